Context: an optimization exercise on an open-source flow, tuned for small area, a short achievable clock period and few clock cycles per item. The choices shown serve that exercise and are no tape-out recipe.
At most, simulation tests tie the RTL to the original design; equivalence was not proved.
Runs are listed by start time; runs that overlapped did not see each other's results, and the first one shown may already differ from the original design.
Some runs may be left out. An edit can pass the tests and still lose a function that they never use.
No functional check of the RTL was part of runs 6, 7 and 9.

$ cat flow/design.v
module hinge_cmp (
    input  wire        clk,
    input  wire        rst,
    input  wire        start,
    input  wire        clear,
    input  wire [23:0] clear_u,
    input  wire        form,
    input  wire        integ,
    input  wire [23:0] e_in,
    input  wire [23:0] b0,
    input  wire [23:0] b1,
    input  wire [23:0] b2,
    input  wire [23:0] b3,
    input  wire [23:0] a1,
    input  wire [23:0] a2,
    input  wire [23:0] a3,
    input  wire [5:0]  xb,
    input  wire [5:0]  xa,
    input  wire [5:0]  xe,
    input  wire [5:0]  xu,
    input  wire [23:0] u_min,
    input  wire [23:0] u_max,
    output wire        ready,
    output reg         done,
    output reg  [23:0] u_lim,
    output reg  [23:0] u_raw,
    output reg         sat,
    output reg         ovf,
    output reg         clamp
);
    localparam S_IDLE = 2'd0;
    localparam S_MAC  = 2'd1;
    localparam S_RND  = 2'd2;
    localparam signed [63:0] ACC_MAX = 64'sh7FFF_FFFF_FFFF_FFFF;
    localparam signed [63:0] ACC_MIN = 64'sh8000_0000_0000_0000;
    localparam signed [48:0] MANT_MAX = 49'sd8388607;
    localparam signed [48:0] MANT_MIN = -49'sd8388607;
    reg [1:0] state;
    reg [2:0] step;
    reg        form_q;
    reg        integ_q;
    reg [23:0] e0_q;
    reg [23:0] b0_q, b1_q, b2_q, b3_q, a1_q, a2_q, a3_q;
    reg [5:0]  xb_q, xa_q, xe_q, xu_q;
    reg [23:0] umin_q, umax_q;
    reg [23:0] e1, e2, e3;
    reg [23:0] u1, u2, u3;
    reg signed [63:0] acc;
    reg               sat_q;
    assign ready = (state == S_IDLE);
    reg [23:0] coef, data;
    always @(*) begin
        case (step)
            3'd0: begin coef = b0_q; data = e0_q; end
            3'd1: begin coef = b1_q; data = e1;   end
            3'd2: begin coef = b2_q; data = e2;   end
            3'd3: begin coef = b3_q; data = e3;   end
            3'd4: begin coef = a1_q; data = u1;   end
            3'd5: begin coef = a2_q; data = u2;   end
            default: begin coef = a3_q; data = u3; end
        endcase
    end
    wire signed [47:0] prod = $signed(coef) * $signed(data);
    wire signed [8:0] sh_b = $signed({{3{xb_q[5]}}, xb_q}) + $signed({{3{xe_q[5]}}, xe_q})
                           - $signed({{3{xu_q[5]}}, xu_q}) - 9'sd7;
    wire signed [8:0] sh_a = $signed({{3{xa_q[5]}}, xa_q}) - 9'sd7;
    wire signed [8:0] sh   = (step < 3'd4) ? sh_b : sh_a;
    wire signed [159:0] prod_w = {{112{prod[47]}}, prod};
    wire        [8:0]   sh_neg = -sh;
    wire signed [159:0] shifted = sh[8] ? (prod_w >>> sh_neg[6:0]) : (prod_w <<< sh[6:0]);
    wire fits64 = (shifted[159:63] == {97{shifted[159]}});
    wire signed [63:0] term = fits64 ? shifted[63:0] : (prod[47] ? ACC_MIN : ACC_MAX);
    wire signed [64:0] sum = {acc[63], acc} + {term[63], term};
    wire sum_ovf = (sum[64] != sum[63]);
    wire signed [63:0] acc_next = sum_ovf ? (sum[64] ? ACC_MIN : ACC_MAX) : sum[63:0];
    wire last_step = form_q ? (step == 3'd6) : (step == 3'd5);
    wire [2:0] step_next = (!form_q && step == 3'd2) ? 3'd4 : step + 3'd1;
    wire signed [64:0] acc_rnd = {acc[63], acc} + 65'sd32768;
    wire signed [48:0] rnd     = acc_rnd[64:16];
    wire rnd_hi = (rnd > MANT_MAX);
    wire rnd_lo = (rnd < MANT_MIN);
    wire [23:0] raw = rnd_hi ? MANT_MAX[23:0] : (rnd_lo ? MANT_MIN[23:0] : rnd[23:0]);
    wire lim_lo = ($signed(raw) < $signed(umin_q));
    wire lim_hi = ($signed(raw) > $signed(umax_q));
    wire [23:0] lim = lim_lo ? umin_q : (lim_hi ? umax_q : raw);
    wire sat_all = sat_q | rnd_hi | rnd_lo;
    wire push_raw = integ_q & ~sat_all & ~(lim_lo | lim_hi);
    always @(posedge clk) begin
        if (rst) begin
            state <= S_IDLE;
            step  <= 3'd0;
            done  <= 1'b0;
            e1 <= 24'd0; e2 <= 24'd0; e3 <= 24'd0;
            u1 <= 24'd0; u2 <= 24'd0; u3 <= 24'd0;
        end else begin
            done <= 1'b0;
            case (state)
                S_IDLE: begin
                    if (clear) begin
                        e1 <= 24'd0; e2 <= 24'd0; e3 <= 24'd0;
                        u1 <= clear_u; u2 <= clear_u; u3 <= clear_u;
                    end else if (start) begin
                        form_q  <= form;
                        integ_q <= integ;
                        e0_q    <= e_in;
                        b0_q <= b0; b1_q <= b1; b2_q <= b2; b3_q <= b3;
                        a1_q <= a1; a2_q <= a2; a3_q <= a3;
                        xb_q <= xb; xa_q <= xa; xe_q <= xe; xu_q <= xu;
                        umin_q <= u_min; umax_q <= u_max;
                        acc   <= 64'sd0;
                        sat_q <= 1'b0;
                        step  <= 3'd0;
                        state <= S_MAC;
                    end
                end
                S_MAC: begin
                    acc   <= acc_next;
                    sat_q <= sat_q | ~fits64 | sum_ovf;
                    step  <= step_next;
                    if (last_step)
                        state <= S_RND;
                end
                default: begin
                    u_raw <= raw;
                    u_lim <= lim;
                    sat   <= sat_all;
                    ovf   <= rnd_hi | rnd_lo;
                    clamp <= lim_lo | lim_hi;
                    done  <= 1'b1;
                    e1 <= e0_q; e2 <= e1; e3 <= e2;
                    u1 <= push_raw ? raw : u1; u2 <= u1; u3 <= u2;
                    state <= S_IDLE;
                end
            endcase
        end
    end
endmodule
$ cat flow/run.sh
#!/bin/bash
# synth_recipe.tcl (not shown) runs the flow's synth.tcl, then flattens the netlist and writes it again
# the make line also repeats each setting of config.mk as NAME=value (left out here)
make -C /OpenROAD-flow-scripts/flow DESIGN_CONFIG=/design/flow/config.mk WORK_HOME=/design/flow/orfs CLKGATE_MAP_FILE= SYNTH_SCRIPT=/design/flow/synth_recipe.tcl finish
$ cat flow/config.mk
export PLATFORM = sky130hd
export DESIGN_NAME = hinge_cmp
export DESIGN_NICKNAME = hinge_cmp
export VERILOG_FILES = /design/flow/design.v
export SDC_FILE = /design/flow/constraint.sdc
export NUM_CORES = 4
export LEC_CHECK = 0
export CAP_MARGIN = 20
export CORE_MARGIN = 2
export CORE_UTILIZATION = 40
export PLACE_DENSITY = 0.6
export SLEW_MARGIN = 20
$ cat flow/constraint.sdc
create_clock -name core_clock -period 17.0 [get_ports {clk}]
set_input_delay 3.4000 -clock core_clock [delete_from_list [all_inputs] [get_ports {clk}]]
set_output_delay 3.4000 -clock core_clock [all_outputs]
set_load 0.01 [all_outputs]
==> flow_summary_export.csv, run 1 <==
group,metric,value,unit
critical_path,slowest_delay,670,ps
run_status,status,"timing/DRC/antenna clean",
final_layout,largest-register,"acc",
floorplan,die_x,393,um
synthesis,synth_area_per_cell,8.65,um2
final_layout,area_growth,17.2,%
critical_path,worstSetupEndpointType,"flop",
critical_path,crit_path_top_delay_cell,"fa_1",
critical_path,crit_fanout,37,
timing,skew,59.4,ps
critical_path,r2r_start,"step[0]$_SDFFE_PP0P_",
clocking,cts_buffer_depth,3,
final_layout,final_cells,9531,
floorplan,die-area,155000,um2
synthesis,syn_inst,7010,
critical_path,worstSetupStartpoint,"step[0]$_SDFFE_PP0P_",
clocking,clock_sinks,532,
floorplan,start_util,40.4,%
critical_path,cp.arrival,16830,ps
synthesis,synth_ff_type,"edfxtp_1",
floorplan,core_area,150000,um2
placement,gp_congestion,1.04,
detailed_routing,firstDrtPassIters,6,
timing,hold_viol,0,
floorplan,die_h,393,um
final_layout,final_layout_size_suffix_gt1_share,10.8,%
final_layout,largest_reg_flops,64,
critical_path,endpoint,"acc[27]$_SDFFCE_PN0P_",
detailed_routing,viasPerCell,6.02,
synthesis,seq_area_frac_synth,23.9,%
detailed_routing,drtIter0Drc,5788,
final_layout,fillerInstances,14600,
timing,fin_crit,16500,ps
timing,max_slew.worst_pin.slew,1130,ps
clocking,clkLatencyLatePin,650,ps
critical_path,cpMostUsedCell,"buf_4",
timing,finalSetupViolCount,0,
clocking,cts_buffers,52,
critical_path,required,17340,ps
global_routing,grt_max_degree,179,
timing,setup_slack,503,ps
placement,port_buffers,346,
final_layout,seq_area,14500,um2
clocking,hold_buffers,0,
clocking,htree_num_levels,2,
detailed_routing,drt_wl_total,256,mm
synthesis,ys.warnings.count,1,
global_routing,track_usage,32.6,%
final_layout,multi_input_area,42100,um2
timing,finalCritPeriodShare,97.0,%
detailed_routing,ant_nets,0,
job,maxCapViolations,0,
global_routing,grt_pass1_wl,379,mm
global_routing,antenna_found_initial,18,
detailed_routing,vias,57400,
worst_hold_path,hold_start,"e3[18]$_SDFFE_PP0P_",
synthesis,synth_cell_types,106,
critical_path,crit_type,"reg2reg",
synthesis,async_flop_share,0,%
placement,place_inst,9411,
synthesis,syn-num-nets,8185,
detailed_routing,wl_per_cell,26.8,um
clocking,clkSlewWorstSetupHoldPaths,70,ps
worst_hold_path,hp-class,"reg2reg",
timing,slew_viol_final,0,
critical_path,worstReg2RegEnd,"acc[27]$_SDFFCE_PN0P_",
timing,relSlewSlack,24.9,%
clocking,clockRootBuffer,"clkbuf_16",
timing,max_freq,0.0606,GHz
critical_path,reg2reg_depth,62,
synthesis,synth_seq_cells,532,
synthesis,synth_edf_count,382,
global_routing,first_global_vias,57300,
detailed_routing,drc_errors,0,
synthesis,synth_area,60600,um2
floorplan,num_rows,142,
floorplan,io_pins,347,
final_layout,fin_nets,8637,
critical_path,start_kind,"flop",
critical_path,ff2ff_setup_slack,500,ps
placement,place_hpwl,203,mm
placement,post-place-ws,190,ps
clocking,cts_tree,"built",
global_routing,grt_overflow,0,
cells by family after synthesis:
group                    synth area share, %
AND/OR/NAND/NOR                         16.7
buffers and inverters                   7.73
flip-flops                              23.9
AO/OA/AOI/OAI                           20.3
adder cells (fa/ha/maj)                 25.8
multiplexers                            3.40
XOR/XNOR                                2.24
stage by stage:
stage,hold WS [ps],util [%],cell area [um2],TNS [ps]
after floorplan,442,-,60600,0
after global placement,456,45.9,68800,0
after detailed placement,458,45.9,68900,0
after CTS,478,47.0,70500,0
after global routing,494,47.3,71100,-296
final,476,47.3,71100,0
cells in the mapped netlist (22+ instances only):
library cell | instances | area share [%]
nor3_1 | 126 | 1.0
o31ai_1 | 38 | 0.47
clkbuf_1 | 373 | 2.3
inv_1 | 789 | 4.9
a21o_1 | 85 | 1.1
nor2b_1 | 50 | 0.52
and2_1 | 59 | 0.61
a22o_1 | 100 | 1.4
nand4_1 | 83 | 0.86
nand2b_1 | 52 | 0.54
a211oi_1 | 79 | 0.98
buf_1 | 41 | 0.25
a31oi_1 | 58 | 0.60
a2111oi_0 | 22 | 0.32
a22oi_1 | 98 | 1.2
and3_1 | 41 | 0.42
or3_1 | 43 | 0.44
ha_1 | 266 | 5.5
a221oi_1 | 36 | 0.52
nand3_1 | 137 | 1.1
a311oi_1 | 57 | 0.82
nor2_1 | 665 | 4.1
mux2_2 | 52 | 0.97
fa_1 | 615 | 20
mux2i_1 | 142 | 2.3
xor2_1 | 52 | 0.75
o21bai_1 | 25 | 0.31
a21oi_1 | 408 | 3.4
o22ai_1 | 57 | 0.59
o21ai_0 | 301 | 2.5
o211ai_1 | 67 | 0.83
xnor2_1 | 103 | 1.5
nor4_1 | 48 | 0.50
a221o_1 | 22 | 0.36
or2_2 | 28 | 0.29
nand2_1 | 837 | 5.2
edfxtp_1 | 382 | 19
o21a_1 | 43 | 0.53
dfxtp_1 | 150 | 5.0
area by class of cell:
| type | instances | share of cell area, % |
|---|---|---|
| multi-input combinational | 5255 | 59.3 |
| sequential | 532 | 20.4 |
| timing repair buffer | 830 | 10.2 |
| inverter | 791 | 4.18 |
| tap | 2016 | 3.55 |
| clock buffer | 64 | 1.91 |
| clock inverter | 34 | 0.467 |
| antenna | 9 | 0.0317 |
critical path: cells and delay by family, from the launching register on:
kind,cells,cell delay [ps]
AND/OR/NAND/NOR,12,3370
AO/OA/AOI/OAI,23,5310
buffers and inverters,15,2200
adder cells (fa/ha/maj),10,4540
XOR/XNOR,2,290
flip-flops,1,380
per-layer routing:
layer	wire length (um)	track usage, %
met2	117000	52.9
met5	84	0
met1	104000	42.7
met3	20200	5.18
met4	14200	14.9
worst min path at each step:
stage                           to  cells past startpoint
6_report       e3[18]$_SDFFE_PP0P_                      1
5_1_grt         e3[6]$_SDFFE_PP0P_                      1
4_1_cts        e3[18]$_SDFFE_PP0P_                      1
3_3_place_gp   e3[17]$_SDFFE_PP0P_                      1
2_1_floorplan  e3[12]$_SDFFE_PP0P_                      1
3_5_place_dp   e3[16]$_SDFFE_PP0P_                      1
what timing repair did:
action                     CTS  global route
pin swaps                    0             4
gates cloned                 0             2
resized for setup            1            99
setup endpoints to repair    1            65
setup buffers                0            10
layout by cell type, fill, tap and decap left out, types with 83 or more instances in the layout:
| cell | instances |
|---|---|
| a21o_1 | 83 |
| a21oi_1 | 403 |
| a22o_1 | 100 |
| a22oi_1 | 98 |
| buf_4 | 468 |
| clkdlybuf4s50_1 | 345 |
| dfxtp_1 | 148 |
| edfxtp_1 | 382 |
| fa_1 | 613 |
| ha_1 | 263 |
| inv_1 | 787 |
| mux2i_1 | 140 |
| nand2_1 | 836 |
| nand3_1 | 136 |
| nand4_1 | 83 |
| nor2_1 | 657 |
| nor3_1 | 121 |
| o21ai_0 | 282 |
| xnor2_1 | 96 |
Testbench counts, summed over its fixed seeds: cycles 186,246, samples 23,233.
Power of run 1 is left out: the tool's default activity adds up to more than one toggle a clock period on the data nets, which glitch-free logic cannot reach.
==> inputs of run 2 (changes only) <==
==> flow/design.v (replaced) <==
module hinge_cmp (
    input  wire        clk,
    input  wire        rst,
    input  wire        start,
    input  wire        clear,
    input  wire [23:0] clear_u,
    input  wire        form,
    input  wire        integ,
    input  wire [23:0] e_in,
    input  wire [23:0] b0,
    input  wire [23:0] b1,
    input  wire [23:0] b2,
    input  wire [23:0] b3,
    input  wire [23:0] a1,
    input  wire [23:0] a2,
    input  wire [23:0] a3,
    input  wire [5:0]  xb,
    input  wire [5:0]  xa,
    input  wire [5:0]  xe,
    input  wire [5:0]  xu,
    input  wire [23:0] u_min,
    input  wire [23:0] u_max,
    output wire        ready,
    output reg         done,
    output reg  [23:0] u_lim,
    output reg  [23:0] u_raw,
    output reg         sat,
    output reg         ovf,
    output reg         clamp
);
    localparam signed [63:0] ACC_MAX = 64'sh7FFF_FFFF_FFFF_FFFF;
    localparam signed [63:0] ACC_MIN = 64'sh8000_0000_0000_0000;
    reg  [6:0] ph;
    reg        form_q;
    reg        ready_q;
    wire       acc_s = ready_q & start;
    wire       acc_c = ready_q & clear;
    wire last_ph = form_q ? ph[6] : ph[5];
    wire [6:0] ph_next = acc_s ? 7'b0000001 :
                         {ph[5] & form_q, ph[4], ph[3] | (ph[2] & ~form_q), ph[2] & form_q,
                          ph[1], ph[0], 1'b0};
    assign ready = ready_q;
    reg [23:0] cq0, cq1, cq2, cq3, cq4, cq5, cq6;
    reg [5:0]  xb_q, xa_q, xe_q, xu_q;
    reg [23:0] umin_q, umax_q, umin_r, umax_r;
    reg        integ_q, integ_r;
    reg [23:0] eh0, eh1, eh2, eh3;
    reg [23:0] u1, u2, u3;
    wire is_b = ph[0] | ph[1] | ph[2] | ph[3];
    wire [23:0] dsel = is_b  ? eh0 :
                       ph[4] ? u1 :
                       ph[5] ? u2 : u3;
    wire [47:0] ms_w, mc_w;
    booth_mul mul (.x(dsel), .y(cq0), .s(ms_w), .c(mc_w));
    wire signed [8:0] sh_b = $signed({{3{xb_q[5]}}, xb_q}) + $signed({{3{xe_q[5]}}, xe_q})
                           - $signed({{3{xu_q[5]}}, xu_q}) - 9'sd7;
    wire signed [8:0] sh_a = $signed({{3{xa_q[5]}}, xa_q}) - 9'sd7;
    wire signed [8:0] sh   = is_b ? sh_b : sh_a;
    wire        shd_w = sh[8];
    wire [6:0]  sha_w = sh[8] ? ((sh < -9'sd47) ? 7'd47 : 7'd0 - sh[6:0])
                              : ((sh > 9'sd64) ? 7'd64 : sh[6:0]);
    reg [47:0] ms, mc;
    reg        shd;
    reg [6:0]  sha;
    reg        m_first;
    wire [47:0] prod = ms + mc;
    wire        psg  = prod[47];
    wire [63:0] lsh  = {{16{psg}}, prod} << sha;
    reg  [47:0] hm;
    integer i;
    always @(*) begin
        for (i = 0; i < 48; i = i + 1)
            hm[i] = (i + sha >= 63);
    end
    wire fit_l = (sha == 7'd64) ? (prod == 48'd0) : ~|((prod ^ {48{psg}}) & hm);
    wire [47:0] rsh  = $signed(prod) >>> sha[5:0];
    wire [63:0] term_w = shd ? {{16{rsh[47]}}, rsh} :
                         fit_l ? lsh : (psg ? ACC_MIN : ACC_MAX);
    wire tsat_w = ~shd & ~fit_l;
    reg  [63:0] term;
    reg         tsat, t_first;
    reg  [63:0] acc;
    reg         sat_a;
    wire [63:0] acc_in = t_first ? 64'd0 : acc;
    wire [64:0] sum = {acc_in[63], acc_in} + {term[63], term};
    wire sum_ovf = sum[64] ^ sum[63];
    wire [63:0] acc_nx = sum_ovf ? (sum[64] ? ACC_MIN : ACC_MAX) : sum[63:0];
    reg         m_last, t_last, a_last;
    wire [48:0] rnd = {acc[63], acc[63:16]} + {48'd0, acc[15]};
    wire rnd_hi = ~rnd[48] & (rnd[47:23] != 25'd0);
    wire rnd_lo =  rnd[48] & ((rnd[47:23] != {25{1'b1}}) | (rnd[22:0] == 23'd0));
    wire [23:0] raw = rnd_hi ? 24'h7FFFFF : rnd_lo ? 24'h800001 : rnd[23:0];
    wire lim_lo = $signed(raw) < $signed(umin_r);
    wire lim_hi = $signed(raw) > $signed(umax_r);
    wire [23:0] lim = lim_lo ? umin_r : lim_hi ? umax_r : raw;
    wire sat_all = sat_a | rnd_hi | rnd_lo;
    wire push = integ_r & ~sat_all & ~(lim_lo | lim_hi);
    reg  kill;    
    always @(posedge clk) begin
        if (ready_q) begin
            cq0 <= b0; cq1 <= b1; cq2 <= b2;
            cq3 <= form ? b3 : a1;
            cq4 <= form ? a1 : a2;
            cq5 <= a2; cq6 <= a3;
            xb_q <= xb; xa_q <= xa; xe_q <= xe; xu_q <= xu;
            umin_q <= u_min; umax_q <= u_max; integ_q <= integ;
            form_q <= form;
        end else begin
            cq0 <= cq1; cq1 <= cq2; cq2 <= cq3; cq3 <= cq4; cq4 <= cq5; cq5 <= cq6;
        end
        if (last_ph) begin
            umin_r <= umin_q; umax_r <= umax_q; integ_r <= integ_q;
        end
        ms <= ms_w; mc <= mc_w;
        shd <= shd_w; sha <= sha_w;
        m_first <= ph[0];
        term    <= term_w;
        tsat    <= tsat_w;
        t_first <= m_first;
        acc   <= acc_nx;
        sat_a <= (t_first ? 1'b0 : sat_a) | tsat | sum_ovf;
        u_raw <= raw;
        u_lim <= lim;
        sat   <= sat_all;
        ovf   <= rnd_hi | rnd_lo;
        clamp <= lim_lo | lim_hi;
        if (rst) begin
            ph <= 7'd0;
            ready_q <= 1'b1;
            m_last <= 1'b0;
            t_last <= 1'b0;
            a_last <= 1'b0;
            done <= 1'b0;
            kill <= 1'b0;
            eh1 <= 24'd0; eh2 <= 24'd0; eh3 <= 24'd0;
            u1 <= 24'd0; u2 <= 24'd0; u3 <= 24'd0;
        end else begin
            ph <= ph_next;
            ready_q <= acc_s ? 1'b0 : (ready_q | (form_q ? ph[5] : ph[4]));
            m_last <= last_ph;
            t_last <= m_last;
            a_last <= t_last;
            done <= a_last;
            if (ready_q) begin
                eh0 <= e_in;
            end
            if (acc_c) begin
                eh1 <= 24'd0; eh2 <= 24'd0; eh3 <= 24'd0;
            end else if (ph[0] | ph[1] | ph[2]) begin
                eh0 <= eh1; eh1 <= eh2; eh2 <= eh3; eh3 <= eh0;
            end
            if (acc_c) begin
                u1 <= clear_u; u2 <= clear_u; u3 <= clear_u;
            end else if (a_last & ~kill) begin
                u1 <= push ? raw : u1; u2 <= u1; u3 <= u2;
            end
            if (acc_c)
                kill <= (|ph) | m_last | t_last;
            else if (a_last)
                kill <= 1'b0;
        end
    end
endmodule
module booth_mul(input [23:0] x, input [23:0] y, output [47:0] s, output [47:0] c);
  wire one0 = y[0] ^ 1'b0;
  wire two0 = (y[1] & ~y[0] & ~1'b0) | (~y[1] & y[0] & 1'b0);
  wire neg0 = y[1];
  wire pp0_0 = ((one0 & x[0]) | (two0 & 1'b0)) ^ neg0;
  wire pp0_1 = ((one0 & x[1]) | (two0 & x[0])) ^ neg0;
  wire pp0_2 = ((one0 & x[2]) | (two0 & x[1])) ^ neg0;
  wire pp0_3 = ((one0 & x[3]) | (two0 & x[2])) ^ neg0;
  wire pp0_4 = ((one0 & x[4]) | (two0 & x[3])) ^ neg0;
  wire pp0_5 = ((one0 & x[5]) | (two0 & x[4])) ^ neg0;
  wire pp0_6 = ((one0 & x[6]) | (two0 & x[5])) ^ neg0;
  wire pp0_7 = ((one0 & x[7]) | (two0 & x[6])) ^ neg0;
  wire pp0_8 = ((one0 & x[8]) | (two0 & x[7])) ^ neg0;
  wire pp0_9 = ((one0 & x[9]) | (two0 & x[8])) ^ neg0;
  wire pp0_10 = ((one0 & x[10]) | (two0 & x[9])) ^ neg0;
  wire pp0_11 = ((one0 & x[11]) | (two0 & x[10])) ^ neg0;
  wire pp0_12 = ((one0 & x[12]) | (two0 & x[11])) ^ neg0;
  wire pp0_13 = ((one0 & x[13]) | (two0 & x[12])) ^ neg0;
  wire pp0_14 = ((one0 & x[14]) | (two0 & x[13])) ^ neg0;
  wire pp0_15 = ((one0 & x[15]) | (two0 & x[14])) ^ neg0;
  wire pp0_16 = ((one0 & x[16]) | (two0 & x[15])) ^ neg0;
  wire pp0_17 = ((one0 & x[17]) | (two0 & x[16])) ^ neg0;
  wire pp0_18 = ((one0 & x[18]) | (two0 & x[17])) ^ neg0;
  wire pp0_19 = ((one0 & x[19]) | (two0 & x[18])) ^ neg0;
  wire pp0_20 = ((one0 & x[20]) | (two0 & x[19])) ^ neg0;
  wire pp0_21 = ((one0 & x[21]) | (two0 & x[20])) ^ neg0;
  wire pp0_22 = ((one0 & x[22]) | (two0 & x[21])) ^ neg0;
  wire pp0_23 = ((one0 & x[23]) | (two0 & x[22])) ^ neg0;
  wire pp0_24 = ((one0 & x[23]) | (two0 & x[23])) ^ neg0;
  wire pp0_25 = ((one0 & x[23]) | (two0 & x[23])) ^ neg0;
  wire one1 = y[2] ^ y[1];
  wire two1 = (y[3] & ~y[2] & ~y[1]) | (~y[3] & y[2] & y[1]);
  wire neg1 = y[3];
  wire pp1_0 = ((one1 & x[0]) | (two1 & 1'b0)) ^ neg1;
  wire pp1_1 = ((one1 & x[1]) | (two1 & x[0])) ^ neg1;
  wire pp1_2 = ((one1 & x[2]) | (two1 & x[1])) ^ neg1;
  wire pp1_3 = ((one1 & x[3]) | (two1 & x[2])) ^ neg1;
  wire pp1_4 = ((one1 & x[4]) | (two1 & x[3])) ^ neg1;
  wire pp1_5 = ((one1 & x[5]) | (two1 & x[4])) ^ neg1;
  wire pp1_6 = ((one1 & x[6]) | (two1 & x[5])) ^ neg1;
  wire pp1_7 = ((one1 & x[7]) | (two1 & x[6])) ^ neg1;
  wire pp1_8 = ((one1 & x[8]) | (two1 & x[7])) ^ neg1;
  wire pp1_9 = ((one1 & x[9]) | (two1 & x[8])) ^ neg1;
  wire pp1_10 = ((one1 & x[10]) | (two1 & x[9])) ^ neg1;
  wire pp1_11 = ((one1 & x[11]) | (two1 & x[10])) ^ neg1;
  wire pp1_12 = ((one1 & x[12]) | (two1 & x[11])) ^ neg1;
  wire pp1_13 = ((one1 & x[13]) | (two1 & x[12])) ^ neg1;
  wire pp1_14 = ((one1 & x[14]) | (two1 & x[13])) ^ neg1;
  wire pp1_15 = ((one1 & x[15]) | (two1 & x[14])) ^ neg1;
  wire pp1_16 = ((one1 & x[16]) | (two1 & x[15])) ^ neg1;
  wire pp1_17 = ((one1 & x[17]) | (two1 & x[16])) ^ neg1;
  wire pp1_18 = ((one1 & x[18]) | (two1 & x[17])) ^ neg1;
  wire pp1_19 = ((one1 & x[19]) | (two1 & x[18])) ^ neg1;
  wire pp1_20 = ((one1 & x[20]) | (two1 & x[19])) ^ neg1;
  wire pp1_21 = ((one1 & x[21]) | (two1 & x[20])) ^ neg1;
  wire pp1_22 = ((one1 & x[22]) | (two1 & x[21])) ^ neg1;
  wire pp1_23 = ((one1 & x[23]) | (two1 & x[22])) ^ neg1;
  wire pp1_24 = ((one1 & x[23]) | (two1 & x[23])) ^ neg1;
  wire pp1_25 = ((one1 & x[23]) | (two1 & x[23])) ^ neg1;
  wire one2 = y[4] ^ y[3];
  wire two2 = (y[5] & ~y[4] & ~y[3]) | (~y[5] & y[4] & y[3]);
  wire neg2 = y[5];
  wire pp2_0 = ((one2 & x[0]) | (two2 & 1'b0)) ^ neg2;
  wire pp2_1 = ((one2 & x[1]) | (two2 & x[0])) ^ neg2;
  wire pp2_2 = ((one2 & x[2]) | (two2 & x[1])) ^ neg2;
  wire pp2_3 = ((one2 & x[3]) | (two2 & x[2])) ^ neg2;
  wire pp2_4 = ((one2 & x[4]) | (two2 & x[3])) ^ neg2;
  wire pp2_5 = ((one2 & x[5]) | (two2 & x[4])) ^ neg2;
  wire pp2_6 = ((one2 & x[6]) | (two2 & x[5])) ^ neg2;
  wire pp2_7 = ((one2 & x[7]) | (two2 & x[6])) ^ neg2;
  wire pp2_8 = ((one2 & x[8]) | (two2 & x[7])) ^ neg2;
  wire pp2_9 = ((one2 & x[9]) | (two2 & x[8])) ^ neg2;
  wire pp2_10 = ((one2 & x[10]) | (two2 & x[9])) ^ neg2;
  wire pp2_11 = ((one2 & x[11]) | (two2 & x[10])) ^ neg2;
  wire pp2_12 = ((one2 & x[12]) | (two2 & x[11])) ^ neg2;
  wire pp2_13 = ((one2 & x[13]) | (two2 & x[12])) ^ neg2;
  wire pp2_14 = ((one2 & x[14]) | (two2 & x[13])) ^ neg2;
  wire pp2_15 = ((one2 & x[15]) | (two2 & x[14])) ^ neg2;
  wire pp2_16 = ((one2 & x[16]) | (two2 & x[15])) ^ neg2;
  wire pp2_17 = ((one2 & x[17]) | (two2 & x[16])) ^ neg2;
  wire pp2_18 = ((one2 & x[18]) | (two2 & x[17])) ^ neg2;
  wire pp2_19 = ((one2 & x[19]) | (two2 & x[18])) ^ neg2;
  wire pp2_20 = ((one2 & x[20]) | (two2 & x[19])) ^ neg2;
  wire pp2_21 = ((one2 & x[21]) | (two2 & x[20])) ^ neg2;
  wire pp2_22 = ((one2 & x[22]) | (two2 & x[21])) ^ neg2;
  wire pp2_23 = ((one2 & x[23]) | (two2 & x[22])) ^ neg2;
  wire pp2_24 = ((one2 & x[23]) | (two2 & x[23])) ^ neg2;
  wire pp2_25 = ((one2 & x[23]) | (two2 & x[23])) ^ neg2;
  wire one3 = y[6] ^ y[5];
  wire two3 = (y[7] & ~y[6] & ~y[5]) | (~y[7] & y[6] & y[5]);
  wire neg3 = y[7];
  wire pp3_0 = ((one3 & x[0]) | (two3 & 1'b0)) ^ neg3;
  wire pp3_1 = ((one3 & x[1]) | (two3 & x[0])) ^ neg3;
  wire pp3_2 = ((one3 & x[2]) | (two3 & x[1])) ^ neg3;
  wire pp3_3 = ((one3 & x[3]) | (two3 & x[2])) ^ neg3;
  wire pp3_4 = ((one3 & x[4]) | (two3 & x[3])) ^ neg3;
  wire pp3_5 = ((one3 & x[5]) | (two3 & x[4])) ^ neg3;
  wire pp3_6 = ((one3 & x[6]) | (two3 & x[5])) ^ neg3;
  wire pp3_7 = ((one3 & x[7]) | (two3 & x[6])) ^ neg3;
  wire pp3_8 = ((one3 & x[8]) | (two3 & x[7])) ^ neg3;
  wire pp3_9 = ((one3 & x[9]) | (two3 & x[8])) ^ neg3;
  wire pp3_10 = ((one3 & x[10]) | (two3 & x[9])) ^ neg3;
  wire pp3_11 = ((one3 & x[11]) | (two3 & x[10])) ^ neg3;
  wire pp3_12 = ((one3 & x[12]) | (two3 & x[11])) ^ neg3;
  wire pp3_13 = ((one3 & x[13]) | (two3 & x[12])) ^ neg3;
  wire pp3_14 = ((one3 & x[14]) | (two3 & x[13])) ^ neg3;
  wire pp3_15 = ((one3 & x[15]) | (two3 & x[14])) ^ neg3;
  wire pp3_16 = ((one3 & x[16]) | (two3 & x[15])) ^ neg3;
  wire pp3_17 = ((one3 & x[17]) | (two3 & x[16])) ^ neg3;
  wire pp3_18 = ((one3 & x[18]) | (two3 & x[17])) ^ neg3;
  wire pp3_19 = ((one3 & x[19]) | (two3 & x[18])) ^ neg3;
  wire pp3_20 = ((one3 & x[20]) | (two3 & x[19])) ^ neg3;
  wire pp3_21 = ((one3 & x[21]) | (two3 & x[20])) ^ neg3;
  wire pp3_22 = ((one3 & x[22]) | (two3 & x[21])) ^ neg3;
  wire pp3_23 = ((one3 & x[23]) | (two3 & x[22])) ^ neg3;
  wire pp3_24 = ((one3 & x[23]) | (two3 & x[23])) ^ neg3;
  wire pp3_25 = ((one3 & x[23]) | (two3 & x[23])) ^ neg3;
  wire one4 = y[8] ^ y[7];
  wire two4 = (y[9] & ~y[8] & ~y[7]) | (~y[9] & y[8] & y[7]);
  wire neg4 = y[9];
  wire pp4_0 = ((one4 & x[0]) | (two4 & 1'b0)) ^ neg4;
  wire pp4_1 = ((one4 & x[1]) | (two4 & x[0])) ^ neg4;
  wire pp4_2 = ((one4 & x[2]) | (two4 & x[1])) ^ neg4;
  wire pp4_3 = ((one4 & x[3]) | (two4 & x[2])) ^ neg4;
  wire pp4_4 = ((one4 & x[4]) | (two4 & x[3])) ^ neg4;
  wire pp4_5 = ((one4 & x[5]) | (two4 & x[4])) ^ neg4;
  wire pp4_6 = ((one4 & x[6]) | (two4 & x[5])) ^ neg4;
  wire pp4_7 = ((one4 & x[7]) | (two4 & x[6])) ^ neg4;
  wire pp4_8 = ((one4 & x[8]) | (two4 & x[7])) ^ neg4;
  wire pp4_9 = ((one4 & x[9]) | (two4 & x[8])) ^ neg4;
  wire pp4_10 = ((one4 & x[10]) | (two4 & x[9])) ^ neg4;
  wire pp4_11 = ((one4 & x[11]) | (two4 & x[10])) ^ neg4;
  wire pp4_12 = ((one4 & x[12]) | (two4 & x[11])) ^ neg4;
  wire pp4_13 = ((one4 & x[13]) | (two4 & x[12])) ^ neg4;
  wire pp4_14 = ((one4 & x[14]) | (two4 & x[13])) ^ neg4;
  wire pp4_15 = ((one4 & x[15]) | (two4 & x[14])) ^ neg4;
  wire pp4_16 = ((one4 & x[16]) | (two4 & x[15])) ^ neg4;
  wire pp4_17 = ((one4 & x[17]) | (two4 & x[16])) ^ neg4;
  wire pp4_18 = ((one4 & x[18]) | (two4 & x[17])) ^ neg4;
  wire pp4_19 = ((one4 & x[19]) | (two4 & x[18])) ^ neg4;
  wire pp4_20 = ((one4 & x[20]) | (two4 & x[19])) ^ neg4;
  wire pp4_21 = ((one4 & x[21]) | (two4 & x[20])) ^ neg4;
  wire pp4_22 = ((one4 & x[22]) | (two4 & x[21])) ^ neg4;
  wire pp4_23 = ((one4 & x[23]) | (two4 & x[22])) ^ neg4;
  wire pp4_24 = ((one4 & x[23]) | (two4 & x[23])) ^ neg4;
  wire pp4_25 = ((one4 & x[23]) | (two4 & x[23])) ^ neg4;
  wire one5 = y[10] ^ y[9];
  wire two5 = (y[11] & ~y[10] & ~y[9]) | (~y[11] & y[10] & y[9]);
  wire neg5 = y[11];
  wire pp5_0 = ((one5 & x[0]) | (two5 & 1'b0)) ^ neg5;
  wire pp5_1 = ((one5 & x[1]) | (two5 & x[0])) ^ neg5;
  wire pp5_2 = ((one5 & x[2]) | (two5 & x[1])) ^ neg5;
  wire pp5_3 = ((one5 & x[3]) | (two5 & x[2])) ^ neg5;
  wire pp5_4 = ((one5 & x[4]) | (two5 & x[3])) ^ neg5;
  wire pp5_5 = ((one5 & x[5]) | (two5 & x[4])) ^ neg5;
  wire pp5_6 = ((one5 & x[6]) | (two5 & x[5])) ^ neg5;
  wire pp5_7 = ((one5 & x[7]) | (two5 & x[6])) ^ neg5;
  wire pp5_8 = ((one5 & x[8]) | (two5 & x[7])) ^ neg5;
  wire pp5_9 = ((one5 & x[9]) | (two5 & x[8])) ^ neg5;
  wire pp5_10 = ((one5 & x[10]) | (two5 & x[9])) ^ neg5;
  wire pp5_11 = ((one5 & x[11]) | (two5 & x[10])) ^ neg5;
  wire pp5_12 = ((one5 & x[12]) | (two5 & x[11])) ^ neg5;
  wire pp5_13 = ((one5 & x[13]) | (two5 & x[12])) ^ neg5;
  wire pp5_14 = ((one5 & x[14]) | (two5 & x[13])) ^ neg5;
  wire pp5_15 = ((one5 & x[15]) | (two5 & x[14])) ^ neg5;
  wire pp5_16 = ((one5 & x[16]) | (two5 & x[15])) ^ neg5;
  wire pp5_17 = ((one5 & x[17]) | (two5 & x[16])) ^ neg5;
  wire pp5_18 = ((one5 & x[18]) | (two5 & x[17])) ^ neg5;
  wire pp5_19 = ((one5 & x[19]) | (two5 & x[18])) ^ neg5;
  wire pp5_20 = ((one5 & x[20]) | (two5 & x[19])) ^ neg5;
  wire pp5_21 = ((one5 & x[21]) | (two5 & x[20])) ^ neg5;
  wire pp5_22 = ((one5 & x[22]) | (two5 & x[21])) ^ neg5;
  wire pp5_23 = ((one5 & x[23]) | (two5 & x[22])) ^ neg5;
  wire pp5_24 = ((one5 & x[23]) | (two5 & x[23])) ^ neg5;
  wire pp5_25 = ((one5 & x[23]) | (two5 & x[23])) ^ neg5;
  wire one6 = y[12] ^ y[11];
  wire two6 = (y[13] & ~y[12] & ~y[11]) | (~y[13] & y[12] & y[11]);
  wire neg6 = y[13];
  wire pp6_0 = ((one6 & x[0]) | (two6 & 1'b0)) ^ neg6;
  wire pp6_1 = ((one6 & x[1]) | (two6 & x[0])) ^ neg6;
  wire pp6_2 = ((one6 & x[2]) | (two6 & x[1])) ^ neg6;
  wire pp6_3 = ((one6 & x[3]) | (two6 & x[2])) ^ neg6;
  wire pp6_4 = ((one6 & x[4]) | (two6 & x[3])) ^ neg6;
  wire pp6_5 = ((one6 & x[5]) | (two6 & x[4])) ^ neg6;
  wire pp6_6 = ((one6 & x[6]) | (two6 & x[5])) ^ neg6;
  wire pp6_7 = ((one6 & x[7]) | (two6 & x[6])) ^ neg6;
  wire pp6_8 = ((one6 & x[8]) | (two6 & x[7])) ^ neg6;
  wire pp6_9 = ((one6 & x[9]) | (two6 & x[8])) ^ neg6;
  wire pp6_10 = ((one6 & x[10]) | (two6 & x[9])) ^ neg6;
  wire pp6_11 = ((one6 & x[11]) | (two6 & x[10])) ^ neg6;
  wire pp6_12 = ((one6 & x[12]) | (two6 & x[11])) ^ neg6;
  wire pp6_13 = ((one6 & x[13]) | (two6 & x[12])) ^ neg6;
  wire pp6_14 = ((one6 & x[14]) | (two6 & x[13])) ^ neg6;
  wire pp6_15 = ((one6 & x[15]) | (two6 & x[14])) ^ neg6;
  wire pp6_16 = ((one6 & x[16]) | (two6 & x[15])) ^ neg6;
  wire pp6_17 = ((one6 & x[17]) | (two6 & x[16])) ^ neg6;
  wire pp6_18 = ((one6 & x[18]) | (two6 & x[17])) ^ neg6;
  wire pp6_19 = ((one6 & x[19]) | (two6 & x[18])) ^ neg6;
  wire pp6_20 = ((one6 & x[20]) | (two6 & x[19])) ^ neg6;
  wire pp6_21 = ((one6 & x[21]) | (two6 & x[20])) ^ neg6;
  wire pp6_22 = ((one6 & x[22]) | (two6 & x[21])) ^ neg6;
  wire pp6_23 = ((one6 & x[23]) | (two6 & x[22])) ^ neg6;
  wire pp6_24 = ((one6 & x[23]) | (two6 & x[23])) ^ neg6;
  wire pp6_25 = ((one6 & x[23]) | (two6 & x[23])) ^ neg6;
  wire one7 = y[14] ^ y[13];
  wire two7 = (y[15] & ~y[14] & ~y[13]) | (~y[15] & y[14] & y[13]);
  wire neg7 = y[15];
  wire pp7_0 = ((one7 & x[0]) | (two7 & 1'b0)) ^ neg7;
  wire pp7_1 = ((one7 & x[1]) | (two7 & x[0])) ^ neg7;
  wire pp7_2 = ((one7 & x[2]) | (two7 & x[1])) ^ neg7;
  wire pp7_3 = ((one7 & x[3]) | (two7 & x[2])) ^ neg7;
  wire pp7_4 = ((one7 & x[4]) | (two7 & x[3])) ^ neg7;
  wire pp7_5 = ((one7 & x[5]) | (two7 & x[4])) ^ neg7;
  wire pp7_6 = ((one7 & x[6]) | (two7 & x[5])) ^ neg7;
  wire pp7_7 = ((one7 & x[7]) | (two7 & x[6])) ^ neg7;
  wire pp7_8 = ((one7 & x[8]) | (two7 & x[7])) ^ neg7;
  wire pp7_9 = ((one7 & x[9]) | (two7 & x[8])) ^ neg7;
  wire pp7_10 = ((one7 & x[10]) | (two7 & x[9])) ^ neg7;
  wire pp7_11 = ((one7 & x[11]) | (two7 & x[10])) ^ neg7;
  wire pp7_12 = ((one7 & x[12]) | (two7 & x[11])) ^ neg7;
  wire pp7_13 = ((one7 & x[13]) | (two7 & x[12])) ^ neg7;
  wire pp7_14 = ((one7 & x[14]) | (two7 & x[13])) ^ neg7;
  wire pp7_15 = ((one7 & x[15]) | (two7 & x[14])) ^ neg7;
  wire pp7_16 = ((one7 & x[16]) | (two7 & x[15])) ^ neg7;
  wire pp7_17 = ((one7 & x[17]) | (two7 & x[16])) ^ neg7;
  wire pp7_18 = ((one7 & x[18]) | (two7 & x[17])) ^ neg7;
  wire pp7_19 = ((one7 & x[19]) | (two7 & x[18])) ^ neg7;
  wire pp7_20 = ((one7 & x[20]) | (two7 & x[19])) ^ neg7;
  wire pp7_21 = ((one7 & x[21]) | (two7 & x[20])) ^ neg7;
  wire pp7_22 = ((one7 & x[22]) | (two7 & x[21])) ^ neg7;
  wire pp7_23 = ((one7 & x[23]) | (two7 & x[22])) ^ neg7;
  wire pp7_24 = ((one7 & x[23]) | (two7 & x[23])) ^ neg7;
  wire pp7_25 = ((one7 & x[23]) | (two7 & x[23])) ^ neg7;
  wire one8 = y[16] ^ y[15];
  wire two8 = (y[17] & ~y[16] & ~y[15]) | (~y[17] & y[16] & y[15]);
  wire neg8 = y[17];
  wire pp8_0 = ((one8 & x[0]) | (two8 & 1'b0)) ^ neg8;
  wire pp8_1 = ((one8 & x[1]) | (two8 & x[0])) ^ neg8;
  wire pp8_2 = ((one8 & x[2]) | (two8 & x[1])) ^ neg8;
  wire pp8_3 = ((one8 & x[3]) | (two8 & x[2])) ^ neg8;
  wire pp8_4 = ((one8 & x[4]) | (two8 & x[3])) ^ neg8;
  wire pp8_5 = ((one8 & x[5]) | (two8 & x[4])) ^ neg8;
  wire pp8_6 = ((one8 & x[6]) | (two8 & x[5])) ^ neg8;
  wire pp8_7 = ((one8 & x[7]) | (two8 & x[6])) ^ neg8;
  wire pp8_8 = ((one8 & x[8]) | (two8 & x[7])) ^ neg8;
  wire pp8_9 = ((one8 & x[9]) | (two8 & x[8])) ^ neg8;
  wire pp8_10 = ((one8 & x[10]) | (two8 & x[9])) ^ neg8;
  wire pp8_11 = ((one8 & x[11]) | (two8 & x[10])) ^ neg8;
  wire pp8_12 = ((one8 & x[12]) | (two8 & x[11])) ^ neg8;
  wire pp8_13 = ((one8 & x[13]) | (two8 & x[12])) ^ neg8;
  wire pp8_14 = ((one8 & x[14]) | (two8 & x[13])) ^ neg8;
  wire pp8_15 = ((one8 & x[15]) | (two8 & x[14])) ^ neg8;
  wire pp8_16 = ((one8 & x[16]) | (two8 & x[15])) ^ neg8;
  wire pp8_17 = ((one8 & x[17]) | (two8 & x[16])) ^ neg8;
  wire pp8_18 = ((one8 & x[18]) | (two8 & x[17])) ^ neg8;
  wire pp8_19 = ((one8 & x[19]) | (two8 & x[18])) ^ neg8;
  wire pp8_20 = ((one8 & x[20]) | (two8 & x[19])) ^ neg8;
  wire pp8_21 = ((one8 & x[21]) | (two8 & x[20])) ^ neg8;
  wire pp8_22 = ((one8 & x[22]) | (two8 & x[21])) ^ neg8;
  wire pp8_23 = ((one8 & x[23]) | (two8 & x[22])) ^ neg8;
  wire pp8_24 = ((one8 & x[23]) | (two8 & x[23])) ^ neg8;
  wire pp8_25 = ((one8 & x[23]) | (two8 & x[23])) ^ neg8;
  wire one9 = y[18] ^ y[17];
  wire two9 = (y[19] & ~y[18] & ~y[17]) | (~y[19] & y[18] & y[17]);
  wire neg9 = y[19];
  wire pp9_0 = ((one9 & x[0]) | (two9 & 1'b0)) ^ neg9;
  wire pp9_1 = ((one9 & x[1]) | (two9 & x[0])) ^ neg9;
  wire pp9_2 = ((one9 & x[2]) | (two9 & x[1])) ^ neg9;
  wire pp9_3 = ((one9 & x[3]) | (two9 & x[2])) ^ neg9;
  wire pp9_4 = ((one9 & x[4]) | (two9 & x[3])) ^ neg9;
  wire pp9_5 = ((one9 & x[5]) | (two9 & x[4])) ^ neg9;
  wire pp9_6 = ((one9 & x[6]) | (two9 & x[5])) ^ neg9;
  wire pp9_7 = ((one9 & x[7]) | (two9 & x[6])) ^ neg9;
  wire pp9_8 = ((one9 & x[8]) | (two9 & x[7])) ^ neg9;
  wire pp9_9 = ((one9 & x[9]) | (two9 & x[8])) ^ neg9;
  wire pp9_10 = ((one9 & x[10]) | (two9 & x[9])) ^ neg9;
  wire pp9_11 = ((one9 & x[11]) | (two9 & x[10])) ^ neg9;
  wire pp9_12 = ((one9 & x[12]) | (two9 & x[11])) ^ neg9;
  wire pp9_13 = ((one9 & x[13]) | (two9 & x[12])) ^ neg9;
  wire pp9_14 = ((one9 & x[14]) | (two9 & x[13])) ^ neg9;
  wire pp9_15 = ((one9 & x[15]) | (two9 & x[14])) ^ neg9;
  wire pp9_16 = ((one9 & x[16]) | (two9 & x[15])) ^ neg9;
  wire pp9_17 = ((one9 & x[17]) | (two9 & x[16])) ^ neg9;
  wire pp9_18 = ((one9 & x[18]) | (two9 & x[17])) ^ neg9;
  wire pp9_19 = ((one9 & x[19]) | (two9 & x[18])) ^ neg9;
  wire pp9_20 = ((one9 & x[20]) | (two9 & x[19])) ^ neg9;
  wire pp9_21 = ((one9 & x[21]) | (two9 & x[20])) ^ neg9;
  wire pp9_22 = ((one9 & x[22]) | (two9 & x[21])) ^ neg9;
  wire pp9_23 = ((one9 & x[23]) | (two9 & x[22])) ^ neg9;
  wire pp9_24 = ((one9 & x[23]) | (two9 & x[23])) ^ neg9;
  wire pp9_25 = ((one9 & x[23]) | (two9 & x[23])) ^ neg9;
  wire one10 = y[20] ^ y[19];
  wire two10 = (y[21] & ~y[20] & ~y[19]) | (~y[21] & y[20] & y[19]);
  wire neg10 = y[21];
  wire pp10_0 = ((one10 & x[0]) | (two10 & 1'b0)) ^ neg10;
  wire pp10_1 = ((one10 & x[1]) | (two10 & x[0])) ^ neg10;
  wire pp10_2 = ((one10 & x[2]) | (two10 & x[1])) ^ neg10;
  wire pp10_3 = ((one10 & x[3]) | (two10 & x[2])) ^ neg10;
  wire pp10_4 = ((one10 & x[4]) | (two10 & x[3])) ^ neg10;
  wire pp10_5 = ((one10 & x[5]) | (two10 & x[4])) ^ neg10;
  wire pp10_6 = ((one10 & x[6]) | (two10 & x[5])) ^ neg10;
  wire pp10_7 = ((one10 & x[7]) | (two10 & x[6])) ^ neg10;
  wire pp10_8 = ((one10 & x[8]) | (two10 & x[7])) ^ neg10;
  wire pp10_9 = ((one10 & x[9]) | (two10 & x[8])) ^ neg10;
  wire pp10_10 = ((one10 & x[10]) | (two10 & x[9])) ^ neg10;
  wire pp10_11 = ((one10 & x[11]) | (two10 & x[10])) ^ neg10;
  wire pp10_12 = ((one10 & x[12]) | (two10 & x[11])) ^ neg10;
  wire pp10_13 = ((one10 & x[13]) | (two10 & x[12])) ^ neg10;
  wire pp10_14 = ((one10 & x[14]) | (two10 & x[13])) ^ neg10;
  wire pp10_15 = ((one10 & x[15]) | (two10 & x[14])) ^ neg10;
  wire pp10_16 = ((one10 & x[16]) | (two10 & x[15])) ^ neg10;
  wire pp10_17 = ((one10 & x[17]) | (two10 & x[16])) ^ neg10;
  wire pp10_18 = ((one10 & x[18]) | (two10 & x[17])) ^ neg10;
  wire pp10_19 = ((one10 & x[19]) | (two10 & x[18])) ^ neg10;
  wire pp10_20 = ((one10 & x[20]) | (two10 & x[19])) ^ neg10;
  wire pp10_21 = ((one10 & x[21]) | (two10 & x[20])) ^ neg10;
  wire pp10_22 = ((one10 & x[22]) | (two10 & x[21])) ^ neg10;
  wire pp10_23 = ((one10 & x[23]) | (two10 & x[22])) ^ neg10;
  wire pp10_24 = ((one10 & x[23]) | (two10 & x[23])) ^ neg10;
  wire pp10_25 = ((one10 & x[23]) | (two10 & x[23])) ^ neg10;
  wire one11 = y[22] ^ y[21];
  wire two11 = (y[23] & ~y[22] & ~y[21]) | (~y[23] & y[22] & y[21]);
  wire neg11 = y[23];
  wire pp11_0 = ((one11 & x[0]) | (two11 & 1'b0)) ^ neg11;
  wire pp11_1 = ((one11 & x[1]) | (two11 & x[0])) ^ neg11;
  wire pp11_2 = ((one11 & x[2]) | (two11 & x[1])) ^ neg11;
  wire pp11_3 = ((one11 & x[3]) | (two11 & x[2])) ^ neg11;
  wire pp11_4 = ((one11 & x[4]) | (two11 & x[3])) ^ neg11;
  wire pp11_5 = ((one11 & x[5]) | (two11 & x[4])) ^ neg11;
  wire pp11_6 = ((one11 & x[6]) | (two11 & x[5])) ^ neg11;
  wire pp11_7 = ((one11 & x[7]) | (two11 & x[6])) ^ neg11;
  wire pp11_8 = ((one11 & x[8]) | (two11 & x[7])) ^ neg11;
  wire pp11_9 = ((one11 & x[9]) | (two11 & x[8])) ^ neg11;
  wire pp11_10 = ((one11 & x[10]) | (two11 & x[9])) ^ neg11;
  wire pp11_11 = ((one11 & x[11]) | (two11 & x[10])) ^ neg11;
  wire pp11_12 = ((one11 & x[12]) | (two11 & x[11])) ^ neg11;
  wire pp11_13 = ((one11 & x[13]) | (two11 & x[12])) ^ neg11;
  wire pp11_14 = ((one11 & x[14]) | (two11 & x[13])) ^ neg11;
  wire pp11_15 = ((one11 & x[15]) | (two11 & x[14])) ^ neg11;
  wire pp11_16 = ((one11 & x[16]) | (two11 & x[15])) ^ neg11;
  wire pp11_17 = ((one11 & x[17]) | (two11 & x[16])) ^ neg11;
  wire pp11_18 = ((one11 & x[18]) | (two11 & x[17])) ^ neg11;
  wire pp11_19 = ((one11 & x[19]) | (two11 & x[18])) ^ neg11;
  wire pp11_20 = ((one11 & x[20]) | (two11 & x[19])) ^ neg11;
  wire pp11_21 = ((one11 & x[21]) | (two11 & x[20])) ^ neg11;
  wire pp11_22 = ((one11 & x[22]) | (two11 & x[21])) ^ neg11;
  wire pp11_23 = ((one11 & x[23]) | (two11 & x[22])) ^ neg11;
  wire pp11_24 = ((one11 & x[23]) | (two11 & x[23])) ^ neg11;
  wire pp11_25 = ((one11 & x[23]) | (two11 & x[23])) ^ neg11;
  wire hs0 = pp0_16 ^ pp1_14;
  wire hc0 = pp0_16 & pp1_14;
  wire hs1 = pp0_17 ^ pp1_15;
  wire hc1 = pp0_17 & pp1_15;
  wire fs2 = pp0_18 ^ pp1_16 ^ pp2_14;
  wire fc2 = (pp0_18 & pp1_16) | (pp0_18 & pp2_14) | (pp1_16 & pp2_14);
  wire hs3 = pp3_12 ^ pp4_10;
  wire hc3 = pp3_12 & pp4_10;
  wire fs4 = pp0_19 ^ pp1_17 ^ pp2_15;
  wire fc4 = (pp0_19 & pp1_17) | (pp0_19 & pp2_15) | (pp1_17 & pp2_15);
  wire hs5 = pp3_13 ^ pp4_11;
  wire hc5 = pp3_13 & pp4_11;
  wire fs6 = pp0_20 ^ pp1_18 ^ pp2_16;
  wire fc6 = (pp0_20 & pp1_18) | (pp0_20 & pp2_16) | (pp1_18 & pp2_16);
  wire fs7 = pp3_14 ^ pp4_12 ^ pp5_10;
  wire fc7 = (pp3_14 & pp4_12) | (pp3_14 & pp5_10) | (pp4_12 & pp5_10);
  wire hs8 = pp6_8 ^ pp7_6;
  wire hc8 = pp6_8 & pp7_6;
  wire fs9 = pp0_21 ^ pp1_19 ^ pp2_17;
  wire fc9 = (pp0_21 & pp1_19) | (pp0_21 & pp2_17) | (pp1_19 & pp2_17);
  wire fs10 = pp3_15 ^ pp4_13 ^ pp5_11;
  wire fc10 = (pp3_15 & pp4_13) | (pp3_15 & pp5_11) | (pp4_13 & pp5_11);
  wire hs11 = pp6_9 ^ pp7_7;
  wire hc11 = pp6_9 & pp7_7;
  wire fs12 = pp0_22 ^ pp1_20 ^ pp2_18;
  wire fc12 = (pp0_22 & pp1_20) | (pp0_22 & pp2_18) | (pp1_20 & pp2_18);
  wire fs13 = pp3_16 ^ pp4_14 ^ pp5_12;
  wire fc13 = (pp3_16 & pp4_14) | (pp3_16 & pp5_12) | (pp4_14 & pp5_12);
  wire fs14 = pp6_10 ^ pp7_8 ^ pp8_6;
  wire fc14 = (pp6_10 & pp7_8) | (pp6_10 & pp8_6) | (pp7_8 & pp8_6);
  wire hs15 = pp9_4 ^ pp10_2;
  wire hc15 = pp9_4 & pp10_2;
  wire fs16 = pp0_23 ^ pp1_21 ^ pp2_19;
  wire fc16 = (pp0_23 & pp1_21) | (pp0_23 & pp2_19) | (pp1_21 & pp2_19);
  wire fs17 = pp3_17 ^ pp4_15 ^ pp5_13;
  wire fc17 = (pp3_17 & pp4_15) | (pp3_17 & pp5_13) | (pp4_15 & pp5_13);
  wire fs18 = pp6_11 ^ pp7_9 ^ pp8_7;
  wire fc18 = (pp6_11 & pp7_9) | (pp6_11 & pp8_7) | (pp7_9 & pp8_7);
  wire hs19 = pp9_5 ^ pp10_3;
  wire hc19 = pp9_5 & pp10_3;
  wire fs20 = pp0_24 ^ pp1_22 ^ pp2_20;
  wire fc20 = (pp0_24 & pp1_22) | (pp0_24 & pp2_20) | (pp1_22 & pp2_20);
  wire fs21 = pp3_18 ^ pp4_16 ^ pp5_14;
  wire fc21 = (pp3_18 & pp4_16) | (pp3_18 & pp5_14) | (pp4_16 & pp5_14);
  wire fs22 = pp6_12 ^ pp7_10 ^ pp8_8;
  wire fc22 = (pp6_12 & pp7_10) | (pp6_12 & pp8_8) | (pp7_10 & pp8_8);
  wire hs23 = pp9_6 ^ pp10_4;
  wire hc23 = pp9_6 & pp10_4;
  wire fs24 = ~pp0_25 ^ pp1_23 ^ pp2_21;
  wire fc24 = (~pp0_25 & pp1_23) | (~pp0_25 & pp2_21) | (pp1_23 & pp2_21);
  wire fs25 = pp3_19 ^ pp4_17 ^ pp5_15;
  wire fc25 = (pp3_19 & pp4_17) | (pp3_19 & pp5_15) | (pp4_17 & pp5_15);
  wire fs26 = pp6_13 ^ pp7_11 ^ pp8_9;
  wire fc26 = (pp6_13 & pp7_11) | (pp6_13 & pp8_9) | (pp7_11 & pp8_9);
  wire fs27 = pp9_7 ^ pp10_5 ^ pp11_3;
  wire fc27 = (pp9_7 & pp10_5) | (pp9_7 & pp11_3) | (pp10_5 & pp11_3);
  wire fs28 = pp1_24 ^ pp2_22 ^ pp3_20;
  wire fc28 = (pp1_24 & pp2_22) | (pp1_24 & pp3_20) | (pp2_22 & pp3_20);
  wire fs29 = pp4_18 ^ pp5_16 ^ pp6_14;
  wire fc29 = (pp4_18 & pp5_16) | (pp4_18 & pp6_14) | (pp5_16 & pp6_14);
  wire fs30 = pp7_12 ^ pp8_10 ^ pp9_8;
  wire fc30 = (pp7_12 & pp8_10) | (pp7_12 & pp9_8) | (pp8_10 & pp9_8);
  wire hs31 = pp10_6 ^ pp11_4;
  wire hc31 = pp10_6 & pp11_4;
  wire fs32 = ~pp1_25 ^ pp2_23 ^ pp3_21;
  wire fc32 = (~pp1_25 & pp2_23) | (~pp1_25 & pp3_21) | (pp2_23 & pp3_21);
  wire fs33 = pp4_19 ^ pp5_17 ^ pp6_15;
  wire fc33 = (pp4_19 & pp5_17) | (pp4_19 & pp6_15) | (pp5_17 & pp6_15);
  wire fs34 = pp7_13 ^ pp8_11 ^ pp9_9;
  wire fc34 = (pp7_13 & pp8_11) | (pp7_13 & pp9_9) | (pp8_11 & pp9_9);
  wire fs35 = pp2_24 ^ pp3_22 ^ pp4_20;
  wire fc35 = (pp2_24 & pp3_22) | (pp2_24 & pp4_20) | (pp3_22 & pp4_20);
  wire fs36 = pp5_18 ^ pp6_16 ^ pp7_14;
  wire fc36 = (pp5_18 & pp6_16) | (pp5_18 & pp7_14) | (pp6_16 & pp7_14);
  wire hs37 = pp8_12 ^ pp9_10;
  wire hc37 = pp8_12 & pp9_10;
  wire fs38 = ~pp2_25 ^ pp3_23 ^ pp4_21;
  wire fc38 = (~pp2_25 & pp3_23) | (~pp2_25 & pp4_21) | (pp3_23 & pp4_21);
  wire fs39 = pp5_19 ^ pp6_17 ^ pp7_15;
  wire fc39 = (pp5_19 & pp6_17) | (pp5_19 & pp7_15) | (pp6_17 & pp7_15);
  wire fs40 = pp3_24 ^ pp4_22 ^ pp5_20;
  wire fc40 = (pp3_24 & pp4_22) | (pp3_24 & pp5_20) | (pp4_22 & pp5_20);
  wire hs41 = pp6_18 ^ pp7_16;
  wire hc41 = pp6_18 & pp7_16;
  wire fs42 = ~pp3_25 ^ pp4_23 ^ pp5_21;
  wire fc42 = (~pp3_25 & pp4_23) | (~pp3_25 & pp5_21) | (pp4_23 & pp5_21);
  wire hs43 = pp4_24 ^ pp5_22;
  wire hc43 = pp4_24 & pp5_22;
  wire hs44 = pp0_10 ^ pp1_8;
  wire hc44 = pp0_10 & pp1_8;
  wire hs45 = pp0_11 ^ pp1_9;
  wire hc45 = pp0_11 & pp1_9;
  wire fs46 = pp0_12 ^ pp1_10 ^ pp2_8;
  wire fc46 = (pp0_12 & pp1_10) | (pp0_12 & pp2_8) | (pp1_10 & pp2_8);
  wire hs47 = pp3_6 ^ pp4_4;
  wire hc47 = pp3_6 & pp4_4;
  wire fs48 = pp0_13 ^ pp1_11 ^ pp2_9;
  wire fc48 = (pp0_13 & pp1_11) | (pp0_13 & pp2_9) | (pp1_11 & pp2_9);
  wire hs49 = pp3_7 ^ pp4_5;
  wire hc49 = pp3_7 & pp4_5;
  wire fs50 = pp0_14 ^ pp1_12 ^ pp2_10;
  wire fc50 = (pp0_14 & pp1_12) | (pp0_14 & pp2_10) | (pp1_12 & pp2_10);
  wire fs51 = pp3_8 ^ pp4_6 ^ pp5_4;
  wire fc51 = (pp3_8 & pp4_6) | (pp3_8 & pp5_4) | (pp4_6 & pp5_4);
  wire hs52 = pp6_2 ^ pp7_0;
  wire hc52 = pp6_2 & pp7_0;
  wire fs53 = pp0_15 ^ pp1_13 ^ pp2_11;
  wire fc53 = (pp0_15 & pp1_13) | (pp0_15 & pp2_11) | (pp1_13 & pp2_11);
  wire fs54 = pp3_9 ^ pp4_7 ^ pp5_5;
  wire fc54 = (pp3_9 & pp4_7) | (pp3_9 & pp5_5) | (pp4_7 & pp5_5);
  wire hs55 = pp6_3 ^ pp7_1;
  wire hc55 = pp6_3 & pp7_1;
  wire fs56 = hs0 ^ pp2_12 ^ pp3_10;
  wire fc56 = (hs0 & pp2_12) | (hs0 & pp3_10) | (pp2_12 & pp3_10);
  wire fs57 = pp4_8 ^ pp5_6 ^ pp6_4;
  wire fc57 = (pp4_8 & pp5_6) | (pp4_8 & pp6_4) | (pp5_6 & pp6_4);
  wire fs58 = pp7_2 ^ pp8_0 ^ neg8;
  wire fc58 = (pp7_2 & pp8_0) | (pp7_2 & neg8) | (pp8_0 & neg8);
  wire fs59 = hc0 ^ hs1 ^ pp2_13;
  wire fc59 = (hc0 & hs1) | (hc0 & pp2_13) | (hs1 & pp2_13);
  wire fs60 = pp3_11 ^ pp4_9 ^ pp5_7;
  wire fc60 = (pp3_11 & pp4_9) | (pp3_11 & pp5_7) | (pp4_9 & pp5_7);
  wire fs61 = pp6_5 ^ pp7_3 ^ pp8_1;
  wire fc61 = (pp6_5 & pp7_3) | (pp6_5 & pp8_1) | (pp7_3 & pp8_1);
  wire fs62 = hc1 ^ fs2 ^ hs3;
  wire fc62 = (hc1 & fs2) | (hc1 & hs3) | (fs2 & hs3);
  wire fs63 = pp5_8 ^ pp6_6 ^ pp7_4;
  wire fc63 = (pp5_8 & pp6_6) | (pp5_8 & pp7_4) | (pp6_6 & pp7_4);
  wire fs64 = pp8_2 ^ pp9_0 ^ neg9;
  wire fc64 = (pp8_2 & pp9_0) | (pp8_2 & neg9) | (pp9_0 & neg9);
  wire fs65 = fc2 ^ hc3 ^ fs4;
  wire fc65 = (fc2 & hc3) | (fc2 & fs4) | (hc3 & fs4);
  wire fs66 = hs5 ^ pp5_9 ^ pp6_7;
  wire fc66 = (hs5 & pp5_9) | (hs5 & pp6_7) | (pp5_9 & pp6_7);
  wire fs67 = pp7_5 ^ pp8_3 ^ pp9_1;
  wire fc67 = (pp7_5 & pp8_3) | (pp7_5 & pp9_1) | (pp8_3 & pp9_1);
  wire fs68 = fc4 ^ hc5 ^ fs6;
  wire fc68 = (fc4 & hc5) | (fc4 & fs6) | (hc5 & fs6);
  wire fs69 = fs7 ^ hs8 ^ pp8_4;
  wire fc69 = (fs7 & hs8) | (fs7 & pp8_4) | (hs8 & pp8_4);
  wire fs70 = pp9_2 ^ pp10_0 ^ neg10;
  wire fc70 = (pp9_2 & pp10_0) | (pp9_2 & neg10) | (pp10_0 & neg10);
  wire fs71 = fc6 ^ fc7 ^ hc8;
  wire fc71 = (fc6 & fc7) | (fc6 & hc8) | (fc7 & hc8);
  wire fs72 = fs9 ^ fs10 ^ hs11;
  wire fc72 = (fs9 & fs10) | (fs9 & hs11) | (fs10 & hs11);
  wire fs73 = pp8_5 ^ pp9_3 ^ pp10_1;
  wire fc73 = (pp8_5 & pp9_3) | (pp8_5 & pp10_1) | (pp9_3 & pp10_1);
  wire fs74 = fc9 ^ fc10 ^ hc11;
  wire fc74 = (fc9 & fc10) | (fc9 & hc11) | (fc10 & hc11);
  wire fs75 = fs12 ^ fs13 ^ fs14;
  wire fc75 = (fs12 & fs13) | (fs12 & fs14) | (fs13 & fs14);
  wire fs76 = hs15 ^ pp11_0 ^ neg11;
  wire fc76 = (hs15 & pp11_0) | (hs15 & neg11) | (pp11_0 & neg11);
  wire fs77 = fc12 ^ fc13 ^ fc14;
  wire fc77 = (fc12 & fc13) | (fc12 & fc14) | (fc13 & fc14);
  wire fs78 = hc15 ^ fs16 ^ fs17;
  wire fc78 = (hc15 & fs16) | (hc15 & fs17) | (fs16 & fs17);
  wire fs79 = fs18 ^ hs19 ^ pp11_1;
  wire fc79 = (fs18 & hs19) | (fs18 & pp11_1) | (hs19 & pp11_1);
  wire fs80 = fc16 ^ fc17 ^ fc18;
  wire fc80 = (fc16 & fc17) | (fc16 & fc18) | (fc17 & fc18);
  wire fs81 = hc19 ^ fs20 ^ fs21;
  wire fc81 = (hc19 & fs20) | (hc19 & fs21) | (fs20 & fs21);
  wire fs82 = fs22 ^ hs23 ^ pp11_2;
  wire fc82 = (fs22 & hs23) | (fs22 & pp11_2) | (hs23 & pp11_2);
  wire fs83 = fc20 ^ fc21 ^ fc22;
  wire fc83 = (fc20 & fc21) | (fc20 & fc22) | (fc21 & fc22);
  wire fs84 = hc23 ^ fs24 ^ fs25;
  wire fc84 = (hc23 & fs24) | (hc23 & fs25) | (fs24 & fs25);
  wire fs85 = fs26 ^ fs27 ^ 1'b1;
  wire fc85 = (fs26 & fs27) | (fs26 & 1'b1) | (fs27 & 1'b1);
  wire fs86 = fc24 ^ fc25 ^ fc26;
  wire fc86 = (fc24 & fc25) | (fc24 & fc26) | (fc25 & fc26);
  wire fs87 = fc27 ^ fs28 ^ fs29;
  wire fc87 = (fc27 & fs28) | (fc27 & fs29) | (fs28 & fs29);
  wire fs88 = fs30 ^ hs31 ^ 1'b1;
  wire fc88 = (fs30 & hs31) | (fs30 & 1'b1) | (hs31 & 1'b1);
  wire fs89 = fc28 ^ fc29 ^ fc30;
  wire fc89 = (fc28 & fc29) | (fc28 & fc30) | (fc29 & fc30);
  wire fs90 = hc31 ^ fs32 ^ fs33;
  wire fc90 = (hc31 & fs32) | (hc31 & fs33) | (fs32 & fs33);
  wire fs91 = fs34 ^ pp10_7 ^ pp11_5;
  wire fc91 = (fs34 & pp10_7) | (fs34 & pp11_5) | (pp10_7 & pp11_5);
  wire fs92 = fc32 ^ fc33 ^ fc34;
  wire fc92 = (fc32 & fc33) | (fc32 & fc34) | (fc33 & fc34);
  wire fs93 = fs35 ^ fs36 ^ hs37;
  wire fc93 = (fs35 & fs36) | (fs35 & hs37) | (fs36 & hs37);
  wire fs94 = pp10_8 ^ pp11_6 ^ 1'b1;
  wire fc94 = (pp10_8 & pp11_6) | (pp10_8 & 1'b1) | (pp11_6 & 1'b1);
  wire fs95 = fc35 ^ fc36 ^ hc37;
  wire fc95 = (fc35 & fc36) | (fc35 & hc37) | (fc36 & hc37);
  wire fs96 = fs38 ^ fs39 ^ pp8_13;
  wire fc96 = (fs38 & fs39) | (fs38 & pp8_13) | (fs39 & pp8_13);
  wire fs97 = pp9_11 ^ pp10_9 ^ pp11_7;
  wire fc97 = (pp9_11 & pp10_9) | (pp9_11 & pp11_7) | (pp10_9 & pp11_7);
  wire fs98 = fc38 ^ fc39 ^ fs40;
  wire fc98 = (fc38 & fc39) | (fc38 & fs40) | (fc39 & fs40);
  wire fs99 = hs41 ^ pp8_14 ^ pp9_12;
  wire fc99 = (hs41 & pp8_14) | (hs41 & pp9_12) | (pp8_14 & pp9_12);
  wire fs100 = pp10_10 ^ pp11_8 ^ 1'b1;
  wire fc100 = (pp10_10 & pp11_8) | (pp10_10 & 1'b1) | (pp11_8 & 1'b1);
  wire fs101 = fc40 ^ hc41 ^ fs42;
  wire fc101 = (fc40 & hc41) | (fc40 & fs42) | (hc41 & fs42);
  wire fs102 = pp6_19 ^ pp7_17 ^ pp8_15;
  wire fc102 = (pp6_19 & pp7_17) | (pp6_19 & pp8_15) | (pp7_17 & pp8_15);
  wire fs103 = pp9_13 ^ pp10_11 ^ pp11_9;
  wire fc103 = (pp9_13 & pp10_11) | (pp9_13 & pp11_9) | (pp10_11 & pp11_9);
  wire fs104 = fc42 ^ hs43 ^ pp6_20;
  wire fc104 = (fc42 & hs43) | (fc42 & pp6_20) | (hs43 & pp6_20);
  wire fs105 = pp7_18 ^ pp8_16 ^ pp9_14;
  wire fc105 = (pp7_18 & pp8_16) | (pp7_18 & pp9_14) | (pp8_16 & pp9_14);
  wire fs106 = pp10_12 ^ pp11_10 ^ 1'b1;
  wire fc106 = (pp10_12 & pp11_10) | (pp10_12 & 1'b1) | (pp11_10 & 1'b1);
  wire fs107 = hc43 ^ ~pp4_25 ^ pp5_23;
  wire fc107 = (hc43 & ~pp4_25) | (hc43 & pp5_23) | (~pp4_25 & pp5_23);
  wire fs108 = pp6_21 ^ pp7_19 ^ pp8_17;
  wire fc108 = (pp6_21 & pp7_19) | (pp6_21 & pp8_17) | (pp7_19 & pp8_17);
  wire fs109 = pp9_15 ^ pp10_13 ^ pp11_11;
  wire fc109 = (pp9_15 & pp10_13) | (pp9_15 & pp11_11) | (pp10_13 & pp11_11);
  wire fs110 = pp5_24 ^ pp6_22 ^ pp7_20;
  wire fc110 = (pp5_24 & pp6_22) | (pp5_24 & pp7_20) | (pp6_22 & pp7_20);
  wire fs111 = pp8_18 ^ pp9_16 ^ pp10_14;
  wire fc111 = (pp8_18 & pp9_16) | (pp8_18 & pp10_14) | (pp9_16 & pp10_14);
  wire hs112 = pp11_12 ^ 1'b1;
  wire hc112 = pp11_12 & 1'b1;
  wire fs113 = ~pp5_25 ^ pp6_23 ^ pp7_21;
  wire fc113 = (~pp5_25 & pp6_23) | (~pp5_25 & pp7_21) | (pp6_23 & pp7_21);
  wire fs114 = pp8_19 ^ pp9_17 ^ pp10_15;
  wire fc114 = (pp8_19 & pp9_17) | (pp8_19 & pp10_15) | (pp9_17 & pp10_15);
  wire fs115 = pp6_24 ^ pp7_22 ^ pp8_20;
  wire fc115 = (pp6_24 & pp7_22) | (pp6_24 & pp8_20) | (pp7_22 & pp8_20);
  wire hs116 = pp9_18 ^ pp10_16;
  wire hc116 = pp9_18 & pp10_16;
  wire fs117 = ~pp6_25 ^ pp7_23 ^ pp8_21;
  wire fc117 = (~pp6_25 & pp7_23) | (~pp6_25 & pp8_21) | (pp7_23 & pp8_21);
  wire hs118 = pp7_24 ^ pp8_22;
  wire hc118 = pp7_24 & pp8_22;
  wire hs119 = pp0_6 ^ pp1_4;
  wire hc119 = pp0_6 & pp1_4;
  wire hs120 = pp0_7 ^ pp1_5;
  wire hc120 = pp0_7 & pp1_5;
  wire fs121 = pp0_8 ^ pp1_6 ^ pp2_4;
  wire fc121 = (pp0_8 & pp1_6) | (pp0_8 & pp2_4) | (pp1_6 & pp2_4);
  wire hs122 = pp3_2 ^ pp4_0;
  wire hc122 = pp3_2 & pp4_0;
  wire fs123 = pp0_9 ^ pp1_7 ^ pp2_5;
  wire fc123 = (pp0_9 & pp1_7) | (pp0_9 & pp2_5) | (pp1_7 & pp2_5);
  wire hs124 = pp3_3 ^ pp4_1;
  wire hc124 = pp3_3 & pp4_1;
  wire fs125 = hs44 ^ pp2_6 ^ pp3_4;
  wire fc125 = (hs44 & pp2_6) | (hs44 & pp3_4) | (pp2_6 & pp3_4);
  wire fs126 = pp4_2 ^ pp5_0 ^ neg5;
  wire fc126 = (pp4_2 & pp5_0) | (pp4_2 & neg5) | (pp5_0 & neg5);
  wire fs127 = hc44 ^ hs45 ^ pp2_7;
  wire fc127 = (hc44 & hs45) | (hc44 & pp2_7) | (hs45 & pp2_7);
  wire fs128 = pp3_5 ^ pp4_3 ^ pp5_1;
  wire fc128 = (pp3_5 & pp4_3) | (pp3_5 & pp5_1) | (pp4_3 & pp5_1);
  wire fs129 = hc45 ^ fs46 ^ hs47;
  wire fc129 = (hc45 & fs46) | (hc45 & hs47) | (fs46 & hs47);
  wire fs130 = pp5_2 ^ pp6_0 ^ neg6;
  wire fc130 = (pp5_2 & pp6_0) | (pp5_2 & neg6) | (pp6_0 & neg6);
  wire fs131 = fc46 ^ hc47 ^ fs48;
  wire fc131 = (fc46 & hc47) | (fc46 & fs48) | (hc47 & fs48);
  wire fs132 = hs49 ^ pp5_3 ^ pp6_1;
  wire fc132 = (hs49 & pp5_3) | (hs49 & pp6_1) | (pp5_3 & pp6_1);
  wire fs133 = fc48 ^ hc49 ^ fs50;
  wire fc133 = (fc48 & hc49) | (fc48 & fs50) | (hc49 & fs50);
  wire fs134 = fs51 ^ hs52 ^ neg7;
  wire fc134 = (fs51 & hs52) | (fs51 & neg7) | (hs52 & neg7);
  wire fs135 = fc50 ^ fc51 ^ hc52;
  wire fc135 = (fc50 & fc51) | (fc50 & hc52) | (fc51 & hc52);
  wire fs136 = fs53 ^ fs54 ^ hs55;
  wire fc136 = (fs53 & fs54) | (fs53 & hs55) | (fs54 & hs55);
  wire fs137 = fc53 ^ fc54 ^ hc55;
  wire fc137 = (fc53 & fc54) | (fc53 & hc55) | (fc54 & hc55);
  wire fs138 = fs56 ^ fs57 ^ fs58;
  wire fc138 = (fs56 & fs57) | (fs56 & fs58) | (fs57 & fs58);
  wire fs139 = fc56 ^ fc57 ^ fc58;
  wire fc139 = (fc56 & fc57) | (fc56 & fc58) | (fc57 & fc58);
  wire fs140 = fs59 ^ fs60 ^ fs61;
  wire fc140 = (fs59 & fs60) | (fs59 & fs61) | (fs60 & fs61);
  wire fs141 = fc59 ^ fc60 ^ fc61;
  wire fc141 = (fc59 & fc60) | (fc59 & fc61) | (fc60 & fc61);
  wire fs142 = fs62 ^ fs63 ^ fs64;
  wire fc142 = (fs62 & fs63) | (fs62 & fs64) | (fs63 & fs64);
  wire fs143 = fc62 ^ fc63 ^ fc64;
  wire fc143 = (fc62 & fc63) | (fc62 & fc64) | (fc63 & fc64);
  wire fs144 = fs65 ^ fs66 ^ fs67;
  wire fc144 = (fs65 & fs66) | (fs65 & fs67) | (fs66 & fs67);
  wire fs145 = fc65 ^ fc66 ^ fc67;
  wire fc145 = (fc65 & fc66) | (fc65 & fc67) | (fc66 & fc67);
  wire fs146 = fs68 ^ fs69 ^ fs70;
  wire fc146 = (fs68 & fs69) | (fs68 & fs70) | (fs69 & fs70);
  wire fs147 = fc68 ^ fc69 ^ fc70;
  wire fc147 = (fc68 & fc69) | (fc68 & fc70) | (fc69 & fc70);
  wire fs148 = fs71 ^ fs72 ^ fs73;
  wire fc148 = (fs71 & fs72) | (fs71 & fs73) | (fs72 & fs73);
  wire fs149 = fc71 ^ fc72 ^ fc73;
  wire fc149 = (fc71 & fc72) | (fc71 & fc73) | (fc72 & fc73);
  wire fs150 = fs74 ^ fs75 ^ fs76;
  wire fc150 = (fs74 & fs75) | (fs74 & fs76) | (fs75 & fs76);
  wire fs151 = fc74 ^ fc75 ^ fc76;
  wire fc151 = (fc74 & fc75) | (fc74 & fc76) | (fc75 & fc76);
  wire fs152 = fs77 ^ fs78 ^ fs79;
  wire fc152 = (fs77 & fs78) | (fs77 & fs79) | (fs78 & fs79);
  wire fs153 = fc77 ^ fc78 ^ fc79;
  wire fc153 = (fc77 & fc78) | (fc77 & fc79) | (fc78 & fc79);
  wire fs154 = fs80 ^ fs81 ^ fs82;
  wire fc154 = (fs80 & fs81) | (fs80 & fs82) | (fs81 & fs82);
  wire fs155 = fc80 ^ fc81 ^ fc82;
  wire fc155 = (fc80 & fc81) | (fc80 & fc82) | (fc81 & fc82);
  wire fs156 = fs83 ^ fs84 ^ fs85;
  wire fc156 = (fs83 & fs84) | (fs83 & fs85) | (fs84 & fs85);
  wire fs157 = fc83 ^ fc84 ^ fc85;
  wire fc157 = (fc83 & fc84) | (fc83 & fc85) | (fc84 & fc85);
  wire fs158 = fs86 ^ fs87 ^ fs88;
  wire fc158 = (fs86 & fs87) | (fs86 & fs88) | (fs87 & fs88);
  wire fs159 = fc86 ^ fc87 ^ fc88;
  wire fc159 = (fc86 & fc87) | (fc86 & fc88) | (fc87 & fc88);
  wire fs160 = fs89 ^ fs90 ^ fs91;
  wire fc160 = (fs89 & fs90) | (fs89 & fs91) | (fs90 & fs91);
  wire fs161 = fc89 ^ fc90 ^ fc91;
  wire fc161 = (fc89 & fc90) | (fc89 & fc91) | (fc90 & fc91);
  wire fs162 = fs92 ^ fs93 ^ fs94;
  wire fc162 = (fs92 & fs93) | (fs92 & fs94) | (fs93 & fs94);
  wire fs163 = fc92 ^ fc93 ^ fc94;
  wire fc163 = (fc92 & fc93) | (fc92 & fc94) | (fc93 & fc94);
  wire fs164 = fs95 ^ fs96 ^ fs97;
  wire fc164 = (fs95 & fs96) | (fs95 & fs97) | (fs96 & fs97);
  wire fs165 = fc95 ^ fc96 ^ fc97;
  wire fc165 = (fc95 & fc96) | (fc95 & fc97) | (fc96 & fc97);
  wire fs166 = fs98 ^ fs99 ^ fs100;
  wire fc166 = (fs98 & fs99) | (fs98 & fs100) | (fs99 & fs100);
  wire fs167 = fc98 ^ fc99 ^ fc100;
  wire fc167 = (fc98 & fc99) | (fc98 & fc100) | (fc99 & fc100);
  wire fs168 = fs101 ^ fs102 ^ fs103;
  wire fc168 = (fs101 & fs102) | (fs101 & fs103) | (fs102 & fs103);
  wire fs169 = fc101 ^ fc102 ^ fc103;
  wire fc169 = (fc101 & fc102) | (fc101 & fc103) | (fc102 & fc103);
  wire fs170 = fs104 ^ fs105 ^ fs106;
  wire fc170 = (fs104 & fs105) | (fs104 & fs106) | (fs105 & fs106);
  wire fs171 = fc104 ^ fc105 ^ fc106;
  wire fc171 = (fc104 & fc105) | (fc104 & fc106) | (fc105 & fc106);
  wire fs172 = fs107 ^ fs108 ^ fs109;
  wire fc172 = (fs107 & fs108) | (fs107 & fs109) | (fs108 & fs109);
  wire fs173 = fc107 ^ fc108 ^ fc109;
  wire fc173 = (fc107 & fc108) | (fc107 & fc109) | (fc108 & fc109);
  wire fs174 = fs110 ^ fs111 ^ hs112;
  wire fc174 = (fs110 & fs111) | (fs110 & hs112) | (fs111 & hs112);
  wire fs175 = fc110 ^ fc111 ^ hc112;
  wire fc175 = (fc110 & fc111) | (fc110 & hc112) | (fc111 & hc112);
  wire fs176 = fs113 ^ fs114 ^ pp11_13;
  wire fc176 = (fs113 & fs114) | (fs113 & pp11_13) | (fs114 & pp11_13);
  wire fs177 = fc113 ^ fc114 ^ fs115;
  wire fc177 = (fc113 & fc114) | (fc113 & fs115) | (fc114 & fs115);
  wire fs178 = hs116 ^ pp11_14 ^ 1'b1;
  wire fc178 = (hs116 & pp11_14) | (hs116 & 1'b1) | (pp11_14 & 1'b1);
  wire fs179 = fc115 ^ hc116 ^ fs117;
  wire fc179 = (fc115 & hc116) | (fc115 & fs117) | (hc116 & fs117);
  wire fs180 = pp9_19 ^ pp10_17 ^ pp11_15;
  wire fc180 = (pp9_19 & pp10_17) | (pp9_19 & pp11_15) | (pp10_17 & pp11_15);
  wire fs181 = fc117 ^ hs118 ^ pp9_20;
  wire fc181 = (fc117 & hs118) | (fc117 & pp9_20) | (hs118 & pp9_20);
  wire fs182 = pp10_18 ^ pp11_16 ^ 1'b1;
  wire fc182 = (pp10_18 & pp11_16) | (pp10_18 & 1'b1) | (pp11_16 & 1'b1);
  wire fs183 = hc118 ^ ~pp7_25 ^ pp8_23;
  wire fc183 = (hc118 & ~pp7_25) | (hc118 & pp8_23) | (~pp7_25 & pp8_23);
  wire fs184 = pp9_21 ^ pp10_19 ^ pp11_17;
  wire fc184 = (pp9_21 & pp10_19) | (pp9_21 & pp11_17) | (pp10_19 & pp11_17);
  wire fs185 = pp8_24 ^ pp9_22 ^ pp10_20;
  wire fc185 = (pp8_24 & pp9_22) | (pp8_24 & pp10_20) | (pp9_22 & pp10_20);
  wire hs186 = pp11_18 ^ 1'b1;
  wire hc186 = pp11_18 & 1'b1;
  wire fs187 = ~pp8_25 ^ pp9_23 ^ pp10_21;
  wire fc187 = (~pp8_25 & pp9_23) | (~pp8_25 & pp10_21) | (pp9_23 & pp10_21);
  wire hs188 = pp9_24 ^ pp10_22;
  wire hc188 = pp9_24 & pp10_22;
  wire hs189 = pp0_4 ^ pp1_2;
  wire hc189 = pp0_4 & pp1_2;
  wire hs190 = pp0_5 ^ pp1_3;
  wire hc190 = pp0_5 & pp1_3;
  wire fs191 = hs119 ^ pp2_2 ^ pp3_0;
  wire fc191 = (hs119 & pp2_2) | (hs119 & pp3_0) | (pp2_2 & pp3_0);
  wire fs192 = hc119 ^ hs120 ^ pp2_3;
  wire fc192 = (hc119 & hs120) | (hc119 & pp2_3) | (hs120 & pp2_3);
  wire fs193 = hc120 ^ fs121 ^ hs122;
  wire fc193 = (hc120 & fs121) | (hc120 & hs122) | (fs121 & hs122);
  wire fs194 = fc121 ^ hc122 ^ fs123;
  wire fc194 = (fc121 & hc122) | (fc121 & fs123) | (hc122 & fs123);
  wire fs195 = fc123 ^ hc124 ^ fs125;
  wire fc195 = (fc123 & hc124) | (fc123 & fs125) | (hc124 & fs125);
  wire fs196 = fc125 ^ fc126 ^ fs127;
  wire fc196 = (fc125 & fc126) | (fc125 & fs127) | (fc126 & fs127);
  wire fs197 = fc127 ^ fc128 ^ fs129;
  wire fc197 = (fc127 & fc128) | (fc127 & fs129) | (fc128 & fs129);
  wire fs198 = fc129 ^ fc130 ^ fs131;
  wire fc198 = (fc129 & fc130) | (fc129 & fs131) | (fc130 & fs131);
  wire fs199 = fc131 ^ fc132 ^ fs133;
  wire fc199 = (fc131 & fc132) | (fc131 & fs133) | (fc132 & fs133);
  wire fs200 = fc133 ^ fc134 ^ fs135;
  wire fc200 = (fc133 & fc134) | (fc133 & fs135) | (fc134 & fs135);
  wire fs201 = fc135 ^ fc136 ^ fs137;
  wire fc201 = (fc135 & fc136) | (fc135 & fs137) | (fc136 & fs137);
  wire fs202 = fc137 ^ fc138 ^ fs139;
  wire fc202 = (fc137 & fc138) | (fc137 & fs139) | (fc138 & fs139);
  wire fs203 = fc139 ^ fc140 ^ fs141;
  wire fc203 = (fc139 & fc140) | (fc139 & fs141) | (fc140 & fs141);
  wire fs204 = fc141 ^ fc142 ^ fs143;
  wire fc204 = (fc141 & fc142) | (fc141 & fs143) | (fc142 & fs143);
  wire fs205 = fc143 ^ fc144 ^ fs145;
  wire fc205 = (fc143 & fc144) | (fc143 & fs145) | (fc144 & fs145);
  wire fs206 = fc145 ^ fc146 ^ fs147;
  wire fc206 = (fc145 & fc146) | (fc145 & fs147) | (fc146 & fs147);
  wire fs207 = fc147 ^ fc148 ^ fs149;
  wire fc207 = (fc147 & fc148) | (fc147 & fs149) | (fc148 & fs149);
  wire fs208 = fc149 ^ fc150 ^ fs151;
  wire fc208 = (fc149 & fc150) | (fc149 & fs151) | (fc150 & fs151);
  wire fs209 = fc151 ^ fc152 ^ fs153;
  wire fc209 = (fc151 & fc152) | (fc151 & fs153) | (fc152 & fs153);
  wire fs210 = fc153 ^ fc154 ^ fs155;
  wire fc210 = (fc153 & fc154) | (fc153 & fs155) | (fc154 & fs155);
  wire fs211 = fc155 ^ fc156 ^ fs157;
  wire fc211 = (fc155 & fc156) | (fc155 & fs157) | (fc156 & fs157);
  wire fs212 = fc157 ^ fc158 ^ fs159;
  wire fc212 = (fc157 & fc158) | (fc157 & fs159) | (fc158 & fs159);
  wire fs213 = fc159 ^ fc160 ^ fs161;
  wire fc213 = (fc159 & fc160) | (fc159 & fs161) | (fc160 & fs161);
  wire fs214 = fc161 ^ fc162 ^ fs163;
  wire fc214 = (fc161 & fc162) | (fc161 & fs163) | (fc162 & fs163);
  wire fs215 = fc163 ^ fc164 ^ fs165;
  wire fc215 = (fc163 & fc164) | (fc163 & fs165) | (fc164 & fs165);
  wire fs216 = fc165 ^ fc166 ^ fs167;
  wire fc216 = (fc165 & fc166) | (fc165 & fs167) | (fc166 & fs167);
  wire fs217 = fc167 ^ fc168 ^ fs169;
  wire fc217 = (fc167 & fc168) | (fc167 & fs169) | (fc168 & fs169);
  wire fs218 = fc169 ^ fc170 ^ fs171;
  wire fc218 = (fc169 & fc170) | (fc169 & fs171) | (fc170 & fs171);
  wire fs219 = fc171 ^ fc172 ^ fs173;
  wire fc219 = (fc171 & fc172) | (fc171 & fs173) | (fc172 & fs173);
  wire fs220 = fc173 ^ fc174 ^ fs175;
  wire fc220 = (fc173 & fc174) | (fc173 & fs175) | (fc174 & fs175);
  wire fs221 = fc175 ^ fc176 ^ fs177;
  wire fc221 = (fc175 & fc176) | (fc175 & fs177) | (fc176 & fs177);
  wire fs222 = fc177 ^ fc178 ^ fs179;
  wire fc222 = (fc177 & fc178) | (fc177 & fs179) | (fc178 & fs179);
  wire fs223 = fc179 ^ fc180 ^ fs181;
  wire fc223 = (fc179 & fc180) | (fc179 & fs181) | (fc180 & fs181);
  wire fs224 = fc181 ^ fc182 ^ fs183;
  wire fc224 = (fc181 & fc182) | (fc181 & fs183) | (fc182 & fs183);
  wire fs225 = fc183 ^ fc184 ^ fs185;
  wire fc225 = (fc183 & fc184) | (fc183 & fs185) | (fc184 & fs185);
  wire fs226 = fc185 ^ hc186 ^ fs187;
  wire fc226 = (fc185 & hc186) | (fc185 & fs187) | (hc186 & fs187);
  wire fs227 = fc187 ^ hs188 ^ pp11_20;
  wire fc227 = (fc187 & hs188) | (fc187 & pp11_20) | (hs188 & pp11_20);
  wire fs228 = hc188 ^ ~pp9_25 ^ pp10_23;
  wire fc228 = (hc188 & ~pp9_25) | (hc188 & pp10_23) | (~pp9_25 & pp10_23);
  wire hs229 = pp10_24 ^ pp11_22;
  wire hc229 = pp10_24 & pp11_22;
  wire hs230 = pp0_2 ^ pp1_0;
  wire hc230 = pp0_2 & pp1_0;
  wire hs231 = pp0_3 ^ pp1_1;
  wire hc231 = pp0_3 & pp1_1;
  wire fs232 = hs189 ^ pp2_0 ^ neg2;
  wire fc232 = (hs189 & pp2_0) | (hs189 & neg2) | (pp2_0 & neg2);
  wire fs233 = hc189 ^ hs190 ^ pp2_1;
  wire fc233 = (hc189 & hs190) | (hc189 & pp2_1) | (hs190 & pp2_1);
  wire fs234 = hc190 ^ fs191 ^ neg3;
  wire fc234 = (hc190 & fs191) | (hc190 & neg3) | (fs191 & neg3);
  wire fs235 = fc191 ^ fs192 ^ pp3_1;
  wire fc235 = (fc191 & fs192) | (fc191 & pp3_1) | (fs192 & pp3_1);
  wire fs236 = fc192 ^ fs193 ^ neg4;
  wire fc236 = (fc192 & fs193) | (fc192 & neg4) | (fs193 & neg4);
  wire fs237 = fc193 ^ fs194 ^ hs124;
  wire fc237 = (fc193 & fs194) | (fc193 & hs124) | (fs194 & hs124);
  wire fs238 = fc194 ^ fs195 ^ fs126;
  wire fc238 = (fc194 & fs195) | (fc194 & fs126) | (fs195 & fs126);
  wire fs239 = fc195 ^ fs196 ^ fs128;
  wire fc239 = (fc195 & fs196) | (fc195 & fs128) | (fs196 & fs128);
  wire fs240 = fc196 ^ fs197 ^ fs130;
  wire fc240 = (fc196 & fs197) | (fc196 & fs130) | (fs197 & fs130);
  wire fs241 = fc197 ^ fs198 ^ fs132;
  wire fc241 = (fc197 & fs198) | (fc197 & fs132) | (fs198 & fs132);
  wire fs242 = fc198 ^ fs199 ^ fs134;
  wire fc242 = (fc198 & fs199) | (fc198 & fs134) | (fs199 & fs134);
  wire fs243 = fc199 ^ fs200 ^ fs136;
  wire fc243 = (fc199 & fs200) | (fc199 & fs136) | (fs200 & fs136);
  wire fs244 = fc200 ^ fs201 ^ fs138;
  wire fc244 = (fc200 & fs201) | (fc200 & fs138) | (fs201 & fs138);
  wire fs245 = fc201 ^ fs202 ^ fs140;
  wire fc245 = (fc201 & fs202) | (fc201 & fs140) | (fs202 & fs140);
  wire fs246 = fc202 ^ fs203 ^ fs142;
  wire fc246 = (fc202 & fs203) | (fc202 & fs142) | (fs203 & fs142);
  wire fs247 = fc203 ^ fs204 ^ fs144;
  wire fc247 = (fc203 & fs204) | (fc203 & fs144) | (fs204 & fs144);
  wire fs248 = fc204 ^ fs205 ^ fs146;
  wire fc248 = (fc204 & fs205) | (fc204 & fs146) | (fs205 & fs146);
  wire fs249 = fc205 ^ fs206 ^ fs148;
  wire fc249 = (fc205 & fs206) | (fc205 & fs148) | (fs206 & fs148);
  wire fs250 = fc206 ^ fs207 ^ fs150;
  wire fc250 = (fc206 & fs207) | (fc206 & fs150) | (fs207 & fs150);
  wire fs251 = fc207 ^ fs208 ^ fs152;
  wire fc251 = (fc207 & fs208) | (fc207 & fs152) | (fs208 & fs152);
  wire fs252 = fc208 ^ fs209 ^ fs154;
  wire fc252 = (fc208 & fs209) | (fc208 & fs154) | (fs209 & fs154);
  wire fs253 = fc209 ^ fs210 ^ fs156;
  wire fc253 = (fc209 & fs210) | (fc209 & fs156) | (fs210 & fs156);
  wire fs254 = fc210 ^ fs211 ^ fs158;
  wire fc254 = (fc210 & fs211) | (fc210 & fs158) | (fs211 & fs158);
  wire fs255 = fc211 ^ fs212 ^ fs160;
  wire fc255 = (fc211 & fs212) | (fc211 & fs160) | (fs212 & fs160);
  wire fs256 = fc212 ^ fs213 ^ fs162;
  wire fc256 = (fc212 & fs213) | (fc212 & fs162) | (fs213 & fs162);
  wire fs257 = fc213 ^ fs214 ^ fs164;
  wire fc257 = (fc213 & fs214) | (fc213 & fs164) | (fs214 & fs164);
  wire fs258 = fc214 ^ fs215 ^ fs166;
  wire fc258 = (fc214 & fs215) | (fc214 & fs166) | (fs215 & fs166);
  wire fs259 = fc215 ^ fs216 ^ fs168;
  wire fc259 = (fc215 & fs216) | (fc215 & fs168) | (fs216 & fs168);
  wire fs260 = fc216 ^ fs217 ^ fs170;
  wire fc260 = (fc216 & fs217) | (fc216 & fs170) | (fs217 & fs170);
  wire fs261 = fc217 ^ fs218 ^ fs172;
  wire fc261 = (fc217 & fs218) | (fc217 & fs172) | (fs218 & fs172);
  wire fs262 = fc218 ^ fs219 ^ fs174;
  wire fc262 = (fc218 & fs219) | (fc218 & fs174) | (fs219 & fs174);
  wire fs263 = fc219 ^ fs220 ^ fs176;
  wire fc263 = (fc219 & fs220) | (fc219 & fs176) | (fs220 & fs176);
  wire fs264 = fc220 ^ fs221 ^ fs178;
  wire fc264 = (fc220 & fs221) | (fc220 & fs178) | (fs221 & fs178);
  wire fs265 = fc221 ^ fs222 ^ fs180;
  wire fc265 = (fc221 & fs222) | (fc221 & fs180) | (fs222 & fs180);
  wire fs266 = fc222 ^ fs223 ^ fs182;
  wire fc266 = (fc222 & fs223) | (fc222 & fs182) | (fs223 & fs182);
  wire fs267 = fc223 ^ fs224 ^ fs184;
  wire fc267 = (fc223 & fs224) | (fc223 & fs184) | (fs224 & fs184);
  wire fs268 = fc224 ^ fs225 ^ hs186;
  wire fc268 = (fc224 & fs225) | (fc224 & hs186) | (fs225 & hs186);
  wire fs269 = fc225 ^ fs226 ^ pp11_19;
  wire fc269 = (fc225 & fs226) | (fc225 & pp11_19) | (fs226 & pp11_19);
  wire fs270 = fc226 ^ fs227 ^ 1'b1;
  wire fc270 = (fc226 & fs227) | (fc226 & 1'b1) | (fs227 & 1'b1);
  wire fs271 = fc227 ^ fs228 ^ pp11_21;
  wire fc271 = (fc227 & fs228) | (fc227 & pp11_21) | (fs228 & pp11_21);
  wire fs272 = fc228 ^ hs229 ^ 1'b1;
  wire fc272 = (fc228 & hs229) | (fc228 & 1'b1) | (hs229 & 1'b1);
  wire fs273 = hc229 ^ ~pp10_25 ^ pp11_23;
  wire fc273 = (hc229 & ~pp10_25) | (hc229 & pp11_23) | (~pp10_25 & pp11_23);
  wire hs274 = pp11_24 ^ 1'b1;
  wire hc274 = pp11_24 & 1'b1;
  assign s = {hc274, fc273, fc272, fc271, fc270, fc269, fc268, fc267, fc266, fc265, fc264, fc263, fc262, fc261, fc260, fc259, fc258, fc257, fc256, fc255, fc254, fc253, fc252, fc251, fc250, fc249, fc248, fc247, fc246, fc245, fc244, fc243, fc242, fc241, fc240, fc239, fc238, fc237, fc236, fc235, fc234, fc233, fc232, hc231, hc230, hs230, pp0_1, pp0_0};
  assign c = {~pp11_25, hs274, fs273, fs272, fs271, fs270, fs269, fs268, fs267, fs266, fs265, fs264, fs263, fs262, fs261, fs260, fs259, fs258, fs257, fs256, fs255, fs254, fs253, fs252, fs251, fs250, fs249, fs248, fs247, fs246, fs245, fs244, fs243, fs242, fs241, fs240, fs239, fs238, fs237, fs236, fs235, fs234, fs233, fs232, hs231, neg1, 1'b0, neg0};
endmodule
--- a/flow/config.mk
+++ b/flow/config.mk
@@ -7,2 +7,3 @@
 export LEC_CHECK = 0
+export ABC_AREA = 1
 export CAP_MARGIN = 20
==> flow_summary_export.csv, run 2 <==
group,metric,value,unit
run_status,status,"timing/DRC/antenna clean",
final_layout,final_common_cell,"nand2_1",
critical_path,r2r_start,"ph[2]$_SDFF_PP0_",
detailed_routing,drc_errors,0,
job,maxCapViolations,0,
clocking,post-cts-setup-buffers,0,
detailed_routing,wl_per_cell,21.8,um
timing,finalSetupViolCount,0,
global_routing,antenna_found_initial,10,
placement,post-place-ws,10530,ps
clocking,hold_buffers,0,
timing,relSlewSlack,24.6,%
clocking,cts_buffers,84,
floorplan,die-area,146000,um2
clocking,cts_buffer_depth,3,
timing,setup_slack,10360,ps
detailed_routing,vias,57600,
synthesis,yosysMostFrequentCell,"nand2_1",
final_layout,area_growth,13.9,%
timing,max_slew.worst_pin.slew,1130,ps
final_layout,post-route-util,46.0,%
timing,finalCritPeriodShare,39.0,%
clocking,clkSlewWorstSetupHoldPaths,70,ps
critical_path,crit_fanout,44,
synthesis,synth_edf_count,171,
synthesis,synth_area,57300,um2
global_routing,grt_max_degree,159,
clocking,htree_num_levels,3,
global_routing,grt_overflow,0,
final_layout,fin_nets,9101,
detailed_routing,drtIter0Drc,6728,
critical_path,crit_path_top_delay_cell,"inv_1",
clocking,cts_tree,"built",
detailed_routing,ant_nets,0,
placement,place_hpwl,168,mm
clocking,clock_sinks,757,
timing,hold_viol,0,
timing,max_freq,0.151,GHz
critical_path,worstReg2RegEnd,"mc[29]$_DFF_P_",
floorplan,die_x,383,um
clocking,clkLatencyLatePin,760,ps
placement,port_buffers,346,
synthesis,ys.warnings.count,1,
worst_hold_path,hp-class,"reg2reg",
synthesis,syn-num-nets,9018,
synthesis,synth_area_per_cell,6.94,um2
clocking,cts_resized,0,
timing,slew_viol_final,0,
placement,gp_congestion,1.00,
critical_path,slowest_delay,830,ps
critical_path,worstSetupEndpointType,"flop",
detailed_routing,firstDrtPassIters,8,
timing,fin_crit,6640,ps
global_routing,first_global_vias,55700,
worst_hold_path,holdPathEnd,"cq0[18]$_DFF_P_",
floorplan,die_h,383,um
critical_path,cpMostUsedCell,"inv_1",
worst_hold_path,worstHoldPathCells,2,
critical_path,start_kind,"flop",
worst_hold_path,hold_start,"cq1[18]$_DFF_P_",
timing,grt_setup_unrepaired,"false",
clocking,clockRootBuffer,"clkbuf_16",
placement,place_area,62200,um2
floorplan,io_pins,347,
synthesis,synth_cell_types,63,
final_layout,mostFrequentLayoutCells,"nand2_1, inv_1, nor2_1, dfxtp_1, nand3_1",
synthesis,synth_top_area_share,20.5,%
critical_path,cp.arrival,7230,ps
global_routing,track_usage,29.9,%
final_layout,design_area,65300,um2
floorplan,num_rows,138,
final_layout,final_layout_size_suffix_gt1_share,4.00,%
detailed_routing,drt_wl_total,225,mm
critical_path,crit_type,"reg2reg",
final_layout,top_regs,"acc: 64 flops, term: 64 flops, ms: 48 flops",
timing,tns,0,ps
critical_path,required,17590,ps
critical_path,path_cells,"nor3_2, inv_2, nor2_4, buf_4, inv_1, nand2_1, nand2_1, inv_1, o211ai_1, o21ai_0, inv_1, fa_1, inv_1, fa_1, inv_1, fa_1, inv_1, fa_1, inv_1, fa_1",
floorplan,start_util,40.4,%
floorplan,core_area,142000,um2
synthesis,synth_ff_type,"dfxtp_1",
global_routing,grt_pass1_wl,338,mm
synthesis,yosys-top-cells-count,"nand2_1, inv_1, nor2_1",
synthesis,synth_top_area_cell,"dfxtp_1",
final_layout,fillerInstances,14600,
detailed_routing,viasPerCell,5.58,
synthesis,async_flop_share,0,%
timing,skew,111,ps
critical_path,reg2reg_depth,20,
synthesis,syn_inst,8264,
synthesis,seq_area_frac_synth,29.4,%
synthesis,synthTopCellsByArea,"dfxtp_1, nand2_1, edfxtp_1",
synthesis,synth_seq_cells,757,
critical_path,ff2ff_setup_slack,10360,ps
## run 2: cell count changes after synthesis, moves of 92 or more
cell | before | now
nand2_1 | 837 | 2232
dfxtp_1 | 150 | 586
nand3_1 | 137 | 537
fa_1 | 615 | 229
xor2_1 | 52 | 366
o22ai_1 | 57 | 276
o21ai_0 | 301 | 516
edfxtp_1 | 382 | 171
mux2i_1 | 142 | 2
inv_1 | 789 | 916
a22o_1 | 100 | 2
a22oi_1 | 98 | 6
## run 2: worst max-delay path by stage
stage	startpoint	to	depth (start not counted)	slack [ps]
after CTS	ph[2]$_SDFF_PP0_	mc[29]$_DFF_P_	20	10470
after floorplan	ready_q$_SDFF_PP1_	ready	0	11110
final	ph[2]$_SDFF_PP0_	mc[29]$_DFF_P_	20	10360
after global placement	ph[2]$_SDFF_PP0_	mc[29]$_DFF_P_	20	10480
after detailed placement	ph[2]$_SDFF_PP0_	mc[29]$_DFF_P_	20	10530
after global routing	ph[2]$_SDFF_PP0_	mc[29]$_DFF_P_	20	9960
## run 2: cells by family (layout without fill, tap and decap cells)
logic type                 Yosys count  count (layout)  share of synthesized area, %
xor gates and xnor gates           414             414                          6.33
DFF                                757             757                          29.4
AOI/OAI and AO/OA                 1559            1559                          15.7
and+or+nand+nor                   3675            3675                          26.0
buffers and inverters             1394            1547                          9.40
other                                0               1                             0
adders and majority gates          463             463                          13.1
muxes                                2               2                        0.0349
## run 2: per-layer routing
layer | wire, um | vias up | global-route usage (%)
li1 | - | 27200 | -
met1 | 93900 | 27100 | 39.0
met2 | 101000 | 2744 | 48.0
met3 | 19900 | 550 | 6.29
met5 | 72 | - | 0
met4 | 10000 | 12 | 11.9
## run 2: per-stage QoR
step           hold slack [ps]  instances
2_1_floorplan              310       8264
3_3_place_gp               385      10100
3_5_place_dp               389      10200
4_1_cts                    399      10300
5_1_grt                    418      10300
6_report                   403      10300
## run 2: layout make-up
cell class / count / area, um2 / area share, %
sequential: 757 / 16900 / 25.9
clock inverter: 42 / 596 / 0.912
tap: 1890 / 2360 / 3.62
antenna: 1 / 2.50 / 0.00383
clock buffer: 114 / 2440 / 3.74
timing repair buffer: 448 / 4270 / 6.54
multi-input combinational: 6113 / 35200 / 53.9
inverter: 943 / 3550 / 5.44
## run 2: worst max-delay path, delay by kind of cell (launching register included)
family          cells  cell delay, ps
simple gates        4             980
fa+ha+maj           5            2280
buf+inv             9            2370
compound gates      2             480
flops               1             330
Testbench counts for the RTL of run 2, summed over its fixed seeds: cycles 139,812, samples 23,233.
Power of run 2 is not shown: the default activity estimate is doubtful for this run.
==> inputs of run 3 (changes only) <==
--- a/flow/config.mk
+++ b/flow/config.mk
@@ -10,4 +10,4 @@
 export CORE_MARGIN = 2
-export CORE_UTILIZATION = 40
-export PLACE_DENSITY = 0.6
+export CORE_UTILIZATION = 55
+export PLACE_DENSITY = 0.7
 export SLEW_MARGIN = 20
==> flow_summary_export.csv, run 3 <==
group,metric,value,unit
critical_path,crit_path_top_delay_cell,"nand2_1",
detailed_routing,drtIter0Drc,7120,
critical_path,crit_type,"reg2reg",
clocking,hold_buffers,0,
worst_hold_path,hold_start,"m_first$_DFF_P_",
clocking,cts_buffer_depth,3,
critical_path,r2r_start,"ph[2]$_SDFF_PP0_",
critical_path,worstReg2RegEnd,"mc[31]$_DFF_P_",
timing,slew_viol_final,0,
worst_hold_path,worstHoldPathCells,0,
final_layout,mostFrequentLayoutCells,"nand2_1, inv_1, nor2_1, dfxtp_1, nand3_1",
synthesis,synth_cell_types,63,
clocking,cts_resized,0,
global_routing,antenna_found_initial,22,
timing,max_slew.worst_pin.slew,1150,ps
global_routing,use_met1,50.1,%
clocking,clockRootBuffer,"clkbuf_16",
floorplan,io_pins,347,
global_routing,grt_max_degree,103,
timing,fin_crit,6590,ps
global_routing,groute.layer.met2.usage,62.3,%
clocking,clock_sinks,757,
detailed_routing,firstDrtPassIters,7,
synthesis,synthTopCellsByArea,"dfxtp_1, nand2_1, edfxtp_1",
timing,tns,0,ps
run_status,status,"timing/DRC/antenna clean",
detailed_routing,wl_per_cell,22.0,um
global_routing,grt-busiest-layer,"met2",
floorplan,num_rows,118,
worst_hold_path,hp-class,"reg2reg",
timing,max_freq,0.152,GHz
detailed_routing,drt_wl_total,216,mm
global_routing,track_usage,39.1,%
critical_path,slowest_delay,600,ps
clocking,clkSlewWorstSetupHoldPaths,70,ps
synthesis,synth_top_area_share,20.5,%
critical_path,path_cells,"nor3_2, buf_4, inv_2, nor2_4, buf_4, o311ai_0, nand2_1, inv_1, o21ai_0, fa_1, fa_1, fa_1, inv_1, fa_1, inv_1, fa_1",
synthesis,synth_edf_count,171,
final_layout,fin_nets,9106,
synthesis,syn_inst,8264,
clocking,post-cts-setup-buffers,0,
synthesis,synth_area,57300,um2
detailed_routing,ant_nets,0,
floorplan,die_h,327,um
critical_path,required,17540,ps
clocking,htree_num_levels,3,
final_layout,final_layout_size_suffix_gt1_share,4.03,%
critical_path,cpMostUsedCell,"fa_1",
detailed_routing,vias,58500,
synthesis,synth_area_per_cell,6.94,um2
floorplan,die_x,327,um
clocking,cts_tree,"built",
critical_path,path_buf_inv,6,
global_routing,first_global_vias,55500,
synthesis,synth_ff_type,"dfxtp_1",
floorplan,start_util,55.4,%
job,maxCapViolations,0,
synthesis,synth_seq_cells,757,
critical_path,crit_fanout,58,
placement,place_hpwl,161,mm
synthesis,async_flop_share,0,%
timing,skew,73.7,ps
global_routing,grt_overflow,0,
timing,grt_setup_unrepaired,"false",
critical_path,worstSetupEndpointType,"flop",
detailed_routing,viasPerCell,5.96,
synthesis,syn-num-nets,9018,
critical_path,start_kind,"flop",
critical_path,reg2reg_depth,16,
critical_path,cp.arrival,7130,ps
timing,hold_viol,0,
clocking,cts_buffers,83,
placement,gp_congestion,1.04,
floorplan,core_area,103000,um2
critical_path,ff2ff_setup_slack,10410,ps
final_layout,area_growth,12.4,%
critical_path,worst_path_dominant_cell_family,"adder cells",
global_routing,grt_pass1_wl,325,mm
detailed_routing,drc_errors,0,
worst_hold_path,holdPathEnd,"t_first$_DFF_P_",
synthesis,seq_area_frac_synth,29.4,%
placement,port_buffers,346,
global_routing,grt_util_met3,8.69,%
final_layout,top_regs,"acc: 64 flops, term: 64 flops, ms: 48 flops",
floorplan,die-area,107000,um2
timing,relSlewSlack,22.7,%
synthesis,ys.warnings.count,1,
synthesis,yosys-top-cells-count,"nand2_1, inv_1, nor2_1",
synthesis,synth_top_area_cell,"dfxtp_1",
final_layout,fillerInstances,9720,
clocking,clkLatencyLatePin,700,ps
timing,finalCritPeriodShare,38.8,%
synthesis,yosysMostFrequentCell,"nand2_1",
timing,finalSetupViolCount,0,
final_layout,final_common_cell,"nand2_1",
run 3: kinds of logic after synthesis:
group                    share of synthesized area [%]
AO/OA/AOI/OAI                                     15.7
XOR/XNOR                                          6.33
adder cells (fa/ha/maj)                           13.1
buffers and inverters                             9.40
flip-flops                                        29.4
multiplexers                                    0.0349
AND/OR/NAND/NOR                                   26.0
run 3: through the flow:
stage | cell area (um2) | std cells | utilization, % | worst slack [ps] | hold WS, ps
floorplan | 57300 | 8264 | - | 11110 | 310
global placement | 61600 | 9647 | 59.5 | 10750 | 329
detailed placement | 61600 | 9647 | 59.5 | 10480 | 326
CTS | 64400 | 9801 | 62.2 | 10390 | 337
global route | 64400 | 9813 | 62.2 | 10140 | 345
finish | 64400 | 9814 | 62.2 | 10410 | 336
run 3: how the worst max path moves through the flow:
stage / start / end / depth (start not counted)
finish: ph[2]$_SDFF_PP0_ / mc[31]$_DFF_P_ / 16
global route: ph[2]$_SDFF_PP0_ / mc[31]$_DFF_P_ / 16
floorplan: ready_q$_SDFF_PP1_ / ready / 0
global placement: ph[2]$_SDFF_PP0_ / mc[25]$_DFF_P_ / 16
detailed placement: acc[16]$_DFF_P_ / u_lim[12]$_DFF_P_ / 29
CTS: acc[16]$_DFF_P_ / u_lim[9]$_DFF_P_ / 29
run 3: final cells by class:
class | count | area (um2) | area share (%)
Multi-Input combinational cell | 6113 | 35200 | 54.6
Antenna cell | 13 | 32.5 | 0.0505
Timing Repair Buffer | 454 | 4270 | 6.64
Tap cell | 1380 | 1730 | 2.68
Clock inverter | 35 | 378 | 0.587
Clock buffer | 119 | 2410 | 3.75
Inverter | 943 | 3550 | 5.51
Sequential cell | 757 | 16900 | 26.2
run 3: per-layer routing:
layer | part of all wire [%] | vias up | wire length (um)
met4 | 5.7 | 18 | 12400
met1 | 39 | 27100 | 83200
li1 | - | 27200 | -
met2 | 45 | 3454 | 96700
met3 | 11 | 701 | 23300
met5 | 0.057 | - | 122
Power of run 3 is not shown: the default activity estimate is doubtful for this run.
==> inputs of run 4 (changes only) <==
--- a/flow/design.v
+++ b/flow/design.v
@@ -43,2 +43,3 @@
     reg [23:0] cq0, cq1, cq2, cq3, cq4, cq5, cq6;
+    wire cq_dbl = ph[2] & ~form_q;
     reg [5:0]  xb_q, xa_q, xe_q, xu_q;
@@ -54,16 +55,22 @@
     booth_mul mul (.x(dsel), .y(cq0), .s(ms_w), .c(mc_w));
-    wire signed [8:0] sh_b = $signed({{3{xb_q[5]}}, xb_q}) + $signed({{3{xe_q[5]}}, xe_q})
-                           - $signed({{3{xu_q[5]}}, xu_q}) - 9'sd7;
-    wire signed [8:0] sh_a = $signed({{3{xa_q[5]}}, xa_q}) - 9'sd7;
-    wire signed [8:0] sh   = is_b ? sh_b : sh_a;
-    wire        shd_w = sh[8];
-    wire [6:0]  sha_w = sh[8] ? ((sh < -9'sd47) ? 7'd47 : 7'd0 - sh[6:0])
-                              : ((sh > 9'sd64) ? 7'd64 : sh[6:0]);
+    wire signed [8:0] tb = $signed({{3{xb_q[5]}}, xb_q}) + $signed({{3{xe_q[5]}}, xe_q})
+                         - $signed({{3{xu_q[5]}}, xu_q}) + 9'sd40;
+    wire signed [8:0] ta = $signed({{3{xa_q[5]}}, xa_q}) + 9'sd40;
+    wire signed [8:0] tr = is_b ? tb : ta;
+    wire [6:0] t_w = tr[8] ? 7'd0 : (tr > 9'sd111) ? 7'd111 : tr[6:0];
     reg [47:0] ms, mc;
-    reg        shd;
-    reg [6:0]  sha;
+    reg [6:0]  tsh;
     reg        m_first;
-    wire [47:0] prod = ms + mc;
+    wire [47:0] prod;
+    wire        prod_co;
+    add_bk48 cpa (.a(ms), .b(mc), .ci(1'b0), .s(prod), .co(prod_co));
     wire        psg  = prod[47];
-    wire [63:0] lsh  = {{16{psg}}, prod} << sha;
+    wire [111:0] x0 = {{64{psg}}, prod};
+    wire [111:0] x1 = tsh[0] ? {x0[110:0], 1'b0}  : x0;
+    wire [111:0] x2 = tsh[1] ? {x1[109:0], 2'b0}  : x1;
+    wire [111:0] x3 = tsh[2] ? {x2[107:0], 4'b0}  : x2;
+    wire [111:0] x4 = tsh[3] ? {x3[103:0], 8'b0}  : x3;
+    wire [111:0] x5 = tsh[4] ? {x4[95:0], 16'b0}  : x4;
+    wire [111:0] x6 = tsh[5] ? {x5[79:0], 32'b0}  : x5;
+    wire [111:0] x7 = tsh[6] ? {x6[47:0], 64'b0}  : x6;
     reg  [47:0] hm;
@@ -72,9 +79,7 @@
         for (i = 0; i < 48; i = i + 1)
-            hm[i] = (i + sha >= 63);
+            hm[i] = (i + tsh >= 110);
     end
-    wire fit_l = (sha == 7'd64) ? (prod == 48'd0) : ~|((prod ^ {48{psg}}) & hm);
-    wire [47:0] rsh  = $signed(prod) >>> sha[5:0];
-    wire [63:0] term_w = shd ? {{16{rsh[47]}}, rsh} :
-                         fit_l ? lsh : (psg ? ACC_MIN : ACC_MAX);
-    wire tsat_w = ~shd & ~fit_l;
+    wire fit = (tsh == 7'd111) ? (prod == 48'd0) : ~|((prod ^ {48{psg}}) & hm);
+    wire [63:0] term_w = fit ? x7[110:47] : (psg ? ACC_MIN : ACC_MAX);
+    wire tsat_w = ~fit;
     reg  [63:0] term;
@@ -84,3 +89,5 @@
     wire [63:0] acc_in = t_first ? 64'd0 : acc;
-    wire [64:0] sum = {acc_in[63], acc_in} + {term[63], term};
+    wire [64:0] sum;
+    wire        sum_co;
+    add_bk65 acc_add (.a({acc_in[63], acc_in}), .b({term[63], term}), .ci(1'b0), .s(sum), .co(sum_co));
     wire sum_ovf = sum[64] ^ sum[63];
@@ -101,5 +108,3 @@
             cq0 <= b0; cq1 <= b1; cq2 <= b2;
-            cq3 <= form ? b3 : a1;
-            cq4 <= form ? a1 : a2;
-            cq5 <= a2; cq6 <= a3;
+            cq3 <= b3; cq4 <= a1; cq5 <= a2; cq6 <= a3;
             xb_q <= xb; xa_q <= xa; xe_q <= xe; xu_q <= xu;
@@ -108,3 +113,5 @@
         end else begin
-            cq0 <= cq1; cq1 <= cq2; cq2 <= cq3; cq3 <= cq4; cq4 <= cq5; cq5 <= cq6;
+            cq0 <= cq_dbl ? cq2 : cq1;
+            cq1 <= cq_dbl ? cq3 : cq2;
+            cq2 <= cq3; cq3 <= cq4; cq4 <= cq5; cq5 <= cq6;
         end
@@ -114,3 +121,3 @@
         ms <= ms_w; mc <= mc_w;
-        shd <= shd_w; sha <= sha_w;
+        tsh <= t_w;
         m_first <= ph[0];
@@ -1065 +1072,322 @@
 endmodule
+module add_bk48(input [47:0] a, input [47:0] b, input ci, output [47:0] s, output co);
+  wire [47:0] g0 = a & b;
+  wire [47:0] p0 = a ^ b;
+  wire gc0 = g0[0] | (p0[0] & ci);
+  wire gn1 = g0[1] | (p0[1] & gc0);
+  wire gn2 = g0[3] | (p0[3] & g0[2]);
+  wire pn2 = p0[3] & p0[2];
+  wire gn3 = g0[5] | (p0[5] & g0[4]);
+  wire pn3 = p0[5] & p0[4];
+  wire gn4 = g0[7] | (p0[7] & g0[6]);
+  wire pn4 = p0[7] & p0[6];
+  wire gn5 = g0[9] | (p0[9] & g0[8]);
+  wire pn5 = p0[9] & p0[8];
+  wire gn6 = g0[11] | (p0[11] & g0[10]);
+  wire pn6 = p0[11] & p0[10];
+  wire gn7 = g0[13] | (p0[13] & g0[12]);
+  wire pn7 = p0[13] & p0[12];
+  wire gn8 = g0[15] | (p0[15] & g0[14]);
+  wire pn8 = p0[15] & p0[14];
+  wire gn9 = g0[17] | (p0[17] & g0[16]);
+  wire pn9 = p0[17] & p0[16];
+  wire gn10 = g0[19] | (p0[19] & g0[18]);
+  wire pn10 = p0[19] & p0[18];
+  wire gn11 = g0[21] | (p0[21] & g0[20]);
+  wire pn11 = p0[21] & p0[20];
+  wire gn12 = g0[23] | (p0[23] & g0[22]);
+  wire pn12 = p0[23] & p0[22];
+  wire gn13 = g0[25] | (p0[25] & g0[24]);
+  wire pn13 = p0[25] & p0[24];
+  wire gn14 = g0[27] | (p0[27] & g0[26]);
+  wire pn14 = p0[27] & p0[26];
+  wire gn15 = g0[29] | (p0[29] & g0[28]);
+  wire pn15 = p0[29] & p0[28];
+  wire gn16 = g0[31] | (p0[31] & g0[30]);
+  wire pn16 = p0[31] & p0[30];
+  wire gn17 = g0[33] | (p0[33] & g0[32]);
+  wire pn17 = p0[33] & p0[32];
+  wire gn18 = g0[35] | (p0[35] & g0[34]);
+  wire pn18 = p0[35] & p0[34];
+  wire gn19 = g0[37] | (p0[37] & g0[36]);
+  wire pn19 = p0[37] & p0[36];
+  wire gn20 = g0[39] | (p0[39] & g0[38]);
+  wire pn20 = p0[39] & p0[38];
+  wire gn21 = g0[41] | (p0[41] & g0[40]);
+  wire pn21 = p0[41] & p0[40];
+  wire gn22 = g0[43] | (p0[43] & g0[42]);
+  wire pn22 = p0[43] & p0[42];
+  wire gn23 = g0[45] | (p0[45] & g0[44]);
+  wire pn23 = p0[45] & p0[44];
+  wire gn24 = g0[47] | (p0[47] & g0[46]);
+  wire pn24 = p0[47] & p0[46];
+  wire gn25 = gn2 | (pn2 & gn1);
+  wire gn26 = gn4 | (pn4 & gn3);
+  wire pn26 = pn4 & pn3;
+  wire gn27 = gn6 | (pn6 & gn5);
+  wire pn27 = pn6 & pn5;
+  wire gn28 = gn8 | (pn8 & gn7);
+  wire pn28 = pn8 & pn7;
+  wire gn29 = gn10 | (pn10 & gn9);
+  wire pn29 = pn10 & pn9;
+  wire gn30 = gn12 | (pn12 & gn11);
+  wire pn30 = pn12 & pn11;
+  wire gn31 = gn14 | (pn14 & gn13);
+  wire pn31 = pn14 & pn13;
+  wire gn32 = gn16 | (pn16 & gn15);
+  wire pn32 = pn16 & pn15;
+  wire gn33 = gn18 | (pn18 & gn17);
+  wire pn33 = pn18 & pn17;
+  wire gn34 = gn20 | (pn20 & gn19);
+  wire pn34 = pn20 & pn19;
+  wire gn35 = gn22 | (pn22 & gn21);
+  wire pn35 = pn22 & pn21;
+  wire gn36 = gn24 | (pn24 & gn23);
+  wire pn36 = pn24 & pn23;
+  wire gn37 = gn26 | (pn26 & gn25);
+  wire gn38 = gn28 | (pn28 & gn27);
+  wire pn38 = pn28 & pn27;
+  wire gn39 = gn30 | (pn30 & gn29);
+  wire pn39 = pn30 & pn29;
+  wire gn40 = gn32 | (pn32 & gn31);
+  wire pn40 = pn32 & pn31;
+  wire gn41 = gn34 | (pn34 & gn33);
+  wire pn41 = pn34 & pn33;
+  wire gn42 = gn36 | (pn36 & gn35);
+  wire pn42 = pn36 & pn35;
+  wire gn43 = gn38 | (pn38 & gn37);
+  wire gn44 = gn40 | (pn40 & gn39);
+  wire pn44 = pn40 & pn39;
+  wire gn45 = gn42 | (pn42 & gn41);
+  wire pn45 = pn42 & pn41;
+  wire gn46 = gn44 | (pn44 & gn43);
+  wire gn47 = gn45 | (pn45 & gn46);
+  wire gn48 = gn39 | (pn39 & gn43);
+  wire gn49 = gn41 | (pn41 & gn46);
+  wire gn50 = gn27 | (pn27 & gn37);
+  wire gn51 = gn29 | (pn29 & gn43);
+  wire gn52 = gn31 | (pn31 & gn48);
+  wire gn53 = gn33 | (pn33 & gn46);
+  wire gn54 = gn35 | (pn35 & gn49);
+  wire gn55 = gn3 | (pn3 & gn25);
+  wire gn56 = gn5 | (pn5 & gn37);
+  wire gn57 = gn7 | (pn7 & gn50);
+  wire gn58 = gn9 | (pn9 & gn43);
+  wire gn59 = gn11 | (pn11 & gn51);
+  wire gn60 = gn13 | (pn13 & gn48);
+  wire gn61 = gn15 | (pn15 & gn52);
+  wire gn62 = gn17 | (pn17 & gn46);
+  wire gn63 = gn19 | (pn19 & gn53);
+  wire gn64 = gn21 | (pn21 & gn49);
+  wire gn65 = gn23 | (pn23 & gn54);
+  wire gn66 = g0[2] | (p0[2] & gn1);
+  wire gn67 = g0[4] | (p0[4] & gn25);
+  wire gn68 = g0[6] | (p0[6] & gn55);
+  wire gn69 = g0[8] | (p0[8] & gn37);
+  wire gn70 = g0[10] | (p0[10] & gn56);
+  wire gn71 = g0[12] | (p0[12] & gn50);
+  wire gn72 = g0[14] | (p0[14] & gn57);
+  wire gn73 = g0[16] | (p0[16] & gn43);
+  wire gn74 = g0[18] | (p0[18] & gn58);
+  wire gn75 = g0[20] | (p0[20] & gn51);
+  wire gn76 = g0[22] | (p0[22] & gn59);
+  wire gn77 = g0[24] | (p0[24] & gn48);
+  wire gn78 = g0[26] | (p0[26] & gn60);
+  wire gn79 = g0[28] | (p0[28] & gn52);
+  wire gn80 = g0[30] | (p0[30] & gn61);
+  wire gn81 = g0[32] | (p0[32] & gn46);
+  wire gn82 = g0[34] | (p0[34] & gn62);
+  wire gn83 = g0[36] | (p0[36] & gn53);
+  wire gn84 = g0[38] | (p0[38] & gn63);
+  wire gn85 = g0[40] | (p0[40] & gn49);
+  wire gn86 = g0[42] | (p0[42] & gn64);
+  wire gn87 = g0[44] | (p0[44] & gn54);
+  wire gn88 = g0[46] | (p0[46] & gn65);
+  assign s = {p0[47] ^ gn88, p0[46] ^ gn65, p0[45] ^ gn87, p0[44] ^ gn54, p0[43] ^ gn86, p0[42] ^ gn64, p0[41] ^ gn85, p0[40] ^ gn49, p0[39] ^ gn84, p0[38] ^ gn63, p0[37] ^ gn83, p0[36] ^ gn53, p0[35] ^ gn82, p0[34] ^ gn62, p0[33] ^ gn81, p0[32] ^ gn46, p0[31] ^ gn80, p0[30] ^ gn61, p0[29] ^ gn79, p0[28] ^ gn52, p0[27] ^ gn78, p0[26] ^ gn60, p0[25] ^ gn77, p0[24] ^ gn48, p0[23] ^ gn76, p0[22] ^ gn59, p0[21] ^ gn75, p0[20] ^ gn51, p0[19] ^ gn74, p0[18] ^ gn58, p0[17] ^ gn73, p0[16] ^ gn43, p0[15] ^ gn72, p0[14] ^ gn57, p0[13] ^ gn71, p0[12] ^ gn50, p0[11] ^ gn70, p0[10] ^ gn56, p0[9] ^ gn69, p0[8] ^ gn37, p0[7] ^ gn68, p0[6] ^ gn55, p0[5] ^ gn67, p0[4] ^ gn25, p0[3] ^ gn66, p0[2] ^ gn1, p0[1] ^ gc0, p0[0] ^ ci};
+  assign co = gn47;
+endmodule
+module add_bk65(input [64:0] a, input [64:0] b, input ci, output [64:0] s, output co);
+  wire [64:0] g0 = a & b;
+  wire [64:0] p0 = a ^ b;
+  wire gc0 = g0[0] | (p0[0] & ci);
+  wire gn1 = g0[1] | (p0[1] & gc0);
+  wire gn2 = g0[3] | (p0[3] & g0[2]);
+  wire pn2 = p0[3] & p0[2];
+  wire gn3 = g0[5] | (p0[5] & g0[4]);
+  wire pn3 = p0[5] & p0[4];
+  wire gn4 = g0[7] | (p0[7] & g0[6]);
+  wire pn4 = p0[7] & p0[6];
+  wire gn5 = g0[9] | (p0[9] & g0[8]);
+  wire pn5 = p0[9] & p0[8];
+  wire gn6 = g0[11] | (p0[11] & g0[10]);
+  wire pn6 = p0[11] & p0[10];
+  wire gn7 = g0[13] | (p0[13] & g0[12]);
+  wire pn7 = p0[13] & p0[12];
+  wire gn8 = g0[15] | (p0[15] & g0[14]);
+  wire pn8 = p0[15] & p0[14];
+  wire gn9 = g0[17] | (p0[17] & g0[16]);
+  wire pn9 = p0[17] & p0[16];
+  wire gn10 = g0[19] | (p0[19] & g0[18]);
+  wire pn10 = p0[19] & p0[18];
+  wire gn11 = g0[21] | (p0[21] & g0[20]);
+  wire pn11 = p0[21] & p0[20];
+  wire gn12 = g0[23] | (p0[23] & g0[22]);
+  wire pn12 = p0[23] & p0[22];
+  wire gn13 = g0[25] | (p0[25] & g0[24]);
+  wire pn13 = p0[25] & p0[24];
+  wire gn14 = g0[27] | (p0[27] & g0[26]);
+  wire pn14 = p0[27] & p0[26];
+  wire gn15 = g0[29] | (p0[29] & g0[28]);
+  wire pn15 = p0[29] & p0[28];
+  wire gn16 = g0[31] | (p0[31] & g0[30]);
+  wire pn16 = p0[31] & p0[30];
+  wire gn17 = g0[33] | (p0[33] & g0[32]);
+  wire pn17 = p0[33] & p0[32];
+  wire gn18 = g0[35] | (p0[35] & g0[34]);
+  wire pn18 = p0[35] & p0[34];
+  wire gn19 = g0[37] | (p0[37] & g0[36]);
+  wire pn19 = p0[37] & p0[36];
+  wire gn20 = g0[39] | (p0[39] & g0[38]);
+  wire pn20 = p0[39] & p0[38];
+  wire gn21 = g0[41] | (p0[41] & g0[40]);
+  wire pn21 = p0[41] & p0[40];
+  wire gn22 = g0[43] | (p0[43] & g0[42]);
+  wire pn22 = p0[43] & p0[42];
+  wire gn23 = g0[45] | (p0[45] & g0[44]);
+  wire pn23 = p0[45] & p0[44];
+  wire gn24 = g0[47] | (p0[47] & g0[46]);
+  wire pn24 = p0[47] & p0[46];
+  wire gn25 = g0[49] | (p0[49] & g0[48]);
+  wire pn25 = p0[49] & p0[48];
+  wire gn26 = g0[51] | (p0[51] & g0[50]);
+  wire pn26 = p0[51] & p0[50];
+  wire gn27 = g0[53] | (p0[53] & g0[52]);
+  wire pn27 = p0[53] & p0[52];
+  wire gn28 = g0[55] | (p0[55] & g0[54]);
+  wire pn28 = p0[55] & p0[54];
+  wire gn29 = g0[57] | (p0[57] & g0[56]);
+  wire pn29 = p0[57] & p0[56];
+  wire gn30 = g0[59] | (p0[59] & g0[58]);
+  wire pn30 = p0[59] & p0[58];
+  wire gn31 = g0[61] | (p0[61] & g0[60]);
+  wire pn31 = p0[61] & p0[60];
+  wire gn32 = g0[63] | (p0[63] & g0[62]);
+  wire pn32 = p0[63] & p0[62];
+  wire gn33 = gn2 | (pn2 & gn1);
+  wire gn34 = gn4 | (pn4 & gn3);
+  wire pn34 = pn4 & pn3;
+  wire gn35 = gn6 | (pn6 & gn5);
+  wire pn35 = pn6 & pn5;
+  wire gn36 = gn8 | (pn8 & gn7);
+  wire pn36 = pn8 & pn7;
+  wire gn37 = gn10 | (pn10 & gn9);
+  wire pn37 = pn10 & pn9;
+  wire gn38 = gn12 | (pn12 & gn11);
+  wire pn38 = pn12 & pn11;
+  wire gn39 = gn14 | (pn14 & gn13);
+  wire pn39 = pn14 & pn13;
+  wire gn40 = gn16 | (pn16 & gn15);
+  wire pn40 = pn16 & pn15;
+  wire gn41 = gn18 | (pn18 & gn17);
+  wire pn41 = pn18 & pn17;
+  wire gn42 = gn20 | (pn20 & gn19);
+  wire pn42 = pn20 & pn19;
+  wire gn43 = gn22 | (pn22 & gn21);
+  wire pn43 = pn22 & pn21;
+  wire gn44 = gn24 | (pn24 & gn23);
+  wire pn44 = pn24 & pn23;
+  wire gn45 = gn26 | (pn26 & gn25);
+  wire pn45 = pn26 & pn25;
+  wire gn46 = gn28 | (pn28 & gn27);
+  wire pn46 = pn28 & pn27;
+  wire gn47 = gn30 | (pn30 & gn29);
+  wire pn47 = pn30 & pn29;
+  wire gn48 = gn32 | (pn32 & gn31);
+  wire pn48 = pn32 & pn31;
+  wire gn49 = gn34 | (pn34 & gn33);
+  wire gn50 = gn36 | (pn36 & gn35);
+  wire pn50 = pn36 & pn35;
+  wire gn51 = gn38 | (pn38 & gn37);
+  wire pn51 = pn38 & pn37;
+  wire gn52 = gn40 | (pn40 & gn39);
+  wire pn52 = pn40 & pn39;
+  wire gn53 = gn42 | (pn42 & gn41);
+  wire pn53 = pn42 & pn41;
+  wire gn54 = gn44 | (pn44 & gn43);
+  wire pn54 = pn44 & pn43;
+  wire gn55 = gn46 | (pn46 & gn45);
+  wire pn55 = pn46 & pn45;
+  wire gn56 = gn48 | (pn48 & gn47);
+  wire pn56 = pn48 & pn47;
+  wire gn57 = gn50 | (pn50 & gn49);
+  wire gn58 = gn52 | (pn52 & gn51);
+  wire pn58 = pn52 & pn51;
+  wire gn59 = gn54 | (pn54 & gn53);
+  wire pn59 = pn54 & pn53;
+  wire gn60 = gn56 | (pn56 & gn55);
+  wire pn60 = pn56 & pn55;
+  wire gn61 = gn58 | (pn58 & gn57);
+  wire gn62 = gn60 | (pn60 & gn59);
+  wire pn62 = pn60 & pn59;
+  wire gn63 = gn62 | (pn62 & gn61);
+  wire gn64 = gn59 | (pn59 & gn61);
+  wire gn65 = gn51 | (pn51 & gn57);
+  wire gn66 = gn53 | (pn53 & gn61);
+  wire gn67 = gn55 | (pn55 & gn64);
+  wire gn68 = gn35 | (pn35 & gn49);
+  wire gn69 = gn37 | (pn37 & gn57);
+  wire gn70 = gn39 | (pn39 & gn65);
+  wire gn71 = gn41 | (pn41 & gn61);
+  wire gn72 = gn43 | (pn43 & gn66);
+  wire gn73 = gn45 | (pn45 & gn64);
+  wire gn74 = gn47 | (pn47 & gn67);
+  wire gn75 = gn3 | (pn3 & gn33);
+  wire gn76 = gn5 | (pn5 & gn49);
+  wire gn77 = gn7 | (pn7 & gn68);
+  wire gn78 = gn9 | (pn9 & gn57);
+  wire gn79 = gn11 | (pn11 & gn69);
+  wire gn80 = gn13 | (pn13 & gn65);
+  wire gn81 = gn15 | (pn15 & gn70);
+  wire gn82 = gn17 | (pn17 & gn61);
+  wire gn83 = gn19 | (pn19 & gn71);
+  wire gn84 = gn21 | (pn21 & gn66);
+  wire gn85 = gn23 | (pn23 & gn72);
+  wire gn86 = gn25 | (pn25 & gn64);
+  wire gn87 = gn27 | (pn27 & gn73);
+  wire gn88 = gn29 | (pn29 & gn67);
+  wire gn89 = gn31 | (pn31 & gn74);
+  wire gn90 = g0[2] | (p0[2] & gn1);
+  wire gn91 = g0[4] | (p0[4] & gn33);
+  wire gn92 = g0[6] | (p0[6] & gn75);
+  wire gn93 = g0[8] | (p0[8] & gn49);
+  wire gn94 = g0[10] | (p0[10] & gn76);
+  wire gn95 = g0[12] | (p0[12] & gn68);
+  wire gn96 = g0[14] | (p0[14] & gn77);
+  wire gn97 = g0[16] | (p0[16] & gn57);
+  wire gn98 = g0[18] | (p0[18] & gn78);
+  wire gn99 = g0[20] | (p0[20] & gn69);
+  wire gn100 = g0[22] | (p0[22] & gn79);
+  wire gn101 = g0[24] | (p0[24] & gn65);
+  wire gn102 = g0[26] | (p0[26] & gn80);
+  wire gn103 = g0[28] | (p0[28] & gn70);
+  wire gn104 = g0[30] | (p0[30] & gn81);
+  wire gn105 = g0[32] | (p0[32] & gn61);
+  wire gn106 = g0[34] | (p0[34] & gn82);
+  wire gn107 = g0[36] | (p0[36] & gn71);
+  wire gn108 = g0[38] | (p0[38] & gn83);
+  wire gn109 = g0[40] | (p0[40] & gn66);
+  wire gn110 = g0[42] | (p0[42] & gn84);
+  wire gn111 = g0[44] | (p0[44] & gn72);
+  wire gn112 = g0[46] | (p0[46] & gn85);
+  wire gn113 = g0[48] | (p0[48] & gn64);
+  wire gn114 = g0[50] | (p0[50] & gn86);
+  wire gn115 = g0[52] | (p0[52] & gn73);
+  wire gn116 = g0[54] | (p0[54] & gn87);
+  wire gn117 = g0[56] | (p0[56] & gn67);
+  wire gn118 = g0[58] | (p0[58] & gn88);
+  wire gn119 = g0[60] | (p0[60] & gn74);
+  wire gn120 = g0[62] | (p0[62] & gn89);
+  wire gn121 = g0[64] | (p0[64] & gn63);
+  assign s = {p0[64] ^ gn63, p0[63] ^ gn120, p0[62] ^ gn89, p0[61] ^ gn119, p0[60] ^ gn74, p0[59] ^ gn118, p0[58] ^ gn88, p0[57] ^ gn117, p0[56] ^ gn67, p0[55] ^ gn116, p0[54] ^ gn87, p0[53] ^ gn115, p0[52] ^ gn73, p0[51] ^ gn114, p0[50] ^ gn86, p0[49] ^ gn113, p0[48] ^ gn64, p0[47] ^ gn112, p0[46] ^ gn85, p0[45] ^ gn111, p0[44] ^ gn72, p0[43] ^ gn110, p0[42] ^ gn84, p0[41] ^ gn109, p0[40] ^ gn66, p0[39] ^ gn108, p0[38] ^ gn83, p0[37] ^ gn107, p0[36] ^ gn71, p0[35] ^ gn106, p0[34] ^ gn82, p0[33] ^ gn105, p0[32] ^ gn61, p0[31] ^ gn104, p0[30] ^ gn81, p0[29] ^ gn103, p0[28] ^ gn70, p0[27] ^ gn102, p0[26] ^ gn80, p0[25] ^ gn101, p0[24] ^ gn65, p0[23] ^ gn100, p0[22] ^ gn79, p0[21] ^ gn99, p0[20] ^ gn69, p0[19] ^ gn98, p0[18] ^ gn78, p0[17] ^ gn97, p0[16] ^ gn57, p0[15] ^ gn96, p0[14] ^ gn77, p0[13] ^ gn95, p0[12] ^ gn68, p0[11] ^ gn94, p0[10] ^ gn76, p0[9] ^ gn93, p0[8] ^ gn49, p0[7] ^ gn92, p0[6] ^ gn75, p0[5] ^ gn91, p0[4] ^ gn33, p0[3] ^ gn90, p0[2] ^ gn1, p0[1] ^ gc0, p0[0] ^ ci};
+  assign co = gn121;
+endmodule
--- a/flow/config.mk
+++ b/flow/config.mk
@@ -10,4 +10,4 @@
 export CORE_MARGIN = 2
-export CORE_UTILIZATION = 55
-export PLACE_DENSITY = 0.7
+export CORE_UTILIZATION = 40
+export PLACE_DENSITY = 0.6
 export SLEW_MARGIN = 20
==> flow_summary_export.csv, run 4 <==
group,metric,value,unit
critical_path,cp.arrival,8690,ps
job,maxCapViolations,0,
final_layout,area_growth,15.0,%
detailed_routing,viasPerCell,5.35,
critical_path,crit_fanout,52,
detailed_routing,ant_nets,0,
synthesis,ys.warnings.count,1,
floorplan,io_pins,347,
global_routing,grt_max_degree,114,
clocking,clkLatencyLatePin,730,ps
critical_path,worstReg2RegEnd,"term[6]$_DFF_P_",
final_layout,fin_nets,7810,
timing,fin_crit,8110,ps
critical_path,start_kind,"flop",
placement,gp_congestion,0.945,
timing,finalCritPeriodShare,47.7,%
critical_path,ff2ff_setup_slack,8890,ps
placement,port_buffers,346,
detailed_routing,vias,47100,
global_routing,first_global_vias,45000,
global_routing,antenna_found_initial,12,
synthesis,synth_cell_types,58,
synthesis,synth_area_per_cell,7.60,um2
floorplan,die_x,365,um
timing,tns,0,ps
critical_path,cpMostUsedCell,"o21ai_0",
clocking,cts_resized,0,
detailed_routing,firstDrtPassIters,7,
detailed_routing,wl_per_cell,19.8,um
final_layout,top_regs,"acc: 64 flops, term: 64 flops, ms: 48 flops",
detailed_routing,drt_wl_total,174,mm
detailed_routing,drc_errors,0,
critical_path,crit_type,"reg2reg",
synthesis,yosysMostFrequentCell,"nand2_1",
global_routing,track_usage,25.5,%
synthesis,syn_inst,6872,
critical_path,required,17580,ps
synthesis,synth_seq_cells,756,
final_layout,final_common_cell,"nand2_1",
worst_hold_path,hp-class,"reg2reg",
timing,slew_viol_final,0,
floorplan,die_h,365,um
synthesis,synth_area,52200,um2
detailed_routing,drtIter0Drc,4580,
floorplan,die-area,133000,um2
critical_path,r2r_start,"mc[0]$_DFF_P_",
synthesis,synth_top_area_share,22.4,%
critical_path,path_buf_inv,3,
synthesis,synthTopCellsByArea,"dfxtp_1, nand2_1, fa_1",
timing,relSlewSlack,6.75,%
final_layout,final_layout_size_suffix_gt1_share,5.16,%
critical_path,worstSetupEndpointType,"flop",
timing,skew,48.2,ps
timing,max_freq,0.123,GHz
clocking,htree_num_levels,3,
worst_hold_path,worstHoldPathCells,0,
synthesis,syn-num-nets,7693,
synthesis,seq_area_frac_synth,32.3,%
final_layout,fillerInstances,13000,
synthesis,yosys-top-cells-count,"nand2_1, inv_1, dfxtp_1",
clocking,post-cts-setup-buffers,0,
clocking,clkSlewWorstSetupHoldPaths,60,ps
placement,place_hpwl,126,mm
timing,hold_viol,0,
worst_hold_path,holdPathEnd,"m_first$_DFF_P_",
critical_path,crit_path_top_delay_cell,"nand2_1",
worst_hold_path,hold_start,"ph[0]$_SDFF_PP0_",
floorplan,core_area,129000,um2
clocking,clockRootBuffer,"clkbuf_16",
clocking,cts_buffers,84,
run_status,status,"timing/DRC/antenna clean",
clocking,hold_buffers,0,
final_layout,multi_input_area,30900,um2
clocking,cts_buffer_depth,3,
clocking,clock_sinks,756,
critical_path,slowest_delay,740,ps
timing,max_slew.worst_pin.slew,1380,ps
clocking,cts_tree,"built",
synthesis,synth_edf_count,171,
global_routing,grt_overflow,0,
synthesis,synth_ff_type,"dfxtp_1",
synthesis,synth_top_area_cell,"dfxtp_1",
floorplan,num_rows,132,
final_layout,mostFrequentLayoutCells,"nand2_1, inv_1, dfxtp_1, nor2_1, o21ai_0",
critical_path,worst_path_dominant_cell_family,"compound AO/OA/AOI/OAI gates",
critical_path,reg2reg_depth,30,
timing,finalSetupViolCount,0,
global_routing,grt_pass1_wl,265,mm
synthesis,async_flop_share,0,%
timing,grt_setup_unrepaired,"false",
floorplan,start_util,40.3,%
final_layout,seq_area,16900,um2
[run 4: worst max-delay path by stage]
stage	startpoint	end	slack [ps]	cells after the start
floorplan	ready_q$_SDFF_PP1_	ready	11110	0
global placement	mc[0]$_DFF_P_	term[19]$_DFF_P_	9050	32
detailed placement	mc[0]$_DFF_P_	term[29]$_DFF_P_	8870	32
CTS	mc[0]$_DFF_P_	term[28]$_DFF_P_	8830	30
global route	mc[0]$_DFF_P_	term[19]$_DFF_P_	8060	32
finish	mc[0]$_DFF_P_	term[6]$_DFF_P_	8890	30
[run 4: cell type report]
class,count,share of cell area [%]
Inverter,770,4.84
Clock inverter,45,0.952
Sequential cell,756,28.1
Timing Repair Buffer,442,6.96
Clock buffer,110,4.00
Multi-Input combinational cell,4935,51.5
Antenna cell,3,0.0125
Tap cell,1742,3.63
[run 4: per-layer routing]
| metal | vias up | track usage (%) | wire length (um) |
|---|---|---|---|
| met3 | 389 | 5.18 | 14000 |
| li1 | 22600 | - | - |
| met4 | 16 | 9.13 | 6260 |
| met5 | - | 0 | 115 |
| met2 | 2015 | 41.3 | 78800 |
| met1 | 22100 | 33.6 | 74700 |
[run 4: cells by family after synthesis]
family | count (synthesis) | share of synthesized area (%)
AND/OR/NAND/NOR | 2603 | 19.8
AO/OA/AOI/OAI | 1384 | 15.4
buffers and inverters | 1181 | 8.73
flip-flops | 756 | 32.3
adder cells (fa/ha/maj) | 528 | 16.7
XOR/XNOR | 410 | 6.88
multiplexers | 10 | 0.192
[run 4: metrics by stage]
step | area [um2] | std cells | hold WS, ps | util, % | setup WS, ps
detailed placement | 57100 | 8644 | 389 | 44.1 | 8870
global route | 60000 | 8802 | 407 | 46.4 | 8060
CTS | 60000 | 8799 | 396 | 46.4 | 8830
global placement | 57100 | 8644 | 381 | 44.1 | 9050
floorplan | 52200 | 6872 | 310 | - | 11110
finish | 60100 | 8803 | 398 | 46.4 | 8890
[run 4: worst reg2reg max path, delay by kind of cell (launching register included)]
kind | cells | cell delay, ps
and+or+nand+nor | 9 | 2040
buffers and inverters | 3 | 1380
adders and majority gates | 3 | 690
AOI/OAI and AO/OA | 15 | 3580
DFF | 1 | 310
Testbench counts for the RTL of run 4, summed over its fixed seeds: cycles 139,812, samples 23,233.
Power of run 4 is not shown: the default activity estimate is doubtful for this run.
==> inputs of run 5 (changes only) <==
==> flow/flow/run.sh (new file) <==
#!/bin/bash
# The standard layout (standard.sh, standard synthesis included), with
# repair_timing asked to keep a setup margin so the layout runs faster than
# the 17 ns constraint. Each step's full log is under orfs/logs; make's own
# output goes to flow_make.log.
set -uo pipefail
MARGIN=${MARGIN:-11}
bash standard.sh SETUP_SLACK_MARGIN=$MARGIN finish > flow_make.log 2>&1
==> flow/standard.sh (new file) <==
#!/bin/bash
# synth_recipe.tcl (not shown) runs the flow's synth.tcl, then flattens the netlist and writes it again
# the make line also repeats each setting of config.mk as NAME=value (left out here)
make -C /OpenROAD-flow-scripts/flow DESIGN_CONFIG=/design/flow/config.mk WORK_HOME=/design/flow/orfs CLKGATE_MAP_FILE= SYNTH_SCRIPT=/design/flow/synth_recipe.tcl "${@:-finish}"
removed: flow/run.sh
==> flow_summary_export.csv, run 5 <==
group,metric,value,unit
final_layout,fin_nets,7822,
placement,place_hpwl,126,mm
clocking,cts_tree,"built",
clocking,htree_num_levels,3,
critical_path,start_kind,"flop",
run_status,status,"timing/DRC/antenna clean",
detailed_routing,viasPerCell,5.36,
detailed_routing,firstDrtPassIters,8,
final_layout,seq_area,16900,um2
critical_path,worstSetupEndpointType,"flop",
clocking,clkLatencyLatePin,730,ps
timing,finalSetupViolCount,0,
timing,fin_crit,5840,ps
worst_hold_path,hp-class,"reg2reg",
floorplan,core_area,129000,um2
timing,tns,0,ps
detailed_routing,drt_wl_total,176,mm
critical_path,r2r_start,"ph[2]$_SDFF_PP0_",
floorplan,die_x,365,um
floorplan,num_rows,132,
synthesis,ys.warnings.count,1,
timing,finalCritPeriodShare,34.4,%
critical_path,cp.arrival,6410,ps
global_routing,first_global_vias,45200,
timing,skew,51.3,ps
global_routing,grt_pass1_wl,267,mm
final_layout,final_layout_size_suffix_gt1_share,5.69,%
detailed_routing,wl_per_cell,20.0,um
final_layout,final_common_cell,"nand2_1",
placement,place_inst,8644,
critical_path,worst_path_dominant_cell_family,"adder cells",
clocking,clock_sinks,756,
critical_path,ff2ff_setup_slack,11160,ps
global_routing,track_usage,25.7,%
synthesis,synth_edf_count,171,
synthesis,synth_ff_type,"dfxtp_1",
global_routing,grt_overflow,0,
critical_path,crit_path_top_delay_cell,"fa_1",
placement,port_buffers,346,
detailed_routing,drc_errors,0,
timing,relSlewSlack,17.4,%
critical_path,crit_fanout,75,
clocking,cts_buffer_depth,3,
final_layout,final_cells,8816,
detailed_routing,vias,47300,
final_layout,post-route-util,46.8,%
final_layout,fillerInstances,12900,
clocking,cts_buffers,84,
synthesis,synth_seq_cells,756,
job,maxCapViolations,0,
worst_hold_path,hold_start,"ph[0]$_SDFF_PP0_",
timing,max_slew.worst_pin.slew,1220,ps
final_layout,area_growth,16.0,%
worst_hold_path,worstHoldPathCells,0,
synthesis,async_flop_share,0,%
placement,gp_congestion,0.945,
clocking,clockRootBuffer,"clkbuf_16",
synthesis,synth_top_area_share,22.4,%
detailed_routing,drtIter0Drc,4708,
floorplan,start_util,40.3,%
synthesis,synth_area,52200,um2
floorplan,io_pins,347,
critical_path,worstReg2RegEnd,"mc[24]$_DFF_P_",
critical_path,reg2reg_depth,16,
floorplan,die-area,133000,um2
floorplan,die_h,365,um
synthesis,synth_top_area_cell,"dfxtp_1",
final_layout,mostFrequentLayoutCells,"nand2_1, inv_1, dfxtp_1, nor2_1, o21ai_0",
final_layout,top_regs,"acc: 64 flops, term: 64 flops, ms: 48 flops",
synthesis,synth_area_per_cell,7.60,um2
critical_path,slowest_delay,640,ps
timing,grt_setup_unrepaired,"false",
critical_path,worstSetupStartpoint,"ph[2]$_SDFF_PP0_",
synthesis,seq_area_frac_synth,32.3,%
detailed_routing,ant_nets,0,
synthesis,synthTopCellsByArea,"dfxtp_1, nand2_1, fa_1",
timing,hold_viol,0,
placement,post-place-ws,8870,ps
critical_path,path_buf_inv,5,
worst_hold_path,holdPathEnd,"m_first$_DFF_P_",
critical_path,required,17560,ps
timing,slew_viol_final,0,
timing,setup_slack,11160,ps
critical_path,crit_type,"reg2reg",
final_layout,multi_input_area,31200,um2
synthesis,syn_inst,6872,
timing,max_freq,0.171,GHz
synthesis,yosysMostFrequentCell,"nand2_1",
clocking,clkSlewWorstSetupHoldPaths,60,ps
synthesis,syn-num-nets,7693,
synthesis,yosys-top-cells-count,"nand2_1, inv_1, dfxtp_1",
global_routing,grt_max_degree,114,
critical_path,path_cells,"nor3_2, inv_2, buf_6, nor2_4, buf_8, o311ai_0, o21ai_2, buf_4, o22ai_1, xor2_1, fa_1, fa_1, fa_1, fa_1, inv_1, fa_1",
critical_path,cpMostUsedCell,"fa_1",
synthesis,synth_cell_types,58,
global_routing,antenna_found_initial,12,
run 5: cell counts after synthesis:
No cell type changed its count.
run 5: layer usage:
layer,GRT usage (%),vias to the layer above,part of all wire (%)
li1,-,22600,-
met1,33.7,22200,42
met2,41.5,2014,45
met3,5.21,441,8.2
met4,10.0,12,4.1
met5,0,-,0.049
run 5: worst max-delay path by stage:
stage	slack, ps	depth (start not counted)	to
after floorplan	11110	0	ready
after global placement	9050	32	term[19]$_DFF_P_
after detailed placement	8870	32	term[29]$_DFF_P_
after CTS	11000	32	term[53]$_DFF_P_
after global routing	10980	33	acc[39]$_DFF_P_
final	11160	16	mc[24]$_DFF_P_
run 5: repair_timing:
item                                    CTS  global route
setup buffers                             1             3
cloned                                    5             3
pin swaps                                 2             6
gates resized for setup                  46            43
endpoints found under the setup margin  146           193
hold buffers                              0             0
run 5: logic make-up after synthesis:
kind of cell / share of synthesized area, %
buffers and inverters: 8.73
xor gates and xnor gates: 6.88
AOI/OAI and AO/OA: 15.4
and+or+nand+nor: 19.8
muxes: 0.192
DFF: 32.3
adders and majority gates: 16.7
run 5: metrics by stage:
step | cell area (um2) | hold slack, ps
2_1_floorplan | 52200 | 310
3_3_place_gp | 57100 | 381
3_5_place_dp | 57100 | 389
4_1_cts | 60300 | 396
5_1_grt | 60500 | 407
6_report | 60500 | 404
run 5: cell type report:
class	instances	share of cell area, %
Timing Repair Buffer	451	7.34
Tap cell	1742	3.60
Sequential cell	756	27.8
Clock buffer	110	3.97
Antenna cell	4	0.0165
Multi-Input combinational cell	4938	51.5
Inverter	770	4.82
Clock inverter	45	0.944
Power of run 5 is not shown: the default activity estimate is doubtful for this run.
==> inputs of run 6 (changes only) <==
--- a/flow/design.v
+++ b/flow/design.v
@@ -38,5 +38,4 @@
     wire last_ph = form_q ? ph[6] : ph[5];
-    wire [6:0] ph_next = acc_s ? 7'b0000001 :
-                         {ph[5] & form_q, ph[4], ph[3] | (ph[2] & ~form_q), ph[2] & form_q,
-                          ph[1], ph[0], 1'b0};
+    wire [6:0] ph_next = {ph[5] & form_q, ph[4], ph[3] | (ph[2] & ~form_q), ph[2] & form_q,
+                          ph[1], ph[0], acc_s};
     assign ready = ready_q;
@@ -49,2 +48,4 @@
     reg [23:0] u1, u2, u3;
+    reg        clr_q;
+    reg [23:0] clru_q;
     wire is_b = ph[0] | ph[1] | ph[2] | ph[3];
@@ -111,2 +112,3 @@
             umin_q <= u_min; umax_q <= u_max; integ_q <= integ;
+            clru_q <= clear_u;
             form_q <= form;
@@ -141,2 +143,3 @@
             kill <= 1'b0;
+            clr_q <= 1'b0;
             eh1 <= 24'd0; eh2 <= 24'd0; eh3 <= 24'd0;
@@ -153,3 +156,4 @@
             end
-            if (acc_c) begin
+            clr_q <= acc_c;
+            if (clr_q) begin
                 eh1 <= 24'd0; eh2 <= 24'd0; eh3 <= 24'd0;
@@ -158,4 +162,4 @@
             end
-            if (acc_c) begin
-                u1 <= clear_u; u2 <= clear_u; u3 <= clear_u;
+            if (clr_q) begin
+                u1 <= clru_q; u2 <= clru_q; u3 <= clru_q;
             end else if (a_last & ~kill) begin
--- a/flow/flow/run.sh
+++ b/flow/flow/run.sh
@@ -6,3 +6,3 @@
 set -uo pipefail
-MARGIN=${MARGIN:-11}
+MARGIN=${MARGIN:-12}
 bash standard.sh SETUP_SLACK_MARGIN=$MARGIN finish > flow_make.log 2>&1
==> flow_summary_export.csv, run 6 <==
group,metric,value,unit
run_status,status,"timing/DRC/antenna clean",
critical_path,worstSetupEndpointType,"flop",
floorplan,num_rows,133,
timing,finalCritPeriodShare,31.0,%
clocking,hold_buffers,0,
global_routing,first_global_vias,46900,
synthesis,synth_top_area_cell,"dfxtp_1",
clocking,htree_num_levels,3,
timing,max_freq,0.190,GHz
critical_path,slowest_delay,350,ps
synthesis,yosysMostFrequentCell,"nand2_1",
timing,skew,36.4,ps
synthesis,synth_area_per_cell,7.64,um2
placement,gp_congestion,0.962,
detailed_routing,wl_met2,87.3,mm
job,maxCapViolations,0,
global_routing,grt_pass1_wl,285,mm
timing,finalSetupViolCount,0,
clocking,clkLatencyLatePin,720,ps
worst_hold_path,hp-class,"reg2reg",
synthesis,async_flop_share,0,%
synthesis,synth_seq_cells,781,
detailed_routing,drtIter0Drc,5508,
critical_path,start_kind,"flop",
detailed_routing,wl_met3,18.7,mm
synthesis,ys.warnings.count,1,
floorplan,core_area,132000,um2
timing,tns,0,ps
global_routing,grt_max_degree,126,
synthesis,syn-num-nets,7804,
synthesis,synth_edf_count,195,
detailed_routing,viasPerCell,5.50,
final_layout,fin_nets,8134,
floorplan,start_util,40.4,%
critical_path,ff2ff_setup_slack,11740,ps
clocking,clkSlewWorstSetupHoldPaths,60,ps
detailed_routing,top_layer_used,"met5",
placement,post-place-ws,8170,ps
detailed_routing,firstDrtPassIters,8,
timing,fin_crit,5260,ps
timing,grt_setup_unrepaired,"true",
timing,relSlewSlack,12.8,%
global_routing,grt_overflow,0,
critical_path,crit_type,"reg2reg",
detailed_routing,drt_wl_total,195,mm
global_routing,antenna_found_initial,16,
placement,port_buffers,346,
detailed_routing,ant_nets,0,
final_layout,top_regs,"acc: 64 flops, term: 64 flops, ms: 48 flops",
clocking,cts_buffers,87,
clocking,clock_sinks,781,
critical_path,crit_path_top_delay_cell,"fa_2",
final_layout,final_common_cell,"nand2_1",
synthesis,seq_area_frac_synth,33.0,%
final_layout,final_layout_size_suffix_gt1_share,11.3,%
detailed_routing,drc_errors,0,
floorplan,die-area,136000,um2
synthesis,syn_inst,6978,
floorplan,die_h,369,um
detailed_routing,wl_met1,80.8,mm
detailed_routing,vias,50300,
final_layout,mostFrequentLayoutCells,"nand2_1, inv_1, dfxtp_1, nor2_1, o21ai_0",
critical_path,required,17570,ps
clocking,cts_tree,"built",
critical_path,crit_fanout,10,
floorplan,die_x,369,um
timing,whs,410,ps
synthesis,synth_cell_types,62,
synthesis,synth_area,53300,um2
timing,max_slew.worst_pin.slew,1310,ps
final_layout,area_growth,24.1,%
placement,place_hpwl,129,mm
detailed_routing,wl_per_cell,21.4,um
timing,setup_slack,11740,ps
critical_path,cp.arrival,5830,ps
synthesis,yosys-top-cells-count,"nand2_1, inv_1, o21ai_0",
final_layout,fillerInstances,12600,
timing,hold_viol,0,
clocking,cts_buffer_depth,3,
floorplan,io_pins,347,
synthesis,synth_top_area_share,22.0,%
synthesis,synthTopCellsByArea,"dfxtp_1, nand2_1, edfxtp_1",
timing,slew_viol_final,0,
synthesis,synth_ff_type,"dfxtp_1",
clocking,clockRootBuffer,"clkbuf_16",
global_routing,track_usage,27.1,%
## run 6: changes by cell type in the layout (fill, tap and decap cells not counted), moves of 39 or more
| cell | before | now |
|---|---|---|
| inv_1 | 743 | 806 |
| o21ai_1 | 28 | 72 |
| xor2_1 | 404 | 349 |
| nand2_1 | 1776 | 1544 |
| buf_12 | 5 | 50 |
| buf_4 | 89 | 170 |
| clkdlybuf4s50_1 | 346 | 307 |
| nand2_2 | 10 | 58 |
| o21ai_0 | 478 | 537 |
| a31oi_1 | 151 | 88 |
## run 6: routing by layer
layer	up-vias	track usage, %
li1	23400	-
met4	18	9.95
met5	-	0
met3	499	5.60
met2	2529	42.7
met1	23800	36.5
## run 6: worst paths after layout
kind,start,cells after the start,to
setup reg to reg,mc[0]$_DFF_P_,32,term[7]$_DFF_P_
hold reg to reg,ph[0]$_SDFF_PP0_,0,m_first$_DFF_P_
setup / recovery,mc[0]$_DFF_P_,32,term[7]$_DFF_P_
hold / removal,ph[0]$_SDFF_PP0_,0,m_first$_DFF_P_
## run 6: final cells by class
class	instances	area, um2	area share, %
multi-input cells	4968	33100	50.1
clock buffers	115	2430	3.68
clock inverters	46	548	0.829
repair buffers	624	6910	10.5
diodes	3	7.51	0.0114
flip-flops and latches	781	17600	26.7
repair inverters	4	38.8	0.0587
inverters	842	3260	4.92
well taps	1755	2200	3.32
## run 6: repair_timing
action	4_1_cts	5_1_grt
cloned	37	27
pin swaps	63	136
setup buffers	82	73
endpoints found under the hold margin	0	0
endpoints found under the setup margin	296	220
resized for setup	299	376
## run 6: worst max-delay path: cells and delay by family (launching register included)
| kind | cells | cell delay (ps) |
|---|---|---|
| AO/OA/AOI/OAI | 15 | 1950 |
| adder cells (fa/ha/maj) | 3 | 620 |
| buffers and inverters | 5 | 570 |
| flip-flops | 1 | 340 |
| AND/OR/NAND/NOR | 9 | 1570 |
## run 6: metrics by stage
step,util [%],cells,cell area (um2)
finish,50.2,9138,66100
detailed placement,44.1,8754,58100
global route,50.2,9137,66100
global placement,44.1,8754,58100
CTS,48.2,9034,63500
floorplan,-,6978,53300
## run 6: logic make-up (layout without fill, tap and decap cells)
family	count (synthesis)	count (layout)	share of synthesized area, %
adder cells (fa/ha/maj)	533	533	16.5
flip-flops	781	781	33.0
XOR/XNOR	394	394	6.48
multiplexers	13	13	0.244
AO/OA/AOI/OAI	1493	1496	16.0
other	0	3	0
buffers and inverters	1255	1631	8.97
AND/OR/NAND/NOR	2509	2532	18.8
Power of run 6 is not shown: the default activity estimate is doubtful for this run.
==> inputs of run 7 (changes only) <==
--- a/flow/flow/run.sh
+++ b/flow/flow/run.sh
@@ -6,3 +6,3 @@
 set -uo pipefail
-MARGIN=${MARGIN:-12}
+MARGIN=${MARGIN:-12.5}
 bash standard.sh SETUP_SLACK_MARGIN=$MARGIN finish > flow_make.log 2>&1
==> flow_summary_export.csv, run 7 <==
group,metric,value,unit
global_routing,first_global_vias,49200,
detailed_routing,viasPerCell,5.56,
job,maxCapViolations,0,
floorplan,num_rows,133,
clocking,hold_buffers,0,
detailed_routing,wl_per_cell,22.5,um
synthesis,yosysMostFrequentCell,"nand2_1",
critical_path,start_kind,"flop",
timing,finalCritPeriodShare,30.5,%
synthesis,yosys-top-cells-count,"nand2_1, inv_1, o21ai_0",
detailed_routing,drt_wl_total,210,mm
final_layout,final_common_cell,"nand2_1",
synthesis,synthTopCellsByArea,"dfxtp_1, nand2_1, edfxtp_1",
floorplan,die_h,369,um
synthesis,synth_top_area_share,22.0,%
placement,port_buffers,346,
critical_path,crit_fanout,8,
timing,fin_crit,5180,ps
clocking,clkLatencyLatePin,730,ps
floorplan,io_pins,347,
detailed_routing,ant_nets,0,
synthesis,synth_area_per_cell,7.64,um2
global_routing,grt_pass1_wl,305,mm
detailed_routing,firstDrtPassIters,8,
synthesis,synth_edf_count,195,
floorplan,core_area,132000,um2
detailed_routing,vias,51900,
synthesis,synth_top_area_cell,"dfxtp_1",
global_routing,track_usage,29.1,%
global_routing,grt_max_degree,126,
timing,max_freq,0.193,GHz
detailed_routing,drc_errors,0,
critical_path,crit_type,"reg2reg",
timing,finalSetupViolCount,0,
global_routing,grt_overflow,0,
placement,gp_congestion,0.954,
synthesis,synth_ff_type,"dfxtp_1",
critical_path,slowest_delay,390,ps
floorplan,die_x,369,um
worst_hold_path,hp-class,"reg2reg",
timing,grt_setup_unrepaired,"true",
timing,max_slew.worst_pin.slew,1140,ps
synthesis,synth_seq_cells,781,
clocking,cts_buffers,86,
clocking,cts_buffer_depth,3,
final_layout,mostFrequentLayoutCells,"nand2_1, inv_1, nor2_1, dfxtp_1, o21ai_0",
critical_path,crit_path_top_delay_cell,"fa_2",
timing,relSlewSlack,23.9,%
clocking,clockRootBuffer,"clkbuf_16",
synthesis,async_flop_share,0,%
clocking,clock_sinks,781,
final_layout,fin_nets,8331,
critical_path,cp.arrival,5740,ps
synthesis,syn_inst,6978,
final_layout,area_growth,33.0,%
global_routing,antenna_found_initial,13,
synthesis,ys.warnings.count,1,
clocking,cts_tree,"built",
final_layout,final_layout_size_suffix_gt1_share,21.0,%
clocking,clkSlewWorstSetupHoldPaths,60,ps
timing,skew,61.4,ps
timing,tns,0,ps
floorplan,die-area,136000,um2
synthesis,synth_area,53300,um2
final_layout,top_regs,"acc: 64 flops, term: 64 flops, ms: 48 flops",
synthesis,synth_cell_types,62,
run_status,status,"timing/DRC/antenna clean",
timing,slew_viol_final,0,
floorplan,start_util,40.4,%
synthesis,syn-num-nets,7804,
critical_path,required,17560,ps
synthesis,seq_area_frac_synth,33.0,%
detailed_routing,drtIter0Drc,5876,
critical_path,worstSetupEndpointType,"flop",
timing,hold_viol,0,
placement,place_hpwl,130,mm
clocking,htree_num_levels,3,
run 7: cell counts after synthesis:
No cell type changed its count.
run 7: area by class of cell:
| type | instances | area [um2] |
|---|---|---|
| antenna | 6 | 15.0 |
| clock buffer | 114 | 2480 |
| clock inverter | 45 | 639 |
| fill | 11900 | 60900 |
| inverter | 842 | 3310 |
| multi-input combinational | 4973 | 35300 |
| sequential | 781 | 17700 |
| tap | 1755 | 2200 |
| timing repair buffer | 807 | 8970 |
| timing repair inverter | 14 | 219 |
run 7: kinds of logic after synthesis:
family | share of synthesized area [%]
and+or+nand+nor | 18.8
AOI/OAI and AO/OA | 16.0
buffers and inverters | 8.97
DFF | 33.0
adders and majority gates | 16.5
xor gates and xnor gates | 6.48
muxes | 0.244
run 7: stage by stage:
step	hold WS (ps)	cells	util, %	cell area (um2)	setup WS, ps
final	352	9337	53.8	70900	11820
after global routing	366	9334	53.8	70800	11630
after CTS	337	9227	51.3	67600	11840
after detailed placement	327	8759	44.2	58300	9170
after global placement	328	8759	44.2	58300	9280
after floorplan	310	6978	-	53600	12180
run 7: metal layers:
| metal | part of all wire (%) | GRT usage, % | up-vias |
|---|---|---|---|
| met3 | 10 | 6.43 | 661 |
| met2 | 45 | 45.9 | 2839 |
| met1 | 40 | 38.4 | 24600 |
| met4 | 5.0 | 12.5 | 18 |
| met5 | 0.065 | 0 | - |
| li1 | - | - | 23800 |
run 7: final timing paths:
path | from | end | slack [ps] | depth (start not counted)
worst max-delay path | ms[0]$_DFF_P_ | term[1]$_DFF_P_ | 11820 | 29
worst max register to register | ms[0]$_DFF_P_ | term[1]$_DFF_P_ | 11820 | 29
worst min-delay path | m_first$_DFF_P_ | t_first$_DFF_P_ | 350 | 0
worst min register to register | m_first$_DFF_P_ | t_first$_DFF_P_ | 350 | 0
run 7: critical path, delay by kind of cell (launching register included):
kind / cells / cell delay [ps]
and+or+nand+nor: 8 / 1610
buffers and inverters: 2 / 280
adders and majority gates: 3 / 670
DFF: 1 / 340
AOI/OAI and AO/OA: 16 / 2110
run 7: repair_timing:
| action | CTS | global route |
|---|---|---|
| gates resized for setup | 1000 | 637 |
| hold endpoints to repair | 0 | 0 |
| setup buffers | 240 | 95 |
| endpoints found under the setup margin | 362 | 291 |
| gates cloned | 69 | 9 |
| pin swaps | 259 | 210 |
Power of run 7 is left out: the tool's default activity adds up to more than one toggle a clock period on the data nets, which glitch-free logic cannot reach.
==> inputs of run 8 (changes only) <==
--- a/flow/design.v
+++ b/flow/design.v
@@ -41,2 +41,3 @@
     assign ready = ready_q;
+    wire       cap_en = ~|ph | last_ph;
     reg [23:0] cq0, cq1, cq2, cq3, cq4, cq5, cq6;
@@ -107,3 +108,3 @@
     always @(posedge clk) begin
-        if (ready_q) begin
+        if (cap_en) begin
             cq0 <= b0; cq1 <= b1; cq2 <= b2;
@@ -153,3 +154,3 @@
             done <= a_last;
-            if (ready_q) begin
+            if (cap_en) begin
                 eh0 <= e_in;
--- a/flow/flow/run.sh
+++ b/flow/flow/run.sh
@@ -6,3 +6,3 @@
 set -uo pipefail
-MARGIN=${MARGIN:-12.5}
+MARGIN=${MARGIN:-11.5}
 bash standard.sh SETUP_SLACK_MARGIN=$MARGIN finish > flow_make.log 2>&1
==> flow_summary_export.csv, run 8 <==
group,metric,value,unit
floorplan,io_pins,347,
final_layout,fin_nets,7958,
global_routing,antenna_found_initial,14,
clocking,cts_tree,"built",
critical_path,crit_type,"reg2reg",
global_routing,grt_overflow,0,
synthesis,synth_cell_types,61,
run_status,status,"timing/DRC/antenna clean",
detailed_routing,wl_per_cell,21.1,um
final_layout,mostFrequentLayoutCells,"nand2_1, inv_1, nor2_1, dfxtp_1, o21ai_0",
clocking,htree_num_levels,3,
synthesis,synth_area,53300,um2
critical_path,start_kind,"flop",
timing,grt_setup_unrepaired,"true",
final_layout,final_common_cell,"nand2_1",
critical_path,worstSetupEndpointType,"flop",
final_layout,post-route-util,47.8,%
floorplan,die-area,136000,um2
timing,relSlewSlack,24.2,%
synthesis,async_flop_share,0,%
clocking,clkSlewWorstSetupHoldPaths,60,ps
synthesis,synth_top_area_share,22.0,%
global_routing,track_usage,26.7,%
timing,tns,0,ps
critical_path,required,17560,ps
clocking,clkLatencyLatePin,710,ps
timing,skew,42.9,ps
timing,slew_viol_final,0,
synthesis,synth_ff_type,"dfxtp_1",
clocking,cts_buffers,87,
worst_hold_path,hp-class,"reg2reg",
timing,hold_viol,0,
placement,port_buffers,346,
detailed_routing,firstDrtPassIters,6,
global_routing,grt_pass1_wl,282,mm
floorplan,start_util,40.4,%
critical_path,crit_fanout,24,
worst_hold_path,hold_start,"umin_q[18]$_DFFE_PN_",
timing,max_freq,0.184,GHz
synthesis,synth_top_area_cell,"dfxtp_1",
synthesis,syn_inst,6929,
detailed_routing,drt_wl_total,189,mm
floorplan,core_area,132000,um2
timing,finalSetupViolCount,0,
global_routing,grt_max_degree,197,
floorplan,die_x,369,um
synthesis,yosysMostFrequentCell,"nand2_1",
clocking,clock_sinks,781,
clocking,cts_buffer_depth,3,
final_layout,top_regs,"acc: 64 flops, term: 64 flops, ms: 48 flops",
placement,gp_congestion,0.954,
synthesis,ys.warnings.count,1,
global_routing,first_global_vias,46300,
detailed_routing,drc_errors,0,
critical_path,worstSetupStartpoint,"cq0[7]$_DFF_P_",
synthesis,seq_area_frac_synth,33.0,%
timing,max_slew.worst_pin.slew,1140,ps
detailed_routing,drtIter0Drc,4656,
final_layout,final_layout_size_suffix_gt1_share,7.51,%
synthesis,syn-num-nets,7755,
synthesis,synth_edf_count,195,
detailed_routing,ant_nets,0,
clocking,clockRootBuffer,"clkbuf_16",
detailed_routing,viasPerCell,5.44,
timing,finalCritPeriodShare,32.0,%
synthesis,yosys-top-cells-count,"nand2_1, inv_1, o21ai_0",
synthesis,synth_seq_cells,781,
job,maxCapViolations,0,
timing,fin_crit,5430,ps
floorplan,die_h,369,um
critical_path,cp.arrival,6000,ps
placement,place_hpwl,133,mm
final_layout,area_growth,18.3,%
final_layout,fillerInstances,12900,
critical_path,r2r_start,"cq0[7]$_DFF_P_",
clocking,hold_buffers,0,
floorplan,num_rows,133,
synthesis,synthTopCellsByArea,"dfxtp_1, edfxtp_1, fa_1",
detailed_routing,vias,48700,
synthesis,synth_area_per_cell,7.70,um2
run 8: cell count changes after synthesis, moves of 18 or more:
cell      delta
nand2_1    -186
nand3_1     +63
o22ai_1     +32
clkbuf_1    +18
xor2_1      +20
run 8: final cells by class:
| cell class | count | area, um2 | area share [%] |
|---|---|---|---|
| well taps | 1755 | 2200 | 3.48 |
| flip-flops and latches | 781 | 17600 | 27.9 |
| diodes | 2 | 5.00 | 0.00793 |
| multi-input cells | 4889 | 31700 | 50.3 |
| inverters | 842 | 3230 | 5.12 |
| repair buffers | 531 | 5350 | 8.48 |
| clock buffers | 114 | 2440 | 3.87 |
| clock inverters | 48 | 509 | 0.807 |
run 8: metrics by stage:
step,cell area (um2),setup slack (ps),std cells,hold slack [ps]
6_report,63100,11570,8962,409
2_1_floorplan,53300,11880,6929,310
4_1_cts,62200,11460,8916,412
3_3_place_gp,58300,9290,8703,393
5_1_grt,63100,11400,8961,420
3_5_place_dp,58300,9090,8704,393
run 8: critical path: stages, from the launching register on:
cell and delay [ps]:
dfxtp_1 1040, inv_2 550, o21ai_1 250, buf_4 370
o22ai_1 160, xor2_1 190, fa_1 570, inv_1 80
fa_1 530, inv_1 50, fa_1 380, inv_1 100
fa_1 450, inv_1 100, fa_1 470
run 8: cell families after synthesis:
group	count (synthesis)	share of synthesized area, %
buf+inv	1266	9.06
mux	11	0.206
flops	781	33.0
simple gates	2396	18.1
compound gates	1523	16.3
fa+ha+maj	532	16.5
xor+xnor	420	6.90
run 8: metal layers:
| layer | global-route usage [%] | part of all wire (%) | vias to the layer above | routed length [um] |
|---|---|---|---|---|
| met3 | 5.49 | 8.5 | 401 | 16000 |
| met5 | 0 | 0.067 | - | 126 |
| met4 | 8.66 | 3.5 | 18 | 6640 |
| met1 | 36.0 | 43 | 23200 | 81100 |
| li1 | - | - | 23100 | - |
| met2 | 42.8 | 45 | 2050 | 85200 |
run 8: repair_timing:
| item | in CTS | in global routing |
|---|---|---|
| gates resized for setup | 112 | 145 |
| setup buffers | 39 | 35 |
| pin swaps | 21 | 51 |
| endpoints found under the hold margin | 0 | 0 |
| cloned | 11 | 9 |
| endpoints found under the setup margin | 230 | 212 |
run 8: path summary, 6_finish.rpt:
check / end / slack (ps) / cells past startpoint
worst max register to register: mc[29]$_DFF_P_ / 11570 / 14
worst min register to register: umin_r[18]$_DFFE_PP_ / 410 / 0
worst min-delay path: umin_r[18]$_DFFE_PP_ / 410 / 0
worst max-delay path: mc[29]$_DFF_P_ / 11570 / 14
Testbench counts for the RTL of run 8, summed over its fixed seeds: cycles 139,812, samples 23,233.
Power of run 8 is left out for the same reason.
==> inputs of run 9 (changes only) <==
--- a/flow/design.v
+++ b/flow/design.v
@@ -84,8 +84,9 @@
     wire fit = (tsh == 7'd111) ? (prod == 48'd0) : ~|((prod ^ {48{psg}}) & hm);
-    wire [63:0] term_w = fit ? x7[110:47] : (psg ? ACC_MIN : ACC_MAX);
-    wire tsat_w = ~fit;
-    reg  [63:0] term;
-    reg         tsat, t_first;
+    wire [63:0] win_w = x7[110:47];
+    reg  [63:0] win;
+    reg         tfit, tsg, t_first;
     reg  [63:0] acc;
     reg         sat_a;
+    wire [63:0] term = tfit ? win : {tsg, {63{~tsg}}};
+    wire        tsat = ~tfit;
     wire [63:0] acc_in = t_first ? 64'd0 : acc;
@@ -126,4 +127,5 @@
         m_first <= ph[0];
-        term    <= term_w;
-        tsat    <= tsat_w;
+        win     <= win_w;
+        tfit    <= fit;
+        tsg     <= psg;
         t_first <= m_first;
--- a/flow/flow/run.sh
+++ b/flow/flow/run.sh
@@ -6,3 +6,3 @@
 set -uo pipefail
-MARGIN=${MARGIN:-11.5}
+MARGIN=${MARGIN:-12}
 bash standard.sh SETUP_SLACK_MARGIN=$MARGIN finish > flow_make.log 2>&1
==> flow_summary_export.csv, run 9 <==
group,metric,value,unit
synthesis,yosys.area_share.simple,16.5,%
final_layout,fin_nets,8002,
worst_hold_path,holdPathEnd,"umax_r[23]$_DFFE_PP_",
global_routing,grt_pass1_wl,286,mm
worst_hold_path,hold_start,"umax_q[23]$_DFFE_PN_",
global_routing,grt_overflow,0,
final_layout,final_common_cell,"nand2_1",
synthesis,yosys.area_share.adder,16.5,%
detailed_routing,drtIter0Drc,5164,
floorplan,num_rows,134,
synthesis,syn_inst,6901,
worst_hold_path,worstHoldPathCells,0,
detailed_routing,drc_errors,0,
critical_path,reg2reg_depth,28,
clocking,clock_sinks,782,
critical_path,crit_path_top_delay_cell,"dfxtp_2",
timing,tns,0,ps
synthesis,synth_seq_cells,782,
floorplan,start_util,40.2,%
detailed_routing,vias,49500,
synthesis,ys.warnings.count,1,
critical_path,worstReg2RegEnd,"u1[18]$_SDFFE_PP0P_",
clocking,clkSlewWorstSetupHoldPaths,60,ps
placement,place_hpwl,130,mm
synthesis,synth_edf_count,195,
timing,grt_setup_unrepaired,"true",
synthesis,synth_cell_types,65,
detailed_routing,viasPerCell,5.49,
detailed_routing,ant_nets,0,
synthesis,synth_comb_area_leader,"compound AO/OA/AOI/OAI gates",
placement,port_buffers,346,
clocking,clkLatencyLatePin,710,ps
synthesis,synth_top_area_cell,"dfxtp_1",
final_layout,top_regs,"acc: 64 flops, win: 64 flops, ms: 48 flops",
global_routing,antenna_found_initial,9,
critical_path,worstSetupEndpointType,"flop",
clocking,cts_buffer_depth,3,
floorplan,die_x,369,um
global_routing,track_usage,27.0,%
clocking,cts_buffers,87,
synthesis,async_flop_share,0,%
clocking,clockRootBuffer,"clkbuf_16",
synthesis,yosysMostFrequentCell,"nand2_1",
detailed_routing,drt_wl_total,192,mm
floorplan,io_pins,347,
floorplan,core_area,133000,um2
run_status,status,"timing/DRC/antenna clean",
synthesis,seq_area_frac_synth,33.0,%
critical_path,required,17530,ps
timing,finalSetupViolCount,0,
synthesis,synth_area,53400,um2
timing,skew,37.6,ps
synthesis,synthTopCellsByArea,"dfxtp_1, edfxtp_1, fa_1",
synthesis,synth_area_per_cell,7.74,um2
critical_path,crit_fanout,8,
critical_path,start_kind,"flop",
timing,relSlewSlack,22.9,%
synthesis,syn-num-nets,7727,
synthesis,synthXorXnorAreaFrac,7.31,%
synthesis,synth_top_area_share,22.0,%
floorplan,die-area,137000,um2
synthesis,synthMuxAreaShare,0.262,%
clocking,htree_num_levels,3,
critical_path,r2r_start,"acc[16]$_DFF_P_",
timing,hold_viol,0,
timing,finalCritPeriodShare,29.5,%
final_layout,final_layout_size_suffix_gt1_share,10.1,%
detailed_routing,firstDrtPassIters,6,
timing,whs,399,ps
critical_path,cp.arrival,5550,ps
timing,slew_viol_final,0,
critical_path,ff2ff_setup_slack,11980,ps
final_layout,area_growth,21.1,%
global_routing,grt_max_degree,129,
clocking,cts_tree,"built",
timing,max_slew.worst_pin.slew,1160,ps
synthesis,synth_compound_area_share,17.0,%
placement,gp_congestion,0.948,
synthesis,synth_ff_type,"dfxtp_1",
critical_path,slowest_delay,350,ps
critical_path,cpMostUsedCell,"nand2_4",
job,maxCapViolations,0,
detailed_routing,wl_per_cell,21.3,um
critical_path,crit_type,"reg2reg",
worst_hold_path,hp-class,"reg2reg",
final_layout,mostFrequentLayoutCells,"nand2_1, inv_1, o21ai_0, dfxtp_1, nor2_1",
timing,fin_crit,5020,ps
synthesis,yosys-top-cells-count,"nand2_1, inv_1, o21ai_0",
floorplan,die_h,369,um
global_routing,first_global_vias,47500,
timing,max_freq,0.199,GHz
[run 9: worst max path at each step]
stage	from	end	slack [ps]	cells after the start
after global routing	acc[16]$_DFF_P_	u_lim[15]$_DFF_P_	11790	31
after CTS	mc[0]$_DFF_P_	win[15]$_SDFF_PP0_	12000	26
after detailed placement	ph[2]$_SDFF_PP0_	mc[25]$_DFF_P_	9760	16
after floorplan	rst	u3[15]$_SDFFE_PP0P_	12050	5
final	acc[16]$_DFF_P_	u1[18]$_SDFFE_PP0P_	11980	28
after global placement	ph[2]$_SDFF_PP0_	mc[25]$_DFF_P_	9950	16
[run 9: layout make-up]
type,count,area [um2]
Fill cell,12800,68200
Multi-Input combinational cell,4788,32200
Sequential cell,782,17600
Timing Repair Buffer,589,6230
Inverter,924,3540
Clock buffer,114,2430
Tap cell,1768,2210
Clock inverter,47,464
Timing Repair inverter,4,20.0
Antenna cell,5,12.5
[run 9: per-stage QoR]
stage | cells | setup WS, ps | instance area [um2] | utilization, %
floorplan | 6901 | 12050 | 53400 | -
global placement | 8690 | 9950 | 58400 | 43.9
detailed placement | 8691 | 9760 | 58400 | 43.9
CTS | 8933 | 12000 | 63100 | 47.5
global route | 9019 | 11790 | 64700 | 48.7
finish | 9021 | 11980 | 64700 | 48.7
[run 9: metal layers]
metal	part of all wire [%]	wire (um)	global-route usage (%)
met1	41	78700	35.0
met2	45	86300	43.0
met3	9.1	17500	6.03
met4	4.9	9360	11.9
met5	0.025	48	0
[run 9: cell families (layout without fill, tap and decap cells)]
kind of cell    count (synthesis)  after routing
simple gates                 2189           2203
flops                         782            782
fa+ha+maj                     534            534
mux                            14             14
compound gates               1587           1591
other cells                     0              5
xor+xnor                      446            446
buf+inv                      1349           1678
[run 9: worst max-delay path, delay by kind of cell, from the launching register on]
kind	cells	cell delay (ps)
adder cells (fa/ha/maj)	3	580
AND/OR/NAND/NOR	12	1760
flip-flops	1	350
AO/OA/AOI/OAI	5	960
XOR/XNOR	1	180
buffers and inverters	7	1000
[run 9: repair_timing]
item | in CTS | in global routing
endpoints found under the setup margin | 342 | 219
resized for setup | 246 | 220
pin swaps | 35 | 100
gates cloned | 27 | 17
setup buffers | 54 | 66
hold endpoints to repair | 0 | 0
hold buffers | 0 | 0
Power of run 9 is not shown: the default activity estimate is doubtful for this run.
==> inputs of run 10 (changes only) <==
--- a/flow/design.v
+++ b/flow/design.v
@@ -51,6 +51,7 @@
     reg [23:0] clru_q;
-    wire is_b = ph[0] | ph[1] | ph[2] | ph[3];
-    wire [23:0] dsel = is_b  ? eh0 :
-                       ph[4] ? u1 :
-                       ph[5] ? u2 : u3;
+    reg  sel_b, sel_u1, sel_u2;
+    wire is_b = sel_b;
+    wire [23:0] dsel = sel_b  ? eh0 :
+                       sel_u1 ? u1 :
+                       sel_u2 ? u2 : u3;
     wire [47:0] ms_w, mc_w;
@@ -83,3 +84,3 @@
     end
-    wire fit = (tsh == 7'd111) ? (prod == 48'd0) : ~|((prod ^ {48{psg}}) & hm);
+    wire fit = (tsh == 7'd111) ? (prod == 48'd0) : (~|(prod & hm) | &(prod | ~hm));
     wire [63:0] win_w = x7[110:47];
@@ -127,2 +128,5 @@
         m_first <= ph[0];
+        sel_b  <= |ph_next[3:0];
+        sel_u1 <= ph_next[4];
+        sel_u2 <= ph_next[5];
         win     <= win_w;
@@ -147,4 +151,2 @@
             clr_q <= 1'b0;
-            eh1 <= 24'd0; eh2 <= 24'd0; eh3 <= 24'd0;
-            u1 <= 24'd0; u2 <= 24'd0; u3 <= 24'd0;
         end else begin
@@ -156,16 +158,3 @@
             done <= a_last;
-            if (cap_en) begin
-                eh0 <= e_in;
-            end
             clr_q <= acc_c;
-            if (clr_q) begin
-                eh1 <= 24'd0; eh2 <= 24'd0; eh3 <= 24'd0;
-            end else if (ph[0] | ph[1] | ph[2]) begin
-                eh0 <= eh1; eh1 <= eh2; eh2 <= eh3; eh3 <= eh0;
-            end
-            if (clr_q) begin
-                u1 <= clru_q; u2 <= clru_q; u3 <= clru_q;
-            end else if (a_last & ~kill) begin
-                u1 <= push ? raw : u1; u2 <= u1; u3 <= u2;
-            end
             if (acc_c)
@@ -175,2 +164,22 @@
         end
+    end
+    reg rst_q;
+    always @(posedge clk) begin
+        rst_q <= rst;
+        if (cap_en)
+            eh0 <= e_in;
+        if (rst_q) begin
+            eh1 <= 24'd0; eh2 <= 24'd0; eh3 <= 24'd0;
+        end else if (clr_q) begin
+            eh1 <= 24'd0; eh2 <= 24'd0; eh3 <= 24'd0;
+        end else if (ph[0] | ph[1] | ph[2]) begin
+            eh0 <= eh1; eh1 <= eh2; eh2 <= eh3; eh3 <= eh0;
+        end
+        if (rst_q) begin
+            u1 <= 24'd0; u2 <= 24'd0; u3 <= 24'd0;
+        end else if (clr_q) begin
+            u1 <= clru_q; u2 <= clru_q; u3 <= clru_q;
+        end else if (a_last & ~kill) begin
+            u1 <= push ? raw : u1; u2 <= u1; u3 <= u2;
+        end
     end
==> flow_summary_export.csv, run 10 <==
group,metric,value,unit
critical_path,worstSetupEndpointType,"flop",
clocking,clock_sinks,786,
synthesis,seq_area_frac_synth,32.6,%
worst_hold_path,hp-class,"reg2reg",
synthesis,synth_area,53600,um2
critical_path,crit_path_top_delay_cell,"dfxtp_2",
clocking,htree_num_levels,3,
timing,grt_setup_unrepaired,"true",
floorplan,io_pins,347,
placement,place_hpwl,129,mm
detailed_routing,drc_errors,0,
clocking,clkSlewWorstSetupHoldPaths,60,ps
synthesis,syn_inst,7024,
final_layout,area_growth,19.8,%
detailed_routing,viasPerCell,5.37,
timing,skew,55.8,ps
global_routing,grt_overflow,0,
final_layout,top_regs,"acc: 64 flops, win: 64 flops, ms: 48 flops",
synthesis,synth_top_area_share,23.0,%
timing,finalSetupViolCount,0,
critical_path,required,17630,ps
clocking,clockRootBuffer,"clkbuf_16",
critical_path,crit_type,"reg2reg",
synthesis,synth_top_area_cell,"dfxtp_1",
synthesis,async_flop_share,0,%
floorplan,die_x,370,um
synthesis,syn-num-nets,7849,
timing,finalCritPeriodShare,29.4,%
clocking,clkLatencyLatePin,740,ps
detailed_routing,drt_wl_total,185,mm
final_layout,mostFrequentLayoutCells,"nand2_1, inv_1, dfxtp_1, o21ai_0, nor2_1",
timing,fin_crit,5000,ps
timing,tns,0,ps
synthesis,yosys-top-cells-count,"nand2_1, inv_1, o21ai_0",
final_layout,fin_nets,8076,
synthesis,synth_seq_cells,786,
global_routing,first_global_vias,46900,
clocking,hold_buffers,0,
final_layout,post-route-util,48.1,%
synthesis,synthTopCellsByArea,"dfxtp_1, fa_1, nand2_1",
detailed_routing,drtIter0Drc,4921,
synthesis,synth_area_per_cell,7.63,um2
detailed_routing,wl_per_cell,20.4,um
timing,slew_viol_final,0,
critical_path,reg2reg_depth,35,
timing,max_slew.worst_pin.slew,1100,ps
timing,hold_viol,0,
job,maxCapViolations,0,
final_layout,final_common_cell,"nand2_1",
worst_hold_path,worstHoldPathCells,0,
floorplan,die_h,370,um
final_layout,design_area,64200,um2
synthesis,ys.warnings.count,1,
clocking,cts_buffers,89,
global_routing,antenna_found_initial,16,
floorplan,die-area,137000,um2
placement,gp_congestion,0.954,
clocking,cts_buffer_depth,3,
global_routing,grt_max_degree,106,
detailed_routing,firstDrtPassIters,6,
synthesis,synth_cell_types,62,
detailed_routing,vias,48900,
timing,relSlewSlack,26.6,%
placement,post-place-ws,10080,ps
floorplan,core_area,133000,um2
final_layout,fillerInstances,13000,
global_routing,track_usage,26.2,%
detailed_routing,ant_nets,0,
synthesis,synth_ff_type,"dfxtp_1",
floorplan,start_util,40.2,%
synthesis,yosysMostFrequentCell,"nand2_1",
placement,place_area,58600,um2
timing,setup_slack,12000,ps
critical_path,ff2ff_setup_slack,12000,ps
floorplan,num_rows,134,
placement,port_buffers,346,
final_layout,final_layout_size_suffix_gt1_share,8.62,%
timing,max_freq,0.200,GHz
synthesis,synth_edf_count,171,
critical_path,cp.arrival,5630,ps
critical_path,crit_fanout,8,
run_status,status,"timing/DRC/antenna clean",
clocking,cts_tree,"built",
global_routing,grt_pass1_wl,278,mm
critical_path,slowest_delay,350,ps
critical_path,start_kind,"flop",
[run 10: changes by cell type in the layout (fill, tap and decap cells not counted), moves of 23 or more]
cell | previous run | this run
nand2_1 | 1280 | 1435
inv_1 | 882 | 952
xor2_1 | 427 | 369
dfxtp_1 | 565 | 602
nor2_1 | 541 | 509
o21ai_0 | 604 | 574
xnor2_1 | 12 | 41
buf_4 | 169 | 143
edfxtp_1 | 195 | 171
a211oi_1 | 33 | 56
[run 10: logic make-up after synthesis]
family                   synth area share, %
AO/OA/AOI/OAI                           16.9
XOR/XNOR                                6.85
adder cells (fa/ha/maj)                 16.4
buffers and inverters                   9.97
flip-flops                              32.6
multiplexers                           0.336
AND/OR/NAND/NOR                         17.0
[run 10: metal layers]
layer / up-vias / share of wire (%) / global-route usage [%]
li1: 23300 / - / -
met1: 23100 / 43 / 35.0
met2: 2010 / 45 / 41.7
met3: 421 / 8.3 / 5.38
met4: 22 / 3.9 / 9.80
met5: - / 0.083 / 0
[run 10: stage by stage]
step	hold WS (ps)	cells
after floorplan	310	7024
after global placement	344	8808
after detailed placement	349	8809
after CTS	361	9048
after global routing	366	9096
final	359	9097
[run 10: final timing paths]
| kind | from | end |
|---|---|---|
| setup / recovery | acc[15]$_DFF_P_ | u1[0]$_SDFFE_PP0P_ |
| hold reg to reg | ph[4]$_SDFF_PP0_ | sel_u2$_DFF_P_ |
| setup reg to reg | acc[15]$_DFF_P_ | u1[0]$_SDFFE_PP0P_ |
| hold / removal | ph[4]$_SDFF_PP0_ | sel_u2$_DFF_P_ |
[run 10: worst max-delay path: cells and delay by family, from the launching register on]
| kind | cells | cell delay (ps) |
|---|---|---|
| flops | 1 | 350 |
| buf+inv | 8 | 1200 |
| compound gates | 5 | 950 |
| simple gates | 19 | 1820 |
| fa+ha+maj | 3 | 550 |
[run 10: final cells by class]
type / count / area [um2] / area share, %
well taps: 1768 / 2210 / 3.45
flip-flops and latches: 786 / 17500 / 27.2
diodes: 1 / 2.50 / 0.00390
inverters: 989 / 3770 / 5.87
multi-input cells: 4842 / 32100 / 50.1
repair inverters: 2 / 12.5 / 0.0195
clock inverters: 51 / 526 / 0.819
clock buffers: 117 / 2550 / 3.97
repair buffers: 541 / 5500 / 8.57
[run 10: what timing repair did]
| action | CTS | global route |
|---|---|---|
| setup endpoints to repair | 271 | 209 |
| gates cloned | 24 | 10 |
| setup buffers | 47 | 37 |
| endpoints found under the hold margin | 0 | 0 |
| gates resized for setup | 224 | 180 |
| pin swaps | 48 | 64 |
Testbench counts for the RTL of run 10, summed over its fixed seeds: cycles 139,812, samples 23,233.
Power of run 10 is not shown: default switching activity piles up to over one toggle a cycle in this logic, so the estimate is an artifact.
==> inputs of run 11 (changes only) <==
--- a/flow/config.mk
+++ b/flow/config.mk
@@ -11,2 +11,3 @@
 export CORE_UTILIZATION = 40
+export CTS_BUF_LIST = sky130_fd_sc_hd__clkbuf_4 sky130_fd_sc_hd__clkbuf_8
 export PLACE_DENSITY = 0.6
==> flow_summary_export.csv, run 11 <==
group,metric,value,unit
run_status,status,"timing/DRC/antenna clean",
final_layout,top_regs,"acc: 64 flops, win: 64 flops, ms: 48 flops",
detailed_routing,firstDrtPassIters,6,
worst_hold_path,worstHoldPathCells,0,
synthesis,synth_area,53600,um2
synthesis,synth_edf_count,171,
clocking,cts_tree,"built",
worst_hold_path,hold_start,"ph[4]$_SDFF_PP0_",
global_routing,grt_pass1_wl,281,mm
floorplan,num_rows,134,
floorplan,start_util,40.2,%
synthesis,syn_inst,7024,
worst_hold_path,holdPathEnd,"sel_u2$_DFF_P_",
synthesis,ys.warnings.count,1,
synthesis,synth_top_area_cell,"dfxtp_1",
clocking,clkLatencyLatePin,890,ps
detailed_routing,ant_nets,0,
clocking,cts_buffers,140,
detailed_routing,viasPerCell,5.38,
detailed_routing,drtIter0Drc,4830,
floorplan,die_x,370,um
detailed_routing,wl_per_cell,20.4,um
synthesis,async_flop_share,0,%
synthesis,synthTopCellsByArea,"dfxtp_1, fa_1, nand2_1",
critical_path,required,17700,ps
detailed_routing,drt_wl_total,188,mm
placement,port_buffers,346,
synthesis,yosys-top-cells-count,"nand2_1, inv_1, o21ai_0",
clocking,hold_buffers,0,
timing,fin_crit,5000,ps
critical_path,slowest_delay,430,ps
clocking,cts_buffer_depth,3,
synthesis,synth_area_per_cell,7.63,um2
floorplan,io_pins,347,
critical_path,worstSetupEndpointType,"flop",
final_layout,fillerInstances,13000,
timing,max_freq,0.200,GHz
critical_path,r2r_start,"acc[15]$_DFF_P_",
global_routing,track_usage,26.5,%
placement,post-place-ws,10080,ps
floorplan,die-area,137000,um2
synthesis,synth_top_area_share,23.0,%
critical_path,crit_fanout,8,
detailed_routing,drc_errors,0,
floorplan,core_area,133000,um2
critical_path,reg2reg_depth,32,
synthesis,synth_cell_types,62,
placement,gp_congestion,0.954,
timing,grt_setup_unrepaired,"true",
global_routing,grt_max_degree,106,
timing,finalSetupViolCount,0,
final_layout,mostFrequentLayoutCells,"nand2_1, inv_1, dfxtp_1, o21ai_0, nor2_1",
clocking,clockRootBuffer,"clkbuf_8",
critical_path,crit_path_top_delay_cell,"nor4_4",
worst_hold_path,hp-class,"reg2reg",
synthesis,synth_ff_type,"dfxtp_1",
clocking,clkSlewWorstSetupHoldPaths,60,ps
detailed_routing,vias,49500,
synthesis,synth_seq_cells,786,
placement,place_hpwl,129,mm
final_layout,area_growth,20.3,%
final_layout,final_common_cell,"nand2_1",
critical_path,cp.arrival,5700,ps
synthesis,seq_area_frac_synth,32.6,%
final_layout,final_layout_size_suffix_gt1_share,10.9,%
final_layout,post-route-util,48.4,%
critical_path,start_kind,"flop",
final_layout,fin_nets,8148,
critical_path,crit_type,"reg2reg",
floorplan,die_h,370,um
clocking,clock_sinks,786,
timing,relSlewSlack,30.2,%
timing,finalCritPeriodShare,29.4,%
synthesis,syn-num-nets,7849,
timing,max_slew.worst_pin.slew,1050,ps
timing,hold_viol,0,
timing,skew,61.5,ps
global_routing,grt_overflow,0,
global_routing,antenna_found_initial,19,
clocking,htree_num_levels,4,
job,maxCapViolations,0,
timing,slew_viol_final,0,
critical_path,worstReg2RegEnd,"u1[16]$_SDFFE_PP0P_",
synthesis,yosysMostFrequentCell,"nand2_1",
timing,tns,0,ps
global_routing,first_global_vias,47500,
critical_path,ff2ff_setup_slack,12000,ps
timing,setup_slack,12000,ps
run 11: cell type report:
type,instances,area [um2],area share [%]
clock buffer,214,2630,4.08
sequential,786,17500,27.1
multi-input combinational,4848,32400,50.3
tap,1768,2210,3.43
timing repair inverter,2,12.5,0.0194
inverter,989,3770,5.84
clock inverter,39,420,0.652
timing repair buffer,556,5530,8.58
antenna,4,10.0,0.0155
run 11: worst max-delay path, delay by kind of cell, from the launching register on:
| kind | cells | cell delay, ps |
|---|---|---|
| AO/OA/AOI/OAI | 4 | 520 |
| XOR/XNOR | 2 | 350 |
| adder cells (fa/ha/maj) | 3 | 580 |
| buffers and inverters | 8 | 1060 |
| flip-flops | 1 | 350 |
| AND/OR/NAND/NOR | 15 | 1950 |
run 11: cells by family (layout without fill, tap and decap cells):
logic type / after synthesis / in the layout / share of synthesized area (%)
xor+xnor: 419 / 419 / 6.85
other cells: 0 / 4 / 0
mux: 18 / 18 / 0.336
compound gates: 1581 / 1586 / 16.9
flops: 786 / 786 / 32.6
fa+ha+maj: 532 / 532 / 16.4
buf+inv: 1410 / 1800 / 9.97
simple gates: 2278 / 2293 / 17.0
run 11: what timing repair did:
| action | 4_1_cts | 5_1_grt |
|---|---|---|
| gates cloned | 27 | 10 |
| pin swaps | 58 | 93 |
| resized for setup | 278 | 207 |
| setup buffers | 49 | 54 |
| setup endpoints to repair | 282 | 207 |
run 11: through the flow:
step                instances  hold slack (ps)  cell area [um2]
CTS                      9138              362            63300
finish                   9206              361            64500
global placement         8808              344            58500
floorplan                7024              310            53600
detailed placement       8809              349            58600
global route             9205              365            64500
run 11: worst max-delay path by stage:
stage / from / to / cells past startpoint
CTS: acc[16]$_DFF_P_ / u1[23]$_SDFFE_PP0P_ / 33
global route: acc[15]$_DFF_P_ / u1[17]$_SDFFE_PP0P_ / 36
global placement: acc[15]$_DFF_P_ / u1[22]$_SDFFE_PP0P_ / 26
finish: acc[15]$_DFF_P_ / u1[16]$_SDFFE_PP0P_ / 32
floorplan: acc[15]$_DFF_P_ / u_lim[23]$_DFF_P_ / 28
detailed placement: acc[16]$_DFF_P_ / u1[23]$_SDFFE_PP0P_ / 24
run 11: routing by layer:
| metal | vias up | share of wire [%] | routed length, um | track usage, % |
|---|---|---|---|---|
| met2 | 2137 | 45 | 84000 | 42.1 |
| met3 | 471 | 8.6 | 16100 | 5.90 |
| met5 | - | 0.10 | 193 | 0 |
| met1 | 23400 | 43 | 79900 | 34.8 |
| met4 | 28 | 4.1 | 7690 | 10.7 |
| li1 | 23500 | - | - | - |
Power of run 11 is left out for the same reason.
==> inputs of run 12 (changes only) <==
--- a/flow/flow/run.sh
+++ b/flow/flow/run.sh
@@ -6,3 +6,3 @@
 set -uo pipefail
-MARGIN=${MARGIN:-12}
+MARGIN=${MARGIN:-12.5}
 bash standard.sh SETUP_SLACK_MARGIN=$MARGIN finish > flow_make.log 2>&1
--- a/flow/config.mk
+++ b/flow/config.mk
@@ -11,3 +11,2 @@
 export CORE_UTILIZATION = 40
-export CTS_BUF_LIST = sky130_fd_sc_hd__clkbuf_4 sky130_fd_sc_hd__clkbuf_8
 export PLACE_DENSITY = 0.6
==> flow_summary_export.csv, run 12 <==
group,metric,value,unit
placement,port_buffers,346,
synthesis,yosysMostFrequentCell,"nand2_1",
timing,fin_crit,4980,ps
critical_path,ff2ff_setup_slack,12020,ps
worst_hold_path,worstHoldPathCells,0,
timing,whs,348,ps
critical_path,crit_fanout,6,
global_routing,grt_pass1_wl,285,mm
floorplan,io_pins,347,
clocking,clkSlewWorstSetupHoldPaths,60,ps
final_layout,top_regs,"acc: 64 flops, win: 64 flops, ms: 48 flops",
critical_path,crit_type,"reg2reg",
synthesis,synth_top_area_cell,"dfxtp_1",
synthesis,syn_inst,7024,
timing,max_freq,0.201,GHz
final_layout,final_common_cell,"nand2_1",
synthesis,synth_ff_type,"dfxtp_1",
floorplan,core_area,133000,um2
timing,relSlewSlack,19.4,%
critical_path,reg2reg_depth,25,
final_layout,design_area,69600,um2
critical_path,worstSetupEndpointType,"flop",
clocking,clkLatencyLatePin,730,ps
detailed_routing,wl_per_cell,21.3,um
run_status,status,"timing/DRC/antenna clean",
clocking,htree_num_levels,3,
detailed_routing,vias,51300,
global_routing,antenna_found_initial,12,
detailed_routing,drc_errors,0,
synthesis,synth_seq_cells,786,
placement,gp_congestion,0.932,
worst_hold_path,hp-class,"reg2reg",
critical_path,crit_path_top_delay_cell,"dfxtp_1",
floorplan,die_h,370,um
floorplan,start_util,40.2,%
detailed_routing,drt_wl_total,199,mm
critical_path,r2r_start,"acc[24]$_DFF_P_",
placement,place_hpwl,128,mm
timing,max_slew.worst_pin.slew,1210,ps
detailed_routing,viasPerCell,5.49,
critical_path,slowest_delay,450,ps
floorplan,num_rows,134,
final_layout,final_layout_size_suffix_gt1_share,18.0,%
detailed_routing,drtIter0Drc,5568,
clocking,cts_tree,"built",
placement,place_area,58600,um2
final_layout,fin_nets,8324,
global_routing,grt_overflow,0,
clocking,cts_buffer_depth,3,
global_routing,track_usage,26.9,%
job,maxCapViolations,0,
synthesis,synth_area,53600,um2
detailed_routing,ant_nets,0,
synthesis,yosys-top-cells-count,"nand2_1, inv_1, o21ai_0",
timing,skew,49.6,ps
synthesis,synth_area_per_cell,7.63,um2
timing,hold_viol,0,
critical_path,worstSetupStartpoint,"acc[24]$_DFF_P_",
floorplan,die_x,370,um
critical_path,required,17580,ps
timing,grt_setup_unrepaired,"true",
final_layout,post-route-util,52.2,%
critical_path,worstReg2RegEnd,"u1[6]$_SDFFE_PP0P_",
clocking,cts_buffers,88,
timing,finalCritPeriodShare,29.3,%
critical_path,cp.arrival,5560,ps
timing,slew_viol_final,0,
synthesis,synth_edf_count,171,
clocking,clockRootBuffer,"clkbuf_16",
final_layout,fillerInstances,12400,
synthesis,seq_area_frac_synth,32.6,%
critical_path,start_kind,"flop",
final_layout,area_growth,29.9,%
critical_path,endpoint,"u1[6]$_SDFFE_PP0P_",
synthesis,syn-num-nets,7849,
timing,finalSetupViolCount,0,
synthesis,synthTopCellsByArea,"dfxtp_1, fa_1, nand2_1",
global_routing,grt_max_degree,97,
final_layout,mostFrequentLayoutCells,"nand2_1, inv_1, dfxtp_1, nor2_1, o21ai_0",
synthesis,async_flop_share,0,%
synthesis,ys.warnings.count,1,
detailed_routing,firstDrtPassIters,6,
synthesis,synth_cell_types,62,
clocking,clock_sinks,786,
timing,tns,0,ps
synthesis,synth_top_area_share,23.0,%
floorplan,die-area,137000,um2
global_routing,first_global_vias,47700,
[run 12: cell families after synthesis]
group                      after synthesis  synth area share, %
xor gates and xnor gates               419                 6.85
DFF                                    786                 32.6
AOI/OAI and AO/OA                     1581                 16.9
and+or+nand+nor                       2278                 17.0
adders and majority gates              532                 16.4
buffers and inverters                 1410                 9.97
muxes                                   18                0.336
[run 12: repair_timing]
| item | 4_1_cts | 5_1_grt |
|---|---|---|
| cloned | 37 | 33 |
| hold buffers | 0 | 0 |
| setup buffers | 151 | 143 |
| endpoints found under the setup margin | 298 | 280 |
| gates resized for setup | 804 | 666 |
| pin swaps | 137 | 221 |
[run 12: cell type report]
cell class / instances / area [um2] / share of cell area, %
clock inverters: 45 / 721 / 1.04
well taps: 1768 / 2210 / 3.18
clock buffers: 120 / 2510 / 3.60
repair inverters: 3 / 17.5 / 0.0252
flip-flops and latches: 786 / 17600 / 25.2
diodes: 2 / 5.00 / 0.00719
inverters: 989 / 3830 / 5.50
multi-input cells: 4841 / 34000 / 48.8
repair buffers: 790 / 8790 / 12.6
[run 12: metrics by stage]
| step | cells | setup WS [ps] |
|---|---|---|
| finish | 9344 | 12020 |
| global route | 9343 | 11780 |
| CTS | 9166 | 12150 |
| detailed placement | 8813 | 10240 |
| global placement | 8813 | 10200 |
| floorplan | 7024 | 12510 |
[run 12: how the worst min path moves through the flow]
stage	endpoint	from	slack [ps]
2_1_floorplan	t_first$_DFF_P_	m_first$_DFF_P_	310
3_3_place_gp	sel_u2$_DFF_P_	ph[4]$_SDFF_PP0_	350
3_5_place_dp	sel_u2$_DFF_P_	ph[4]$_SDFF_PP0_	350
4_1_cts	sel_u2$_DFF_P_	ph[4]$_SDFF_PP0_	350
5_1_grt	sel_u2$_DFF_P_	ph[4]$_SDFF_PP0_	360
6_report	sel_u2$_DFF_P_	ph[4]$_SDFF_PP0_	350
[run 12: routing by layer]
metal	vias to the layer above	GRT usage, %	share of wire [%]
met3	576	5.65	9.5
met4	16	10.6	4.7
li1	23800	-	-
met2	2541	43.0	45
met5	-	0	0.057
met1	24400	35.6	41
[run 12: critical path: cells and delay by family, from the launching register on]
family,cells,cell delay (ps)
compound gates,6,1180
xor+xnor,1,230
fa+ha+maj,1,290
buf+inv,6,990
flops,1,450
simple gates,11,1700
Power of run 12 is left out for the same reason.
==> inputs of run 13 (changes only) <==
--- a/flow/design.v
+++ b/flow/design.v
@@ -46,2 +46,4 @@
     reg [23:0] umin_q, umax_q, umin_r, umax_r;
+    reg [24:0] umm1_r;                        
+    reg        umin_gt, umax_ne, umax_min;    
     reg        integ_q, integ_r;
@@ -99,8 +101,14 @@
     reg         m_last, t_last, a_last;
-    wire [48:0] rnd = {acc[63], acc[63:16]} + {48'd0, acc[15]};
-    wire rnd_hi = ~rnd[48] & (rnd[47:23] != 25'd0);
-    wire rnd_lo =  rnd[48] & ((rnd[47:23] != {25{1'b1}}) | (rnd[22:0] == 23'd0));
-    wire [23:0] raw = rnd_hi ? 24'h7FFFFF : rnd_lo ? 24'h800001 : rnd[23:0];
-    wire lim_lo = $signed(raw) < $signed(umin_r);
-    wire lim_hi = $signed(raw) > $signed(umax_r);
+    wire [23:0] rx  = acc[39:16];
+    wire        rc  = acc[15];
+    wire rnd_hi = ~acc[63] & ((|acc[62:39]) | (&acc[38:15]));
+    wire rnd_lo =  acc[63] & (~(&acc[62:39]) | ~(|acc[38:15]));
+    wire [23:0] rinc = rx + {23'd0, rc};
+    wire [23:0] raw = rnd_hi ? 24'h7FFFFF : rnd_lo ? 24'h800001 : rinc;
+    wire lo_0 = $signed(rx) < $signed(umin_r);
+    wire lo_1 = $signed({rx[23], rx}) < $signed(umm1_r);
+    wire hi_0 = $signed(rx) > $signed(umax_r);
+    wire hi_e = rx == umax_r;
+    wire lim_lo = ~rnd_hi & (rnd_lo ? umin_gt : (rc ? lo_1 : lo_0));
+    wire lim_hi = rnd_hi ? umax_ne : rnd_lo ? umax_min : (hi_0 | (rc & hi_e));
     wire [23:0] lim = lim_lo ? umin_r : lim_hi ? umax_r : raw;
@@ -124,2 +132,6 @@
             umin_r <= umin_q; umax_r <= umax_q; integ_r <= integ_q;
+            umm1_r <= {umin_q[23], umin_q} - 25'd1;
+            umin_gt  <= $signed(umin_q) > -24'sd8388607;
+            umax_ne  <= umax_q != 24'h7FFFFF;
+            umax_min <= umax_q == 24'h800000;
         end
==> flow_summary_export.csv, run 13 <==
group,metric,value,unit
floorplan,die-area,142000,um2
placement,port_buffers,346,
timing,skew,55.1,ps
synthesis,synth_area_per_cell,7.63,um2
floorplan,start_util,40.3,%
job,maxCapViolations,0,
final_layout,fin_nets,8356,
critical_path,reg2reg_depth,16,
synthesis,synth_seq_cells,814,
detailed_routing,ant_nets,0,
global_routing,grt-busiest-layer,"met2",
final_layout,top_regs,"acc: 64 flops, win: 64 flops, ms: 48 flops",
worst_hold_path,holdPathEnd,"sel_u2$_DFF_P_",
timing,finalCritPeriodShare,27.1,%
synthesis,synth_cell_types,57,
final_layout,final_layout_size_suffix_gt1_share,9.34,%
final_layout,mostFrequentLayoutCells,"nand2_1, inv_1, dfxtp_1, nor2_1, o21ai_0",
critical_path,start_kind,"flop",
floorplan,die_x,376,um
timing,hold_viol,0,
critical_path,worstReg2RegEnd,"mc[28]$_DFF_P_",
timing,grt_setup_unrepaired,"true",
detailed_routing,drt_wl_total,199,mm
critical_path,crit_type,"reg2out",
clocking,clkSlewWorstSetupHoldPaths,60,ps
critical_path,worstSetupEndpointType,"primary output",
clocking,cts_tree,"built",
placement,place_hpwl,139,mm
critical_path,required,13600,ps
timing,max_freq,0.217,GHz
critical_path,crit_fanout,1,
synthesis,synth_edf_count,199,
floorplan,die_h,376,um
synthesis,synth_top_area_cell,"dfxtp_1",
timing,finalSetupViolCount,0,
global_routing,grt_max_degree,165,
critical_path,worst_path_dominant_cell_family,"flip-flops",
critical_path,ff2ff_setup_slack,12520,ps
clocking,hold_buffers,0,
final_layout,final_cells,9386,
synthesis,yosys-top-cells-count,"nand2_1, inv_1, dfxtp_1",
worst_hold_path,hp-class,"reg2reg",
worst_hold_path,worstHoldPathCells,0,
critical_path,path_cells,"buf_6",
timing,relSlewSlack,25.3,%
detailed_routing,drc_errors,0,
final_layout,post-route-util,48.2,%
global_routing,grt_pass1_wl,290,mm
detailed_routing,vias,50200,
final_layout,final_common_cell,"nand2_1",
synthesis,synth_ff_type,"dfxtp_1",
floorplan,core_area,137000,um2
clocking,htree_num_levels,3,
floorplan,io_pins,347,
synthesis,synth_area,55500,um2
critical_path,crit_path_top_delay_cell,"dfxtp_4",
synthesis,syn-num-nets,8121,
synthesis,yosysMostFrequentCell,"nand2_1",
final_layout,area_growth,19.6,%
timing,tns,0,ps
global_routing,grt_util_met3,6.14,%
run_status,status,"timing/DRC/antenna clean",
synthesis,seq_area_frac_synth,33.0,%
detailed_routing,firstDrtPassIters,8,
detailed_routing,wl_per_cell,21.2,um
timing,fin_crit,4610,ps
critical_path,r2r_start,"sel_b$_DFF_P_",
clocking,clkLatencyLatePin,730,ps
floorplan,num_rows,136,
clocking,clockRootBuffer,"clkbuf_16",
critical_path,slowest_delay,390,ps
synthesis,ys.warnings.count,1,
synthesis,syn_inst,7269,
placement,place_inst,9083,
timing,slew_viol_final,0,
global_routing,grt_overflow,0,
synthesis,synth_top_area_share,22.2,%
clocking,cts_buffers,93,
clocking,cts_buffer_depth,3,
synthesis,async_flop_share,0,%
global_routing,track_usage,26.7,%
global_routing,antenna_found_initial,12,
clocking,clock_sinks,814,
global_routing,groute.layer.met2.usage,41.6,%
timing,max_slew.worst_pin.slew,1110,ps
detailed_routing,drtIter0Drc,5139,
global_routing,use_met1,36.5,%
synthesis,synthTopCellsByArea,"dfxtp_1, nand2_1, edfxtp_1",
critical_path,cp.arrival,1210,ps
critical_path,path_buf_inv,1,
worst_hold_path,hold_start,"ph[4]$_SDFF_PP0_",
detailed_routing,viasPerCell,5.35,
placement,gp_congestion,0.975,
global_routing,first_global_vias,47200,
==> run 13: cell types whose count changed after synthesis, moves of 20 or more <==
cell and change:
nand2_1 +191, o21ai_0 -65, nand3_1 +52, clkbuf_1 -51
buf_2 +49, xor2_1 +40, edfxtp_1 +28, ha_1 +27
a21oi_1 -20
==> run 13: area by class of cell <==
type / instances / area (um2)
sequential: 814 / 18400
timing repair inverter: 6 / 35.0
clock inverter: 41 / 480
fill: 13400 / 71200
timing repair buffer: 547 / 5870
antenna: 8 / 20.0
multi-input combinational: 5040 / 32700
clock buffer: 134 / 2730
inverter: 1002 / 3850
tap: 1794 / 2240
==> run 13: worst max path at each step <==
stage | slack [ps] | depth (start not counted) | to | startpoint
3_5_place_dp | 11180 | 14 | mc[31]$_DFF_P_ | cq0[5]$_DFF_P_
2_1_floorplan | 12630 | 17 | mc[24]$_DFF_P_ | sel_u2$_DFF_P_
4_1_cts | 12350 | 1 | u_raw[16] | u_raw[16]$_DFF_P_
6_report | 12390 | 1 | u_raw[18] | u_raw[18]$_DFF_P_
3_3_place_gp | 11290 | 28 | sat_a$_DFF_P_ | tfit$_DFF_P_
5_1_grt | 12360 | 1 | u_raw[16] | u_raw[16]$_DFF_P_
==> run 13: kinds of logic after synthesis <==
family          synth area share, %
compound gates                 14.6
xor+xnor                       7.33
fa+ha+maj                      16.4
buf+inv                        9.88
flops                          33.0
mux                           0.217
simple gates                   18.5
==> run 13: repair_timing <==
action | 4_1_cts | 5_1_grt
setup endpoints to repair | 252 | 225
setup buffers | 37 | 45
pin swaps | 17 | 44
gates cloned | 18 | 20
resized for setup | 463 | 245
==> run 13: routing by layer <==
layer / routed length, um / share of wire, %
met1: 85000 / 43
met2: 87400 / 44
met3: 18900 / 9.5
met4: 7360 / 3.7
met5: 80 / 0.040
==> run 13: per-stage QoR <==
stage          setup WS [ps]  instance area (um2)  hold slack (ps)
2_1_floorplan          12630                55500              310
3_3_place_gp           11290                60300              357
3_5_place_dp           11180                60300              360
4_1_cts                12350                64600              369
5_1_grt                12360                66300              374
6_report               12390                66300              362
Testbench counts for the RTL of run 13, summed over its fixed seeds: cycles 139,812, samples 23,233.
Power of run 13 is not shown: the default activity estimate is doubtful for this run.
==> inputs of run 14 (changes only) <==
--- a/flow/design.v
+++ b/flow/design.v
@@ -52,3 +52,2 @@
     reg        clr_q;
-    reg [23:0] clru_q;
     reg  sel_b, sel_u1, sel_u2;
@@ -122,4 +121,3 @@
             xb_q <= xb; xa_q <= xa; xe_q <= xe; xu_q <= xu;
-            umin_q <= u_min; umax_q <= u_max; integ_q <= integ;
-            clru_q <= clear_u;
+            umin_q <= clear ? clear_u : u_min; umax_q <= u_max; integ_q <= integ;
             form_q <= form;
@@ -192,3 +190,3 @@
         end else if (clr_q) begin
-            u1 <= clru_q; u2 <= clru_q; u3 <= clru_q;
+            u1 <= umin_q; u2 <= umin_q; u3 <= umin_q;
         end else if (a_last & ~kill) begin
==> flow_summary_export.csv, run 14 <==
group,metric,value,unit
synthesis,yosys-top-cells-count,"nand2_1, inv_1, dfxtp_1",
synthesis,syn_inst,7260,
timing,whs,361,ps
synthesis,yosysMostFrequentCell,"nand2_1",
floorplan,die_h,374,um
synthesis,synth_cell_types,64,
detailed_routing,firstDrtPassIters,6,
clocking,clkLatencyLatePin,730,ps
clocking,cts_buffers,85,
synthesis,synth_top_area_cell,"dfxtp_1",
final_layout,area_growth,17.7,%
placement,gp_congestion,0.956,
timing,skew,40.2,ps
global_routing,track_usage,26.5,%
clocking,clockRootBuffer,"clkbuf_16",
worst_hold_path,worstHoldPathCells,0,
floorplan,io_pins,347,
critical_path,start_kind,"flop",
placement,port_buffers,346,
worst_hold_path,hold_start,"ph[4]$_SDFF_PP0_",
placement,place_hpwl,135,mm
timing,max_freq,0.219,GHz
synthesis,synth_area,54900,um2
final_layout,mostFrequentLayoutCells,"nand2_1, inv_1, dfxtp_1, nor2_1, o21ai_0",
timing,setup_slack,12440,ps
synthesis,synth_edf_count,175,
floorplan,start_util,40.4,%
critical_path,worst_path_dominant_cell_family,"flip-flops",
timing,hold_viol,0,
detailed_routing,ant_nets,0,
final_layout,final_layout_size_suffix_gt1_share,8.96,%
critical_path,ff2ff_setup_slack,12560,ps
synthesis,ys.warnings.count,1,
synthesis,synth_area_per_cell,7.56,um2
detailed_routing,drt_wl_total,194,mm
clocking,clock_sinks,790,
critical_path,crit_fanout,1,
critical_path,required,13600,ps
timing,relSlewSlack,18.0,%
critical_path,slowest_delay,340,ps
placement,post-place-ws,11470,ps
synthesis,async_flop_share,0,%
timing,grt_setup_unrepaired,"true",
final_layout,final_common_cell,"nand2_1",
critical_path,cp.arrival,1160,ps
global_routing,grt_max_degree,99,
timing,tns,0,ps
global_routing,grt_pass1_wl,288,mm
synthesis,synth_seq_cells,790,
timing,slew_viol_final,0,
clocking,cts_tree,"built",
critical_path,worstReg2RegEnd,"mc[27]$_DFF_P_",
final_layout,fin_nets,8306,
timing,max_slew.worst_pin.slew,1220,ps
critical_path,r2r_start,"cq0[21]$_DFF_P_",
critical_path,path_cells,"buf_6",
clocking,htree_num_levels,3,
run_status,status,"timing/DRC/antenna clean",
detailed_routing,drtIter0Drc,5431,
detailed_routing,drc_errors,0,
critical_path,reg2reg_depth,14,
placement,place_area,59700,um2
detailed_routing,wl_per_cell,20.9,um
synthesis,synth_top_area_share,22.4,%
global_routing,first_global_vias,47600,
final_layout,top_regs,"acc: 64 flops, win: 64 flops, ms: 48 flops",
critical_path,worstSetupEndpointType,"primary output",
worst_hold_path,holdPathEnd,"sel_u2$_DFF_P_",
critical_path,crit_type,"reg2out",
floorplan,die-area,140000,um2
job,maxCapViolations,0,
timing,finalCritPeriodShare,26.8,%
synthesis,synthTopCellsByArea,"dfxtp_1, nand2_1, fa_1",
synthesis,syn-num-nets,8112,
worst_hold_path,hp-class,"reg2reg",
timing,fin_crit,4560,ps
synthesis,seq_area_frac_synth,32.0,%
clocking,clkSlewWorstSetupHoldPaths,60,ps
final_layout,design_area,64600,um2
detailed_routing,vias,50400,
floorplan,num_rows,135,
synthesis,synth_ff_type,"dfxtp_1",
floorplan,core_area,136000,um2
global_routing,antenna_found_initial,12,
timing,finalSetupViolCount,0,
clocking,cts_buffer_depth,3,
critical_path,crit_path_top_delay_cell,"dfxtp_2",
detailed_routing,viasPerCell,5.42,
critical_path,path_buf_inv,1,
global_routing,grt_overflow,0,
floorplan,die_x,374,um
==> run 14: layout make-up <==
| class | count | area (um2) |
|---|---|---|
| timing repair inverter | 4 | 25.0 |
| clock inverter | 46 | 568 |
| sequential | 790 | 17600 |
| inverter | 981 | 3750 |
| fill | 13300 | 71200 |
| multi-input combinational | 5069 | 32600 |
| tap | 1781 | 2230 |
| timing repair buffer | 523 | 5390 |
| antenna | 2 | 5.00 |
| clock buffer | 109 | 2370 |
==> run 14: worst max path at each step <==
stage / to / cells after the start / from / slack (ps)
floorplan: umin_q[10]$_DFFE_PN_ / 3 / clear / 12400
global placement: mc[27]$_DFF_P_ / 13 / sel_b$_DFF_P_ / 11380
detailed placement: mc[25]$_DFF_P_ / 14 / sel_b$_DFF_P_ / 11470
CTS: u_raw[3] / 1 / u_raw[3]$_DFF_P_ / 12400
global route: ready / 1 / ready_q$_SDFF_PP1_ / 12400
finish: u_raw[3] / 1 / u_raw[3]$_DFF_P_ / 12440
==> run 14: repair_timing <==
action,4_1_cts,5_1_grt
hold buffers,0,0
pin swaps,10,34
gates resized for setup,440,207
cloned,14,17
endpoints found under the setup margin,271,216
setup buffers,21,30
==> run 14: logic make-up after synthesis <==
group	Yosys count	synth area share, %
buffers and inverters	1404	9.90
AOI/OAI and AO/OA	1445	14.6
and+or+nand+nor	2580	19.1
muxes	38	0.748
adders and majority gates	560	16.6
xor gates and xnor gates	443	7.07
DFF	790	32.0
==> run 14: metal layers <==
layer	global-route usage [%]	vias up	share of wire [%]
met5	0	-	0.036
met4	9.37	10	3.8
met3	5.53	462	9.2
met2	41.7	2293	44
met1	35.9	23900	43
li1	-	23800	-
==> run 14: stage by stage <==
stage               utilization (%)  cells
floorplan                         -   7260
global placement               44.0   9064
detailed placement             44.0   9064
CTS                            46.7   9254
global route                   47.6   9303
finish                         47.6   9305
Testbench counts for the RTL of run 14, summed over its fixed seeds: cycles 139,812, samples 23,233.
Power of run 14 is not shown: the default activity estimate is doubtful for this run.
==> inputs of run 15 (changes only) <==
--- a/flow/config.mk
+++ b/flow/config.mk
@@ -10,4 +10,4 @@
 export CORE_MARGIN = 2
-export CORE_UTILIZATION = 40
-export PLACE_DENSITY = 0.6
+export CORE_UTILIZATION = 50
+export PLACE_DENSITY = 0.7
 export SLEW_MARGIN = 20
==> flow_summary_export.csv, run 15 <==
group,metric,value,unit
final_layout,area_growth,17.8,%
synthesis,syn_inst,7260,
synthesis,synthMuxAreaShare,0.748,%
synthesis,synth_comb_area_leader,"simple AND/OR/NAND/NOR gates",
floorplan,die_x,335,um
detailed_routing,ant_nets,0,
detailed_routing,viasPerCell,5.70,
floorplan,num_rows,121,
synthesis,synth_cell_types,64,
synthesis,synth_ff_type,"dfxtp_1",
final_layout,fin_nets,8325,
clocking,clkSlewWorstSetupHoldPaths,60,ps
critical_path,required,17540,ps
critical_path,crit_path_top_delay_cell,"fa_1",
clocking,cts_buffers,85,
synthesis,yosys.area_share.simple,19.1,%
worst_hold_path,worstHoldPathCells,0,
floorplan,start_util,50.4,%
critical_path,start_kind,"flop",
detailed_routing,drt_wl_total,190,mm
global_routing,grt_max_degree,100,
synthesis,async_flop_share,0,%
synthesis,synth_top_area_share,22.4,%
detailed_routing,drc_errors,0,
clocking,cts_tree,"built",
critical_path,cp.arrival,5120,ps
synthesis,synth_seq_cells,790,
final_layout,final_layout_size_suffix_gt1_share,9.29,%
detailed_routing,firstDrtPassIters,9,
critical_path,ff2ff_setup_slack,12430,ps
run_status,status,"timing/DRC/antenna clean",
global_routing,track_usage,32.2,%
critical_path,worstSetupEndpointType,"flop",
synthesis,synth_edf_count,175,
clocking,clkLatencyLatePin,710,ps
critical_path,slowest_delay,530,ps
global_routing,grt_overflow,0,
synthesis,synthTopCellsByArea,"dfxtp_1, nand2_1, fa_1",
clocking,hold_buffers,0,
timing,tns,0,ps
final_layout,fillerInstances,9697,
synthesis,syn-num-nets,8112,
placement,port_buffers,346,
timing,fin_crit,4570,ps
synthesis,synth_area,54900,um2
synthesis,synth_area_per_cell,7.56,um2
detailed_routing,vias,51100,
critical_path,crit_type,"reg2reg",
floorplan,core_area,109000,um2
critical_path,reg2reg_depth,16,
floorplan,die-area,112000,um2
global_routing,grt_pass1_wl,280,mm
timing,hold_viol,0,
global_routing,antenna_found_initial,9,
timing,grt_setup_unrepaired,"true",
critical_path,crit_fanout,16,
synthesis,ys.warnings.count,1,
final_layout,top_regs,"acc: 64 flops, win: 64 flops, ms: 48 flops",
synthesis,synth_top_area_cell,"dfxtp_1",
synthesis,seq_area_frac_synth,32.0,%
timing,max_slew.worst_pin.slew,1250,ps
synthesis,synthXorXnorAreaFrac,7.07,%
placement,place_hpwl,129,mm
worst_hold_path,hp-class,"reg2reg",
critical_path,cpMostUsedCell,"fa_1",
timing,finalCritPeriodShare,26.9,%
synthesis,synth_compound_area_share,14.6,%
synthesis,yosys.area_share.adder,16.6,%
detailed_routing,wl_per_cell,21.2,um
clocking,clock_sinks,790,
clocking,clockRootBuffer,"clkbuf_16",
job,maxCapViolations,0,
critical_path,path_cells,"buf_12, inv_6, nor2_1, o21ai_2, buf_6, o22ai_1, xor2_1, fa_1, inv_1, fa_1, inv_1, fa_1, inv_1, fa_1, inv_1, fa_1",
synthesis,yosysMostFrequentCell,"nand2_1",
timing,max_freq,0.219,GHz
placement,gp_congestion,0.967,
synthesis,yosys-top-cells-count,"nand2_1, inv_1, dfxtp_1",
clocking,cts_buffer_depth,3,
clocking,htree_num_levels,3,
timing,slew_viol_final,0,
detailed_routing,drtIter0Drc,6008,
global_routing,first_global_vias,47200,
timing,finalSetupViolCount,0,
final_layout,mostFrequentLayoutCells,"nand2_1, inv_1, dfxtp_1, nor2_1, o21ai_0",
timing,skew,42.4,ps
floorplan,io_pins,347,
floorplan,die_h,335,um
final_layout,final_common_cell,"nand2_1",
timing,relSlewSlack,15.8,%
-- run 15: cell counts after synthesis --
Identical to the previous run, type by type.
-- run 15: per-layer routing --
layer  global-route usage, %  vias up  wire length (um)
met2                    49.5     2836             83500
li1                        -    23900                 -
met5                       0        -                71
met4                    14.4        6             10100
met3                    8.46      546             21400
met1                    42.6    23800             74700
-- run 15: cells by family (layout without fill, tap and decap cells) --
kind of cell               Yosys count  after routing
adders and majority gates          560            560
DFF                                790            790
muxes                               38             38
AOI/OAI and AO/OA                 1445           1450
buffers and inverters             1404           1682
xor gates and xnor gates           443            443
and+or+nand+nor                   2580           2583
other                                0              4
-- run 15: critical path: cells and delay by family (launching register included) --
kind | cells | cell delay, ps
fa+ha+maj | 5 | 2250
xor+xnor | 1 | 180
flops | 1 | 320
simple gates | 1 | 130
buf+inv | 7 | 960
compound gates | 2 | 540
-- run 15: worst paths after layout --
kind | to | startpoint
worst max-delay path | mc[29]$_DFF_P_ | cq0[7]$_DFF_P_
worst min-delay path | sel_u2$_DFF_P_ | ph[4]$_SDFF_PP0_
worst max register to register | mc[29]$_DFF_P_ | cq0[7]$_DFF_P_
worst min register to register | sel_u2$_DFF_P_ | ph[4]$_SDFF_PP0_
-- run 15: area by class of cell --
class / count / area [um2] / share of cell area (%)
Multi-Input combinational cell: 5074 / 32800 / 50.7
Timing Repair Buffer: 536 / 5680 / 8.79
Sequential cell: 790 / 17700 / 27.3
Clock buffer: 115 / 2410 / 3.73
Antenna cell: 4 / 10.0 / 0.0155
Clock inverter: 45 / 572 / 0.885
Tap cell: 1414 / 1770 / 2.74
Inverter: 981 / 3760 / 5.82
Timing Repair inverter: 5 / 25.0 / 0.0387
-- run 15: what timing repair did --
action,CTS,global route
pin swaps,13,39
setup buffers,19,56
gates cloned,20,17
resized for setup,451,205
setup endpoints to repair,270,222
-- run 15: stage by stage --
step | hold slack [ps] | area [um2] | util (%) | std cells | setup slack (ps)
floorplan | 310 | 54900 | - | 7260 | 12400
global placement | 343 | 59200 | 54.3 | 8685 | 11520
detailed placement | 344 | 59300 | 54.5 | 8688 | 11400
CTS | 355 | 63200 | 58.1 | 8887 | 12420
global route | 369 | 64600 | 59.4 | 8961 | 12340
finish | 348 | 64600 | 59.4 | 8964 | 12430
Power of run 15 is not shown: the default activity estimate is doubtful for this run.
==> inputs of run 16 (changes only) <==
--- a/flow/flow/run.sh
+++ b/flow/flow/run.sh
@@ -6,3 +6,3 @@
 set -uo pipefail
-MARGIN=${MARGIN:-12.5}
+MARGIN=${MARGIN:-12.75}
 bash standard.sh SETUP_SLACK_MARGIN=$MARGIN finish > flow_make.log 2>&1
--- a/flow/config.mk
+++ b/flow/config.mk
@@ -10,4 +10,4 @@
 export CORE_MARGIN = 2
-export CORE_UTILIZATION = 50
-export PLACE_DENSITY = 0.7
+export CORE_UTILIZATION = 40
+export PLACE_DENSITY = 0.6
 export SLEW_MARGIN = 20
==> flow_summary_export.csv, run 16 <==
group,metric,value,unit
global_routing,grt_max_degree,177,
timing,finalSetupViolCount,0,
critical_path,crit_type,"reg2out",
critical_path,reg2reg_depth,15,
final_layout,final_common_cell,"nand2_1",
detailed_routing,wl_per_cell,22.0,um
global_routing,first_global_vias,48700,
critical_path,worstSetupStartpoint,"u_raw[22]$_DFF_P_",
floorplan,die_h,374,um
critical_path,endpoint,"u_raw[22]",
floorplan,num_rows,135,
synthesis,yosysMostFrequentCell,"nand2_1",
critical_path,r2r_start,"cq0[7]$_DFF_P_",
global_routing,grt_pass1_wl,301,mm
synthesis,ys.warnings.count,1,
floorplan,io_pins,347,
critical_path,slowest_delay,350,ps
critical_path,worst-path-stages,1,
critical_path,path_cells,"buf_6",
synthesis,synth_top_area_cell,"dfxtp_1",
global_routing,antenna_found_initial,23,
job,maxCapViolations,0,
final_layout,top_regs,"acc: 64 flops, win: 64 flops, ms: 48 flops",
critical_path,crit_path_top_delay_cell,"dfxtp_2",
synthesis,syn_inst,7260,
timing,fin_crit,4550,ps
critical_path,required,13600,ps
timing,hold_viol,0,
detailed_routing,wl_met3,21.1,mm
floorplan,die_x,374,um
critical_path,crit_fanout,1,
critical_path,path_buf_inv,1,
detailed_routing,viasPerCell,5.47,
synthesis,async_flop_share,0,%
synthesis,synth_cell_types,64,
synthesis,synth_area_per_cell,7.56,um2
clocking,cts_buffers,87,
timing,skew,59.3,ps
detailed_routing,top_layer_used,"met5",
worst_hold_path,hp-class,"reg2reg",
placement,port_buffers,346,
clocking,clkSlewWorstSetupHoldPaths,60,ps
clocking,clkLatencyLatePin,730,ps
timing,grt_setup_unrepaired,"true",
floorplan,die-area,140000,um2
detailed_routing,wl_met2,90.7,mm
final_layout,final_layout_size_suffix_gt1_share,16.2,%
critical_path,worst_path_dominant_cell_family,"flip-flops",
detailed_routing,drc_errors,0,
global_routing,grt_overflow,0,
detailed_routing,ant_nets,0,
synthesis,synth_top_area_share,22.4,%
clocking,cts_tree,"built",
floorplan,start_util,40.4,%
clocking,htree_num_levels,3,
detailed_routing,wl_met1,84.9,mm
placement,place_hpwl,135,mm
clocking,clock_sinks,790,
critical_path,ff2ff_setup_slack,12550,ps
final_layout,area_growth,26.4,%
synthesis,synth_ff_type,"dfxtp_1",
synthesis,synth_seq_cells,790,
timing,max_freq,0.220,GHz
final_layout,mostFrequentLayoutCells,"nand2_1, inv_1, dfxtp_1, nor2_1, o21ai_0",
detailed_routing,firstDrtPassIters,6,
synthesis,seq_area_frac_synth,32.0,%
clocking,cts_buffer_depth,3,
detailed_routing,drtIter0Drc,6002,
floorplan,core_area,136000,um2
timing,relSlewSlack,15.0,%
global_routing,track_usage,28.0,%
critical_path,cp.arrival,1150,ps
timing,finalCritPeriodShare,26.8,%
critical_path,worstSetupEndpointType,"primary output",
placement,gp_congestion,0.945,
timing,tns,0,ps
synthesis,synth_edf_count,175,
final_layout,post-route-util,51.1,%
synthesis,yosys-top-cells-count,"nand2_1, inv_1, dfxtp_1",
timing,slew_viol_final,0,
critical_path,worstReg2RegEnd,"mc[25]$_DFF_P_",
detailed_routing,drt_wl_total,208,mm
synthesis,syn-num-nets,8112,
detailed_routing,vias,51800,
final_layout,fin_nets,8447,
synthesis,synth_area,54900,um2
timing,max_slew.worst_pin.slew,1260,ps
clocking,clockRootBuffer,"clkbuf_16",
run_status,status,"timing/DRC/antenna clean",
synthesis,synthTopCellsByArea,"dfxtp_1, nand2_1, fa_1",
critical_path,start_kind,"flop",
run 16: cell counts after synthesis:
Identical to the previous run, type by type.
run 16: worst min-delay path by stage:
stage	startpoint	end	slack (ps)	cells past startpoint
after floorplan	m_first$_DFF_P_	t_first$_DFF_P_	310	0
after global placement	ph[4]$_SDFF_PP0_	sel_u2$_DFF_P_	360	0
after detailed placement	ph[4]$_SDFF_PP0_	sel_u2$_DFF_P_	360	0
after CTS	ph[4]$_SDFF_PP0_	sel_u2$_DFF_P_	360	0
after global routing	ph[4]$_SDFF_PP0_	sel_u2$_DFF_P_	370	0
final	ph[4]$_SDFF_PP0_	sel_u2$_DFF_P_	360	0
run 16: stage by stage:
stage | cell area (um2) | setup WS [ps] | hold WS [ps] | std cells
after global routing | 69300 | 12410 | 367 | 9450
after global placement | 59600 | 11470 | 357 | 9047
final | 69300 | 12450 | 361 | 9454
after detailed placement | 59600 | 11440 | 358 | 9047
after CTS | 66600 | 12410 | 360 | 9363
after floorplan | 55000 | 12750 | 310 | 7260
run 16: logic make-up (layout without fill, tap and decap cells):
group                    Yosys count  count (layout)  synth area share, %
multiplexers                      38              38                0.748
AO/OA/AOI/OAI                   1445            1449                 14.6
flip-flops                       790             790                 32.0
AND/OR/NAND/NOR                 2580            2582                 19.1
adder cells (fa/ha/maj)          560             560                 16.6
XOR/XNOR                         443             443                 7.07
buffers and inverters           1404            1807                 9.90
other                              0               4                    0
run 16: routing by layer:
layer	GRT usage, %	up-vias
met5	0	-
met4	12.2	20
met3	7.37	637
met2	43.3	2585
met1	36.7	24400
li1	-	24100
run 16: cell type report:
cell class	instances	area, um2
tap	1781	2230
fill	12800	66500
timing repair buffer	651	7490
inverter	981	3820
antenna	4	10.0
sequential	790	17700
clock inverter	42	390
timing repair inverter	12	75.1
clock buffer	121	2470
multi-input combinational	5072	35200
run 16: timing repair:
item / 4_1_cts / 5_1_grt
setup buffers: 99 / 68
setup endpoints to repair: 329 / 260
gates cloned: 54 / 18
pin swaps: 179 / 210
hold buffers: 0 / 0
resized for setup: 866 / 484
Power of run 16 is not shown: the default activity estimate is doubtful for this run.
==> inputs of run 17 (changes only) <==
--- a/flow/design.v
+++ b/flow/design.v
@@ -46,3 +46,2 @@
     reg [23:0] umin_q, umax_q, umin_r, umax_r;
-    reg [24:0] umm1_r;                        
     reg        umin_gt, umax_ne, umax_min;    
@@ -107,3 +106,4 @@
     wire lo_0 = $signed(rx) < $signed(umin_r);
-    wire lo_1 = $signed({rx[23], rx}) < $signed(umm1_r);
+    wire [25:0] lo_d = {{2{rx[23]}}, rx} + {{2{~umin_r[23]}}, ~umin_r} + 26'd2;    
+    wire lo_1 = lo_d[25];
     wire hi_0 = $signed(rx) > $signed(umax_r);
@@ -130,3 +130,2 @@
             umin_r <= umin_q; umax_r <= umax_q; integ_r <= integ_q;
-            umm1_r <= {umin_q[23], umin_q} - 25'd1;
             umin_gt  <= $signed(umin_q) > -24'sd8388607;
--- a/flow/flow/run.sh
+++ b/flow/flow/run.sh
@@ -6,3 +6,3 @@
 set -uo pipefail
-MARGIN=${MARGIN:-12.75}
+MARGIN=${MARGIN:-12.5}
 bash standard.sh SETUP_SLACK_MARGIN=$MARGIN finish > flow_make.log 2>&1
==> flow_summary_export.csv, run 17 <==
group,metric,value,unit
detailed_routing,drt_wl_total,186,mm
global_routing,track_usage,25.8,%
timing,skew,45.0,ps
final_layout,fin_nets,8134,
final_layout,final_common_cell,"nand2_1",
clocking,htree_num_levels,3,
timing,slew_viol_final,0,
timing,relSlewSlack,32.3,%
critical_path,crit_path_top_delay_cell,"dfxtp_4",
timing,max_freq,0.219,GHz
timing,finalCritPeriodShare,26.8,%
synthesis,synth_area_per_cell,7.57,um2
synthesis,seq_area_frac_synth,31.3,%
critical_path,required,13600,ps
clocking,clock_sinks,765,
global_routing,first_global_vias,46100,
synthesis,synthTopCellsByArea,"dfxtp_1, nand2_1, fa_1",
critical_path,cp.arrival,1160,ps
timing,fin_crit,4560,ps
final_layout,top_regs,"acc: 64 flops, win: 64 flops, ms: 48 flops",
synthesis,synth_top_area_share,23.0,%
floorplan,die_x,370,um
synthesis,yosysMostFrequentCell,"nand2_1",
placement,port_buffers,346,
timing,max_slew.worst_pin.slew,1010,ps
final_layout,area_growth,18.2,%
global_routing,grt_max_degree,103,
critical_path,path_cells,"buf_6",
clocking,cts_tree,"built",
final_layout,mostFrequentLayoutCells,"nand2_1, inv_1, o21ai_0, dfxtp_1, nor2_1",
clocking,cts_buffers,83,
synthesis,synth_edf_count,150,
detailed_routing,drtIter0Drc,4905,
synthesis,synth_top_area_cell,"dfxtp_1",
clocking,hold_buffers,0,
clocking,clkLatencyLatePin,710,ps
floorplan,die-area,137000,um2
placement,gp_congestion,0.956,
global_routing,grt_overflow,0,
floorplan,die_h,370,um
critical_path,reg2reg_depth,16,
synthesis,syn_inst,7083,
critical_path,crit_fanout,2,
detailed_routing,viasPerCell,5.37,
worst_hold_path,hp-class,"reg2reg",
synthesis,ys.warnings.count,1,
run_status,status,"timing/DRC/antenna clean",
job,maxCapViolations,0,
detailed_routing,firstDrtPassIters,8,
synthesis,synth_ff_type,"dfxtp_1",
synthesis,yosys-top-cells-count,"nand2_1, inv_1, o21ai_0",
clocking,clkSlewWorstSetupHoldPaths,60,ps
timing,grt_setup_unrepaired,"true",
final_layout,post-route-util,47.6,%
critical_path,worst-path-stages,1,
timing,finalSetupViolCount,0,
synthesis,syn-num-nets,7944,
critical_path,crit_type,"reg2out",
detailed_routing,wl_met3,16.2,mm
critical_path,start_kind,"flop",
final_layout,final_layout_size_suffix_gt1_share,8.98,%
floorplan,num_rows,134,
detailed_routing,drc_errors,0,
critical_path,path_buf_inv,1,
critical_path,slowest_delay,350,ps
detailed_routing,ant_nets,0,
detailed_routing,top_layer_used,"met5",
placement,place_hpwl,131,mm
floorplan,core_area,133000,um2
clocking,cts_buffer_depth,3,
floorplan,io_pins,347,
detailed_routing,vias,48900,
critical_path,worst_path_dominant_cell_family,"flip-flops",
synthesis,synth_cell_types,65,
global_routing,antenna_found_initial,8,
synthesis,synth_seq_cells,765,
detailed_routing,wl_met1,79.6,mm
timing,tns,0,ps
detailed_routing,wl_met2,83.4,mm
critical_path,worstSetupEndpointType,"primary output",
worst_hold_path,worstHoldPathCells,0,
clocking,clockRootBuffer,"clkbuf_16",
detailed_routing,wl_per_cell,20.4,um
global_routing,grt_pass1_wl,275,mm
floorplan,start_util,40.2,%
timing,hold_viol,0,
synthesis,synth_area,53600,um2
synthesis,async_flop_share,0,%
[run 17: changes by cell type in the layout (fill, tap and decap cells not counted), moves of 44 or more]
cell	previous run	this run
o21ai_0	458	556
buf_4	160	91
fa_1	193	281
xor2_2	55	7
o22ai_1	171	301
fa_2	90	13
nand3_1	259	205
o21ai_1	109	65
nor2_1	527	463
xor2_1	345	394
inv_2	78	18
o22ai_4	52	0
o22ai_2	53	3
inv_1	874	933
[run 17: per-stage QoR]
step	instances	hold WS [ps]	setup slack (ps)	area, um2
detailed placement	8881	363	11610	58500
global placement	8881	357	11730	58500
floorplan	7083	310	12530	53600
global route	9108	373	12400	63400
CTS	9056	372	12380	62000
finish	9110	364	12440	63400
[run 17: worst paths after layout]
path,from,to,slack (ps)
worst min register to register,ph[4]$_SDFF_PP0_,sel_u2$_DFF_P_,360
worst max register to register,cq0[1]$_DFF_P_,mc[17]$_DFF_P_,12520
worst max-delay path,ready_q$_SDFF_PP1_,ready,12440
worst min-delay path,ph[4]$_SDFF_PP0_,sel_u2$_DFF_P_,360
[run 17: timing repair]
action                     4_1_cts  5_1_grt
setup endpoints to repair      233      213
pin swaps                        5       46
gates cloned                    10       22
setup buffers                   13       30
gates resized for setup        433      236
[run 17: cell families after synthesis]
| group | count (synthesis) | share of synthesized area [%] |
|---|---|---|
| and+or+nand+nor | 2411 | 18.2 |
| AOI/OAI and AO/OA | 1487 | 15.4 |
| buffers and inverters | 1390 | 10.0 |
| DFF | 765 | 31.3 |
| adders and majority gates | 569 | 17.4 |
| xor gates and xnor gates | 424 | 6.92 |
| muxes | 37 | 0.746 |
[run 17: layer usage]
metal | vias to the layer above | global-route usage [%]
met3 | 379 | 4.68
met4 | 12 | 8.56
met2 | 2078 | 41.0
met5 | - | 0
met1 | 23200 | 35.2
li1 | 23300 | -
[run 17: layout make-up]
class	instances	area (um2)
clock inverter	42	492
tap	1768	2210
timing repair inverter	1	5.00
sequential	765	16900
inverter	972	3710
antenna	2	5.00
timing repair buffer	519	5640
fill	13000	69900
clock buffer	110	2270
multi-input combinational	4931	32100
Testbench counts for the RTL of run 17, summed over its fixed seeds: cycles 139,812, samples 23,233.
Power of run 17 is not shown: the default activity estimate is doubtful for this run.
==> inputs of run 18 (changes only) <==
--- a/flow/config.mk
+++ b/flow/config.mk
@@ -7,3 +7,2 @@
 export LEC_CHECK = 0
-export ABC_AREA = 1
 export CAP_MARGIN = 20
==> flow_summary_export.csv, run 18 <==
group,metric,value,unit
clocking,cts_buffers,82,
run_status,status,"timing/DRC/antenna clean",
final_layout,top_regs,"acc: 64 flops, win: 64 flops, ms: 48 flops",
final_layout,area_growth,25.7,%
final_layout,final_common_cell,"a21oi_1",
synthesis,synth_area,62400,um2
detailed_routing,drt_wl_total,251,mm
synthesis,synth_cell_types,104,
global_routing,antenna_found_initial,7,
detailed_routing,drc_errors,0,
clocking,hold_buffers,0,
critical_path,cpMostUsedCell,"or4_4",
clocking,cts_buffer_depth,3,
final_layout,mostFrequentLayoutCells,"a21oi_1, nand2_1, nor2_1, dfxtp_1, inv_1",
synthesis,synth_compound_area_share,24.3,%
critical_path,crit_type,"reg2reg",
timing,max_freq,0.197,GHz
timing,hold_viol,0,
critical_path,crit_path_top_delay_cell,"or4_4",
synthesis,yosys.area_share.adder,15.7,%
critical_path,crit_fanout,4,
floorplan,core_area,155000,um2
global_routing,grt_max_degree,98,
global_routing,grt_overflow,0,
timing,tns,0,ps
critical_path,slowest_delay,450,ps
synthesis,yosysMostFrequentCell,"a21oi_1",
synthesis,seq_area_frac_synth,26.9,%
floorplan,die_h,399,um
global_routing,track_usage,29.4,%
synthesis,ys.warnings.count,1,
timing,slew_viol_final,0,
clocking,clockRootBuffer,"clkbuf_16",
placement,place_hpwl,161,mm
timing,setup_slack,11930,ps
timing,whs,420,ps
timing,fin_crit,5070,ps
global_routing,first_global_vias,57100,
synthesis,syn_inst,7738,
final_layout,final_layout_size_suffix_gt1_share,21.4,%
critical_path,cp.arrival,5640,ps
final_layout,seq_area,17000,um2
timing,finalCritPeriodShare,29.8,%
synthesis,synth_edf_count,150,
clocking,clock_sinks,765,
floorplan,io_pins,347,
detailed_routing,wl_per_cell,25.0,um
synthesis,synthMuxAreaShare,7.14,%
synthesis,synth_top_area_cell,"dfxtp_1",
critical_path,required,17570,ps
detailed_routing,vias,61600,
worst_hold_path,hp-class,"reg2reg",
final_layout,fin_nets,8769,
final_layout,fillerInstances,14300,
timing,grt_setup_unrepaired,"true",
placement,post-place-ws,10770,ps
synthesis,synth_top_area_share,19.7,%
clocking,clkLatencyLatePin,730,ps
synthesis,synth_area_per_cell,8.07,um2
synthesis,async_flop_share,0,%
synthesis,synth_comb_area_leader,"compound AO/OA/AOI/OAI gates",
critical_path,start_kind,"flop",
floorplan,num_rows,144,
timing,finalSetupViolCount,0,
synthesis,synth_seq_cells,765,
floorplan,die-area,159000,um2
detailed_routing,firstDrtPassIters,8,
worst_hold_path,worstHoldPathCells,0,
clocking,clkSlewWorstSetupHoldPaths,60,ps
placement,gp_congestion,0.965,
synthesis,synthTopCellsByArea,"dfxtp_1, fa_1, edfxtp_1",
timing,max_slew.worst_pin.slew,1150,ps
critical_path,path_cells,"ha_4, and3_4, and4_4, a32o_1, a41o_4, buf_4, a21bo_4, nor2b_2, o21ai_1, nand2b_1, a21oi_2, fa_2, xor2_4, o22a_1, o221ai_1, a2111o_1, or4_4, or4_4, nor4_4, a211o_1",
detailed_routing,drtIter0Drc,7469,
global_routing,grt_pass1_wl,361,mm
final_layout,multi_input_area,44400,um2
timing,skew,69.2,ps
floorplan,die_x,399,um
synthesis,yosys-top-cells-count,"a21oi_1, nand2_1, dfxtp_1",
synthesis,syn-num-nets,8599,
clocking,htree_num_levels,3,
synthesis,synthXorXnorAreaFrac,3.05,%
synthesis,synth_ff_type,"dfxtp_1",
detailed_routing,viasPerCell,6.15,
detailed_routing,ant_nets,0,
job,maxCapViolations,0,
timing,relSlewSlack,22.5,%
synthesis,yosys.area_share.simple,14.9,%
critical_path,worstSetupEndpointType,"flop",
clocking,cts_tree,"built",
floorplan,start_util,40.4,%
placement,port_buffers,346,
critical_path,reg2reg_depth,20,
-- run 18: changes by cell type in the layout (fill, tap and decap cells not counted), moves of 122 or more --
cell,delta
nand2_1,-920
a21oi_1,+495
inv_1,-459
xor2_1,-343
o21ai_0,-197
mux2i_1,+169
buf_4,+151
o22ai_1,-147
nor2b_1,+136
xnor2_1,+122
-- run 18: timing repair --
item | 4_1_cts | 5_1_grt
cloned | 44 | 20
gates resized for setup | 986 | 539
pin swaps | 232 | 302
endpoints found under the setup margin | 246 | 236
setup buffers | 185 | 103
-- run 18: through the flow --
step / cells / area, um2 / utilization (%)
floorplan: 7738 / 62700 / -
global placement: 9516 / 67100 / 43.4
detailed placement: 9516 / 67100 / 43.4
CTS: 9895 / 75300 / 48.7
global route: 10000 / 78400 / 50.7
finish: 10000 / 78400 / 50.7
-- run 18: per-layer routing --
metal / vias to the layer above / share of wire, % / track usage [%] / routed length [um]
met5: - / 0.010 / 0 / 25
met4: 4 / 6.4 / 14.0 / 16100
met3: 787 / 9.7 / 5.17 / 24300
met2: 3436 / 44 / 46.2 / 110000
met1: 29600 / 40 / 39.3 / 100000
li1: 27800 / - / - / -
-- run 18: kinds of logic after synthesis --
family	after synthesis
compound gates	2472
simple gates	1984
buf+inv	1305
flops	765
fa+ha+maj	616
mux	383
xor+xnor	213
-- run 18: critical path, delay by kind of cell (launching register included) --
family / cells / cell delay [ps]
buffers and inverters: 1 / 140
AOI/OAI and AO/OA: 9 / 2020
and+or+nand+nor: 7 / 1690
adders and majority gates: 2 / 510
DFF: 1 / 390
xor gates and xnor gates: 1 / 200
-- run 18: area by class of cell --
cell class                      instances  share of cell area (%)
Inverter                              559                    2.72
Clock buffer                          114                    2.98
Antenna cell                            2                 0.00638
Timing Repair Buffer                  822                    12.2
Tap cell                             2044                    3.26
Sequential cell                       765                    21.6
Multi-Input combinational cell       5677                    56.6
Clock inverter                         36                   0.517
Timing Repair inverter                  1                 0.00957
-- run 18: path summary, 6_finish.rpt --
| path | slack (ps) | to | start |
|---|---|---|---|
| min | 420 | sel_u2$_DFF_P_ | ph[4]$_SDFF_PP0_ |
| min reg2reg | 420 | sel_u2$_DFF_P_ | ph[4]$_SDFF_PP0_ |
| max reg2reg | 11930 | tfit$_DFF_P_ | mc[14]$_DFF_P_ |
| max | 11930 | tfit$_DFF_P_ | mc[14]$_DFF_P_ |
Power of run 18 is not shown: the default activity estimate is doubtful for this run.
==> inputs of run 19 (changes only) <==
--- a/flow/design.v
+++ b/flow/design.v
@@ -51,7 +51,6 @@
     reg        clr_q;
-    reg  sel_b, sel_u1, sel_u2;
+    reg  sel_b, sel_u1, sel_u2, sel_u3;
     wire is_b = sel_b;
-    wire [23:0] dsel = sel_b  ? eh0 :
-                       sel_u1 ? u1 :
-                       sel_u2 ? u2 : u3;
+    wire [23:0] dsel = ({24{sel_b}} & eh0) | ({24{sel_u1}} & u1) |
+                       ({24{sel_u2}} & u2) | ({24{sel_u3}} & u3);
     wire [47:0] ms_w, mc_w;
@@ -140,2 +139,3 @@
         sel_u2 <= ph_next[5];
+        sel_u3 <= ph_next[6];
         win     <= win_w;
--- a/flow/config.mk
+++ b/flow/config.mk
@@ -7,2 +7,3 @@
 export LEC_CHECK = 0
+export ABC_AREA = 1
 export CAP_MARGIN = 20
==> flow_summary_export.csv, run 19 <==
group,metric,value,unit
run_status,status,"timing/DRC/antenna clean",
clocking,clkLatencyLatePin,710,ps
floorplan,core_area,133000,um2
floorplan,die_h,369,um
detailed_routing,drc_errors,0,
synthesis,synthTopCellsByArea,"dfxtp_1, nand2_1, fa_1",
timing,grt_setup_unrepaired,"true",
detailed_routing,drtIter0Drc,4682,
clocking,clkSlewWorstSetupHoldPaths,60,ps
timing,finalCritPeriodShare,27.0,%
floorplan,die_x,369,um
final_layout,top_regs,"acc: 64 flops, win: 64 flops, ms: 48 flops",
global_routing,grt_overflow,0,
final_layout,fillerInstances,13100,
clocking,clockRootBuffer,"clkbuf_16",
critical_path,start_kind,"flop",
final_layout,mostFrequentLayoutCells,"nand2_1, inv_1, dfxtp_1, o21ai_0, nor2_1",
critical_path,required,13600,ps
synthesis,synth_seq_cells,766,
clocking,cts_buffers,84,
global_routing,antenna_found_initial,9,
floorplan,io_pins,347,
timing,max_slew.worst_pin.slew,1300,ps
job,maxCapViolations,0,
synthesis,syn-num-nets,7907,
critical_path,worst_path_dominant_cell_family,"flip-flops",
synthesis,synth_area_per_cell,7.57,um2
synthesis,async_flop_share,0,%
critical_path,ff2ff_setup_slack,12630,ps
critical_path,cp.arrival,1190,ps
final_layout,final_common_cell,"nand2_1",
floorplan,die-area,136000,um2
clocking,cts_buffer_depth,3,
global_routing,grt_pass1_wl,283,mm
synthesis,synth_top_area_share,23.1,%
detailed_routing,wl_per_cell,20.9,um
global_routing,grt_max_degree,106,
floorplan,start_util,40.1,%
synthesis,synth_area,53400,um2
clocking,hold_buffers,0,
placement,gp_congestion,0.943,
synthesis,synth_ff_type,"dfxtp_1",
global_routing,first_global_vias,46500,
timing,skew,47.2,ps
synthesis,synth_edf_count,150,
detailed_routing,viasPerCell,5.38,
global_routing,track_usage,26.9,%
timing,hold_viol,0,
timing,finalSetupViolCount,0,
timing,slew_viol_final,0,
critical_path,crit_fanout,2,
timing,relSlewSlack,12.2,%
placement,port_buffers,346,
synthesis,seq_area_frac_synth,31.5,%
detailed_routing,vias,48900,
final_layout,final_layout_size_suffix_gt1_share,9.00,%
synthesis,yosysMostFrequentCell,"nand2_1",
critical_path,worstSetupEndpointType,"primary output",
critical_path,crit_path_top_delay_cell,"dfxtp_4",
final_layout,fin_nets,8104,
synthesis,syn_inst,7046,
synthesis,synth_cell_types,61,
detailed_routing,firstDrtPassIters,6,
synthesis,ys.warnings.count,1,
final_layout,area_growth,17.5,%
floorplan,num_rows,134,
critical_path,path_buf_inv,1,
synthesis,synth_top_area_cell,"dfxtp_1",
timing,max_freq,0.218,GHz
synthesis,yosys-top-cells-count,"nand2_1, inv_1, dfxtp_1",
critical_path,crit_type,"reg2out",
clocking,htree_num_levels,3,
timing,tns,0,ps
placement,place_hpwl,134,mm
timing,fin_crit,4590,ps
critical_path,slowest_delay,370,ps
detailed_routing,drt_wl_total,190,mm
critical_path,path_cells,"buf_6",
worst_hold_path,hp-class,"reg2reg",
clocking,clock_sinks,766,
detailed_routing,ant_nets,0,
clocking,cts_tree,"built",
[run 19: cell types whose count changed in the layout (fill, tap and decap cells not counted), sizes merged, moves of 123 or more]
cell	delta
xor2	+319
mux2i	-192
nor2b	-175
a211oi	-146
o21ai	+156
inv	+381
a21oi	-615
mux2	-123
nand2	+1059
buf	-288
xnor2	-124
[run 19: area by class of cell]
class                      count  area, um2  share of cell area, %
timing repair buffer         511       5070                   8.09
clock inverter                50        561                  0.894
clock buffer                 107       2320                   3.70
sequential                   766      16900                   27.0
timing repair inverter         9       55.1                 0.0878
inverter                     941       3610                   5.75
tap                         1768       2210                   3.53
multi-input combinational   4930      31900                   50.9
antenna                        2       5.00                0.00798
[run 19: path summary, 6_finish.rpt]
check / start / cells after the start / to
min: ph[4]$_SDFF_PP0_ / 0 / sel_u2$_DFF_P_
max: ready_q$_SDFF_PP1_ / 1 / ready
max reg2reg: sel_b$_DFF_P_ / 14 / mc[22]$_DFF_P_
min reg2reg: ph[4]$_SDFF_PP0_ / 0 / sel_u2$_DFF_P_
[run 19: cells by family (layout without fill, tap and decap cells)]
| family | count (synthesis) | after routing | synth area share, % |
|---|---|---|---|
| xor+xnor | 408 | 408 | 6.70 |
| flops | 766 | 766 | 31.5 |
| buf+inv | 1352 | 1618 | 9.74 |
| simple gates | 2485 | 2487 | 18.7 |
| mux | 34 | 34 | 0.694 |
| fa+ha+maj | 571 | 571 | 17.5 |
| other cells | 0 | 2 | 0 |
| compound gates | 1430 | 1430 | 15.1 |
[run 19: repair_timing]
| action | 4_1_cts | 5_1_grt |
|---|---|---|
| gates cloned | 15 | 8 |
| setup endpoints to repair | 241 | 229 |
| pin swaps | 5 | 24 |
| setup buffers | 24 | 32 |
| gates resized for setup | 409 | 193 |
[run 19: routing by layer]
metal	track usage [%]	share of wire (%)	vias up
li1	-	-	23200
met1	35.8	43	23200
met2	42.5	44	2153
met3	6.58	9.3	412
met4	8.99	3.6	10
met5	0	0.036	-
[run 19: worst register-to-register path, stage by stage, from the launching register on]
cell        delay, ps
dfxtp_4           360
clkinvlp_4         80
buf_8             190
o21ai_0           130
a221oi_2          210
buf_6             310
o22ai_1           160
xor2_1            210
fa_1              560
inv_1              70
fa_1              500
fa_1              430
fa_1              550
inv_1              70
fa_1              440
[run 19: stage by stage]
step | util, % | area (um2) | instances | worst slack [ps] | hold WS [ps]
6_report | 47.2 | 62700 | 9084 | 12410 | 355
5_1_grt | 47.2 | 62700 | 9083 | 12370 | 362
4_1_cts | 46.5 | 61800 | 9042 | 12360 | 359
3_5_place_dp | 43.8 | 58300 | 8846 | 11650 | 348
3_3_place_gp | 43.8 | 58300 | 8846 | 11710 | 344
2_1_floorplan | - | 53400 | 7046 | 12530 | 310
Testbench counts for the RTL of run 19, summed over its fixed seeds: cycles 139,812, samples 23,233.
Power of run 19 is not shown: the default activity estimate is doubtful for this run.
==> inputs of run 20 (changes only) <==
--- a/flow/flow/run.sh
+++ b/flow/flow/run.sh
@@ -6,3 +6,3 @@
 set -uo pipefail
-MARGIN=${MARGIN:-12.5}
+MARGIN=${MARGIN:-12.4}
 bash standard.sh SETUP_SLACK_MARGIN=$MARGIN finish > flow_make.log 2>&1
==> flow_summary_export.csv, run 20 <==
group,metric,value,unit
final_layout,fin_nets,8081,
synthesis,synth_cell_types,61,
global_routing,grt_pass1_wl,278,mm
timing,finalSetupViolCount,0,
synthesis,syn_inst,7046,
critical_path,worstSetupStartpoint,"ready_q$_SDFF_PP1_",
detailed_routing,viasPerCell,5.36,
placement,port_buffers,346,
critical_path,worst_path_dominant_cell_family,"flip-flops",
floorplan,core_area,133000,um2
timing,grt_setup_unrepaired,"true",
global_routing,track_usage,26.4,%
detailed_routing,wl_met1,80.3,mm
final_layout,area_growth,16.4,%
synthesis,synth_top_area_share,23.1,%
critical_path,path_buf_inv,1,
critical_path,path_cells,"buf_6",
timing,fin_crit,4570,ps
global_routing,grt_overflow,0,
detailed_routing,vias,48600,
synthesis,synth_top_area_cell,"dfxtp_1",
job,maxCapViolations,0,
worst_hold_path,hp-class,"reg2reg",
clocking,htree_num_levels,3,
synthesis,synth_area,53400,um2
final_layout,final_layout_size_suffix_gt1_share,7.86,%
synthesis,synth_seq_cells,766,
floorplan,start_util,40.1,%
critical_path,start_kind,"flop",
timing,tns,0,ps
timing,slew_viol_final,0,
global_routing,antenna_found_initial,6,
floorplan,die_h,369,um
critical_path,slowest_delay,360,ps
synthesis,seq_area_frac_synth,31.5,%
floorplan,num_rows,134,
detailed_routing,wl_met3,17.1,mm
placement,gp_congestion,0.974,
timing,max_slew.worst_pin.slew,1360,ps
detailed_routing,firstDrtPassIters,6,
clocking,clockRootBuffer,"clkbuf_16",
critical_path,crit_fanout,2,
timing,finalCritPeriodShare,26.9,%
critical_path,required,13600,ps
placement,place_hpwl,133,mm
synthesis,synth_ff_type,"dfxtp_1",
detailed_routing,top_layer_used,"met5",
floorplan,die_x,369,um
synthesis,async_flop_share,0,%
critical_path,worstSetupEndpointType,"primary output",
clocking,cts_buffer_depth,3,
run_status,status,"timing/DRC/antenna clean",
critical_path,crit_type,"reg2out",
final_layout,mostFrequentLayoutCells,"nand2_1, inv_1, dfxtp_1, o21ai_0, nor2_1",
timing,skew,32.9,ps
synthesis,yosysMostFrequentCell,"nand2_1",
clocking,clkLatencyLatePin,710,ps
detailed_routing,wl_met2,82.3,mm
synthesis,synth_area_per_cell,7.57,um2
critical_path,cp.arrival,1170,ps
clocking,clock_sinks,766,
global_routing,first_global_vias,46500,
detailed_routing,ant_nets,0,
synthesis,ys.warnings.count,1,
floorplan,io_pins,347,
synthesis,yosys-top-cells-count,"nand2_1, inv_1, dfxtp_1",
timing,hold_viol,0,
clocking,hold_buffers,0,
final_layout,final_common_cell,"nand2_1",
final_layout,fillerInstances,13200,
clocking,cts_tree,"built",
synthesis,synthTopCellsByArea,"dfxtp_1, nand2_1, fa_1",
floorplan,die-area,136000,um2
detailed_routing,drc_errors,0,
worst_hold_path,hold_start,"ph[4]$_SDFF_PP0_",
detailed_routing,drt_wl_total,186,mm
clocking,cts_buffers,86,
timing,relSlewSlack,8.26,%
synthesis,synth_edf_count,150,
critical_path,r2r_start,"cq0[13]$_DFF_P_",
timing,max_freq,0.219,GHz
critical_path,crit_path_top_delay_cell,"dfxtp_4",
detailed_routing,wl_per_cell,20.6,um
global_routing,grt_max_degree,101,
clocking,clkSlewWorstSetupHoldPaths,60,ps
detailed_routing,drtIter0Drc,4581,
final_layout,top_regs,"acc: 64 flops, win: 64 flops, ms: 48 flops",
synthesis,syn-num-nets,7907,
-- run 20: cell counts after synthesis --
Identical to the previous run, type by type.
-- run 20: final cells by class --
class	count	area (um2)	share of cell area (%)
multi-input combinational	4930	31800	51.2
sequential	766	16900	27.2
timing repair buffer	487	4580	7.36
inverter	941	3600	5.79
clock buffer	120	2530	4.07
tap	1768	2210	3.56
clock inverter	41	505	0.813
timing repair inverter	8	47.5	0.0765
antenna	2	5.00	0.00805
-- run 20: cell families (layout without fill, tap and decap cells) --
logic type | Yosys count | in the layout | synth area share [%]
buf+inv | 1352 | 1597 | 9.74
compound gates | 1430 | 1430 | 15.1
xor+xnor | 408 | 408 | 6.70
fa+ha+maj | 571 | 571 | 17.5
simple gates | 2485 | 2487 | 18.7
mux | 34 | 34 | 0.694
flops | 766 | 766 | 31.5
other cells | 0 | 2 | 0
-- run 20: through the flow --
step / setup WS [ps] / cells / area (um2) / utilization (%) / hold WS [ps]
after floorplan: 12400 / 7046 / 53400 / - / 310
after global placement: 11450 / 8847 / 58300 / 43.9 / 340
after detailed placement: 11390 / 8847 / 58300 / 43.9 / 342
after CTS: 12380 / 9039 / 61500 / 46.3 / 349
after global routing: 12330 / 9061 / 62100 / 46.7 / 362
final: 12430 / 9063 / 62100 / 46.7 / 353
-- run 20: layer usage --
| layer | track usage (%) | vias up |
|---|---|---|
| met5 | 0 | - |
| met4 | 8.74 | 6 |
| met3 | 6.60 | 391 |
| met2 | 41.5 | 2026 |
| met1 | 35.4 | 23100 |
| li1 | - | 23100 |
-- run 20: final timing paths --
| check | to | slack [ps] | cells past startpoint |
|---|---|---|---|
| max | ready | 12430 | 1 |
| min reg2reg | sel_u2$_DFF_P_ | 350 | 0 |
| min | sel_u2$_DFF_P_ | 350 | 0 |
| max reg2reg | mc[24]$_DFF_P_ | 12510 | 14 |
-- run 20: repair_timing --
item                                    in CTS  in global routing
setup buffers                               23                 14
pin swaps                                    4                 10
cloned                                       8                  8
endpoints found under the setup margin     233                224
resized for setup                          286                160
Power of run 20 is not shown: the default activity estimate is doubtful for this run.
==> inputs of run 21 (changes only) <==
--- a/flow/flow/run.sh
+++ b/flow/flow/run.sh
@@ -6,3 +6,3 @@
 set -uo pipefail
-MARGIN=${MARGIN:-12.4}
+MARGIN=${MARGIN:-12.3}
 bash standard.sh SETUP_SLACK_MARGIN=$MARGIN finish > flow_make.log 2>&1
==> flow_summary_export.csv, run 21 <==
group,metric,value,unit
run_status,status,"timing/DRC/antenna clean",
synthesis,synth_area,53400,um2
timing,max_slew.worst_pin.slew,1270,ps
synthesis,async_flop_share,0,%
critical_path,crit_type,"reg2out",
synthesis,synth_area_per_cell,7.57,um2
detailed_routing,drt_wl_total,184,mm
placement,place_hpwl,133,mm
critical_path,start_kind,"flop",
synthesis,yosys-top-cells-count,"nand2_1, inv_1, dfxtp_1",
job,maxCapViolations,0,
global_routing,antenna_found_initial,7,
detailed_routing,ant_nets,0,
synthesis,synthTopCellsByArea,"dfxtp_1, nand2_1, fa_1",
final_layout,final_layout_size_suffix_gt1_share,7.21,%
synthesis,syn-num-nets,7907,
global_routing,track_usage,26.3,%
clocking,hold_buffers,0,
clocking,cts_tree,"built",
floorplan,die_h,369,um
critical_path,ff2ff_setup_slack,12390,ps
global_routing,grt_pass1_wl,277,mm
synthesis,synth_top_area_share,23.1,%
final_layout,fin_nets,8070,
synthesis,yosys.area_share.adder,17.5,%
critical_path,worstSetupEndpointType,"primary output",
final_layout,fillerInstances,13300,
timing,grt_setup_unrepaired,"true",
floorplan,core_area,133000,um2
critical_path,crit_fanout,1,
floorplan,io_pins,347,
detailed_routing,vias,48500,
critical_path,path_buf_inv,1,
critical_path,worst_path_dominant_cell_family,"flip-flops",
timing,tns,0,ps
floorplan,start_util,40.1,%
synthesis,synthMuxAreaShare,0.694,%
synthesis,yosys.area_share.simple,18.7,%
clocking,cts_buffer_depth,3,
timing,finalCritPeriodShare,27.4,%
global_routing,first_global_vias,46400,
synthesis,synth_seq_cells,766,
critical_path,crit_path_top_delay_cell,"dfxtp_1",
timing,relSlewSlack,14.5,%
synthesis,synth_edf_count,150,
synthesis,synth_top_area_cell,"dfxtp_1",
timing,finalSetupViolCount,0,
synthesis,synth_compound_area_share,15.1,%
detailed_routing,wl_per_cell,20.4,um
critical_path,required,13600,ps
final_layout,final_common_cell,"nand2_1",
timing,max_freq,0.215,GHz
detailed_routing,firstDrtPassIters,6,
critical_path,path_cells,"dlygate4sd2_1",
timing,fin_crit,4660,ps
global_routing,grt_overflow,0,
critical_path,cp.arrival,1260,ps
synthesis,ys.warnings.count,1,
final_layout,multi_input_area,31700,um2
clocking,clkSlewWorstSetupHoldPaths,60,ps
clocking,clock_sinks,766,
worst_hold_path,hp-class,"reg2reg",
global_routing,grt_max_degree,101,
timing,skew,34.4,ps
timing,hold_viol,0,
clocking,cts_buffers,86,
clocking,htree_num_levels,3,
final_layout,mostFrequentLayoutCells,"nand2_1, inv_1, dfxtp_1, o21ai_0, nor2_1",
synthesis,yosysMostFrequentCell,"nand2_1",
final_layout,seq_area,16900,um2
synthesis,synth_comb_area_leader,"simple AND/OR/NAND/NOR gates",
placement,port_buffers,346,
synthesis,seq_area_frac_synth,31.5,%
final_layout,top_regs,"acc: 64 flops, win: 64 flops, ms: 48 flops",
critical_path,slowest_delay,290,ps
floorplan,die_x,369,um
final_layout,area_growth,16.1,%
synthesis,synth_ff_type,"dfxtp_1",
placement,gp_congestion,0.974,
detailed_routing,viasPerCell,5.36,
floorplan,num_rows,134,
timing,slew_viol_final,0,
synthesis,synth_cell_types,61,
detailed_routing,drtIter0Drc,4457,
clocking,clkLatencyLatePin,720,ps
detailed_routing,drc_errors,0,
synthesis,syn_inst,7046,
floorplan,die-area,136000,um2
synthesis,synthXorXnorAreaFrac,6.70,%
clocking,clockRootBuffer,"clkbuf_16",
[run 21: cell counts after synthesis]
Identical to the previous run, type by type.
[run 21: worst paths after layout]
path / startpoint / end / depth (start not counted)
worst min register to register: ph[4]$_SDFF_PP0_ / sel_u2$_DFF_P_ / 0
worst max register to register: cq0[17]$_DFF_P_ / mc[24]$_DFF_P_ / 12
worst max-delay path: u_lim[8]$_DFF_P_ / u_lim[8] / 1
worst min-delay path: ph[4]$_SDFF_PP0_ / sel_u2$_DFF_P_ / 0
[run 21: area by class of cell]
class | count | share of cell area [%]
Clock buffer | 120 | 4.08
Antenna cell | 4 | 0.0161
Sequential cell | 766 | 27.2
Multi-Input combinational cell | 4930 | 51.2
Inverter | 941 | 5.79
Timing Repair inverter | 8 | 0.0807
Clock inverter | 41 | 0.816
Timing Repair Buffer | 476 | 7.23
Tap cell | 1768 | 3.57
[run 21: metal layers]
layer  global-route usage (%)  wire length [um]  vias up
met3                     6.32             16800      420
met2                     41.2             81500     2026
met4                     9.11              6890        4
li1                         -                 -    23100
met5                        0                26        -
met1                     35.5             79300    23000
[run 21: logic make-up (layout without fill, tap and decap cells)]
family | count (synthesis) | in the layout
AO/OA/AOI/OAI | 1430 | 1430
XOR/XNOR | 408 | 408
adder cells (fa/ha/maj) | 571 | 571
buffers and inverters | 1352 | 1586
flip-flops | 766 | 766
multiplexers | 34 | 34
other | 0 | 4
AND/OR/NAND/NOR | 2485 | 2487
[run 21: per-stage QoR]
stage	setup slack [ps]	cell area, um2	hold WS [ps]	cells	utilization [%]
final	12340	62000	353	9054	46.6
after global routing	12280	62000	361	9051	46.6
after CTS	12300	61600	349	9031	46.3
after detailed placement	11390	58300	342	8847	43.9
after global placement	11450	58300	340	8847	43.9
after floorplan	12400	53400	310	7046	-
[run 21: repair_timing]
item / 4_1_cts / 5_1_grt
setup endpoints to repair: 210 / 181
gates resized for setup: 193 / 103
cloned: 7 / 3
pin swaps: 3 / 7
setup buffers: 16 / 16
Power of run 21 is not shown: the default activity estimate is doubtful for this run.
==> inputs of run 22 (changes only) <==
--- a/flow/flow/run.sh
+++ b/flow/flow/run.sh
@@ -6,3 +6,3 @@
 set -uo pipefail
-MARGIN=${MARGIN:-12.3}
+MARGIN=${MARGIN:-12.4}
 bash standard.sh SETUP_SLACK_MARGIN=$MARGIN finish > flow_make.log 2>&1
--- a/flow/config.mk
+++ b/flow/config.mk
@@ -11,2 +11,4 @@
 export CORE_UTILIZATION = 40
+export CTS_CLUSTER_DIAMETER = 50
+export CTS_CLUSTER_SIZE = 20
 export PLACE_DENSITY = 0.6
==> flow_summary_export.csv, run 22 <==
group,metric,value,unit
clocking,clockRootBuffer,"clkbuf_16",
global_routing,grt_pass1_wl,278,mm
critical_path,crit_fanout,2,
detailed_routing,viasPerCell,5.35,
detailed_routing,ant_nets,0,
final_layout,final_layout_size_suffix_gt1_share,7.97,%
synthesis,synth_edf_count,150,
final_layout,multi_input_area,31800,um2
synthesis,yosysMostFrequentCell,"nand2_1",
critical_path,cp.arrival,1200,ps
floorplan,die_h,369,um
detailed_routing,drc_errors,0,
timing,grt_setup_unrepaired,"true",
synthesis,seq_area_frac_synth,31.5,%
critical_path,crit_path_top_delay_cell,"dfxtp_4",
detailed_routing,wl_per_cell,20.4,um
timing,skew,51.5,ps
critical_path,worstSetupStartpoint,"ready_q$_SDFF_PP1_",
global_routing,antenna_found_initial,6,
synthesis,syn-num-nets,7907,
detailed_routing,drt_wl_total,185,mm
placement,gp_congestion,0.974,
timing,max_freq,0.217,GHz
critical_path,worstSetupEndpointType,"primary output",
detailed_routing,drtIter0Drc,4648,
global_routing,first_global_vias,46400,
synthesis,ys.warnings.count,1,
clocking,clock_sinks,766,
synthesis,synth_top_area_cell,"dfxtp_1",
timing,relSlewSlack,16.2,%
synthesis,yosys-top-cells-count,"nand2_1, inv_1, dfxtp_1",
clocking,cts_tree,"built",
detailed_routing,vias,48500,
final_layout,top_regs,"acc: 64 flops, win: 64 flops, ms: 48 flops",
detailed_routing,firstDrtPassIters,7,
synthesis,synth_ff_type,"dfxtp_1",
timing,setup_slack,12400,ps
synthesis,synth_seq_cells,766,
critical_path,worst_path_dominant_cell_family,"flip-flops",
critical_path,start_kind,"flop",
clocking,cts_buffer_depth,3,
critical_path,required,13600,ps
clocking,cts_buffers,87,
critical_path,worst-path-stages,1,
synthesis,synth_area_per_cell,7.57,um2
global_routing,grt_overflow,0,
final_layout,final_common_cell,"nand2_1",
critical_path,path_cells,"buf_6",
final_layout,design_area,62000,um2
floorplan,io_pins,347,
floorplan,core_area,133000,um2
critical_path,r2r_start,"cq0[5]$_DFF_P_",
critical_path,endpoint,"ready",
final_layout,area_growth,16.2,%
floorplan,die_x,369,um
clocking,hold_buffers,0,
floorplan,start_util,40.1,%
critical_path,slowest_delay,360,ps
critical_path,ff2ff_setup_slack,12490,ps
critical_path,reg2reg_depth,13,
job,maxCapViolations,0,
global_routing,track_usage,26.4,%
global_routing,grt_max_degree,101,
worst_hold_path,hp-class,"reg2reg",
clocking,clkLatencyLatePin,730,ps
timing,fin_crit,4600,ps
synthesis,synth_top_area_share,23.1,%
final_layout,fillerInstances,13300,
placement,port_buffers,346,
timing,finalCritPeriodShare,27.1,%
timing,hold_viol,0,
final_layout,seq_area,16900,um2
synthesis,syn_inst,7046,
final_layout,fin_nets,8076,
synthesis,synthTopCellsByArea,"dfxtp_1, nand2_1, fa_1",
critical_path,path_buf_inv,1,
floorplan,die-area,136000,um2
synthesis,synth_area,53400,um2
placement,post-place-ws,11390,ps
synthesis,async_flop_share,0,%
critical_path,worstReg2RegEnd,"mc[21]$_DFF_P_",
clocking,htree_num_levels,3,
floorplan,num_rows,134,
placement,place_hpwl,133,mm
synthesis,synth_cell_types,61,
run_status,status,"timing/DRC/antenna clean",
timing,max_slew.worst_pin.slew,1240,ps
clocking,clkSlewWorstSetupHoldPaths,70,ps
timing,slew_viol_final,0,
final_layout,post-route-util,46.7,%
placement,place_area,58300,um2
final_layout,mostFrequentLayoutCells,"nand2_1, inv_1, dfxtp_1, o21ai_0, nor2_1",
critical_path,crit_type,"reg2out",
timing,tns,0,ps
timing,finalSetupViolCount,0,
## run 22: cell counts after synthesis
Identical to the previous run, type by type.
## run 22: cell type report
type,instances,area share (%)
timing repair inverter,9,0.0847
clock buffer,103,3.82
clock inverter,60,1.02
antenna,2,0.00807
tap,1768,3.57
inverter,941,5.80
timing repair buffer,480,7.27
multi-input combinational,4930,51.2
sequential,766,27.2
## run 22: how the worst min path moves through the flow
stage	from	to	slack (ps)	cells after the start
after floorplan	m_first$_DFF_P_	t_first$_DFF_P_	310	0
final	ph[4]$_SDFF_PP0_	sel_u2$_DFF_P_	370	0
after global placement	ph[4]$_SDFF_PP0_	sel_u2$_DFF_P_	340	0
after CTS	ph[4]$_SDFF_PP0_	sel_u2$_DFF_P_	360	0
after detailed placement	ph[4]$_SDFF_PP0_	sel_u2$_DFF_P_	340	0
after global routing	ph[4]$_SDFF_PP0_	sel_u2$_DFF_P_	360	0
## run 22: metrics by stage
stage / hold slack, ps / cells
floorplan: 310 / 7046
global route: 363 / 9057
detailed placement: 342 / 8847
CTS: 356 / 9039
finish: 372 / 9059
global placement: 340 / 8847
## run 22: repair_timing
action / in CTS / in global routing
pin swaps: 3 / 10
setup buffers: 20 / 16
setup endpoints to repair: 235 / 232
gates cloned: 9 / 2
resized for setup: 318 / 147
## run 22: cell families after synthesis
logic type      after synthesis  synth area share [%]
flops                       766                  31.5
compound gates             1430                  15.1
buf+inv                    1352                  9.74
simple gates               2485                  18.7
xor+xnor                    408                  6.70
fa+ha+maj                   571                  17.5
mux                          34                 0.694
## run 22: metal layers
metal	routed length (um)	track usage, %	part of all wire, %
met2	81400	41.3	44
met4	7040	9.11	3.8
met5	27	0	0.015
met1	78800	35.3	43
met3	17300	6.56	9.4
Power of run 22 is not shown: the default activity estimate is doubtful for this run.
==> inputs of run 23 (changes only) <==
--- a/flow/config.mk
+++ b/flow/config.mk
@@ -11,5 +11,3 @@
 export CORE_UTILIZATION = 40
-export CTS_CLUSTER_DIAMETER = 50
-export CTS_CLUSTER_SIZE = 20
-export PLACE_DENSITY = 0.6
+export PLACE_DENSITY = 0.5
 export SLEW_MARGIN = 20
==> flow_summary_export.csv, run 23 <==
group,metric,value,unit
synthesis,syn-num-nets,7907,
timing,relSlewSlack,17.2,%
floorplan,die-area,136000,um2
timing,setup_slack,12400,ps
synthesis,yosys-top-cells-count,"nand2_1, inv_1, dfxtp_1",
global_routing,groute.layer.met2.usage,44.8,%
clocking,htree_num_levels,3,
final_layout,area_growth,17.2,%
synthesis,synth_top_area_share,23.1,%
detailed_routing,viasPerCell,5.29,
critical_path,worstSetupEndpointType,"primary output",
synthesis,yosysMostFrequentCell,"nand2_1",
floorplan,die_x,369,um
critical_path,worst_path_dominant_cell_family,"flip-flops",
synthesis,synth_ff_type,"dfxtp_1",
timing,fin_crit,4600,ps
run_status,status,"timing/DRC/antenna clean",
placement,port_buffers,346,
timing,max_freq,0.217,GHz
timing,whs,330,ps
global_routing,use_met1,37.8,%
final_layout,fillerInstances,13300,
detailed_routing,drtIter0Drc,3981,
timing,slew_viol_final,0,
global_routing,grt_pass1_wl,290,mm
detailed_routing,drc_errors,0,
global_routing,track_usage,27.8,%
placement,post-place-ws,11420,ps
detailed_routing,vias,48100,
synthesis,synth_area_per_cell,7.57,um2
synthesis,ys.warnings.count,1,
timing,max_slew.worst_pin.slew,1230,ps
floorplan,num_rows,134,
floorplan,die_h,369,um
detailed_routing,ant_nets,0,
clocking,clkSlewWorstSetupHoldPaths,60,ps
detailed_routing,firstDrtPassIters,6,
floorplan,core_area,133000,um2
final_layout,final_cells,9092,
clocking,clock_sinks,766,
timing,skew,60.4,ps
timing,grt_setup_unrepaired,"true",
synthesis,synthTopCellsByArea,"dfxtp_1, nand2_1, fa_1",
global_routing,grt_util_met3,5.52,%
job,maxCapViolations,0,
timing,finalSetupViolCount,0,
synthesis,async_flop_share,0,%
timing,tns,0,ps
global_routing,first_global_vias,46400,
clocking,clkLatencyLatePin,740,ps
final_layout,final_common_cell,"nand2_1",
floorplan,start_util,40.1,%
detailed_routing,drt_wl_total,197,mm
final_layout,mostFrequentLayoutCells,"nand2_1, inv_1, dfxtp_1, o21ai_0, nor2_1",
clocking,cts_buffer_depth,3,
synthesis,synth_area,53400,um2
critical_path,path_buf_inv,1,
worst_hold_path,hp-class,"reg2reg",
clocking,cts_buffers,89,
placement,place_hpwl,141,mm
critical_path,crit_fanout,2,
synthesis,seq_area_frac_synth,31.5,%
synthesis,syn_inst,7046,
critical_path,path_cells,"buf_6",
synthesis,synth_seq_cells,766,
placement,gp_congestion,0.942,
critical_path,crit_type,"reg2out",
synthesis,synth_edf_count,150,
global_routing,grt_overflow,0,
global_routing,grt-busiest-layer,"met2",
synthesis,synth_top_area_cell,"dfxtp_1",
global_routing,grt_max_degree,105,
critical_path,start_kind,"flop",
global_routing,antenna_found_initial,25,
floorplan,io_pins,347,
timing,hold_viol,0,
critical_path,required,13600,ps
detailed_routing,wl_per_cell,21.6,um
critical_path,cp.arrival,1200,ps
final_layout,fin_nets,8103,
critical_path,ff2ff_setup_slack,12440,ps
critical_path,crit_path_top_delay_cell,"dfxtp_4",
clocking,hold_buffers,0,
timing,finalCritPeriodShare,27.1,%
placement,place_inst,8850,
final_layout,final_layout_size_suffix_gt1_share,8.50,%
final_layout,top_regs,"acc: 64 flops, win: 64 flops, ms: 48 flops",
clocking,cts_tree,"built",
critical_path,slowest_delay,360,ps
synthesis,synth_cell_types,61,
clocking,clockRootBuffer,"clkbuf_16",
-- run 23: cell count changes in the layout (fill, tap and decap cells not counted), sizes merged, moves of 3 or more --
cell and delta:
buf +11, bufinv +3, clkbuf +35, clkinv +11, diode +4, inv -30
-- run 23: per-stage QoR --
| stage | utilization, % | cell area (um2) |
|---|---|---|
| 2_1_floorplan | - | 53400 |
| 3_3_place_gp | 43.9 | 58300 |
| 3_5_place_dp | 43.9 | 58300 |
| 4_1_cts | 46.4 | 61700 |
| 5_1_grt | 47.1 | 62600 |
| 6_report | 47.1 | 62600 |
-- run 23: final timing paths --
check,depth (start not counted),end,startpoint
worst max-delay path,1,ready,ready_q$_SDFF_PP1_
worst min-delay path,0,t_first$_DFF_P_,m_first$_DFF_P_
worst max register to register,13,mc[24]$_DFF_P_,sel_b$_DFF_P_
worst min register to register,0,t_first$_DFF_P_,m_first$_DFF_P_
-- run 23: repair_timing --
item / in CTS / in global routing
pin swaps: 6 / 18
setup endpoints to repair: 239 / 195
gates cloned: 8 / 15
resized for setup: 342 / 170
setup buffers: 19 / 27
-- run 23: cells by family after synthesis --
family	share of synthesized area, %
compound gates	15.1
mux	0.694
buf+inv	9.74
simple gates	18.7
flops	31.5
fa+ha+maj	17.5
xor+xnor	6.70
-- run 23: layer usage --
layer,routed length [um],vias up
met5,160,-
met4,5730,24
met3,15300,318
met2,89200,1793
met1,86300,22800
li1,-,23200
-- run 23: final cells by class --
type	count	area, um2	share of cell area (%)
clock inverters	44	549	0.878
well taps	1768	2210	3.54
flip-flops and latches	766	16900	27.0
repair inverters	8	50.0	0.0800
inverters	941	3600	5.75
diodes	6	15.0	0.0240
clock buffers	123	2450	3.92
repair buffers	505	4920	7.87
multi-input cells	4931	31900	50.9
Power of run 23 is not shown: the default activity estimate is doubtful for this run.

[static timing again, ports no longer ideal]
The flow's constraints put no driver on any port. The routed layouts listed below were extracted and timed again, unchanged, in two steps.
Step 1 (the two cells are an assumption about what drives the block):
set clk [get_ports {clk}]
set_driving_cell -lib_cell sky130_fd_sc_hd__clkbuf_16 $clk
set_driving_cell -lib_cell sky130_fd_sc_hd__buf_2 [delete_from_list [all_inputs] $clk]
Step 2, shift: input delay + t, output delay - t, t = (earliest + latest rising clock arrival at the registers) / 2. This alone moves slack from input paths to output paths.
a / b / c = ideal ports / drivers / drivers and shift; a / b = the first two.
| run | t, ns | slack for setup (ns) | clock arrival spread, ns |
|---|---|---|---|
| run 1 | 0.677 | 0.503 / 0.503 / 0.503 | 0.061 / 0.061 |
| run 2 | 0.789 | 10.362 / 10.362 / 10.362 | 0.114 / 0.114 |
| run 3 | 0.742 | 10.410 / 10.410 / 10.410 | 0.074 / 0.075 |
| run 4 | 0.776 | 8.894 / 8.894 / 8.894 | 0.048 / 0.049 |
| run 5 | 0.777 | 11.155 / 11.155 / 11.052 | 0.052 / 0.052 |
| run 6 | 0.793 | 11.737 / 11.737 / 11.496 | 0.038 / 0.038 |
| run 7 | 0.773 | 11.820 / 11.820 / 11.820 | 0.061 / 0.062 |
| run 8 | 0.762 | 11.567 / 11.567 / 11.327 | 0.043 / 0.043 |
| run 9 | 0.766 | 11.983 / 11.974 / 11.433 | 0.038 / 0.038 |
| run 10 | 0.784 | 12.004 / 11.974 / 12.004 | 0.062 / 0.062 |
| run 11 | 0.947 | 12.004 / 11.994 / 12.004 | 0.062 / 0.062 |
| run 12 | 0.795 | 12.018 / 12.018 / 12.018 | 0.051 / 0.052 |
| run 13 | 0.777 | 12.391 / 12.314 / 12.402 | 0.057 / 0.056 |
| run 14 | 0.790 | 12.438 / 12.362 / 12.153 | 0.041 / 0.041 |
| run 15 | 0.754 | 12.427 / 12.386 / 12.427 | 0.043 / 0.043 |
| run 16 | 0.787 | 12.448 / 12.362 / 12.231 | 0.065 / 0.065 |
| run 17 | 0.766 | 12.438 / 12.362 / 12.015 | 0.046 / 0.045 |
| run 18 | 0.793 | 11.927 / 11.927 / 11.927 | 0.071 / 0.071 |
| run 19 | 0.762 | 12.415 / 12.340 / 12.200 | 0.047 / 0.047 |
| run 20 | 0.770 | 12.426 / 12.351 / 12.019 | 0.034 / 0.034 |
| run 21 | 0.773 | 12.342 / 12.267 / 12.010 | 0.034 / 0.034 |
| run 22 | 0.776 | 12.397 / 12.321 / 11.999 | 0.052 / 0.053 |
| run 23 | 0.790 | 12.399 / 12.315 / 12.161 | 0.065 / 0.065 |
After both steps every run listed still meets setup and hold. The setup slack of run 9, which loses most, moves by -0.009 ns with the drivers and by -0.550 ns with both steps.
